This design comes from an exercise in tuning for small area and a short achievable clock period on the open sky130 flow, not from production work.
At most, simulation tests tie the RTL to the original design; equivalence was not proved.
Order is by start time. A run may have started before the one above it ended, and the first run may already hold edits.
The series may have gaps, and a smaller design here may also do less where the tests do not look.
For runs 1, 2, 6, 7, 13 and 22, only the layout was checked, not whether the RTL still works.

**flow/config.mk**
```make
export PLATFORM = sky130hd
export DESIGN_NAME = scr_curve_thr
export DESIGN_NICKNAME = scr_curve_thr
export VERILOG_FILES = /design/flow/design.v
export SDC_FILE = /design/flow/constraint.sdc
export NUM_CORES = 4
export LEC_CHECK = 0
export ABC_CLOCK_PERIOD_IN_PS = 40000
export CAP_MARGIN = 20
export CORE_MARGIN = 2
export CORE_UTILIZATION = 40
export PLACE_DENSITY = 0.6
export SLEW_MARGIN = 20
```
**flow/constraint.sdc**
```tcl
create_clock -name core_clock -period 70.0 [get_ports {clk}]
set_input_delay 14.0000 -clock core_clock [delete_from_list [all_inputs] [get_ports {clk}]]
set_output_delay 14.0000 -clock core_clock [all_outputs]
set_load 0.01 [all_outputs]
```
**flow/design.v**
```verilog
module scr_curve_thr (
    input             clk,
    input             rst,
    input             in_valid,
    input      [11:0] g,           
    input      [95:0] curve,       
    input      [55:0] thr,         
    input      [2:0]  nbnd,        
    input             off,         
    output reg        out_valid,
    output reg [11:0] v,
    output reg [2:0]  level
);
    wire [11:0] m_raw = g / 12'd585;
    wire [2:0]  m     = (m_raw > 12'd6) ? 3'd6 : m_raw[2:0];
    wire [11:0] base  = m * 12'd585;
    wire [11:0] f12   = g - base;                      
    wire [9:0]  f     = f12[9:0];
    wire [11:0] y0 = curve[m * 12 +: 12];
    wire [11:0] y1 = curve[m * 12 + 12 +: 12];
    wire signed [12:0] dy   = $signed({1'b0, y1}) - $signed({1'b0, y0});
    wire signed [24:0] num  = dy * $signed({1'b0, f}) + 25'sd292;
    wire        [24:0] mag  = num[24] ? -num : num;
    wire        [24:0] qmag = (mag + (num[24] ? 25'd584 : 25'd0)) / 25'd585;
    wire signed [24:0] q    = num[24] ? -$signed(qmag) : $signed(qmag);
    wire signed [24:0] vv   = $signed({13'd0, y0}) + q;
    wire        [11:0] v_c  = vv[24] ? 12'd0 : ((vv > 25'sd4095) ? 12'd4095 : vv[11:0]);
    reg  [2:0]  cnt;
    integer     b;
    always @(*) begin
        cnt = 3'd0;
        for (b = 1; b <= 7; b = b + 1)
            if (b <= nbnd && {1'b0, v_c} >= {1'b0, thr[b * 8 - 1 -: 8], 4'd8})
                cnt = cnt + 3'd1;
    end
    always @(posedge clk) begin
        if (rst) begin
            out_valid <= 1'b0;
        end else begin
            out_valid <= in_valid;
        end
        v     <= v_c;
        level <= off ? 3'd0 : cnt;
    end
endmodule
```
**flow/run.sh**
```bash
#!/bin/bash
# synth_recipe.tcl (not shown) runs the flow's synth.tcl, then flattens the netlist and writes it again
# the make line also repeats each setting of config.mk as NAME=value (left out here)
make -C /OpenROAD-flow-scripts/flow DESIGN_CONFIG=/design/flow/config.mk WORK_HOME=/design/flow/orfs CLKGATE_MAP_FILE= SYNTH_SCRIPT=/design/flow/synth_recipe.tcl finish
```
==> flow_metrics.env, run 1 <==
export IMPL_setup_viol=0
export IMPL_min_period_over_period=0.849
export IMPL_drtIter0Drc=1620
export IMPL_ys_seq_area_frac=0.0153
export IMPL_worst_pin_slew_ps=1080
export IMPL_hold_buffers=0
export IMPL_die_area_um2=54200
export IMPL_vias=21800
export IMPL_antennaDiodeCount=0
export IMPL_grt_max_degree=93
export IMPL_path_class="input port to flop"
export IMPL_hpwlAfterDp_um=57300
export IMPL_slew_viol_final=0
export IMPL_crit_path_max_incr_delay_ps=870
export IMPL_wl_met2_um=32900
export IMPL_wl_met3_um=3210
export IMPL_grt_setup_unrepaired="no"
export IMPL_layout_common_cells="inv_1, nand2_1, nor2_1"
export IMPL_finalCriticalPeriod_ps=59460
export IMPL_critPathArrivalTime_ps=59670
export IMPL_die_h_um=233
export IMPL_core_um2=51500
export IMPL_drt_pass1_iterations=6
export IMPL_cpMostUsedCell="a21oi_1"
export IMPL_yosys_most_used_dff="dfxtp_1"
export IMPL_critPathLaunch="g[4]"
export IMPL_cp_end_kind="flop"
export IMPL_synth_fp_nets=3316
export IMPL_gp_congestion=0.924
export IMPL_synth_seq_cells=16
export IMPL_synthToLayoutAreaGrowth_pct=11.7
export IMPL_clock_fmax_mhz=16.8
export IMPL_crit_required_ps=70210
export IMPL_cap_violations=0
export IMPL_fillers=5353
export IMPL_drive_above_1_share=0.0659
export IMPL_crit_slowest_cell="o211ai_1"
export IMPL_cts_buffer_depth=2
export IMPL_grt_pass1_vias=21200
export IMPL_async_reset_ff_frac=0
export IMPL_synth_edff_count=0
export IMPL_initial_core_util=0.407
export IMPL_cp_top_family="compound AO/OA/AOI/OAI gates"
export IMPL_cp_max_fo=92
export IMPL_netlist_area_um2=20900
export IMPL_portBuffers=186
export IMPL_fin_util=0.454
export IMPL_status="complete, no violations"
export IMPL_fin_nets=3434
export IMPL_syn_area_per_cell_um2=7.37
export IMPL_synth_top_area_cell="fa_1"
export IMPL_cp_start_kind="input port"
export IMPL_drc=0
export IMPL_place_inst=3634
export IMPL_path_clk_slew_ps=60
export IMPL_synth_top_area_share=0.124
export IMPL_routedWlPerCell_um=19.0
export IMPL_tns_ps=0
export IMPL_cts_setup_buffers=0
export IMPL_root_buffer="clkbuf_16"
export IMPL_final_common_cell="inv_1"
export IMPL_grt_pass1_wl_um=112000
export IMPL_routed_wl_um=69000
export IMPL_final_cells=3638
export IMPL_routed_via_density=5.98
export IMPL_ios=187
export IMPL_cts_resized=0
export IMPL_yosysUniqueCellTypes=147
export IMPL_drtAntennaViolNets=0
export IMPL_crit_cells=169
export IMPL_max_slew_margin_rel=0.277
export IMPL_grt_remaining_overflow=0
export IMPL_antenna_found_initial=0
export IMPL_crit_end="level[2]"
export IMPL_hold_class="input port to flop"
export IMPL_tritoncts="built"
export IMPL_cts_htree_levels=1
export IMPL_die_w_um=233
export IMPL_synthTopCellsByArea="fa_1, ha_1, inv_1, xnor2_1, a21oi_1"
export IMPL_syn_inst=2841
export IMPL_crit_buf_inv=18
export IMPL_yosysWarningCount=1
export IMPL_wirelength_met1_um=31600
export IMPL_hold_slack_ps=14280
export IMPL_clock_sinks=16
export IMPL_hold_violations=0
export IMPL_highest_layer="met4"
export IMPL_cts_buffers=3
export IMPL_rows=83
export IMPL_grt_total_usage=0.248
==> final cells by class <==
| class | count | area, um^2 | area share |
|---|---|---|---|
| multi-input cells | 2404 | 18900 | 0.808 |
| repair buffers | 203 | 1990 | 0.0850 |
| inverters | 331 | 1240 | 0.0531 |
| well taps | 680 | 851 | 0.0364 |
| clock buffers | 4 | 88.8 | 0.00380 |
| flip-flops and latches | 16 | 320 | 0.0137 |
==> metrics by stage <==
step	setup slack, ps	instance area [um^2]
after floorplan	18810	20900
after global placement	11570	23300
after detailed placement	10930	23300
after CTS	11050	23400
after global routing	6970	23400
final	10540	23400
==> layer usage <==
metal	global-route usage	vias up
met3	0.0136	82
met5	0	-
met4	0.0504	0
li1	-	10500
met2	0.439	646
met1	0.333	10600
==> Yosys cell counts (all sizes together) (27+ instances only) <==
cell      n
or2      34
nor2    234
mux2i    87
nand2   242
ha      174
a21o     50
o21ai   160
a211oi   55
o21a     30
nand2b   28
clkbuf   40
xor2     46
and2     51
nor3     64
a31oi    28
inv     330
nor2b    43
nand4    29
o211ai   47
or3      28
nand3    69
fa      130
xnor2   139
buf      49
and3     27
a21oi   203
==> flip-flops by register name, summed over array words and instances (netlist names) <==
register   cells
out_valid      1
level          3
v             12
==> worst min-delay path by stage <==
stage / start / endpoint / slack [ps] / cells after the start
CTS: rst / out_valid / 14280 / 2
finish: rst / out_valid / 14280 / 2
global route: rst / out_valid / 14300 / 2
global placement: rst / out_valid / 14540 / 2
detailed placement: rst / out_valid / 14540 / 2
floorplan: off / level[1] / 14070 / 1
==> logic make-up after synthesis <==
| logic type | after synthesis | synth area share |
|---|---|---|
| AO/OA/AOI/OAI | 873 | 0.304 |
| XOR/XNOR | 190 | 0.0872 |
| adder cells (fa/ha/maj) | 319 | 0.235 |
| buffers and inverters | 421 | 0.0860 |
| flip-flops | 16 | 0.0153 |
| multiplexers | 108 | 0.0545 |
| AND/OR/NAND/NOR | 914 | 0.217 |
Power of run 1 is not shown: default switching activity piles up to over one toggle a cycle in this logic, so the estimate is an artifact.
==> run 2: changes to the inputs <==
==> flow/design.v (replaced) <==
module scr_curve_thr (
    input             clk,
    input             rst,
    input             in_valid,
    input      [11:0] g,           
    input      [95:0] curve,       
    input      [55:0] thr,         
    input      [2:0]  nbnd,        
    input             off,         
    output reg        out_valid,
    output reg [11:0] v,
    output reg [2:0]  level
);
    reg        s_valid;
    reg [11:0] s_g;
    reg [95:0] s_curve;
    reg [55:0] s_thr;
    reg [2:0]  s_nbnd;
    reg        s_off;
    always @(posedge clk) begin
        if (rst) s_valid <= 1'b0;
        else     s_valid <= in_valid;
        s_g     <= g;
        s_curve <= curve;
        s_thr   <= thr;
        s_nbnd  <= nbnd;
        s_off   <= off;
    end
    wire [2:0]  g3   = s_g[11:9];
    wire        lt   = s_g[8:0] < {g3, g3, g3};
    wire        cap  = &s_g;                           
    wire        dec  = lt | cap;
    wire [2:0]  m    = g3 - {2'b00, dec};
    wire [11:0] u    = {s_g[8:0], g3} + ~s_g + {11'd0, ~dec};
    wire [11:0] yp [0:7];
    genvar k;
    generate
        for (k = 0; k < 8; k = k + 1) begin : pts
            assign yp[k] = s_curve[12 * k +: 12];
        end
    endgenerate
    wire [1:0]  mh   = m[2:1];
    wire [1:0]  mh1  = mh + {1'b0, m[0]};
    wire [11:0] e0   = yp[{mh, 1'b0}];
    wire [11:0] o0   = yp[{mh, 1'b1}];
    wire [11:0] e1   = yp[{mh1, 1'b0}];
    wire [11:0] y0   = m[0] ? o0 : e0;
    wire [11:0] y1   = m[0] ? e1 : o0;
    reg  [23:0] q;
    integer i;
    always @(*) begin
        q = 24'd2044;
        for (i = 0; i < 12; i = i + 1)
            q = q + ({12'd0, (u[i] ? y1 : y0)} << i);
    end
    wire [11:0] qa   = q[23:12];
    wire [11:0] qb   = q[11:0];
    wire [12:0] ab   = {1'b0, qa} + {1'b0, qb} + 13'd1;
    wire [11:0] v_c  = qa + {11'd0, ab[12]};
    reg  [2:0]  cnt;
    integer b;
    always @(*) begin
        cnt = 3'd0;
        for (b = 1; b <= 7; b = b + 1)
            if (b <= s_nbnd && v_c[11:3] > {s_thr[b * 8 - 1 -: 8], 1'b0})
                cnt = cnt + 3'd1;
    end
    always @(posedge clk) begin
        if (rst) out_valid <= 1'b0;
        else     out_valid <= s_valid;
        v     <= v_c;
        level <= s_off ? 3'd0 : cnt;
    end
endmodule
==> flow_metrics.env, run 2 <==
export IMPL_die_w_um=187
export IMPL_routed_wl_um=31900
export IMPL_reg_top3="s_curve: 96 flops, s_thr: 56 flops"
export IMPL_synthTopCellsByArea="dfxtp_1, fa_1, ha_1, mux2i_1, mux4_2"
export IMPL_synth_seq_cells=185
export IMPL_wl_met2_um=16000
export IMPL_setup_viol=0
export IMPL_crit_slowest_cell="mux2i_1"
export IMPL_min_period_over_period=0.256
export IMPL_portBuffers=186
export IMPL_grt_pass1_wl_um=52100
export IMPL_slew_viol_final=0
export IMPL_cts_buffers=17
export IMPL_cts_resized=0
export IMPL_core_um2=32700
export IMPL_grt_pass1_vias=9773
export IMPL_worst_pin_slew_ps=1030
export IMPL_die_area_um2=34800
export IMPL_gp_congestion=0.829
export IMPL_status="complete, no violations"
export IMPL_clock_fmax_mhz=55.7
export IMPL_die_h_um=187
export IMPL_cts_htree_levels=4
export IMPL_ys_top_cells_by_count="dfxtp_1, inv_1, ha_1, mux2i_1, fa_1"
export IMPL_crit_required_ps=70340
export IMPL_cap_violations=0
export IMPL_yosysWarningCount=1
export IMPL_hpwlAfterDp_um=25700
export IMPL_grt_max_degree=26
export IMPL_synth_fp_nets=1614
export IMPL_synth_most_common_cell="dfxtp_1"
export IMPL_crit_path_max_incr_delay_ps=800
export IMPL_drive_above_1_share=0.150
export IMPL_drt_pass1_iterations=5
export IMPL_syn_inst=1185
export IMPL_r2r_cells=71
export IMPL_largest_register_ffs=96
export IMPL_reg2reg_to="level[2]"
export IMPL_rows=66
export IMPL_cts_buffer_depth=2
export IMPL_netlist_area_um2=13300
export IMPL_hold_violations=0
export IMPL_rrSetupSlack_ps=52050
export IMPL_synth_top_area_share=0.278
export IMPL_path_class="flop to flop"
export IMPL_grt_setup_unrepaired="no"
export IMPL_synth_top_area_cell="dfxtp_1"
export IMPL_tritoncts="built"
export IMPL_grt_total_usage=0.190
export IMPL_drc=0
export IMPL_layout_common_cells="clkdlybuf4s50_1, dfxtp_1, inv_1"
export IMPL_vias=9215
export IMPL_routed_via_density=5.05
export IMPL_hold_path_cell_count=1
export IMPL_yosys_most_used_dff="dfxtp_1"
export IMPL_hold_class="flop to flop"
export IMPL_tns_ps=0
export IMPL_critPathLaunch="s_g[1]"
export IMPL_reg2reg_from="s_g[1]"
export IMPL_cp_end_kind="flop"
export IMPL_largest_register="s_curve"
export IMPL_wl_met3_um=1190
export IMPL_cts_setup_buffers=0
export IMPL_max_slew_margin_rel=0.294
export IMPL_drtIter0Drc=375
export IMPL_root_buffer="clkbuf_16"
export IMPL_syn_area_per_cell_um2=11.3
export IMPL_synthToLayoutAreaGrowth_pct=23.0
export IMPL_hold_buffers=0
export IMPL_highest_layer="met4"
export IMPL_yosysUniqueCellTypes=82
export IMPL_antenna_found_initial=0
export IMPL_ios=187
export IMPL_min_to="out_valid"
export IMPL_cp_max_fo=15
export IMPL_hold_start="s_valid"
export IMPL_async_reset_ff_frac=0
export IMPL_antennaDiodeCount=0
export IMPL_ys_seq_area_frac=0.278
export IMPL_final_common_cell="clkdlybuf4s50_1"
export IMPL_routedWlPerCell_um=17.5
export IMPL_clock_sinks=185
export IMPL_cp_start_kind="flop"
export IMPL_cpMostUsedCell="ha_1"
export IMPL_initial_core_util=0.408
export IMPL_synth_edff_count=0
export IMPL_insertion_delay_ps=450
export IMPL_wirelength_met1_um=14400
export IMPL_grt_remaining_overflow=0
export IMPL_fin_nets=1800
export IMPL_drtAntennaViolNets=0
export IMPL_path_clk_slew_ps=70
export IMPL_fin_worst_skew_ps=9.75
export IMPL_finalCriticalPeriod_ps=17950
export IMPL_critPathArrivalTime_ps=18290
[run 2: cell count changes in the layout (fill, tap and decap cells not counted), sizes merged, moves of 114 or more]
cell	before	now
inv	330	179
o21ai	160	32
a21oi	203	29
xnor2	139	25
dfxtp	16	185
nor2	234	30
nand2	242	13
[run 2: cells by family (layout without fill, tap and decap cells)]
group                      after synthesis  in the layout  share of synthesized area
AOI/OAI and AO/OA                      139            139                     0.0734
xor gates and xnor gates                38             38                     0.0296
adders and majority gates              259            259                      0.301
buffers and inverters                  221            420                     0.0627
DFF                                    185            185                      0.278
muxes                                  209            209                      0.197
and+or+nand+nor                        134            134                     0.0589
[run 2: worst max path at each step]
| stage | depth (start not counted) | to |
|---|---|---|
| 6_report | 71 | level[2] |
| 3_3_place_gp | 68 | level[2] |
| 5_1_grt | 70 | level[2] |
| 2_1_floorplan | 73 | level[2] |
| 4_1_cts | 70 | level[2] |
| 3_5_place_dp | 70 | level[2] |
[run 2: worst max-delay path, delay by kind of cell, from the launching register on]
| family | cells | cell delay, ps |
|---|---|---|
| AO/OA/AOI/OAI | 18 | 3470 |
| XOR/XNOR | 5 | 1390 |
| adder cells (fa/ha/maj) | 17 | 6140 |
| buffers and inverters | 10 | 1260 |
| flip-flops | 1 | 390 |
| multiplexers | 5 | 2170 |
| AND/OR/NAND/NOR | 16 | 3040 |
[run 2: layer usage]
layer	track usage	up-vias
li1	-	4471
met1	0.248	4544
met2	0.324	180
met3	0.0352	20
met4	0.0467	0
met5	0	-
[run 2: stage by stage]
stage                     hold slack, ps   util  instance area (um^2)  instances  setup slack (ps)
after global placement               425  0.483                 15800       1791             52080
after global routing                 457  0.502                 16400       1826             50830
final                                442  0.502                 16400       1826             52050
after floorplan                      414      -                 13300       1185             53510
after detailed placement             429  0.483                 15800       1792             51800
after CTS                            445  0.501                 16400       1824             51730
[run 2: final cells by class]
cell class	instances	area (um^2)
fill	3011	16300
multi-input combinational	779	8860
sequential	185	3700
timing repair buffer	213	2070
inverter	175	662
tap	442	553
clock buffer	19	453
clock inverter	13	113
Power of run 2 is left out for the same reason.
==> run 3: changes to the inputs <==
==> flow/design.v (replaced) <==
module scr_curve_thr (
    input             clk,
    input             rst,
    input             in_valid,
    input      [11:0] g,           
    input      [95:0] curve,       
    input      [55:0] thr,         
    input      [2:0]  nbnd,        
    input             off,         
    output reg        out_valid,
    output reg [11:0] v,
    output reg [2:0]  level
);
    wire [11:0] pa, pb, su;
    wire        dec, m0;
    scr_pick u_pick (.g(g), .curve(curve), .pa(pa), .pb(pb), .s(su), .dec(dec), .m0(m0));
    reg        s_valid;
    reg [11:0] s_pa, s_pb, s_s;
    reg        s_dec, s_m0;
    reg [55:0] s_thr;
    reg [2:0]  s_nbnd;
    reg        s_off;
    always @(posedge clk) begin
        if (rst) s_valid <= 1'b0;
        else     s_valid <= in_valid;
        s_pa   <= pa;
        s_pb   <= pb;
        s_s    <= su;
        s_dec  <= dec;
        s_m0   <= m0;
        s_thr  <= thr;
        s_nbnd <= nbnd;
        s_off  <= off;
    end
    reg  [11:0] w;
    integer i;
    always @(*)
        for (i = 0; i < 12; i = i + 1)
            w[i] = s_s[i] ^ (s_dec & ((s_s & ((12'd1 << i) - 12'd1)) == 12'd0)) ^ s_m0;
    wire pp0_0 = w[0] ? s_pb[0] : s_pa[0];
    wire pp0_1 = w[0] ? s_pb[1] : s_pa[1];
    wire pp0_2 = w[0] ? s_pb[2] : s_pa[2];
    wire pp0_3 = w[0] ? s_pb[3] : s_pa[3];
    wire pp0_4 = w[0] ? s_pb[4] : s_pa[4];
    wire pp0_5 = w[0] ? s_pb[5] : s_pa[5];
    wire pp0_6 = w[0] ? s_pb[6] : s_pa[6];
    wire pp0_7 = w[0] ? s_pb[7] : s_pa[7];
    wire pp0_8 = w[0] ? s_pb[8] : s_pa[8];
    wire pp0_9 = w[0] ? s_pb[9] : s_pa[9];
    wire pp0_10 = w[0] ? s_pb[10] : s_pa[10];
    wire pp0_11 = w[0] ? s_pb[11] : s_pa[11];
    wire pp1_0 = w[1] ? s_pb[0] : s_pa[0];
    wire pp1_1 = w[1] ? s_pb[1] : s_pa[1];
    wire pp1_2 = w[1] ? s_pb[2] : s_pa[2];
    wire pp1_3 = w[1] ? s_pb[3] : s_pa[3];
    wire pp1_4 = w[1] ? s_pb[4] : s_pa[4];
    wire pp1_5 = w[1] ? s_pb[5] : s_pa[5];
    wire pp1_6 = w[1] ? s_pb[6] : s_pa[6];
    wire pp1_7 = w[1] ? s_pb[7] : s_pa[7];
    wire pp1_8 = w[1] ? s_pb[8] : s_pa[8];
    wire pp1_9 = w[1] ? s_pb[9] : s_pa[9];
    wire pp1_10 = w[1] ? s_pb[10] : s_pa[10];
    wire pp1_11 = w[1] ? s_pb[11] : s_pa[11];
    wire pp2_0 = w[2] ? s_pb[0] : s_pa[0];
    wire pp2_1 = w[2] ? s_pb[1] : s_pa[1];
    wire pp2_2 = w[2] ? s_pb[2] : s_pa[2];
    wire pp2_3 = w[2] ? s_pb[3] : s_pa[3];
    wire pp2_4 = w[2] ? s_pb[4] : s_pa[4];
    wire pp2_5 = w[2] ? s_pb[5] : s_pa[5];
    wire pp2_6 = w[2] ? s_pb[6] : s_pa[6];
    wire pp2_7 = w[2] ? s_pb[7] : s_pa[7];
    wire pp2_8 = w[2] ? s_pb[8] : s_pa[8];
    wire pp2_9 = w[2] ? s_pb[9] : s_pa[9];
    wire pp2_10 = w[2] ? s_pb[10] : s_pa[10];
    wire pp2_11 = w[2] ? s_pb[11] : s_pa[11];
    wire pp3_0 = w[3] ? s_pb[0] : s_pa[0];
    wire pp3_1 = w[3] ? s_pb[1] : s_pa[1];
    wire pp3_2 = w[3] ? s_pb[2] : s_pa[2];
    wire pp3_3 = w[3] ? s_pb[3] : s_pa[3];
    wire pp3_4 = w[3] ? s_pb[4] : s_pa[4];
    wire pp3_5 = w[3] ? s_pb[5] : s_pa[5];
    wire pp3_6 = w[3] ? s_pb[6] : s_pa[6];
    wire pp3_7 = w[3] ? s_pb[7] : s_pa[7];
    wire pp3_8 = w[3] ? s_pb[8] : s_pa[8];
    wire pp3_9 = w[3] ? s_pb[9] : s_pa[9];
    wire pp3_10 = w[3] ? s_pb[10] : s_pa[10];
    wire pp3_11 = w[3] ? s_pb[11] : s_pa[11];
    wire pp4_0 = w[4] ? s_pb[0] : s_pa[0];
    wire pp4_1 = w[4] ? s_pb[1] : s_pa[1];
    wire pp4_2 = w[4] ? s_pb[2] : s_pa[2];
    wire pp4_3 = w[4] ? s_pb[3] : s_pa[3];
    wire pp4_4 = w[4] ? s_pb[4] : s_pa[4];
    wire pp4_5 = w[4] ? s_pb[5] : s_pa[5];
    wire pp4_6 = w[4] ? s_pb[6] : s_pa[6];
    wire pp4_7 = w[4] ? s_pb[7] : s_pa[7];
    wire pp4_8 = w[4] ? s_pb[8] : s_pa[8];
    wire pp4_9 = w[4] ? s_pb[9] : s_pa[9];
    wire pp4_10 = w[4] ? s_pb[10] : s_pa[10];
    wire pp4_11 = w[4] ? s_pb[11] : s_pa[11];
    wire pp5_0 = w[5] ? s_pb[0] : s_pa[0];
    wire pp5_1 = w[5] ? s_pb[1] : s_pa[1];
    wire pp5_2 = w[5] ? s_pb[2] : s_pa[2];
    wire pp5_3 = w[5] ? s_pb[3] : s_pa[3];
    wire pp5_4 = w[5] ? s_pb[4] : s_pa[4];
    wire pp5_5 = w[5] ? s_pb[5] : s_pa[5];
    wire pp5_6 = w[5] ? s_pb[6] : s_pa[6];
    wire pp5_7 = w[5] ? s_pb[7] : s_pa[7];
    wire pp5_8 = w[5] ? s_pb[8] : s_pa[8];
    wire pp5_9 = w[5] ? s_pb[9] : s_pa[9];
    wire pp5_10 = w[5] ? s_pb[10] : s_pa[10];
    wire pp5_11 = w[5] ? s_pb[11] : s_pa[11];
    wire pp6_0 = w[6] ? s_pb[0] : s_pa[0];
    wire pp6_1 = w[6] ? s_pb[1] : s_pa[1];
    wire pp6_2 = w[6] ? s_pb[2] : s_pa[2];
    wire pp6_3 = w[6] ? s_pb[3] : s_pa[3];
    wire pp6_4 = w[6] ? s_pb[4] : s_pa[4];
    wire pp6_5 = w[6] ? s_pb[5] : s_pa[5];
    wire pp6_6 = w[6] ? s_pb[6] : s_pa[6];
    wire pp6_7 = w[6] ? s_pb[7] : s_pa[7];
    wire pp6_8 = w[6] ? s_pb[8] : s_pa[8];
    wire pp6_9 = w[6] ? s_pb[9] : s_pa[9];
    wire pp6_10 = w[6] ? s_pb[10] : s_pa[10];
    wire pp6_11 = w[6] ? s_pb[11] : s_pa[11];
    wire pp7_0 = w[7] ? s_pb[0] : s_pa[0];
    wire pp7_1 = w[7] ? s_pb[1] : s_pa[1];
    wire pp7_2 = w[7] ? s_pb[2] : s_pa[2];
    wire pp7_3 = w[7] ? s_pb[3] : s_pa[3];
    wire pp7_4 = w[7] ? s_pb[4] : s_pa[4];
    wire pp7_5 = w[7] ? s_pb[5] : s_pa[5];
    wire pp7_6 = w[7] ? s_pb[6] : s_pa[6];
    wire pp7_7 = w[7] ? s_pb[7] : s_pa[7];
    wire pp7_8 = w[7] ? s_pb[8] : s_pa[8];
    wire pp7_9 = w[7] ? s_pb[9] : s_pa[9];
    wire pp7_10 = w[7] ? s_pb[10] : s_pa[10];
    wire pp7_11 = w[7] ? s_pb[11] : s_pa[11];
    wire pp8_0 = w[8] ? s_pb[0] : s_pa[0];
    wire pp8_1 = w[8] ? s_pb[1] : s_pa[1];
    wire pp8_2 = w[8] ? s_pb[2] : s_pa[2];
    wire pp8_3 = w[8] ? s_pb[3] : s_pa[3];
    wire pp8_4 = w[8] ? s_pb[4] : s_pa[4];
    wire pp8_5 = w[8] ? s_pb[5] : s_pa[5];
    wire pp8_6 = w[8] ? s_pb[6] : s_pa[6];
    wire pp8_7 = w[8] ? s_pb[7] : s_pa[7];
    wire pp8_8 = w[8] ? s_pb[8] : s_pa[8];
    wire pp8_9 = w[8] ? s_pb[9] : s_pa[9];
    wire pp8_10 = w[8] ? s_pb[10] : s_pa[10];
    wire pp8_11 = w[8] ? s_pb[11] : s_pa[11];
    wire pp9_0 = w[9] ? s_pb[0] : s_pa[0];
    wire pp9_1 = w[9] ? s_pb[1] : s_pa[1];
    wire pp9_2 = w[9] ? s_pb[2] : s_pa[2];
    wire pp9_3 = w[9] ? s_pb[3] : s_pa[3];
    wire pp9_4 = w[9] ? s_pb[4] : s_pa[4];
    wire pp9_5 = w[9] ? s_pb[5] : s_pa[5];
    wire pp9_6 = w[9] ? s_pb[6] : s_pa[6];
    wire pp9_7 = w[9] ? s_pb[7] : s_pa[7];
    wire pp9_8 = w[9] ? s_pb[8] : s_pa[8];
    wire pp9_9 = w[9] ? s_pb[9] : s_pa[9];
    wire pp9_10 = w[9] ? s_pb[10] : s_pa[10];
    wire pp9_11 = w[9] ? s_pb[11] : s_pa[11];
    wire pp10_0 = w[10] ? s_pb[0] : s_pa[0];
    wire pp10_1 = w[10] ? s_pb[1] : s_pa[1];
    wire pp10_2 = w[10] ? s_pb[2] : s_pa[2];
    wire pp10_3 = w[10] ? s_pb[3] : s_pa[3];
    wire pp10_4 = w[10] ? s_pb[4] : s_pa[4];
    wire pp10_5 = w[10] ? s_pb[5] : s_pa[5];
    wire pp10_6 = w[10] ? s_pb[6] : s_pa[6];
    wire pp10_7 = w[10] ? s_pb[7] : s_pa[7];
    wire pp10_8 = w[10] ? s_pb[8] : s_pa[8];
    wire pp10_9 = w[10] ? s_pb[9] : s_pa[9];
    wire pp10_10 = w[10] ? s_pb[10] : s_pa[10];
    wire pp10_11 = w[10] ? s_pb[11] : s_pa[11];
    wire pp11_0 = w[11] ? s_pb[0] : s_pa[0];
    wire pp11_1 = w[11] ? s_pb[1] : s_pa[1];
    wire pp11_2 = w[11] ? s_pb[2] : s_pa[2];
    wire pp11_3 = w[11] ? s_pb[3] : s_pa[3];
    wire pp11_4 = w[11] ? s_pb[4] : s_pa[4];
    wire pp11_5 = w[11] ? s_pb[5] : s_pa[5];
    wire pp11_6 = w[11] ? s_pb[6] : s_pa[6];
    wire pp11_7 = w[11] ? s_pb[7] : s_pa[7];
    wire pp11_8 = w[11] ? s_pb[8] : s_pa[8];
    wire pp11_9 = w[11] ? s_pb[9] : s_pa[9];
    wire pp11_10 = w[11] ? s_pb[10] : s_pa[10];
    wire pp11_11 = w[11] ? s_pb[11] : s_pa[11];
    wire s1 = 1'b1 ^ pp0_2 ^ pp1_1;
    wire c2 = (1'b1 & pp0_2) | (1'b1 & pp1_1) | (pp0_2 & pp1_1);
    wire s3 = 1'b1 ^ pp0_3 ^ pp1_2;
    wire c4 = (1'b1 & pp0_3) | (1'b1 & pp1_2) | (pp0_3 & pp1_2);
    wire s5 = pp2_1 ^ pp3_0 ^ c2;
    wire c6 = (pp2_1 & pp3_0) | (pp2_1 & c2) | (pp3_0 & c2);
    wire s7 = 1'b1 ^ pp0_4 ^ pp1_3;
    wire c8 = (1'b1 & pp0_4) | (1'b1 & pp1_3) | (pp0_4 & pp1_3);
    wire s9 = pp2_2 ^ pp3_1 ^ pp4_0;
    wire c10 = (pp2_2 & pp3_1) | (pp2_2 & pp4_0) | (pp3_1 & pp4_0);
    wire s11 = c4 ^ s7 ^ s9;
    wire c12 = (c4 & s7) | (c4 & s9) | (s7 & s9);
    wire s13 = 1'b1 ^ pp0_5 ^ pp1_4;
    wire c14 = (1'b1 & pp0_5) | (1'b1 & pp1_4) | (pp0_5 & pp1_4);
    wire s15 = pp2_3 ^ pp3_2 ^ pp4_1;
    wire c16 = (pp2_3 & pp3_2) | (pp2_3 & pp4_1) | (pp3_2 & pp4_1);
    wire s17 = pp5_0 ^ c10 ^ c8;
    wire c18 = (pp5_0 & c10) | (pp5_0 & c8) | (c10 & c8);
    wire s19 = s13 ^ s15 ^ c12;
    wire c20 = (s13 & s15) | (s13 & c12) | (s15 & c12);
    wire s21 = 1'b1 ^ pp0_6 ^ pp1_5;
    wire c22 = (1'b1 & pp0_6) | (1'b1 & pp1_5) | (pp0_6 & pp1_5);
    wire s23 = pp2_4 ^ pp3_3 ^ pp4_2;
    wire c24 = (pp2_4 & pp3_3) | (pp2_4 & pp4_2) | (pp3_3 & pp4_2);
    wire s25 = pp5_1 ^ pp6_0 ^ c14;
    wire c26 = (pp5_1 & pp6_0) | (pp5_1 & c14) | (pp6_0 & c14);
    wire s27 = c16 ^ s21 ^ s23;
    wire c28 = (c16 & s21) | (c16 & s23) | (s21 & s23);
    wire s29 = c18 ^ s25 ^ s27;
    wire c30 = (c18 & s25) | (c18 & s27) | (s25 & s27);
    wire s31 = 1'b1 ^ pp0_7 ^ pp1_6;
    wire c32 = (1'b1 & pp0_7) | (1'b1 & pp1_6) | (pp0_7 & pp1_6);
    wire s33 = pp2_5 ^ pp3_4 ^ pp4_3;
    wire c34 = (pp2_5 & pp3_4) | (pp2_5 & pp4_3) | (pp3_4 & pp4_3);
    wire s35 = pp5_2 ^ pp6_1 ^ pp7_0;
    wire c36 = (pp5_2 & pp6_1) | (pp5_2 & pp7_0) | (pp6_1 & pp7_0);
    wire s37 = c22 ^ c24 ^ s31;
    wire c38 = (c22 & c24) | (c22 & s31) | (c24 & s31);
    wire s39 = s33 ^ s35 ^ c26;
    wire c40 = (s33 & s35) | (s33 & c26) | (s35 & c26);
    wire s41 = c28 ^ s37 ^ s39;
    wire c42 = (c28 & s37) | (c28 & s39) | (s37 & s39);
    wire s43 = 1'b1 ^ pp0_8 ^ pp1_7;
    wire c44 = (1'b1 & pp0_8) | (1'b1 & pp1_7) | (pp0_8 & pp1_7);
    wire s45 = pp2_6 ^ pp3_5 ^ pp4_4;
    wire c46 = (pp2_6 & pp3_5) | (pp2_6 & pp4_4) | (pp3_5 & pp4_4);
    wire s47 = pp5_3 ^ pp6_2 ^ pp7_1;
    wire c48 = (pp5_3 & pp6_2) | (pp5_3 & pp7_1) | (pp6_2 & pp7_1);
    wire s49 = pp8_0 ^ c32 ^ c34;
    wire c50 = (pp8_0 & c32) | (pp8_0 & c34) | (c32 & c34);
    wire s51 = c36 ^ s43 ^ s45;
    wire c52 = (c36 & s43) | (c36 & s45) | (s43 & s45);
    wire s53 = s47 ^ c38 ^ s49;
    wire c54 = (s47 & c38) | (s47 & s49) | (c38 & s49);
    wire s55 = s51 ^ c40 ^ s53;
    wire c56 = (s51 & c40) | (s51 & s53) | (c40 & s53);
    wire s57 = 1'b1 ^ pp0_9 ^ pp1_8;
    wire c58 = (1'b1 & pp0_9) | (1'b1 & pp1_8) | (pp0_9 & pp1_8);
    wire s59 = pp2_7 ^ pp3_6 ^ pp4_5;
    wire c60 = (pp2_7 & pp3_6) | (pp2_7 & pp4_5) | (pp3_6 & pp4_5);
    wire s61 = pp5_4 ^ pp6_3 ^ pp7_2;
    wire c62 = (pp5_4 & pp6_3) | (pp5_4 & pp7_2) | (pp6_3 & pp7_2);
    wire s63 = pp8_1 ^ pp9_0 ^ c44;
    wire c64 = (pp8_1 & pp9_0) | (pp8_1 & c44) | (pp9_0 & c44);
    wire s65 = c46 ^ c48 ^ s57;
    wire c66 = (c46 & c48) | (c46 & s57) | (c48 & s57);
    wire s67 = s59 ^ s61 ^ c50;
    wire c68 = (s59 & s61) | (s59 & c50) | (s61 & c50);
    wire s69 = c52 ^ s63 ^ s65;
    wire c70 = (c52 & s63) | (c52 & s65) | (s63 & s65);
    wire s71 = s67 ^ c54 ^ s69;
    wire c72 = (s67 & c54) | (s67 & s69) | (c54 & s69);
    wire s73 = 1'b1 ^ pp0_10 ^ pp10_0;
    wire c74 = (1'b1 & pp0_10) | (1'b1 & pp10_0) | (pp0_10 & pp10_0);
    wire s75 = pp1_9 ^ pp2_8 ^ pp3_7;
    wire c76 = (pp1_9 & pp2_8) | (pp1_9 & pp3_7) | (pp2_8 & pp3_7);
    wire s77 = pp4_6 ^ pp5_5 ^ pp6_4;
    wire c78 = (pp4_6 & pp5_5) | (pp4_6 & pp6_4) | (pp5_5 & pp6_4);
    wire s79 = pp7_3 ^ pp8_2 ^ pp9_1;
    wire c80 = (pp7_3 & pp8_2) | (pp7_3 & pp9_1) | (pp8_2 & pp9_1);
    wire s81 = c58 ^ c60 ^ c62;
    wire c82 = (c58 & c60) | (c58 & c62) | (c60 & c62);
    wire s83 = s73 ^ s75 ^ s77;
    wire c84 = (s73 & s75) | (s73 & s77) | (s75 & s77);
    wire s85 = s79 ^ c64 ^ c66;
    wire c86 = (s79 & c64) | (s79 & c66) | (c64 & c66);
    wire s87 = s81 ^ s83 ^ c68;
    wire c88 = (s81 & s83) | (s81 & c68) | (s83 & c68);
    wire s89 = s85 ^ c70 ^ s87;
    wire c90 = (s85 & c70) | (s85 & s87) | (c70 & s87);
    wire s91 = pp0_11 ^ pp10_1 ^ pp11_0;
    wire c92 = (pp0_11 & pp10_1) | (pp0_11 & pp11_0) | (pp10_1 & pp11_0);
    wire s93 = pp1_10 ^ pp2_9 ^ pp3_8;
    wire c94 = (pp1_10 & pp2_9) | (pp1_10 & pp3_8) | (pp2_9 & pp3_8);
    wire s95 = pp4_7 ^ pp5_6 ^ pp6_5;
    wire c96 = (pp4_7 & pp5_6) | (pp4_7 & pp6_5) | (pp5_6 & pp6_5);
    wire s97 = pp7_4 ^ pp8_3 ^ pp9_2;
    wire c98 = (pp7_4 & pp8_3) | (pp7_4 & pp9_2) | (pp8_3 & pp9_2);
    wire s99 = c74 ^ c76 ^ c78;
    wire c100 = (c74 & c76) | (c74 & c78) | (c76 & c78);
    wire s101 = c80 ^ s91 ^ s93;
    wire c102 = (c80 & s91) | (c80 & s93) | (s91 & s93);
    wire s103 = s95 ^ s97 ^ c82;
    wire c104 = (s95 & s97) | (s95 & c82) | (s97 & c82);
    wire s105 = c84 ^ s99 ^ s101;
    wire c106 = (c84 & s99) | (c84 & s101) | (s99 & s101);
    wire s107 = s103 ^ c86 ^ s105;
    wire c108 = (s103 & c86) | (s103 & s105) | (c86 & s105);
    wire s109 = c88 ^ s107 ^ c90;
    wire c110 = (c88 & s107) | (c88 & c90) | (s107 & c90);
    wire s111 = pp10_2 ^ pp11_1 ^ pp1_11;
    wire c112 = (pp10_2 & pp11_1) | (pp10_2 & pp1_11) | (pp11_1 & pp1_11);
    wire s113 = pp2_10 ^ pp3_9 ^ pp4_8;
    wire c114 = (pp2_10 & pp3_9) | (pp2_10 & pp4_8) | (pp3_9 & pp4_8);
    wire s115 = pp5_7 ^ pp6_6 ^ pp7_5;
    wire c116 = (pp5_7 & pp6_6) | (pp5_7 & pp7_5) | (pp6_6 & pp7_5);
    wire s117 = pp8_4 ^ pp9_3 ^ c92;
    wire c118 = (pp8_4 & pp9_3) | (pp8_4 & c92) | (pp9_3 & c92);
    wire s119 = c94 ^ c96 ^ c98;
    wire c120 = (c94 & c96) | (c94 & c98) | (c96 & c98);
    wire s121 = s111 ^ s113 ^ s115;
    wire c122 = (s111 & s113) | (s111 & s115) | (s113 & s115);
    wire s123 = c100 ^ c102 ^ s117;
    wire c124 = (c100 & c102) | (c100 & s117) | (c102 & s117);
    wire s125 = s119 ^ s121 ^ c104;
    wire c126 = (s119 & s121) | (s119 & c104) | (s121 & c104);
    wire s127 = s123 ^ c106 ^ s125;
    wire c128 = (s123 & c106) | (s123 & s125) | (c106 & s125);
    wire s129 = c108 ^ s127 ^ c110;
    wire c130 = (c108 & s127) | (c108 & c110) | (s127 & c110);
    wire s131 = pp10_3 ^ pp11_2 ^ pp2_11;
    wire c132 = (pp10_3 & pp11_2) | (pp10_3 & pp2_11) | (pp11_2 & pp2_11);
    wire s133 = pp3_10 ^ pp4_9 ^ pp5_8;
    wire c134 = (pp3_10 & pp4_9) | (pp3_10 & pp5_8) | (pp4_9 & pp5_8);
    wire s135 = pp6_7 ^ pp7_6 ^ pp8_5;
    wire c136 = (pp6_7 & pp7_6) | (pp6_7 & pp8_5) | (pp7_6 & pp8_5);
    wire s137 = pp9_4 ^ c112 ^ c114;
    wire c138 = (pp9_4 & c112) | (pp9_4 & c114) | (c112 & c114);
    wire s139 = c116 ^ s131 ^ s133;
    wire c140 = (c116 & s131) | (c116 & s133) | (s131 & s133);
    wire s141 = s135 ^ c118 ^ c120;
    wire c142 = (s135 & c118) | (s135 & c120) | (c118 & c120);
    wire s143 = c122 ^ s137 ^ s139;
    wire c144 = (c122 & s137) | (c122 & s139) | (s137 & s139);
    wire s145 = s141 ^ c124 ^ s143;
    wire c146 = (s141 & c124) | (s141 & s143) | (c124 & s143);
    wire s147 = c126 ^ s145 ^ c128;
    wire c148 = (c126 & s145) | (c126 & c128) | (s145 & c128);
    wire s149 = pp10_4 ^ pp11_3 ^ pp3_11;
    wire c150 = (pp10_4 & pp11_3) | (pp10_4 & pp3_11) | (pp11_3 & pp3_11);
    wire s151 = pp4_10 ^ pp5_9 ^ pp6_8;
    wire c152 = (pp4_10 & pp5_9) | (pp4_10 & pp6_8) | (pp5_9 & pp6_8);
    wire s153 = pp7_7 ^ pp8_6 ^ pp9_5;
    wire c154 = (pp7_7 & pp8_6) | (pp7_7 & pp9_5) | (pp8_6 & pp9_5);
    wire s155 = c132 ^ c134 ^ c136;
    wire c156 = (c132 & c134) | (c132 & c136) | (c134 & c136);
    wire s157 = s149 ^ s151 ^ s153;
    wire c158 = (s149 & s151) | (s149 & s153) | (s151 & s153);
    wire s159 = c138 ^ c140 ^ s155;
    wire c160 = (c138 & c140) | (c138 & s155) | (c140 & s155);
    wire s161 = s157 ^ c142 ^ s159;
    wire c162 = (s157 & c142) | (s157 & s159) | (c142 & s159);
    wire s163 = c144 ^ c146 ^ s161;
    wire c164 = (c144 & c146) | (c144 & s161) | (c146 & s161);
    wire s165 = pp10_5 ^ pp11_4 ^ pp4_11;
    wire c166 = (pp10_5 & pp11_4) | (pp10_5 & pp4_11) | (pp11_4 & pp4_11);
    wire s167 = pp5_10 ^ pp6_9 ^ pp7_8;
    wire c168 = (pp5_10 & pp6_9) | (pp5_10 & pp7_8) | (pp6_9 & pp7_8);
    wire s169 = pp8_7 ^ pp9_6 ^ c150;
    wire c170 = (pp8_7 & pp9_6) | (pp8_7 & c150) | (pp9_6 & c150);
    wire s171 = c152 ^ c154 ^ s165;
    wire c172 = (c152 & c154) | (c152 & s165) | (c154 & s165);
    wire s173 = s167 ^ c156 ^ c158;
    wire c174 = (s167 & c156) | (s167 & c158) | (c156 & c158);
    wire s175 = s169 ^ s171 ^ c160;
    wire c176 = (s169 & s171) | (s169 & c160) | (s171 & c160);
    wire s177 = s173 ^ c162 ^ s175;
    wire c178 = (s173 & c162) | (s173 & s175) | (c162 & s175);
    wire s179 = pp10_6 ^ pp11_5 ^ pp5_11;
    wire c180 = (pp10_6 & pp11_5) | (pp10_6 & pp5_11) | (pp11_5 & pp5_11);
    wire s181 = pp6_10 ^ pp7_9 ^ pp8_8;
    wire c182 = (pp6_10 & pp7_9) | (pp6_10 & pp8_8) | (pp7_9 & pp8_8);
    wire s183 = pp9_7 ^ c166 ^ c168;
    wire c184 = (pp9_7 & c166) | (pp9_7 & c168) | (c166 & c168);
    wire s185 = s179 ^ s181 ^ c170;
    wire c186 = (s179 & s181) | (s179 & c170) | (s181 & c170);
    wire s187 = c172 ^ s183 ^ s185;
    wire c188 = (c172 & s183) | (c172 & s185) | (s183 & s185);
    wire s189 = c174 ^ c176 ^ s187;
    wire c190 = (c174 & c176) | (c174 & s187) | (c176 & s187);
    wire s191 = pp10_7 ^ pp11_6 ^ pp6_11;
    wire c192 = (pp10_7 & pp11_6) | (pp10_7 & pp6_11) | (pp11_6 & pp6_11);
    wire s193 = pp7_10 ^ pp8_9 ^ pp9_8;
    wire c194 = (pp7_10 & pp8_9) | (pp7_10 & pp9_8) | (pp8_9 & pp9_8);
    wire s195 = c180 ^ c182 ^ s191;
    wire c196 = (c180 & c182) | (c180 & s191) | (c182 & s191);
    wire s197 = s193 ^ c184 ^ s195;
    wire c198 = (s193 & c184) | (s193 & s195) | (c184 & s195);
    wire s199 = c186 ^ s197 ^ c188;
    wire c200 = (c186 & s197) | (c186 & c188) | (s197 & c188);
    wire s201 = pp10_8 ^ pp11_7 ^ pp7_11;
    wire c202 = (pp10_8 & pp11_7) | (pp10_8 & pp7_11) | (pp11_7 & pp7_11);
    wire s203 = pp8_10 ^ pp9_9 ^ c192;
    wire c204 = (pp8_10 & pp9_9) | (pp8_10 & c192) | (pp9_9 & c192);
    wire s205 = c194 ^ s201 ^ c196;
    wire c206 = (c194 & s201) | (c194 & c196) | (s201 & c196);
    wire s207 = s203 ^ s205 ^ c198;
    wire c208 = (s203 & s205) | (s203 & c198) | (s205 & c198);
    wire s209 = pp10_9 ^ pp11_8 ^ pp8_11;
    wire c210 = (pp10_9 & pp11_8) | (pp10_9 & pp8_11) | (pp11_8 & pp8_11);
    wire s211 = pp9_10 ^ c202 ^ s209;
    wire c212 = (pp9_10 & c202) | (pp9_10 & s209) | (c202 & s209);
    wire s213 = c204 ^ s211 ^ c206;
    wire c214 = (c204 & s211) | (c204 & c206) | (s211 & c206);
    wire s215 = pp10_10 ^ pp11_9 ^ pp9_11;
    wire c216 = (pp10_10 & pp11_9) | (pp10_10 & pp9_11) | (pp11_9 & pp9_11);
    wire s217 = c210 ^ s215 ^ c212;
    wire c218 = (c210 & s215) | (c210 & c212) | (s215 & c212);
    wire s219 = pp10_11 ^ pp11_10 ^ c216;
    wire c220 = (pp10_11 & pp11_10) | (pp10_11 & c216) | (pp11_10 & c216);
    wire [23:0] q;
    wire s221 = 1'b1 ^ pp0_0;
    wire c222 = 1'b1 & pp0_0;
    assign q[0] = s221;
    wire s223 = pp0_1 ^ pp1_0 ^ c222;
    wire c224 = (pp0_1 & pp1_0) | (pp0_1 & c222) | (pp1_0 & c222);
    assign q[1] = s223;
    wire s225 = pp2_0 ^ s1 ^ c224;
    wire c226 = (pp2_0 & s1) | (pp2_0 & c224) | (s1 & c224);
    assign q[2] = s225;
    wire s227 = s3 ^ s5 ^ c226;
    wire c228 = (s3 & s5) | (s3 & c226) | (s5 & c226);
    assign q[3] = s227;
    wire s229 = c6 ^ s11 ^ c228;
    wire c230 = (c6 & s11) | (c6 & c228) | (s11 & c228);
    assign q[4] = s229;
    wire s231 = s17 ^ s19 ^ c230;
    wire c232 = (s17 & s19) | (s17 & c230) | (s19 & c230);
    assign q[5] = s231;
    wire s233 = c20 ^ s29 ^ c232;
    wire c234 = (c20 & s29) | (c20 & c232) | (s29 & c232);
    assign q[6] = s233;
    wire s235 = c30 ^ s41 ^ c234;
    wire c236 = (c30 & s41) | (c30 & c234) | (s41 & c234);
    assign q[7] = s235;
    wire s237 = c42 ^ s55 ^ c236;
    wire c238 = (c42 & s55) | (c42 & c236) | (s55 & c236);
    assign q[8] = s237;
    wire s239 = c56 ^ s71 ^ c238;
    wire c240 = (c56 & s71) | (c56 & c238) | (s71 & c238);
    assign q[9] = s239;
    wire s241 = c72 ^ s89 ^ c240;
    wire c242 = (c72 & s89) | (c72 & c240) | (s89 & c240);
    assign q[10] = s241;
    wire s243 = s109 ^ c242;
    wire c244 = s109 & c242;
    assign q[11] = s243;
    wire s245 = s129 ^ c244;
    wire c246 = s129 & c244;
    assign q[12] = s245;
    wire s247 = s147 ^ c130 ^ c246;
    wire c248 = (s147 & c130) | (s147 & c246) | (c130 & c246);
    assign q[13] = s247;
    wire s249 = s163 ^ c148 ^ c248;
    wire c250 = (s163 & c148) | (s163 & c248) | (c148 & c248);
    assign q[14] = s249;
    wire s251 = c164 ^ s177 ^ c250;
    wire c252 = (c164 & s177) | (c164 & c250) | (s177 & c250);
    assign q[15] = s251;
    wire s253 = c178 ^ s189 ^ c252;
    wire c254 = (c178 & s189) | (c178 & c252) | (s189 & c252);
    assign q[16] = s253;
    wire s255 = c190 ^ s199 ^ c254;
    wire c256 = (c190 & s199) | (c190 & c254) | (s199 & c254);
    assign q[17] = s255;
    wire s257 = s207 ^ c200 ^ c256;
    wire c258 = (s207 & c200) | (s207 & c256) | (c200 & c256);
    assign q[18] = s257;
    wire s259 = c208 ^ s213 ^ c258;
    wire c260 = (c208 & s213) | (c208 & c258) | (s213 & c258);
    assign q[19] = s259;
    wire s261 = s217 ^ c214 ^ c260;
    wire c262 = (s217 & c214) | (s217 & c260) | (c214 & c260);
    assign q[20] = s261;
    wire s263 = s219 ^ c218 ^ c262;
    wire c264 = (s219 & c218) | (s219 & c262) | (c218 & c262);
    assign q[21] = s263;
    wire s265 = pp11_11 ^ c220 ^ c264;
    wire c266 = (pp11_11 & c220) | (pp11_11 & c264) | (c220 & c264);
    assign q[22] = s265;
    assign q[23] = c266;
    wire [11:0] qa = q[23:12];
    wire [11:0] qb = q[11:0];
    reg  [11:0] v_c;
    reg         k;
    always @(*) begin
        k = 1'b0;
        for (i = 0; i < 12; i = i + 1)
            k = (qa[i] & qb[i]) | (qa[i] & k) | (qb[i] & k);
        for (i = 0; i < 12; i = i + 1)
            v_c[i] = qa[i] ^ (k & ((qa & ((12'd1 << i) - 12'd1)) == ((12'd1 << i) - 12'd1)));
    end
    reg  [6:0] hit;
    reg  [8:0] tb;
    reg        gt;
    integer b, j;
    always @(*) begin
        for (b = 0; b < 7; b = b + 1) begin
            tb = {s_thr[8 * b +: 8], 1'b0};
            gt = 1'b0;
            for (j = 0; j < 9; j = j + 1)
                gt = (v_c[3 + j] & ~tb[j]) | ((v_c[3 + j] | ~tb[j]) & gt);
            hit[b] = gt & (b + 1 <= s_nbnd) & ~s_off;
        end
    end
    wire h1s = hit[0] ^ hit[1] ^ hit[2];
    wire h1c = (hit[0] & hit[1]) | (hit[0] & hit[2]) | (hit[1] & hit[2]);
    wire h2s = hit[3] ^ hit[4] ^ hit[5];
    wire h2c = (hit[3] & hit[4]) | (hit[3] & hit[5]) | (hit[4] & hit[5]);
    wire h3s = h1s ^ h2s ^ hit[6];
    wire h3c = (h1s & h2s) | (h1s & hit[6]) | (h2s & hit[6]);
    wire h4s = h1c ^ h2c ^ h3c;
    wire h4c = (h1c & h2c) | (h1c & h3c) | (h2c & h3c);
    wire [2:0] cnt = {h4c, h4s, h3s};
    always @(posedge clk) begin
        if (rst) out_valid <= 1'b0;
        else     out_valid <= s_valid;
        v     <= v_c;
        level <= cnt;
    end
endmodule
module scr_pick (
    input      [11:0] g,
    input      [95:0] curve,
    output     [11:0] pa,
    output     [11:0] pb,
    output     [11:0] s,
    output            dec,
    output            m0
);
    wire [2:0]  g3 = g[11:9];
    wire [12:0] d  = {1'b0, g[8:0], g3} - {1'b0, g};
    wire        lt = d[12];
    integer i;
    assign      dec = lt | (&g);                   
    reg  [3:0]  ea0, ea1, ob0, ob1;                
    always @(*) begin
        case (g3)
            3'd0:    begin ea0 = 4'b0001; ea1 = 4'b0001; ob0 = 4'b0001; ob1 = 4'b0001; end
            3'd1:    begin ea0 = 4'b0010; ea1 = 4'b0001; ob0 = 4'b0001; ob1 = 4'b0001; end
            3'd2:    begin ea0 = 4'b0010; ea1 = 4'b0010; ob0 = 4'b0010; ob1 = 4'b0001; end
            3'd3:    begin ea0 = 4'b0100; ea1 = 4'b0010; ob0 = 4'b0010; ob1 = 4'b0010; end
            3'd4:    begin ea0 = 4'b0100; ea1 = 4'b0100; ob0 = 4'b0100; ob1 = 4'b0010; end
            3'd5:    begin ea0 = 4'b1000; ea1 = 4'b0100; ob0 = 4'b0100; ob1 = 4'b0100; end
            3'd6:    begin ea0 = 4'b1000; ea1 = 4'b1000; ob0 = 4'b1000; ob1 = 4'b0100; end
            default: begin ea0 = 4'b1000; ea1 = 4'b1000; ob0 = 4'b1000; ob1 = 4'b1000; end
        endcase
    end
    wire [3:0]  ea = lt ? ea1 : ea0;
    wire [3:0]  ob = lt ? ob1 : ob0;
    assign pa = ({12{ea[0]}} & curve[11:0])  | ({12{ea[1]}} & curve[35:24])
              | ({12{ea[2]}} & curve[59:48]) | ({12{ea[3]}} & curve[83:72]);
    assign pb = ({12{ob[0]}} & curve[23:12]) | ({12{ob[1]}} & curve[47:36])
              | ({12{ob[2]}} & curve[71:60]) | ({12{ob[3]}} & curve[95:84]);
    assign s  = d[11:0];
    assign m0 = g[9] ^ dec;
endmodule
--- a/flow/config.mk
+++ b/flow/config.mk
@@ -13 +13,3 @@
 export SLEW_MARGIN = 20
+export SYNTH_HIERARCHICAL = 1
+export SYNTH_MINIMUM_KEEP_SIZE = 0
==> flow_metrics.env, run 3 <==
export IMPL_status="complete, no violations"
export IMPL_cts_buffer_depth=2
export IMPL_cp_start_kind="input port"
export IMPL_ys_top_cells_by_count="inv_1, fa_1, dfxtp_1, mux2i_1, mux2_2"
export IMPL_tns_ps=0
export IMPL_clock_sinks=115
export IMPL_fin_nets=1549
export IMPL_synth_edff_count=0
export IMPL_cts_resized=0
export IMPL_syn_inst=1070
export IMPL_hpwlAfterDp_um=23200
export IMPL_fin_worst_skew_ps=12.5
export IMPL_yosysUniqueCellTypes=72
export IMPL_max_slew_margin_rel=0.240
export IMPL_final_common_cell="clkdlybuf4s50_1"
export IMPL_cp_max_fo=25
export IMPL_critPathLaunch="g[10]"
export IMPL_ios=187
export IMPL_hold_buffers=0
export IMPL_rows=59
export IMPL_synth_seq_cells=115
export IMPL_clock_fmax_mhz=57.0
export IMPL_crit_required_ps=70310
export IMPL_finalCriticalPeriod_ps=17540
export IMPL_async_reset_ff_frac=0
export IMPL_routed_via_density=5.33
export IMPL_cts_htree_levels=4
export IMPL_cap_violations=0
export IMPL_insertion_delay_ps=420
export IMPL_drtIter0Drc=499
export IMPL_drt_pass1_iterations=5
export IMPL_setup_viol=0
export IMPL_grt_remaining_overflow=0
export IMPL_ys_seq_area_frac=0.218
export IMPL_core_um2=26000
export IMPL_worst_pin_slew_ps=1140
export IMPL_vias=8398
export IMPL_largest_register="s_thr"
export IMPL_die_area_um2=27700
export IMPL_cts_buffers=17
export IMPL_path_class="input port to flop"
export IMPL_reg2reg_from="s_dec"
export IMPL_grt_max_degree=31
export IMPL_portBuffers=186
export IMPL_fillers=2407
export IMPL_yosys_most_used_dff="dfxtp_1"
export IMPL_routedWlPerCell_um=18.9
export IMPL_largest_register_ffs=56
export IMPL_initial_core_util=0.407
export IMPL_yosysWarningCount=8
export IMPL_antenna_found_initial=0
export IMPL_grt_pass1_vias=8758
export IMPL_root_buffer="clkbuf_16"
export IMPL_cp_end_kind="flop"
export IMPL_cts_setup_buffers=0
export IMPL_synth_fp_nets=1392
export IMPL_critPathArrivalTime_ps=17850
export IMPL_grt_setup_unrepaired="no"
export IMPL_slew_viol_final=0
export IMPL_die_w_um=167
export IMPL_synth_top_area_cell="fa_1"
export IMPL_gp_congestion=0.838
export IMPL_synth_most_common_cell="inv_1"
export IMPL_routed_wl_um=29700
export IMPL_hold_violations=0
export IMPL_synthToLayoutAreaGrowth_pct=26.0
export IMPL_syn_area_per_cell_um2=9.88
export IMPL_synth_top_area_share=0.239
export IMPL_min_period_over_period=0.251
export IMPL_drc=0
export IMPL_tritoncts="built"
export IMPL_hold_class="flop to flop"
export IMPL_netlist_area_um2=10600
export IMPL_grt_pass1_wl_um=47400
export IMPL_path_clk_slew_ps=60
export IMPL_drive_above_1_share=0.102
export IMPL_synthTopCellsByArea="fa_1, dfxtp_1, mux2i_1, mux2_2, inv_1"
export IMPL_drtAntennaViolNets=0
export IMPL_die_h_um=167
export IMPL_antennaDiodeCount=0
export IMPL_layout_common_cells="clkdlybuf4s50_1, inv_1, fa_1"
export IMPL_hold_start="s_valid"
export IMPL_grt_total_usage=0.217
[run 3: final cells by class]
| type | instances | area [um^2] | share of cell area |
|---|---|---|---|
| Clock buffer | 18 | 439 | 0.0330 |
| Clock inverter | 14 | 178 | 0.0133 |
| Inverter | 167 | 627 | 0.0471 |
| Multi-Input combinational cell | 723 | 7360 | 0.553 |
| Sequential cell | 115 | 2300 | 0.173 |
| Tap cell | 335 | 419 | 0.0315 |
| Timing Repair Buffer | 203 | 1990 | 0.149 |
[run 3: critical path: stages]
cell,delay [ps]
clkdlybuf4s50_1,1030
inv_1,240
fa_1,480
nand2b_1,170
a21oi_1,310
o21a_4,240
a21o_1,770
a221oi_1,230
o32ai_1,380
[run 3: metrics by stage]
step / std cells / setup WS (ps) / util / area, um^2 / hold slack (ps)
final: 1575 / 52460 / 0.512 / 13300 / 440
after global routing: 1575 / 52210 / 0.512 / 13300 / 465
after CTS: 1575 / 52490 / 0.512 / 13300 / 444
after detailed placement: 1543 / 52050 / 0.489 / 12700 / 429
after global placement: 1543 / 52200 / 0.489 / 12700 / 425
after floorplan: 1070 / 53670 / - / 10600 / 414
[run 3: per-module statistics from Yosys (local to each module, per instance)]
module         flip-flops and latches  cell area (um^2)  cells
scr_pick                            0              1710    239
scr_curve_thr                     115              8860    831
[run 3: metal layers]
metal  vias up  GRT usage  routed length, um
met1      4059      0.288              13400
li1       3985          -                  -
met5         -          0                  0
met3        29     0.0413               2000
met2       325      0.363              14000
met4         0     0.0570                401
[run 3: cells by family after synthesis]
group                    synth area share
AO/OA/AOI/OAI                       0.145
XOR/XNOR                           0.0340
adder cells (fa/ha/maj)             0.273
buffers and inverters              0.0856
flip-flops                          0.218
multiplexers                        0.166
AND/OR/NAND/NOR                    0.0790
[run 3: worst paths after layout]
path / endpoint / slack [ps] / cells after the start
worst max-delay path: s_pb[0] / 52460 / 9
worst min-delay path: out_valid / 440 / 1
worst max register to register: level[1] / 55750 / 48
worst min register to register: out_valid / 440 / 1
Power of run 3 is left out for the same reason.
==> run 4: changes to the inputs <==
==> flow/design.v (replaced) <==
module scr_curve_thr (
    input             clk,
    input             rst,
    input             in_valid,
    input      [11:0] g,           
    input      [95:0] curve,       
    input      [55:0] thr,         
    input      [2:0]  nbnd,        
    input             off,         
    output reg        out_valid,
    output reg [11:0] v,
    output reg [2:0]  level
);
    wire [11:0] pa, pb, su;
    wire        dec, m0;
    scr_pick u_pick (.g(g), .curve(curve), .pa(pa), .pb(pb), .s(su), .dec(dec), .m0(m0));
    reg        s_valid;
    reg [11:0] s_pa, s_pb, s_s;
    reg        s_dec, s_m0;
    reg [55:0] s_thr;
    reg [2:0]  s_nbnd;
    reg        s_off;
    always @(posedge clk) begin
        if (rst) s_valid <= 1'b0;
        else     s_valid <= in_valid;
        s_pa   <= pa;
        s_pb   <= pb;
        s_s    <= su;
        s_dec  <= dec;
        s_m0   <= m0;
        s_thr  <= thr;
        s_nbnd <= nbnd;
        s_off  <= off;
    end
    reg  [11:0] w;
    integer i;
    always @(*)
        for (i = 0; i < 12; i = i + 1)
            w[i] = s_s[i] ^ (~s_dec & ((s_s & ((12'd1 << i) - 12'd1)) == ((12'd1 << i) - 12'd1)))
                 ^ s_m0;
    wire pp0_0 = ~(w[0] ? s_pb[0] : s_pa[0]);
    wire pp0_1 = ~(w[0] ? s_pb[1] : s_pa[1]);
    wire pp0_2 = ~(w[0] ? s_pb[2] : s_pa[2]);
    wire pp0_3 = ~(w[0] ? s_pb[3] : s_pa[3]);
    wire pp0_4 = ~(w[0] ? s_pb[4] : s_pa[4]);
    wire pp0_5 = ~(w[0] ? s_pb[5] : s_pa[5]);
    wire pp0_6 = ~(w[0] ? s_pb[6] : s_pa[6]);
    wire pp0_7 = ~(w[0] ? s_pb[7] : s_pa[7]);
    wire pp0_8 = ~(w[0] ? s_pb[8] : s_pa[8]);
    wire pp0_9 = ~(w[0] ? s_pb[9] : s_pa[9]);
    wire pp0_10 = ~(w[0] ? s_pb[10] : s_pa[10]);
    wire pp0_11 = ~(w[0] ? s_pb[11] : s_pa[11]);
    wire pp1_0 = ~(w[1] ? s_pb[0] : s_pa[0]);
    wire pp1_1 = ~(w[1] ? s_pb[1] : s_pa[1]);
    wire pp1_2 = ~(w[1] ? s_pb[2] : s_pa[2]);
    wire pp1_3 = ~(w[1] ? s_pb[3] : s_pa[3]);
    wire pp1_4 = ~(w[1] ? s_pb[4] : s_pa[4]);
    wire pp1_5 = ~(w[1] ? s_pb[5] : s_pa[5]);
    wire pp1_6 = ~(w[1] ? s_pb[6] : s_pa[6]);
    wire pp1_7 = ~(w[1] ? s_pb[7] : s_pa[7]);
    wire pp1_8 = ~(w[1] ? s_pb[8] : s_pa[8]);
    wire pp1_9 = ~(w[1] ? s_pb[9] : s_pa[9]);
    wire pp1_10 = ~(w[1] ? s_pb[10] : s_pa[10]);
    wire pp1_11 = ~(w[1] ? s_pb[11] : s_pa[11]);
    wire pp2_0 = ~(w[2] ? s_pb[0] : s_pa[0]);
    wire pp2_1 = ~(w[2] ? s_pb[1] : s_pa[1]);
    wire pp2_2 = ~(w[2] ? s_pb[2] : s_pa[2]);
    wire pp2_3 = ~(w[2] ? s_pb[3] : s_pa[3]);
    wire pp2_4 = ~(w[2] ? s_pb[4] : s_pa[4]);
    wire pp2_5 = ~(w[2] ? s_pb[5] : s_pa[5]);
    wire pp2_6 = ~(w[2] ? s_pb[6] : s_pa[6]);
    wire pp2_7 = ~(w[2] ? s_pb[7] : s_pa[7]);
    wire pp2_8 = ~(w[2] ? s_pb[8] : s_pa[8]);
    wire pp2_9 = ~(w[2] ? s_pb[9] : s_pa[9]);
    wire pp2_10 = ~(w[2] ? s_pb[10] : s_pa[10]);
    wire pp2_11 = ~(w[2] ? s_pb[11] : s_pa[11]);
    wire pp3_0 = ~(w[3] ? s_pb[0] : s_pa[0]);
    wire pp3_1 = ~(w[3] ? s_pb[1] : s_pa[1]);
    wire pp3_2 = ~(w[3] ? s_pb[2] : s_pa[2]);
    wire pp3_3 = ~(w[3] ? s_pb[3] : s_pa[3]);
    wire pp3_4 = ~(w[3] ? s_pb[4] : s_pa[4]);
    wire pp3_5 = ~(w[3] ? s_pb[5] : s_pa[5]);
    wire pp3_6 = ~(w[3] ? s_pb[6] : s_pa[6]);
    wire pp3_7 = ~(w[3] ? s_pb[7] : s_pa[7]);
    wire pp3_8 = ~(w[3] ? s_pb[8] : s_pa[8]);
    wire pp3_9 = ~(w[3] ? s_pb[9] : s_pa[9]);
    wire pp3_10 = ~(w[3] ? s_pb[10] : s_pa[10]);
    wire pp3_11 = ~(w[3] ? s_pb[11] : s_pa[11]);
    wire pp4_0 = ~(w[4] ? s_pb[0] : s_pa[0]);
    wire pp4_1 = ~(w[4] ? s_pb[1] : s_pa[1]);
    wire pp4_2 = ~(w[4] ? s_pb[2] : s_pa[2]);
    wire pp4_3 = ~(w[4] ? s_pb[3] : s_pa[3]);
    wire pp4_4 = ~(w[4] ? s_pb[4] : s_pa[4]);
    wire pp4_5 = ~(w[4] ? s_pb[5] : s_pa[5]);
    wire pp4_6 = ~(w[4] ? s_pb[6] : s_pa[6]);
    wire pp4_7 = ~(w[4] ? s_pb[7] : s_pa[7]);
    wire pp4_8 = ~(w[4] ? s_pb[8] : s_pa[8]);
    wire pp4_9 = ~(w[4] ? s_pb[9] : s_pa[9]);
    wire pp4_10 = ~(w[4] ? s_pb[10] : s_pa[10]);
    wire pp4_11 = ~(w[4] ? s_pb[11] : s_pa[11]);
    wire pp5_0 = ~(w[5] ? s_pb[0] : s_pa[0]);
    wire pp5_1 = ~(w[5] ? s_pb[1] : s_pa[1]);
    wire pp5_2 = ~(w[5] ? s_pb[2] : s_pa[2]);
    wire pp5_3 = ~(w[5] ? s_pb[3] : s_pa[3]);
    wire pp5_4 = ~(w[5] ? s_pb[4] : s_pa[4]);
    wire pp5_5 = ~(w[5] ? s_pb[5] : s_pa[5]);
    wire pp5_6 = ~(w[5] ? s_pb[6] : s_pa[6]);
    wire pp5_7 = ~(w[5] ? s_pb[7] : s_pa[7]);
    wire pp5_8 = ~(w[5] ? s_pb[8] : s_pa[8]);
    wire pp5_9 = ~(w[5] ? s_pb[9] : s_pa[9]);
    wire pp5_10 = ~(w[5] ? s_pb[10] : s_pa[10]);
    wire pp5_11 = ~(w[5] ? s_pb[11] : s_pa[11]);
    wire pp6_0 = ~(w[6] ? s_pb[0] : s_pa[0]);
    wire pp6_1 = ~(w[6] ? s_pb[1] : s_pa[1]);
    wire pp6_2 = ~(w[6] ? s_pb[2] : s_pa[2]);
    wire pp6_3 = ~(w[6] ? s_pb[3] : s_pa[3]);
    wire pp6_4 = ~(w[6] ? s_pb[4] : s_pa[4]);
    wire pp6_5 = ~(w[6] ? s_pb[5] : s_pa[5]);
    wire pp6_6 = ~(w[6] ? s_pb[6] : s_pa[6]);
    wire pp6_7 = ~(w[6] ? s_pb[7] : s_pa[7]);
    wire pp6_8 = ~(w[6] ? s_pb[8] : s_pa[8]);
    wire pp6_9 = ~(w[6] ? s_pb[9] : s_pa[9]);
    wire pp6_10 = ~(w[6] ? s_pb[10] : s_pa[10]);
    wire pp6_11 = ~(w[6] ? s_pb[11] : s_pa[11]);
    wire pp7_0 = ~(w[7] ? s_pb[0] : s_pa[0]);
    wire pp7_1 = ~(w[7] ? s_pb[1] : s_pa[1]);
    wire pp7_2 = ~(w[7] ? s_pb[2] : s_pa[2]);
    wire pp7_3 = ~(w[7] ? s_pb[3] : s_pa[3]);
    wire pp7_4 = ~(w[7] ? s_pb[4] : s_pa[4]);
    wire pp7_5 = ~(w[7] ? s_pb[5] : s_pa[5]);
    wire pp7_6 = ~(w[7] ? s_pb[6] : s_pa[6]);
    wire pp7_7 = ~(w[7] ? s_pb[7] : s_pa[7]);
    wire pp7_8 = ~(w[7] ? s_pb[8] : s_pa[8]);
    wire pp7_9 = ~(w[7] ? s_pb[9] : s_pa[9]);
    wire pp7_10 = ~(w[7] ? s_pb[10] : s_pa[10]);
    wire pp7_11 = ~(w[7] ? s_pb[11] : s_pa[11]);
    wire pp8_0 = ~(w[8] ? s_pb[0] : s_pa[0]);
    wire pp8_1 = ~(w[8] ? s_pb[1] : s_pa[1]);
    wire pp8_2 = ~(w[8] ? s_pb[2] : s_pa[2]);
    wire pp8_3 = ~(w[8] ? s_pb[3] : s_pa[3]);
    wire pp8_4 = ~(w[8] ? s_pb[4] : s_pa[4]);
    wire pp8_5 = ~(w[8] ? s_pb[5] : s_pa[5]);
    wire pp8_6 = ~(w[8] ? s_pb[6] : s_pa[6]);
    wire pp8_7 = ~(w[8] ? s_pb[7] : s_pa[7]);
    wire pp8_8 = ~(w[8] ? s_pb[8] : s_pa[8]);
    wire pp8_9 = ~(w[8] ? s_pb[9] : s_pa[9]);
    wire pp8_10 = ~(w[8] ? s_pb[10] : s_pa[10]);
    wire pp8_11 = ~(w[8] ? s_pb[11] : s_pa[11]);
    wire pp9_0 = ~(w[9] ? s_pb[0] : s_pa[0]);
    wire pp9_1 = ~(w[9] ? s_pb[1] : s_pa[1]);
    wire pp9_2 = ~(w[9] ? s_pb[2] : s_pa[2]);
    wire pp9_3 = ~(w[9] ? s_pb[3] : s_pa[3]);
    wire pp9_4 = ~(w[9] ? s_pb[4] : s_pa[4]);
    wire pp9_5 = ~(w[9] ? s_pb[5] : s_pa[5]);
    wire pp9_6 = ~(w[9] ? s_pb[6] : s_pa[6]);
    wire pp9_7 = ~(w[9] ? s_pb[7] : s_pa[7]);
    wire pp9_8 = ~(w[9] ? s_pb[8] : s_pa[8]);
    wire pp9_9 = ~(w[9] ? s_pb[9] : s_pa[9]);
    wire pp9_10 = ~(w[9] ? s_pb[10] : s_pa[10]);
    wire pp9_11 = ~(w[9] ? s_pb[11] : s_pa[11]);
    wire pp10_0 = ~(w[10] ? s_pb[0] : s_pa[0]);
    wire pp10_1 = ~(w[10] ? s_pb[1] : s_pa[1]);
    wire pp10_2 = ~(w[10] ? s_pb[2] : s_pa[2]);
    wire pp10_3 = ~(w[10] ? s_pb[3] : s_pa[3]);
    wire pp10_4 = ~(w[10] ? s_pb[4] : s_pa[4]);
    wire pp10_5 = ~(w[10] ? s_pb[5] : s_pa[5]);
    wire pp10_6 = ~(w[10] ? s_pb[6] : s_pa[6]);
    wire pp10_7 = ~(w[10] ? s_pb[7] : s_pa[7]);
    wire pp10_8 = ~(w[10] ? s_pb[8] : s_pa[8]);
    wire pp10_9 = ~(w[10] ? s_pb[9] : s_pa[9]);
    wire pp10_10 = ~(w[10] ? s_pb[10] : s_pa[10]);
    wire pp10_11 = ~(w[10] ? s_pb[11] : s_pa[11]);
    wire pp11_0 = ~(w[11] ? s_pb[0] : s_pa[0]);
    wire pp11_1 = ~(w[11] ? s_pb[1] : s_pa[1]);
    wire pp11_2 = ~(w[11] ? s_pb[2] : s_pa[2]);
    wire pp11_3 = ~(w[11] ? s_pb[3] : s_pa[3]);
    wire pp11_4 = ~(w[11] ? s_pb[4] : s_pa[4]);
    wire pp11_5 = ~(w[11] ? s_pb[5] : s_pa[5]);
    wire pp11_6 = ~(w[11] ? s_pb[6] : s_pa[6]);
    wire pp11_7 = ~(w[11] ? s_pb[7] : s_pa[7]);
    wire pp11_8 = ~(w[11] ? s_pb[8] : s_pa[8]);
    wire pp11_9 = ~(w[11] ? s_pb[9] : s_pa[9]);
    wire pp11_10 = ~(w[11] ? s_pb[10] : s_pa[10]);
    wire pp11_11 = ~(w[11] ? s_pb[11] : s_pa[11]);
    wire s1, c2;
    scr_ha ha3 (.a(pp0_2), .b(pp1_1), .s(s1), .co(c2));
    wire s4, c5;
    scr_ha ha6 (.a(pp0_3), .b(pp1_2), .s(s4), .co(c5));
    wire s7, c8;
    scr_fa fa9 (.a(pp2_1), .b(pp3_0), .c(c2), .s(s7), .co(c8));
    wire s10, c11;
    scr_ha ha12 (.a(pp0_4), .b(pp1_3), .s(s10), .co(c11));
    wire s13, c14;
    scr_fa fa15 (.a(pp2_2), .b(pp3_1), .c(pp4_0), .s(s13), .co(c14));
    wire s16, c17;
    scr_fa fa18 (.a(c5), .b(s10), .c(s13), .s(s16), .co(c17));
    wire s19, c20;
    scr_ha ha21 (.a(pp0_5), .b(pp1_4), .s(s19), .co(c20));
    wire s22, c23;
    scr_fa fa24 (.a(pp2_3), .b(pp3_2), .c(pp4_1), .s(s22), .co(c23));
    wire s25, c26;
    scr_fa fa27 (.a(pp5_0), .b(c11), .c(c14), .s(s25), .co(c26));
    wire s28, c29;
    scr_fa fa30 (.a(s19), .b(s22), .c(c17), .s(s28), .co(c29));
    wire s31, c32;
    scr_ha ha33 (.a(pp0_6), .b(pp1_5), .s(s31), .co(c32));
    wire s34, c35;
    scr_fa fa36 (.a(pp2_4), .b(pp3_3), .c(pp4_2), .s(s34), .co(c35));
    wire s37, c38;
    scr_fa fa39 (.a(pp5_1), .b(pp6_0), .c(c20), .s(s37), .co(c38));
    wire s40, c41;
    scr_fa fa42 (.a(c23), .b(s31), .c(s34), .s(s40), .co(c41));
    wire s43, c44;
    scr_fa fa45 (.a(c26), .b(s37), .c(s40), .s(s43), .co(c44));
    wire s46, c47;
    scr_ha ha48 (.a(pp0_7), .b(pp1_6), .s(s46), .co(c47));
    wire s49, c50;
    scr_fa fa51 (.a(pp2_5), .b(pp3_4), .c(pp4_3), .s(s49), .co(c50));
    wire s52, c53;
    scr_fa fa54 (.a(pp5_2), .b(pp6_1), .c(pp7_0), .s(s52), .co(c53));
    wire s55, c56;
    scr_fa fa57 (.a(c32), .b(c35), .c(s46), .s(s55), .co(c56));
    wire s58, c59;
    scr_fa fa60 (.a(s49), .b(s52), .c(c38), .s(s58), .co(c59));
    wire s61, c62;
    scr_fa fa63 (.a(c41), .b(s55), .c(s58), .s(s61), .co(c62));
    wire s64, c65;
    scr_ha ha66 (.a(pp0_8), .b(pp1_7), .s(s64), .co(c65));
    wire s67, c68;
    scr_fa fa69 (.a(pp2_6), .b(pp3_5), .c(pp4_4), .s(s67), .co(c68));
    wire s70, c71;
    scr_fa fa72 (.a(pp5_3), .b(pp6_2), .c(pp7_1), .s(s70), .co(c71));
    wire s73, c74;
    scr_fa fa75 (.a(pp8_0), .b(c47), .c(c50), .s(s73), .co(c74));
    wire s76, c77;
    scr_fa fa78 (.a(c53), .b(s64), .c(s67), .s(s76), .co(c77));
    wire s79, c80;
    scr_fa fa81 (.a(s70), .b(c56), .c(s73), .s(s79), .co(c80));
    wire s82, c83;
    scr_fa fa84 (.a(s76), .b(c59), .c(s79), .s(s82), .co(c83));
    wire s85, c86;
    scr_ha ha87 (.a(pp0_9), .b(pp1_8), .s(s85), .co(c86));
    wire s88, c89;
    scr_fa fa90 (.a(pp2_7), .b(pp3_6), .c(pp4_5), .s(s88), .co(c89));
    wire s91, c92;
    scr_fa fa93 (.a(pp5_4), .b(pp6_3), .c(pp7_2), .s(s91), .co(c92));
    wire s94, c95;
    scr_fa fa96 (.a(pp8_1), .b(pp9_0), .c(c65), .s(s94), .co(c95));
    wire s97, c98;
    scr_fa fa99 (.a(c68), .b(c71), .c(s85), .s(s97), .co(c98));
    wire s100, c101;
    scr_fa fa102 (.a(s88), .b(s91), .c(c74), .s(s100), .co(c101));
    wire s103, c104;
    scr_fa fa105 (.a(c77), .b(s94), .c(s97), .s(s103), .co(c104));
    wire s106, c107;
    scr_fa fa108 (.a(s100), .b(c80), .c(s103), .s(s106), .co(c107));
    wire s109, c110;
    scr_ha ha111 (.a(pp0_10), .b(pp10_0), .s(s109), .co(c110));
    wire s112, c113;
    scr_fa fa114 (.a(pp1_9), .b(pp2_8), .c(pp3_7), .s(s112), .co(c113));
    wire s115, c116;
    scr_fa fa117 (.a(pp4_6), .b(pp5_5), .c(pp6_4), .s(s115), .co(c116));
    wire s118, c119;
    scr_fa fa120 (.a(pp7_3), .b(pp8_2), .c(pp9_1), .s(s118), .co(c119));
    wire s121, c122;
    scr_fa fa123 (.a(c86), .b(c89), .c(c92), .s(s121), .co(c122));
    wire s124, c125;
    scr_fa fa126 (.a(s109), .b(s112), .c(s115), .s(s124), .co(c125));
    wire s127, c128;
    scr_fa fa129 (.a(s118), .b(c95), .c(c98), .s(s127), .co(c128));
    wire s130, c131;
    scr_fa fa132 (.a(s121), .b(s124), .c(c101), .s(s130), .co(c131));
    wire s133, c134;
    scr_fa fa135 (.a(s127), .b(c104), .c(s130), .s(s133), .co(c134));
    wire s136, c137;
    scr_fa fa138 (.a(pp0_11), .b(pp10_1), .c(pp11_0), .s(s136), .co(c137));
    wire s139, c140;
    scr_fa fa141 (.a(pp1_10), .b(pp2_9), .c(pp3_8), .s(s139), .co(c140));
    wire s142, c143;
    scr_fa fa144 (.a(pp4_7), .b(pp5_6), .c(pp6_5), .s(s142), .co(c143));
    wire s145, c146;
    scr_fa fa147 (.a(pp7_4), .b(pp8_3), .c(pp9_2), .s(s145), .co(c146));
    wire s148, c149;
    scr_fa fa150 (.a(c110), .b(c113), .c(c116), .s(s148), .co(c149));
    wire s151, c152;
    scr_fa fa153 (.a(c119), .b(s136), .c(s139), .s(s151), .co(c152));
    wire s154, c155;
    scr_fa fa156 (.a(s142), .b(s145), .c(c122), .s(s154), .co(c155));
    wire s157, c158;
    scr_fa fa159 (.a(c125), .b(s148), .c(s151), .s(s157), .co(c158));
    wire s160, c161;
    scr_fa fa162 (.a(s154), .b(c128), .c(s157), .s(s160), .co(c161));
    wire s163, c164;
    scr_fa fa165 (.a(c131), .b(s160), .c(c134), .s(s163), .co(c164));
    wire s166, c167;
    scr_fa fa168 (.a(pp10_2), .b(pp11_1), .c(pp1_11), .s(s166), .co(c167));
    wire s169, c170;
    scr_fa fa171 (.a(pp2_10), .b(pp3_9), .c(pp4_8), .s(s169), .co(c170));
    wire s172, c173;
    scr_fa fa174 (.a(pp5_7), .b(pp6_6), .c(pp7_5), .s(s172), .co(c173));
    wire s175, c176;
    scr_fa fa177 (.a(pp8_4), .b(pp9_3), .c(c137), .s(s175), .co(c176));
    wire s178, c179;
    scr_fa fa180 (.a(c140), .b(c143), .c(c146), .s(s178), .co(c179));
    wire s181, c182;
    scr_fa fa183 (.a(s166), .b(s169), .c(s172), .s(s181), .co(c182));
    wire s184, c185;
    scr_fa fa186 (.a(c149), .b(c152), .c(s175), .s(s184), .co(c185));
    wire s187, c188;
    scr_fa fa189 (.a(s178), .b(s181), .c(c155), .s(s187), .co(c188));
    wire s190, c191;
    scr_fa fa192 (.a(s184), .b(c158), .c(s187), .s(s190), .co(c191));
    wire s193, c194;
    scr_fa fa195 (.a(c161), .b(s190), .c(c164), .s(s193), .co(c194));
    wire s196, c197;
    scr_fa fa198 (.a(pp10_3), .b(pp11_2), .c(pp2_11), .s(s196), .co(c197));
    wire s199, c200;
    scr_fa fa201 (.a(pp3_10), .b(pp4_9), .c(pp5_8), .s(s199), .co(c200));
    wire s202, c203;
    scr_fa fa204 (.a(pp6_7), .b(pp7_6), .c(pp8_5), .s(s202), .co(c203));
    wire s205, c206;
    scr_fa fa207 (.a(pp9_4), .b(c167), .c(c170), .s(s205), .co(c206));
    wire s208, c209;
    scr_fa fa210 (.a(c173), .b(s196), .c(s199), .s(s208), .co(c209));
    wire s211, c212;
    scr_fa fa213 (.a(s202), .b(c176), .c(c179), .s(s211), .co(c212));
    wire s214, c215;
    scr_fa fa216 (.a(c182), .b(s205), .c(s208), .s(s214), .co(c215));
    wire s217, c218;
    scr_fa fa219 (.a(s211), .b(c185), .c(s214), .s(s217), .co(c218));
    wire s220, c221;
    scr_fa fa222 (.a(c188), .b(s217), .c(c191), .s(s220), .co(c221));
    wire s223, c224;
    scr_fa fa225 (.a(pp10_4), .b(pp11_3), .c(pp3_11), .s(s223), .co(c224));
    wire s226, c227;
    scr_fa fa228 (.a(pp4_10), .b(pp5_9), .c(pp6_8), .s(s226), .co(c227));
    wire s229, c230;
    scr_fa fa231 (.a(pp7_7), .b(pp8_6), .c(pp9_5), .s(s229), .co(c230));
    wire s232, c233;
    scr_fa fa234 (.a(c197), .b(c200), .c(c203), .s(s232), .co(c233));
    wire s235, c236;
    scr_fa fa237 (.a(s223), .b(s226), .c(s229), .s(s235), .co(c236));
    wire s238, c239;
    scr_fa fa240 (.a(c206), .b(c209), .c(s232), .s(s238), .co(c239));
    wire s241, c242;
    scr_fa fa243 (.a(s235), .b(c212), .c(s238), .s(s241), .co(c242));
    wire s244, c245;
    scr_fa fa246 (.a(c215), .b(c218), .c(s241), .s(s244), .co(c245));
    wire s247, c248;
    scr_fa fa249 (.a(pp10_5), .b(pp11_4), .c(pp4_11), .s(s247), .co(c248));
    wire s250, c251;
    scr_fa fa252 (.a(pp5_10), .b(pp6_9), .c(pp7_8), .s(s250), .co(c251));
    wire s253, c254;
    scr_fa fa255 (.a(pp8_7), .b(pp9_6), .c(c224), .s(s253), .co(c254));
    wire s256, c257;
    scr_fa fa258 (.a(c227), .b(c230), .c(s247), .s(s256), .co(c257));
    wire s259, c260;
    scr_fa fa261 (.a(s250), .b(c233), .c(c236), .s(s259), .co(c260));
    wire s262, c263;
    scr_fa fa264 (.a(s253), .b(s256), .c(c239), .s(s262), .co(c263));
    wire s265, c266;
    scr_fa fa267 (.a(s259), .b(c242), .c(s262), .s(s265), .co(c266));
    wire s268, c269;
    scr_fa fa270 (.a(pp10_6), .b(pp11_5), .c(pp5_11), .s(s268), .co(c269));
    wire s271, c272;
    scr_fa fa273 (.a(pp6_10), .b(pp7_9), .c(pp8_8), .s(s271), .co(c272));
    wire s274, c275;
    scr_fa fa276 (.a(pp9_7), .b(c248), .c(c251), .s(s274), .co(c275));
    wire s277, c278;
    scr_fa fa279 (.a(s268), .b(s271), .c(c254), .s(s277), .co(c278));
    wire s280, c281;
    scr_fa fa282 (.a(c257), .b(s274), .c(s277), .s(s280), .co(c281));
    wire s283, c284;
    scr_fa fa285 (.a(c260), .b(c263), .c(s280), .s(s283), .co(c284));
    wire s286, c287;
    scr_fa fa288 (.a(pp10_7), .b(pp11_6), .c(pp6_11), .s(s286), .co(c287));
    wire s289, c290;
    scr_fa fa291 (.a(pp7_10), .b(pp8_9), .c(pp9_8), .s(s289), .co(c290));
    wire s292, c293;
    scr_fa fa294 (.a(c269), .b(c272), .c(s286), .s(s292), .co(c293));
    wire s295, c296;
    scr_fa fa297 (.a(s289), .b(c275), .c(s292), .s(s295), .co(c296));
    wire s298, c299;
    scr_fa fa300 (.a(c278), .b(s295), .c(c281), .s(s298), .co(c299));
    wire s301, c302;
    scr_fa fa303 (.a(pp10_8), .b(pp11_7), .c(pp7_11), .s(s301), .co(c302));
    wire s304, c305;
    scr_fa fa306 (.a(pp8_10), .b(pp9_9), .c(c287), .s(s304), .co(c305));
    wire s307, c308;
    scr_fa fa309 (.a(c290), .b(s301), .c(c293), .s(s307), .co(c308));
    wire s310, c311;
    scr_fa fa312 (.a(s304), .b(s307), .c(c296), .s(s310), .co(c311));
    wire s313, c314;
    scr_fa fa315 (.a(pp10_9), .b(pp11_8), .c(pp8_11), .s(s313), .co(c314));
    wire s316, c317;
    scr_fa fa318 (.a(pp9_10), .b(c302), .c(s313), .s(s316), .co(c317));
    wire s319, c320;
    scr_fa fa321 (.a(c305), .b(s316), .c(c308), .s(s319), .co(c320));
    wire s322, c323;
    scr_fa fa324 (.a(pp10_10), .b(pp11_9), .c(pp9_11), .s(s322), .co(c323));
    wire s325, c326;
    scr_fa fa327 (.a(c314), .b(s322), .c(c317), .s(s325), .co(c326));
    wire s328, c329;
    scr_fa fa330 (.a(pp10_11), .b(pp11_10), .c(c323), .s(s328), .co(c329));
    wire [23:0] q, qn;
    assign q = ~qn;
    wire s331 = ~pp0_0;
    wire c332 = pp0_0;
    assign qn[0] = s331;
    wire s333, c334;
    scr_fa fa335 (.a(pp0_1), .b(pp1_0), .c(c332), .s(s333), .co(c334));
    assign qn[1] = s333;
    wire s336, c337;
    scr_fa fa338 (.a(pp2_0), .b(s1), .c(c334), .s(s336), .co(c337));
    assign qn[2] = s336;
    wire s339, c340;
    scr_fa fa341 (.a(s4), .b(s7), .c(c337), .s(s339), .co(c340));
    assign qn[3] = s339;
    wire s342, c343;
    scr_fa fa344 (.a(c8), .b(s16), .c(c340), .s(s342), .co(c343));
    assign qn[4] = s342;
    wire s345, c346;
    scr_fa fa347 (.a(s25), .b(s28), .c(c343), .s(s345), .co(c346));
    assign qn[5] = s345;
    wire s348, c349;
    scr_fa fa350 (.a(c29), .b(s43), .c(c346), .s(s348), .co(c349));
    assign qn[6] = s348;
    wire s351, c352;
    scr_fa fa353 (.a(c44), .b(s61), .c(c349), .s(s351), .co(c352));
    assign qn[7] = s351;
    wire s354, c355;
    scr_fa fa356 (.a(c62), .b(s82), .c(c352), .s(s354), .co(c355));
    assign qn[8] = s354;
    wire s357, c358;
    scr_fa fa359 (.a(c83), .b(s106), .c(c355), .s(s357), .co(c358));
    assign qn[9] = s357;
    wire s360, c361;
    scr_fa fa362 (.a(c107), .b(s133), .c(c358), .s(s360), .co(c361));
    assign qn[10] = s360;
    wire s363 = ~(s163 ^ c361);
    wire c364 = s163 | c361;
    assign qn[11] = s363;
    wire s365 = ~(s193 ^ c364);
    wire c366 = s193 | c364;
    assign qn[12] = s365;
    wire s367, c368;
    scr_fa fa369 (.a(s220), .b(c194), .c(c366), .s(s367), .co(c368));
    assign qn[13] = s367;
    wire s370, c371;
    scr_fa fa372 (.a(s244), .b(c221), .c(c368), .s(s370), .co(c371));
    assign qn[14] = s370;
    wire s373, c374;
    scr_fa fa375 (.a(c245), .b(s265), .c(c371), .s(s373), .co(c374));
    assign qn[15] = s373;
    wire s376, c377;
    scr_fa fa378 (.a(c266), .b(s283), .c(c374), .s(s376), .co(c377));
    assign qn[16] = s376;
    wire s379, c380;
    scr_fa fa381 (.a(c284), .b(s298), .c(c377), .s(s379), .co(c380));
    assign qn[17] = s379;
    wire s382, c383;
    scr_fa fa384 (.a(s310), .b(c299), .c(c380), .s(s382), .co(c383));
    assign qn[18] = s382;
    wire s385, c386;
    scr_fa fa387 (.a(c311), .b(s319), .c(c383), .s(s385), .co(c386));
    assign qn[19] = s385;
    wire s388, c389;
    scr_fa fa390 (.a(s325), .b(c320), .c(c386), .s(s388), .co(c389));
    assign qn[20] = s388;
    wire s391, c392;
    scr_fa fa393 (.a(s328), .b(c326), .c(c389), .s(s391), .co(c392));
    assign qn[21] = s391;
    wire s394, c395;
    scr_fa fa396 (.a(pp11_11), .b(c329), .c(c392), .s(s394), .co(c395));
    assign qn[22] = s394;
    assign qn[23] = c395;
    wire [11:0] qa = q[23:12];
    wire [11:0] qb = q[11:0];
    reg  [11:0] v_c;
    reg         k;
    always @(*) begin
        k = 1'b0;
        for (i = 0; i < 12; i = i + 1)
            k = (qa[i] & qb[i]) | (qa[i] & k) | (qb[i] & k);
        for (i = 0; i < 12; i = i + 1)
            v_c[i] = qa[i] ^ (k & ((qa & ((12'd1 << i) - 12'd1)) == ((12'd1 << i) - 12'd1)));
    end
    reg  [6:0] hit;
    reg  [8:0] tb;
    reg        gt;
    integer b, j;
    always @(*) begin
        for (b = 0; b < 7; b = b + 1) begin
            tb = {s_thr[8 * b +: 8], 1'b0};
            gt = 1'b0;
            for (j = 0; j < 9; j = j + 1)
                gt = (v_c[3 + j] & ~tb[j]) | ((v_c[3 + j] | ~tb[j]) & gt);
            hit[b] = gt & (b + 1 <= s_nbnd) & ~s_off;
        end
    end
    wire h1s = hit[0] ^ hit[1] ^ hit[2];
    wire h1c = (hit[0] & hit[1]) | (hit[0] & hit[2]) | (hit[1] & hit[2]);
    wire h2s = hit[3] ^ hit[4] ^ hit[5];
    wire h2c = (hit[3] & hit[4]) | (hit[3] & hit[5]) | (hit[4] & hit[5]);
    wire h3s = h1s ^ h2s ^ hit[6];
    wire h3c = (h1s & h2s) | (h1s & hit[6]) | (h2s & hit[6]);
    wire h4s = h1c ^ h2c ^ h3c;
    wire h4c = (h1c & h2c) | (h1c & h3c) | (h2c & h3c);
    wire [2:0] cnt = {h4c, h4s, h3s};
    always @(posedge clk) begin
        if (rst) out_valid <= 1'b0;
        else     out_valid <= s_valid;
        v     <= v_c;
        level <= cnt;
    end
endmodule
module scr_pick (
    input      [11:0] g,
    input      [95:0] curve,
    output     [11:0] pa,
    output     [11:0] pb,
    output     [11:0] s,
    output            dec,
    output            m0
);
    wire [2:0]  g3 = g[11:9];
    reg  [2:0]  b0, b1;
    reg         x0, x1;
    integer k, i;
    always @(*) begin
        for (k = 0; k < 3; k = k + 1) begin
            x0 = 1'b0;
            x1 = 1'b1;
            for (i = 0; i < 3; i = i + 1) begin
                x0 = (~g[3 * k + i] & g3[i]) | ((~g[3 * k + i] | g3[i]) & x0);
                x1 = (~g[3 * k + i] & g3[i]) | ((~g[3 * k + i] | g3[i]) & x1);
            end
            b0[k] = x0;
            b1[k] = x1;
        end
    end
    wire        l1 = b0[0] ? b1[1] : b0[1];
    wire        lt = l1 ? b1[2] : b0[2];
    assign      dec = lt | (&g);                   
    reg  [3:0]  ea0, ea1, ob0, ob1;                
    always @(*) begin
        case (g3)
            3'd0:    begin ea0 = 4'b0001; ea1 = 4'b0001; ob0 = 4'b0001; ob1 = 4'b0001; end
            3'd1:    begin ea0 = 4'b0010; ea1 = 4'b0001; ob0 = 4'b0001; ob1 = 4'b0001; end
            3'd2:    begin ea0 = 4'b0010; ea1 = 4'b0010; ob0 = 4'b0010; ob1 = 4'b0001; end
            3'd3:    begin ea0 = 4'b0100; ea1 = 4'b0010; ob0 = 4'b0010; ob1 = 4'b0010; end
            3'd4:    begin ea0 = 4'b0100; ea1 = 4'b0100; ob0 = 4'b0100; ob1 = 4'b0010; end
            3'd5:    begin ea0 = 4'b1000; ea1 = 4'b0100; ob0 = 4'b0100; ob1 = 4'b0100; end
            3'd6:    begin ea0 = 4'b1000; ea1 = 4'b1000; ob0 = 4'b1000; ob1 = 4'b0100; end
            default: begin ea0 = 4'b1000; ea1 = 4'b1000; ob0 = 4'b1000; ob1 = 4'b1000; end
        endcase
    end
    wire [3:0]  ea = lt ? ea1 : ea0;
    wire [3:0]  ob = lt ? ob1 : ob0;
    assign pa = ({12{ea[0]}} & curve[11:0])  | ({12{ea[1]}} & curve[35:24])
              | ({12{ea[2]}} & curve[59:48]) | ({12{ea[3]}} & curve[83:72]);
    assign pb = ({12{ob[0]}} & curve[23:12]) | ({12{ob[1]}} & curve[47:36])
              | ({12{ob[2]}} & curve[71:60]) | ({12{ob[3]}} & curve[95:84]);
    scr_rot u_rot (.g(g), .s(s));
    assign m0 = g[9] ^ dec;
endmodule
module scr_rot (
    input      [11:0] g,
    output     [11:0] s
);
    assign s = {g[8:0], g[11:9]} + ~g;
endmodule
module scr_fa (input a, input b, input c, output s, output co);
    assign s  = a ^ b ^ c;
    assign co = (a & b) | (a & c) | (b & c);
endmodule
module scr_ha (input a, input b, output s, output co);
    assign s  = a ^ b;
    assign co = a & b;
endmodule
==> flow/flow/run.sh (new file) <==
#!/bin/bash
# The standard layout (standard.sh), with each port buffered by a
# sky130_fd_sc_hd__buf_2 instead of the cell buffer_ports picks by default.
# make's full output goes to standard.log; ORFS writes each step's log under
# orfs/logs/.
set -euo pipefail
export BUFFER_PORTS_ARGS="-buffer_cell sky130_fd_sc_hd__buf_2"
bash standard.sh > standard.log 2>&1
==> flow/standard.sh (new file) <==
#!/bin/bash
# synth_recipe.tcl (not shown) runs the flow's synth.tcl, then flattens the netlist and writes it again
# the make line also repeats each setting of config.mk as NAME=value (left out here)
make -C /OpenROAD-flow-scripts/flow DESIGN_CONFIG=/design/flow/config.mk WORK_HOME=/design/flow/orfs CLKGATE_MAP_FILE= SYNTH_SCRIPT=/design/flow/synth_recipe.tcl "${@:-finish}"
removed: flow/run.sh
==> flow_metrics.env, run 4 <==
export IMPL_status="complete, no violations"
export IMPL_yosysWarningCount=8
export IMPL_async_reset_ff_frac=0
export IMPL_routed_wl_um=29800
export IMPL_drtAntennaViolNets=0
export IMPL_initial_core_util=0.408
export IMPL_tns_ps=0
export IMPL_vias=8504
export IMPL_layout_common_cells="buf_2, mux2i_1, fa_1"
export IMPL_portBuffers=186
export IMPL_synth_fp_nets=1319
export IMPL_largest_register_ffs=56
export IMPL_tritoncts="built"
export IMPL_die_h_um=164
export IMPL_antenna_found_initial=0
export IMPL_synth_seq_cells=115
export IMPL_finalCriticalPeriod_ps=16360
export IMPL_grt_max_degree=31
export IMPL_synthTopCellsByArea="fa_1, dfxtp_1, mux2i_1, ha_1, xnor2_1"
export IMPL_final_common_cell="buf_2"
export IMPL_setup_viol=0
export IMPL_crit_end="s_pb[7]"
export IMPL_muxShareOfSynthArea=0.142
export IMPL_critPathArrivalTime_ps=16720
export IMPL_path_clk_slew_ps=60
export IMPL_synth_compound_area_frac=0.167
export IMPL_synth_edff_count=0
export IMPL_fin_worst_skew_ps=10.9
export IMPL_insertion_delay_ps=430
export IMPL_hold_violations=0
export IMPL_crit_path_max_incr_delay_ps=1010
export IMPL_core_um2=25200
export IMPL_rows=58
export IMPL_synthAdderAreaFrac=0.286
export IMPL_max_slew_margin_rel=0.278
export IMPL_reg2reg_to="level[1]"
export IMPL_cap_violations=0
export IMPL_cp_top_family="compound AO/OA/AOI/OAI gates"
export IMPL_clock_sinks=115
export IMPL_crit_slowest_cell="a2111oi_2"
export IMPL_fin_util=0.478
export IMPL_yosysUniqueCellTypes=84
export IMPL_cp_max_fo=30
export IMPL_reg2reg_from="s_m0"
export IMPL_synth_xor_area_frac=0.0357
export IMPL_grt_remaining_overflow=0
export IMPL_crit_cells=8
export IMPL_hold_buffers=0
export IMPL_synth_top_area_cell="fa_1"
export IMPL_synth_top_area_share=0.245
export IMPL_cts_resized=0
export IMPL_crit_chain="buf_2, inv_1, nor2_1, o31a_1, o41ai_4, a2111oi_2, o21ai_0, nand3_1"
export IMPL_routed_via_density=5.71
export IMPL_cts_htree_levels=4
export IMPL_drt_pass1_iterations=5
export IMPL_synthToLayoutAreaGrowth_pct=17.0
export IMPL_slew_viol_final=0
export IMPL_cts_buffers=17
export IMPL_crit_buf_inv=2
export IMPL_synth_comb_area_leader="adder cells"
export IMPL_crit_required_ps=70360
export IMPL_drive_above_1_share=0.230
export IMPL_grt_pass1_vias=8775
export IMPL_routedWlPerCell_um=20.0
export IMPL_ios=187
export IMPL_ys_seq_area_frac=0.224
export IMPL_die_area_um2=27000
export IMPL_synth_most_common_cell="mux2i_1"
export IMPL_grt_pass1_wl_um=47000
export IMPL_cts_setup_buffers=0
export IMPL_rrSetupSlack_ps=54950
export IMPL_hold_start="s_valid"
export IMPL_cp_start_kind="input port"
export IMPL_hpwlAfterDp_um=22000
export IMPL_fin_nets=1466
export IMPL_yosys_area_share_simple=0.0983
export IMPL_netlist_area_um2=10300
export IMPL_drc=0
export IMPL_largest_register="s_thr"
export IMPL_worst_pin_slew_ps=1080
export IMPL_syn_inst=998
export IMPL_ys_top_cells_by_count="mux2i_1, fa_1, dfxtp_1, clkbuf_1, nor2_1"
export IMPL_hold_class="flop to flop"
export IMPL_yosys_most_used_dff="dfxtp_1"
export IMPL_r2r_cells=41
export IMPL_clock_fmax_mhz=61.1
export IMPL_grt_total_usage=0.224
export IMPL_cp_end_kind="flop"
export IMPL_root_buffer="clkbuf_16"
export IMPL_cts_buffer_depth=2
export IMPL_syn_area_per_cell_um2=10.3
export IMPL_critPathLaunch="g[11]"
export IMPL_gp_congestion=0.858
export IMPL_grt_setup_unrepaired="no"
export IMPL_drtIter0Drc=619
export IMPL_min_period_over_period=0.234
export IMPL_die_w_um=164
export IMPL_path_class="input port to flop"
[run 4: changes by cell type in the layout (fill, tap and decap cells not counted), moves of 10 or more]
cell	previous run	this run
clkdlybuf4s50_1	186	0
a22o_1	0	14
mux2_2	56	0
buf_2	0	186
nand3_1	4	33
nand4_1	3	19
inv_1	165	40
nand2_1	49	39
mux2i_1	112	146
nor3_1	38	13
o32ai_1	13	1
nor2_1	29	43
[run 4: worst register-to-register path: cells and delay by family (launching register included)]
family	cells	cell delay, ps
mux	1	150
fa+ha+maj	26	10380
compound gates	5	1660
flops	1	720
buf+inv	4	460
xor+xnor	3	780
simple gates	2	770
[run 4: final cells by class]
cell class	instances	area (um^2)
fill	2341	13100
multi-input combinational	767	7510
sequential	115	2300
timing repair buffer	202	1050
clock buffer	17	425
tap	330	413
clock inverter	15	173
inverter	42	160
antenna	1	2.50
[run 4: how the worst min path moves through the flow]
stage | endpoint | slack (ps) | cells after the start
global placement | out_valid | 420 | 1
detailed placement | out_valid | 440 | 1
finish | out_valid | 450 | 1
CTS | out_valid | 450 | 1
floorplan | out_valid | 410 | 1
global route | out_valid | 460 | 1
[run 4: cells by family after synthesis]
group	after synthesis
AOI/OAI and AO/OA	221
xor gates and xnor gates	41
adders and majority gates	161
buffers and inverters	116
DFF	115
muxes	146
and+or+nand+nor	198
[run 4: per-stage QoR]
step	instances	setup slack (ps)	area, um^2	hold slack (ps)
global placement	1456	53350	11400	419
CTS	1488	53760	12000	451
detailed placement	1456	53310	11400	437
global route	1488	53470	12000	456
floorplan	998	54120	10300	414
finish	1489	53640	12000	446
[run 4: per-module statistics from Yosys, one instance, submodules excluded]
module | cells inside | times used | flip-flops and latches
scr_ha | 1 | 9 | 0
scr_curve_thr | 634 | 1 | 115
scr_fa | 1 | 121 | 0
scr_pick | 168 | 1 | 0
scr_rot | 66 | 1 | 0
[run 4: layer usage]
| metal | vias up | GRT usage | part of all wire |
|---|---|---|---|
| li1 | 3927 | - | - |
| met1 | 4101 | 0.300 | 0.44 |
| met2 | 420 | 0.373 | 0.47 |
| met3 | 56 | 0.0326 | 0.072 |
| met4 | 0 | 0.0750 | 0.023 |
| met5 | - | 0 | 0 |
Power of run 4 is left out for the same reason.
==> run 5: changes to the inputs <==
--- a/flow/config.mk
+++ b/flow/config.mk
@@ -8,3 +8,3 @@
 export ABC_CLOCK_PERIOD_IN_PS = 40000
-export CAP_MARGIN = 20
+export CAP_MARGIN = 50
 export CORE_MARGIN = 2
@@ -12,3 +12,3 @@
 export PLACE_DENSITY = 0.6
-export SLEW_MARGIN = 20
+export SLEW_MARGIN = 75
 export SYNTH_HIERARCHICAL = 1
==> flow_metrics.env, run 5 <==
export IMPL_worst_pin_slew_ps=365
export IMPL_path_clk_slew_ps=60
export IMPL_fin_area_um2=12400
export IMPL_cp_start_kind="input port"
export IMPL_status="complete, no violations"
export IMPL_cap_violations=0
export IMPL_synth_most_common_cell="mux2i_1"
export IMPL_vias=8591
export IMPL_insertion_delay_ps=430
export IMPL_portBuffers=186
export IMPL_syn_area_per_cell_um2=10.3
export IMPL_cts_htree_levels=4
export IMPL_ys_top_cells_by_count="mux2i_1, fa_1, dfxtp_1, clkbuf_1, nor2_1"
export IMPL_syn_inst=998
export IMPL_routed_via_density=5.69
export IMPL_fin_nets=1487
export IMPL_grt_total_usage=0.229
export IMPL_synth_top_area_share=0.245
export IMPL_cts_setup_buffers=0
export IMPL_cp_max_fo=30
export IMPL_grt_setup_unrepaired="no"
export IMPL_clock_fmax_mhz=62.1
export IMPL_routed_wl_um=30200
export IMPL_fin_worst_skew_ps=11.9
export IMPL_drive_above_1_share=0.280
export IMPL_synth_top_area_cell="fa_1"
export IMPL_place_inst=1476
export IMPL_tns_ps=0
export IMPL_r2r_cells=47
export IMPL_yosysUniqueCellTypes=84
export IMPL_grt_max_degree=31
export IMPL_rows=58
export IMPL_core_um2=25200
export IMPL_final_common_cell="buf_2"
export IMPL_die_h_um=164
export IMPL_hold_path_cell_count=1
export IMPL_initial_core_util=0.408
export IMPL_synthTopCellsByArea="fa_1, dfxtp_1, mux2i_1, ha_1, xnor2_1"
export IMPL_hold_violations=0
export IMPL_cts_resized=0
export IMPL_slew_viol_final=0
export IMPL_synthToLayoutAreaGrowth_pct=20.9
export IMPL_final_cells=1510
export IMPL_root_buffer="clkbuf_16"
export IMPL_finalCriticalPeriod_ps=16110
export IMPL_ios=187
export IMPL_drtAntennaViolNets=0
export IMPL_die_area_um2=27000
export IMPL_setup_viol=0
export IMPL_grt_pass1_vias=9016
export IMPL_largest_register_ffs=56
export IMPL_hpwlAfterDp_um=22600
export IMPL_drt_pass1_iterations=5
export IMPL_hold_class="flop to flop"
export IMPL_tritoncts="built"
export IMPL_hold_buffers=0
export IMPL_fillers=2313
export IMPL_crit_required_ps=70310
export IMPL_cts_buffers=17
export IMPL_grt_pass1_wl_um=47600
export IMPL_clock_sinks=115
export IMPL_synth_seq_cells=115
export IMPL_placed_area_um2=11800
export IMPL_yosysWarningCount=8
export IMPL_layout_common_cells="buf_2, mux2i_1, fa_1"
export IMPL_cp_end_kind="flop"
export IMPL_largest_register="s_thr"
export IMPL_critPathArrivalTime_ps=16410
export IMPL_max_slew_margin_rel=0.757
export IMPL_gp_congestion=0.858
export IMPL_async_reset_ff_frac=0
export IMPL_path_class="input port to flop"
export IMPL_ys_seq_area_frac=0.224
export IMPL_min_period_over_period=0.230
export IMPL_antenna_found_initial=0
export IMPL_netlist_area_um2=10300
export IMPL_die_w_um=164
export IMPL_synth_edff_count=0
export IMPL_routedWlPerCell_um=20.0
export IMPL_yosys_most_used_dff="dfxtp_1"
export IMPL_grt_remaining_overflow=0
export IMPL_drc=0
export IMPL_cts_buffer_depth=2
export IMPL_drtIter0Drc=627
export IMPL_synth_fp_nets=1319
-- run 5: changes by cell type in the layout (fill, tap and decap cells not counted), moves of 4 or more --
cell | previous run | this run
buf_1 | 0 | 11
buf_2 | 186 | 190
buf_4 | 16 | 20
dfxtp_1 | 115 | 90
dfxtp_2 | 0 | 24
fa_1 | 126 | 119
fa_4 | 0 | 5
-- run 5: per-stage QoR --
step | hold WS [ps] | worst slack, ps | util
final | 446 | 53890 | 0.494
after global placement | 419 | 53350 | 0.454
after CTS | 451 | 53920 | 0.491
after floorplan | 414 | 54120 | -
after detailed placement | 437 | 53480 | 0.468
after global routing | 457 | 53830 | 0.494
-- run 5: final timing paths --
| kind | from | end | slack, ps |
|---|---|---|---|
| worst min-delay path | s_valid | out_valid | 450 |
| worst min register to register | s_valid | out_valid | 450 |
| worst max register to register | s_m0 | level[1] | 55190 |
| worst max-delay path | g[11] | s_pa[7] | 53890 |
-- run 5: logic make-up (layout without fill, tap and decap cells) --
family | count (synthesis) | count (layout) | share of synthesized area
other | 0 | 1 | 0
AOI/OAI and AO/OA | 221 | 221 | 0.167
DFF | 115 | 115 | 0.224
xor gates and xnor gates | 41 | 41 | 0.0357
and+or+nand+nor | 198 | 198 | 0.0983
buffers and inverters | 116 | 297 | 0.0473
muxes | 146 | 146 | 0.142
adders and majority gates | 161 | 161 | 0.286
-- run 5: worst max-delay path, stage by stage --
cell and delay, ps:
buf_4 220, inv_1 240, a21o_1 200, a22oi_4 100, o41ai_4 370, buf_1 250
buf_1 230, o2bb2ai_1 90, a22o_2 320, a221o_1 390
-- run 5: per-layer routing --
metal	GRT usage	vias to the layer above	part of all wire
li1	-	3966	-
met1	0.293	4132	0.42
met2	0.383	444	0.48
met3	0.0447	49	0.079
met4	0.0841	0	0.023
met5	0	-	0
-- run 5: area by class of cell --
type,instances,area (um^2),area share
antenna,1,2.50,0.000201
multi-input combinational,767,7770,0.625
inverter,42,160,0.0129
clock inverter,15,160,0.0129
clock buffer,17,425,0.0342
sequential,115,2340,0.188
timing repair buffer,223,1160,0.0934
tap,330,413,0.0332
-- run 5: Yosys stat by module, one instance, submodules excluded --
module | times used | cells | flops+latches
scr_rot | 1 | 66 | 0
scr_curve_thr | 1 | 634 | 115
scr_fa | 121 | 1 | 0
scr_ha | 9 | 1 | 0
scr_pick | 1 | 168 | 0
Power of run 5 is left out for the same reason.
==> run 6: changes to the inputs <==
--- a/flow/design.v
+++ b/flow/design.v
@@ -454,24 +454,55 @@
     assign qn[15] = s373;
-    wire s376, c377;
-    scr_fa fa378 (.a(c266), .b(s283), .c(c374), .s(s376), .co(c377));
-    assign qn[16] = s376;
-    wire s379, c380;
-    scr_fa fa381 (.a(c284), .b(s298), .c(c377), .s(s379), .co(c380));
-    assign qn[17] = s379;
-    wire s382, c383;
-    scr_fa fa384 (.a(s310), .b(c299), .c(c380), .s(s382), .co(c383));
-    assign qn[18] = s382;
-    wire s385, c386;
-    scr_fa fa387 (.a(c311), .b(s319), .c(c383), .s(s385), .co(c386));
-    assign qn[19] = s385;
-    wire s388, c389;
-    scr_fa fa390 (.a(s325), .b(c320), .c(c386), .s(s388), .co(c389));
-    assign qn[20] = s388;
-    wire s391, c392;
-    scr_fa fa393 (.a(s328), .b(c326), .c(c389), .s(s391), .co(c392));
-    assign qn[21] = s391;
-    wire s394, c395;
-    scr_fa fa396 (.a(pp11_11), .b(c329), .c(c392), .s(s394), .co(c395));
-    assign qn[22] = s394;
-    assign qn[23] = c395;
+    wire [23:0] qs0, qs1;
+    wire s376 = ~(c266 ^ s283);
+    wire c377 = c266 | s283;
+    assign qs0[16] = s376;
+    wire s378, c379;
+    scr_fa fa380 (.a(c284), .b(s298), .c(c377), .s(s378), .co(c379));
+    assign qs0[17] = s378;
+    wire s381, c382;
+    scr_fa fa383 (.a(s310), .b(c299), .c(c379), .s(s381), .co(c382));
+    assign qs0[18] = s381;
+    wire s384, c385;
+    scr_fa fa386 (.a(c311), .b(s319), .c(c382), .s(s384), .co(c385));
+    assign qs0[19] = s384;
+    wire s387, c388;
+    scr_fa fa389 (.a(s325), .b(c320), .c(c385), .s(s387), .co(c388));
+    assign qs0[20] = s387;
+    wire s390, c391;
+    scr_fa fa392 (.a(s328), .b(c326), .c(c388), .s(s390), .co(c391));
+    assign qs0[21] = s390;
+    wire s393, c394;
+    scr_fa fa395 (.a(pp11_11), .b(c329), .c(c391), .s(s393), .co(c394));
+    assign qs0[22] = s393;
+    assign qs0[23] = c394;
+    wire s396, c397;
+    scr_ha ha398 (.a(c266), .b(s283), .s(s396), .co(c397));
+    assign qs1[16] = s396;
+    wire s399, c400;
+    scr_fa fa401 (.a(c284), .b(s298), .c(c397), .s(s399), .co(c400));
+    assign qs1[17] = s399;
+    wire s402, c403;
+    scr_fa fa404 (.a(s310), .b(c299), .c(c400), .s(s402), .co(c403));
+    assign qs1[18] = s402;
+    wire s405, c406;
+    scr_fa fa407 (.a(c311), .b(s319), .c(c403), .s(s405), .co(c406));
+    assign qs1[19] = s405;
+    wire s408, c409;
+    scr_fa fa410 (.a(s325), .b(c320), .c(c406), .s(s408), .co(c409));
+    assign qs1[20] = s408;
+    wire s411, c412;
+    scr_fa fa413 (.a(s328), .b(c326), .c(c409), .s(s411), .co(c412));
+    assign qs1[21] = s411;
+    wire s414, c415;
+    scr_fa fa416 (.a(pp11_11), .b(c329), .c(c412), .s(s414), .co(c415));
+    assign qs1[22] = s414;
+    assign qs1[23] = c415;
+    assign qn[16] = c374 ? qs0[16] : qs1[16];
+    assign qn[17] = c374 ? qs0[17] : qs1[17];
+    assign qn[18] = c374 ? qs0[18] : qs1[18];
+    assign qn[19] = c374 ? qs0[19] : qs1[19];
+    assign qn[20] = c374 ? qs0[20] : qs1[20];
+    assign qn[21] = c374 ? qs0[21] : qs1[21];
+    assign qn[22] = c374 ? qs0[22] : qs1[22];
+    assign qn[23] = c374 ? qs0[23] : qs1[23];
     wire [11:0] qa = q[23:12];
--- a/flow/config.mk
+++ b/flow/config.mk
@@ -8,3 +8,3 @@
 export ABC_CLOCK_PERIOD_IN_PS = 40000
-export CAP_MARGIN = 50
+export CAP_MARGIN = 20
 export CORE_MARGIN = 2
@@ -12,3 +12,3 @@
 export PLACE_DENSITY = 0.6
-export SLEW_MARGIN = 75
+export SLEW_MARGIN = 20
 export SYNTH_HIERARCHICAL = 1
==> flow_metrics.env, run 6 <==
export IMPL_slew_viol_final=0
export IMPL_layout_common_cells="buf_2, mux2i_1, fa_1"
export IMPL_die_w_um=165
export IMPL_min_to="out_valid"
export IMPL_drt_pass1_iterations=5
export IMPL_hold_class="flop to flop"
export IMPL_worst_pin_slew_ps=1050
export IMPL_synth_seq_cells=115
export IMPL_antenna_found_initial=0
export IMPL_synth_compound_area_frac=0.158
export IMPL_cp_max_fo=30
export IMPL_grt_pass1_wl_um=46200
export IMPL_synth_comb_area_leader="adder cells"
export IMPL_cts_setup_buffers=0
export IMPL_clock_sinks=115
export IMPL_fin_nets=1466
export IMPL_initial_core_util=0.404
export IMPL_hold_buffers=0
export IMPL_finalCriticalPeriod_ps=16250
export IMPL_cap_violations=0
export IMPL_setup_viol=0
export IMPL_yosysUniqueCellTypes=87
export IMPL_cts_htree_levels=4
export IMPL_muxShareOfSynthArea=0.154
export IMPL_synth_top_area_cell="fa_1"
export IMPL_syn_area_per_cell_um2=10.6
export IMPL_path_class="input port to flop"
export IMPL_async_reset_ff_frac=0
export IMPL_multi_input_area_um2=7640
export IMPL_reg2reg_to="level[1]"
export IMPL_netlist_area_um2=10400
export IMPL_largest_register="s_thr"
export IMPL_hold_start="s_valid"
export IMPL_hold_violations=0
export IMPL_synth_fp_nets=1310
export IMPL_gp_congestion=0.879
export IMPL_core_um2=25800
export IMPL_cp_end_kind="flop"
export IMPL_tns_ps=0
export IMPL_critPathArrivalTime_ps=16600
export IMPL_drtAntennaViolNets=0
export IMPL_rrSetupSlack_ps=57400
export IMPL_path_clk_slew_ps=60
export IMPL_antennaDiodeCount=0
export IMPL_reg2reg_from="s_m0"
export IMPL_portBuffers=186
export IMPL_drtIter0Drc=570
export IMPL_clock_fmax_mhz=61.5
export IMPL_cp_start_kind="input port"
export IMPL_hold_path_cell_count=1
export IMPL_cts_resized=0
export IMPL_drive_above_1_share=0.233
export IMPL_rows=59
export IMPL_min_period_over_period=0.232
export IMPL_ff_latch_area_um2=2300
export IMPL_grt_max_degree=31
export IMPL_status="complete, no violations"
export IMPL_cts_buffer_depth=2
export IMPL_tritoncts="built"
export IMPL_die_h_um=165
export IMPL_synthAdderAreaFrac=0.287
export IMPL_synthToLayoutAreaGrowth_pct=16.5
export IMPL_yosysWarningCount=8
export IMPL_routedWlPerCell_um=19.9
export IMPL_synthTopCellsByArea="fa_1, dfxtp_1, mux2i_1, ha_1, xnor2_1"
export IMPL_final_common_cell="buf_2"
export IMPL_synth_top_area_share=0.252
export IMPL_ys_seq_area_frac=0.221
export IMPL_yosys_most_used_dff="dfxtp_1"
export IMPL_grt_setup_unrepaired="no"
export IMPL_hpwlAfterDp_um=22300
export IMPL_grt_pass1_vias=8726
export IMPL_yosys_area_share_simple=0.0957
export IMPL_cts_buffers=17
export IMPL_vias=8392
export IMPL_synth_most_common_cell="mux2i_1"
export IMPL_routed_wl_um=29500
export IMPL_synth_edff_count=0
export IMPL_ys_top_cells_by_count="mux2i_1, fa_1, dfxtp_1, clkbuf_1"
export IMPL_routed_via_density=5.65
export IMPL_largest_register_ffs=56
export IMPL_fillers=2424
export IMPL_grt_remaining_overflow=0
export IMPL_insertion_delay_ps=420
export IMPL_crit_required_ps=70350
export IMPL_r2r_cells=36
export IMPL_root_buffer="clkbuf_16"
export IMPL_synth_xor_area_frac=0.0398
export IMPL_ios=187
export IMPL_syn_inst=982
export IMPL_drc=0
export IMPL_fin_worst_skew_ps=11.3
export IMPL_grt_total_usage=0.220
export IMPL_max_slew_margin_rel=0.299
export IMPL_die_area_um2=27300
==> run 6: cell count changes after synthesis, sizes merged, moves of 4 or more <==
cell / previous run / this run
buf: 19 / 15
clkbuf: 55 / 51
fa: 126 / 131
inv: 42 / 38
maj3: 11 / 4
mux2: 0 / 6
nand3b: 0 / 4
nor2: 43 / 33
o21a: 5 / 1
o22ai: 11 / 5
xnor2: 28 / 32
==> run 6: worst max-delay path: stages <==
cell,delay [ps]
buf_2,440
inv_1,190
nor2_1,300
o31a_1,240
o41ai_4,140
a2111oi_2,980
o21ai_0,190
nand3_1,110
==> run 6: cell type report <==
| class | count | share of cell area |
|---|---|---|
| Clock inverter | 11 | 0.00868 |
| Sequential cell | 115 | 0.190 |
| Clock buffer | 21 | 0.0364 |
| Multi-Input combinational cell | 763 | 0.631 |
| Tap cell | 335 | 0.0346 |
| Inverter | 38 | 0.0120 |
| Timing Repair Buffer | 203 | 0.0874 |
==> run 6: metrics by stage <==
step                      std cells   util  area, um^2  setup WS (ps)  hold slack, ps
final                          1486  0.470       12100          53750             451
after global routing           1486  0.470       12100          53430             475
after CTS                      1486  0.470       12100          53780             464
after detailed placement       1454  0.449       11600          53340             456
after global placement         1454  0.449       11600          53390             460
after floorplan                 982      -       10400          54120             414
==> run 6: worst max path at each step <==
stage	startpoint	endpoint	slack, ps	cells after the start
after global placement	g[11]	s_pb[3]	53390	8
after detailed placement	g[11]	s_pb[9]	53340	8
after global routing	g[11]	s_pb[11]	53430	8
final	g[11]	s_pb[9]	53750	8
after floorplan	g[9]	s_pa[1]	54120	9
after CTS	g[11]	s_pb[9]	53780	8
==> run 6: cell families (layout without fill, tap and decap cells) <==
group           count (synthesis)  after routing
compound gates                213            213
simple gates                  190            190
fa+ha+maj                     161            161
mux                           156            156
flops                         115            115
xor+xnor                       43             43
buf+inv                       104            273
==> run 6: layer usage <==
layer / part of all wire / wire length (um) / global-route usage / up-vias
li1: - / - / - / 3901
met1: 0.43 / 12700 / 0.277 / 4062
met2: 0.47 / 14000 / 0.379 / 384
met3: 0.073 / 2140 / 0.0430 / 45
met4: 0.021 / 633 / 0.0700 / 0
met5: 0 / 0 / 0 / -
==> run 6: Yosys stat by module, one instance, submodules excluded <==
module	cells	cell area (um^2)	flops+latches
scr_rot	66	477	0
scr_ha	1	12.5	0
scr_curve_thr	612	6130	115
scr_pick	168	1150	0
scr_fa	1	20.0	0
Power of run 6 is left out for the same reason.
==> run 7: changes to the inputs <==
==> flow/flow/run.sh (replaced) <==
#!/bin/bash
# The standard layout (standard.sh), with each port buffered by a
# sky130_fd_sc_hd__buf_2 instead of the cell buffer_ports picks by default,
# and a fanout limit for repair_design (flow/fanout.tcl).
# make's full output goes to standard.log; ORFS writes each step's log under
# orfs/logs/.
set -euo pipefail
export BUFFER_PORTS_ARGS="-buffer_cell sky130_fd_sc_hd__buf_2"
export PRE_RESIZE_TCL="$PWD/flow/fanout.tcl"
bash standard.sh > standard.log 2>&1
==> flow/flow/fanout.tcl (new file) <==
# Sourced before ORFS's repair_design (PRE_RESIZE_TCL): a fanout limit, so
# that repair_design buffers the nets that drive many pins.
set_max_fanout 6 [current_design]
==> flow_metrics.env, run 7 <==
export IMPL_synth_comb_area_leader="adder cells"
export IMPL_yosys_area_share_simple=0.0957
export IMPL_hpwlAfterDp_um=27600
export IMPL_routed_wl_um=34000
export IMPL_netlist_area_um2=10400
export IMPL_synth_top_area_share=0.252
export IMPL_synthToLayoutAreaGrowth_pct=32.8
export IMPL_core_um2=25800
export IMPL_cp_end_kind="flop"
export IMPL_synth_top_area_cell="fa_1"
export IMPL_drive_above_1_share=0.206
export IMPL_synth_most_common_cell="mux2i_1"
export IMPL_crit_slowest_cell="clkdlybuf4s50_1"
export IMPL_highest_layer="met5"
export IMPL_finalCriticalPeriod_ps=19700
export IMPL_drtAntennaViolNets=0
export IMPL_final_common_cell="buf_2"
export IMPL_drt_pass1_iterations=7
export IMPL_synth_edff_count=0
export IMPL_ys_seq_area_frac=0.221
export IMPL_path_class="input port to flop"
export IMPL_cp_max_fo=6
export IMPL_fin_worst_skew_ps=11.8
export IMPL_min_period_over_period=0.281
export IMPL_cts_buffers=17
export IMPL_cp_top_family="buffers and inverters"
export IMPL_ios=187
export IMPL_cts_htree_levels=4
export IMPL_syn_area_per_cell_um2=10.6
export IMPL_routedWlPerCell_um=20.6
export IMPL_synth_compound_area_frac=0.158
export IMPL_worst_pin_slew_ps=637
export IMPL_crit_chain="buf_2, clkdlybuf4s50_1, clkdlybuf4s50_1, clkdlybuf4s50_1, inv_1, a21o_1, a22oi_4, clkdlybuf4s50_1, o41ai_4, clkdlybuf4s50_1, a2111oi_2, clkdlybuf4s50_1, clkdlybuf4s50_1, o21ai_0, nand3_1"
export IMPL_crit_buf_inv=9
export IMPL_synth_fp_nets=1310
export IMPL_drc=0
export IMPL_crit_required_ps=70370
export IMPL_max_slew_margin_rel=0.564
export IMPL_antenna_found_initial=2
export IMPL_cpMostUsedCell="clkdlybuf4s50_1"
export IMPL_synth_xor_area_frac=0.0398
export IMPL_critPathArrivalTime_ps=20060
export IMPL_vias=9378
export IMPL_ys_top_cells_by_count="mux2i_1, fa_1, dfxtp_1, clkbuf_1"
export IMPL_portBuffers=186
export IMPL_yosysUniqueCellTypes=87
export IMPL_tritoncts="built"
export IMPL_tns_ps=0
export IMPL_rows=59
export IMPL_status="complete, no violations"
export IMPL_grt_pass1_wl_um=52200
export IMPL_hold_class="flop to flop"
export IMPL_synthTopCellsByArea="fa_1, dfxtp_1, mux2i_1, ha_1, xnor2_1"
export IMPL_fin_nets=1625
export IMPL_wl_met2_um=15900
export IMPL_setup_ws_ps=50300
export IMPL_grt_pass1_vias=9759
export IMPL_grt_remaining_overflow=0
export IMPL_slew_viol_final=0
export IMPL_synthAdderAreaFrac=0.287
export IMPL_dp_slack_ps=49960
export IMPL_cts_buffer_depth=2
export IMPL_yosys_most_used_dff="dfxtp_1"
export IMPL_clock_fmax_mhz=50.8
export IMPL_hold_slack_ps=448
export IMPL_die_area_um2=27300
export IMPL_routed_via_density=5.70
export IMPL_crit_path_max_incr_delay_ps=740
export IMPL_cap_violations=0
export IMPL_fillers=2285
export IMPL_yosysWarningCount=8
export IMPL_syn_inst=982
export IMPL_die_h_um=165
export IMPL_wl_met3_um=2960
export IMPL_path_clk_slew_ps=60
export IMPL_grt_total_usage=0.252
export IMPL_die_w_um=165
export IMPL_hold_buffers=0
export IMPL_insertion_delay_ps=430
export IMPL_initial_core_util=0.404
export IMPL_clock_sinks=115
export IMPL_wirelength_met1_um=13200
export IMPL_synth_seq_cells=115
export IMPL_hold_violations=0
export IMPL_largest_register="s_thr"
export IMPL_drtIter0Drc=829
export IMPL_grt_max_degree=17
export IMPL_fin_area_um2=13800
export IMPL_muxShareOfSynthArea=0.154
export IMPL_cts_resized=0
export IMPL_largest_register_ffs=56
export IMPL_cp_start_kind="input port"
export IMPL_setup_viol=0
export IMPL_cts_setup_buffers=0
export IMPL_layout_common_cells="buf_2, clkdlybuf4s50_1, mux2i_1"
export IMPL_async_reset_ff_frac=0
export IMPL_grt_setup_unrepaired="no"
export IMPL_root_buffer="clkbuf_16"
export IMPL_placed_area_um2=13200
export IMPL_gp_congestion=0.879
run 7: cell counts after synthesis:
No cell type changed its count.
run 7: layout make-up:
type / count / area, um^2 / share of cell area
sequential: 115 / 2300 / 0.167
tap: 335 / 419 / 0.0304
timing repair buffer: 362 / 2650 / 0.192
clock buffer: 20 / 447 / 0.0324
multi-input combinational: 763 / 7640 / 0.553
antenna: 1 / 2.50 / 0.000181
inverter: 38 / 145 / 0.0105
clock inverter: 11 / 200 / 0.0145
run 7: worst paths after layout:
path	start	endpoint	slack (ps)	cells past startpoint
worst max-delay path	g[11]	s_pb[7]	50300	15
worst min-delay path	s_valid	out_valid	450	1
worst max register to register	s_m0	level[1]	52400	45
worst min register to register	s_valid	out_valid	450	1
run 7: logic make-up after synthesis:
kind of cell / Yosys count
compound gates: 213
buf+inv: 104
xor+xnor: 43
mux: 156
flops: 115
fa+ha+maj: 161
simple gates: 190
run 7: worst register-to-register path, delay by kind of cell, from the launching register on:
| family | cells | cell delay [ps] |
|---|---|---|
| mux | 2 | 650 |
| buf+inv | 14 | 7000 |
| simple gates | 3 | 1050 |
| fa+ha+maj | 17 | 6590 |
| compound gates | 6 | 1400 |
| flops | 1 | 350 |
| xor+xnor | 3 | 460 |
run 7: Yosys stat by module (local to each module, per instance):
module	cells inside	area (um^2)	times used
scr_fa	1	20.0	126
scr_pick	168	1150	1
scr_ha	1	12.5	10
scr_rot	66	477	1
scr_curve_thr	612	6130	1
run 7: metrics by stage:
step                utilization  instances
floorplan                     -        982
global placement          0.449       1454
detailed placement        0.511       1613
CTS                       0.536       1644
global route              0.536       1645
finish                    0.536       1645
run 7: routing by layer:
layer	GRT usage	up-vias
li1	-	4241
met1	0.298	4487
met2	0.427	529
met3	0.0549	119
met4	0.137	2
met5	0	-
Power of run 7 is left out for the same reason.
==> run 8: changes to the inputs <==
--- a/flow/design.v
+++ b/flow/design.v
@@ -454,55 +454,24 @@
     assign qn[15] = s373;
-    wire [23:0] qs0, qs1;
-    wire s376 = ~(c266 ^ s283);
-    wire c377 = c266 | s283;
-    assign qs0[16] = s376;
-    wire s378, c379;
-    scr_fa fa380 (.a(c284), .b(s298), .c(c377), .s(s378), .co(c379));
-    assign qs0[17] = s378;
-    wire s381, c382;
-    scr_fa fa383 (.a(s310), .b(c299), .c(c379), .s(s381), .co(c382));
-    assign qs0[18] = s381;
-    wire s384, c385;
-    scr_fa fa386 (.a(c311), .b(s319), .c(c382), .s(s384), .co(c385));
-    assign qs0[19] = s384;
-    wire s387, c388;
-    scr_fa fa389 (.a(s325), .b(c320), .c(c385), .s(s387), .co(c388));
-    assign qs0[20] = s387;
-    wire s390, c391;
-    scr_fa fa392 (.a(s328), .b(c326), .c(c388), .s(s390), .co(c391));
-    assign qs0[21] = s390;
-    wire s393, c394;
-    scr_fa fa395 (.a(pp11_11), .b(c329), .c(c391), .s(s393), .co(c394));
-    assign qs0[22] = s393;
-    assign qs0[23] = c394;
-    wire s396, c397;
-    scr_ha ha398 (.a(c266), .b(s283), .s(s396), .co(c397));
-    assign qs1[16] = s396;
-    wire s399, c400;
-    scr_fa fa401 (.a(c284), .b(s298), .c(c397), .s(s399), .co(c400));
-    assign qs1[17] = s399;
-    wire s402, c403;
-    scr_fa fa404 (.a(s310), .b(c299), .c(c400), .s(s402), .co(c403));
-    assign qs1[18] = s402;
-    wire s405, c406;
-    scr_fa fa407 (.a(c311), .b(s319), .c(c403), .s(s405), .co(c406));
-    assign qs1[19] = s405;
-    wire s408, c409;
-    scr_fa fa410 (.a(s325), .b(c320), .c(c406), .s(s408), .co(c409));
-    assign qs1[20] = s408;
-    wire s411, c412;
-    scr_fa fa413 (.a(s328), .b(c326), .c(c409), .s(s411), .co(c412));
-    assign qs1[21] = s411;
-    wire s414, c415;
-    scr_fa fa416 (.a(pp11_11), .b(c329), .c(c412), .s(s414), .co(c415));
-    assign qs1[22] = s414;
-    assign qs1[23] = c415;
-    assign qn[16] = c374 ? qs0[16] : qs1[16];
-    assign qn[17] = c374 ? qs0[17] : qs1[17];
-    assign qn[18] = c374 ? qs0[18] : qs1[18];
-    assign qn[19] = c374 ? qs0[19] : qs1[19];
-    assign qn[20] = c374 ? qs0[20] : qs1[20];
-    assign qn[21] = c374 ? qs0[21] : qs1[21];
-    assign qn[22] = c374 ? qs0[22] : qs1[22];
-    assign qn[23] = c374 ? qs0[23] : qs1[23];
+    wire s376, c377;
+    scr_fa fa378 (.a(c266), .b(s283), .c(c374), .s(s376), .co(c377));
+    assign qn[16] = s376;
+    wire s379, c380;
+    scr_fa fa381 (.a(c284), .b(s298), .c(c377), .s(s379), .co(c380));
+    assign qn[17] = s379;
+    wire s382, c383;
+    scr_fa fa384 (.a(s310), .b(c299), .c(c380), .s(s382), .co(c383));
+    assign qn[18] = s382;
+    wire s385, c386;
+    scr_fa fa387 (.a(c311), .b(s319), .c(c383), .s(s385), .co(c386));
+    assign qn[19] = s385;
+    wire s388, c389;
+    scr_fa fa390 (.a(s325), .b(c320), .c(c386), .s(s388), .co(c389));
+    assign qn[20] = s388;
+    wire s391, c392;
+    scr_fa fa393 (.a(s328), .b(c326), .c(c389), .s(s391), .co(c392));
+    assign qn[21] = s391;
+    wire s394, c395;
+    scr_fa fa396 (.a(pp11_11), .b(c329), .c(c392), .s(s394), .co(c395));
+    assign qn[22] = s394;
+    assign qn[23] = c395;
     wire [11:0] qa = q[23:12];
@@ -590,6 +559,4 @@
     wire [3:0]  ob = lt ? ob1 : ob0;
-    assign pa = ({12{ea[0]}} & curve[11:0])  | ({12{ea[1]}} & curve[35:24])
-              | ({12{ea[2]}} & curve[59:48]) | ({12{ea[3]}} & curve[83:72]);
-    assign pb = ({12{ob[0]}} & curve[23:12]) | ({12{ob[1]}} & curve[47:36])
-              | ({12{ob[2]}} & curve[71:60]) | ({12{ob[3]}} & curve[95:84]);
+    scr_sel4 u_sela (.sel(ea), .p0(curve[11:0]),  .p1(curve[35:24]), .p2(curve[59:48]), .p3(curve[83:72]), .y(pa));
+    scr_sel4 u_selb (.sel(ob), .p0(curve[23:12]), .p1(curve[47:36]), .p2(curve[71:60]), .p3(curve[95:84]), .y(pb));
     scr_rot u_rot (.g(g), .s(s));
@@ -597,2 +564,13 @@
 endmodule
+module scr_sel4 (
+    input      [3:0]  sel,
+    input      [11:0] p0,
+    input      [11:0] p1,
+    input      [11:0] p2,
+    input      [11:0] p3,
+    output     [11:0] y
+);
+    assign y = ({12{sel[0]}} & p0) | ({12{sel[1]}} & p1)
+             | ({12{sel[2]}} & p2) | ({12{sel[3]}} & p3);
+endmodule
 module scr_rot (
==> flow/flow/run.sh (replaced) <==
#!/bin/bash
# The standard layout (standard.sh), with each port buffered by a
# sky130_fd_sc_hd__buf_2 instead of the cell buffer_ports picks by default.
# make's full output goes to standard.log; ORFS writes each step's log under
# orfs/logs/.
set -euo pipefail
export BUFFER_PORTS_ARGS="-buffer_cell sky130_fd_sc_hd__buf_2"
bash standard.sh > standard.log 2>&1
removed: flow/flow/fanout.tcl
==> flow_metrics.env, run 8 <==
export IMPL_largest_register_ffs=56
export IMPL_drt_pass1_iterations=5
export IMPL_cts_htree_levels=4
export IMPL_core_um2=25000
export IMPL_ys_seq_area_frac=0.227
export IMPL_fin_nets=1449
export IMPL_portBuffers=186
export IMPL_synth_edff_count=0
export IMPL_synth_top_area_share=0.249
export IMPL_ys_top_cells_by_count="mux2i_1, fa_1, dfxtp_1, nand2_1, a22oi_1"
export IMPL_cts_buffer_depth=2
export IMPL_min_period_over_period=0.232
export IMPL_grt_setup_unrepaired="no"
export IMPL_grt_max_degree=21
export IMPL_routed_wl_um=28600
export IMPL_initial_core_util=0.405
export IMPL_die_h_um=163
export IMPL_setup_ws_ps=53750
export IMPL_tns_ps=0
export IMPL_yosysWarningCount=8
export IMPL_drc=0
export IMPL_max_slew_margin_rel=0.270
export IMPL_synth_most_common_cell="mux2i_1"
export IMPL_gp_congestion=0.884
export IMPL_cp_max_fo=17
export IMPL_async_reset_ff_frac=0
export IMPL_synthToLayoutAreaGrowth_pct=16.9
export IMPL_status="complete, no violations"
export IMPL_grt_pass1_wl_um=45800
export IMPL_synth_top_area_cell="fa_1"
export IMPL_drtIter0Drc=584
export IMPL_cts_setup_buffers=0
export IMPL_grt_total_usage=0.221
export IMPL_cp_start_kind="input port"
export IMPL_die_area_um2=26600
export IMPL_routed_via_density=5.57
export IMPL_final_common_cell="buf_2"
export IMPL_grt_remaining_overflow=0
export IMPL_syn_inst=976
export IMPL_yosys_most_used_dff="dfxtp_1"
export IMPL_yosysUniqueCellTypes=79
export IMPL_netlist_area_um2=10100
export IMPL_synth_seq_cells=115
export IMPL_fin_worst_skew_ps=19.8
export IMPL_path_clk_slew_ps=70
export IMPL_antenna_found_initial=1
export IMPL_die_w_um=163
export IMPL_syn_area_per_cell_um2=10.4
export IMPL_cap_violations=0
export IMPL_vias=8204
export IMPL_drive_above_1_share=0.229
export IMPL_critPathArrivalTime_ps=16610
export IMPL_finalCriticalPeriod_ps=16250
export IMPL_hpwlAfterDp_um=21300
export IMPL_synth_fp_nets=1297
export IMPL_crit_required_ps=70360
export IMPL_worst_pin_slew_ps=1090
export IMPL_drtAntennaViolNets=0
export IMPL_slew_viol_final=0
export IMPL_tritoncts="built"
export IMPL_insertion_delay_ps=430
export IMPL_synthTopCellsByArea="fa_1, dfxtp_1, mux2i_1, a22oi_1, ha_1"
export IMPL_grt_pass1_vias=8592
export IMPL_fin_area_um2=11900
export IMPL_root_buffer="clkbuf_16"
export IMPL_dp_slack_ps=53370
export IMPL_ios=187
export IMPL_layout_common_cells="buf_2, mux2i_1, fa_1"
export IMPL_hold_violations=0
export IMPL_cts_resized=0
export IMPL_cp_end_kind="flop"
export IMPL_path_class="input port to flop"
export IMPL_cts_buffers=17
export IMPL_clock_fmax_mhz=61.5
export IMPL_setup_viol=0
export IMPL_rows=58
export IMPL_placed_area_um2=11200
export IMPL_routedWlPerCell_um=19.5
export IMPL_clock_sinks=115
export IMPL_hold_class="flop to flop"
export IMPL_largest_register="s_thr"
export IMPL_hold_buffers=0
## run 8: cell types whose count changed after synthesis, sizes merged, moves of 7 or more
cell,delta
nor2,+9
a221o,-14
o21ai,-16
a22oi,+50
a22o,-15
a32oi,-12
nand2,+24
o22ai,+8
buf,+7
nand3,-14
nand4,-16
## run 8: area by class of cell
cell class / instances / area [um^2]
inverters: 42 / 160
multi-input cells: 752 / 7340
repair buffers: 200 / 1040
diodes: 1 / 2.50
fillers: 2412 / 13200
clock inverters: 14 / 176
well taps: 330 / 413
clock buffers: 18 / 429
flip-flops and latches: 115 / 2300
## run 8: through the flow
| step | utilization | instances | hold WS, ps |
|---|---|---|---|
| after floorplan | - | 976 | 414 |
| after global placement | 0.449 | 1439 | 419 |
| after detailed placement | 0.449 | 1439 | 430 |
| after CTS | 0.473 | 1471 | 464 |
| after global routing | 0.474 | 1472 | 484 |
| final | 0.474 | 1472 | 460 |
## run 8: kinds of logic after synthesis
family | count (synthesis) | synth area share
compound gates | 216 | 0.163
xor+xnor | 41 | 0.0362
fa+ha+maj | 160 | 0.289
buf+inv | 109 | 0.0492
flops | 115 | 0.227
mux | 147 | 0.145
simple gates | 188 | 0.0899
## run 8: final timing paths
check	startpoint	to	slack, ps	depth (start not counted)
worst min-delay path	s_valid	out_valid	460	1
worst min register to register	s_valid	out_valid	460	1
worst max-delay path	g[10]	s_pa[7]	53750	9
worst max register to register	s_m0	level[1]	55040	41
## run 8: layer usage
metal	wire, um	track usage	vias up
met5	0	0	-
met2	13600	0.369	360
met1	12600	0.292	4003
met4	384	0.0567	0
li1	-	-	3808
met3	2110	0.0457	33
## run 8: worst max-delay path, cell delays in order
cell and delay, ps:
buf_2 290, nand2b_1 130, and2_1 200, a2111oi_4 410, a2bb2oi_4 290, o21ai_0 160, a31oi_1 840, a22oi_1 170
nand2_1 120
## run 8: Yosys stat by module (local to each module, per instance)
module	copies in the design	flops+latches	area, um^2
scr_sel4	2	0	267
scr_fa	121	0	20.0
scr_curve_thr	1	115	6120
scr_pick	1	0	470
scr_ha	9	0	12.5
scr_rot	1	0	477
Power of run 8 is left out for the same reason.
==> run 9: changes to the inputs <==
--- a/flow/config.mk
+++ b/flow/config.mk
@@ -11,2 +11,3 @@
 export CORE_UTILIZATION = 40
+export CTS_BUF_LIST = sky130_fd_sc_hd__clkbuf_8
 export PLACE_DENSITY = 0.6
==> flow_metrics.env, run 9 <==
export IMPL_ios=187
export IMPL_layout_common_cells="buf_2, mux2i_1, fa_1"
export IMPL_grt_pass1_wl_um=45700
export IMPL_max_slew_margin_rel=0.254
export IMPL_hpwlAfterDp_um=21300
export IMPL_grt_setup_unrepaired="no"
export IMPL_finalCriticalPeriod_ps=16250
export IMPL_cp_end_kind="flop"
export IMPL_cts_buffers=17
export IMPL_root_buffer="clkbuf_8"
export IMPL_clock_fmax_mhz=61.5
export IMPL_fin_nets=1449
export IMPL_cp_max_fo=17
export IMPL_hold_buffers=0
export IMPL_synth_top_area_share=0.249
export IMPL_syn_area_per_cell_um2=10.4
export IMPL_drtIter0Drc=493
export IMPL_r2r_cells=41
export IMPL_cap_violations=0
export IMPL_routed_via_density=5.56
export IMPL_largest_register_ffs=56
export IMPL_path_class="input port to flop"
export IMPL_path_clk_slew_ps=100
export IMPL_critPathArrivalTime_ps=16630
export IMPL_cts_buffer_depth=2
export IMPL_routed_wl_um=28600
export IMPL_tritoncts="built"
export IMPL_core_um2=25000
export IMPL_clock_sinks=115
export IMPL_crit_required_ps=70380
export IMPL_syn_inst=976
export IMPL_drc=0
export IMPL_ff_latch_area_um2=2300
export IMPL_hold_start="s_valid"
export IMPL_gp_congestion=0.884
export IMPL_cts_htree_levels=4
export IMPL_critPathLaunch="g[10]"
export IMPL_ys_seq_area_frac=0.227
export IMPL_largest_register="s_thr"
export IMPL_vias=8190
export IMPL_synth_seq_cells=115
export IMPL_ys_top_cells_by_count="mux2i_1, fa_1, dfxtp_1, nand2_1, a22oi_1"
export IMPL_multi_input_area_um2=7340
export IMPL_cts_setup_buffers=0
export IMPL_netlist_area_um2=10100
export IMPL_yosys_most_used_dff="dfxtp_1"
export IMPL_hold_path_cell_count=1
export IMPL_drive_above_1_share=0.229
export IMPL_routedWlPerCell_um=19.4
export IMPL_hold_violations=0
export IMPL_die_h_um=163
export IMPL_reg2reg_to="level[1]"
export IMPL_min_to="out_valid"
export IMPL_synth_top_area_cell="fa_1"
export IMPL_yosysUniqueCellTypes=79
export IMPL_setup_viol=0
export IMPL_rrSetupSlack_ps=55080
export IMPL_cp_start_kind="input port"
export IMPL_synth_fp_nets=1297
export IMPL_fin_worst_skew_ps=28.5
export IMPL_drtAntennaViolNets=0
export IMPL_initial_core_util=0.405
export IMPL_hold_class="flop to flop"
export IMPL_rows=58
export IMPL_reg2reg_from="s_m0"
export IMPL_grt_remaining_overflow=0
export IMPL_synth_edff_count=0
export IMPL_insertion_delay_ps=470
export IMPL_grt_pass1_vias=8568
export IMPL_die_area_um2=26600
export IMPL_portBuffers=186
export IMPL_fillers=2437
export IMPL_antenna_found_initial=1
export IMPL_cts_resized=0
export IMPL_yosysWarningCount=8
export IMPL_slew_viol_final=0
export IMPL_worst_pin_slew_ps=1110
export IMPL_status="complete, no violations"
export IMPL_synthToLayoutAreaGrowth_pct=15.1
export IMPL_min_period_over_period=0.232
export IMPL_async_reset_ff_frac=0
export IMPL_die_w_um=163
export IMPL_drt_pass1_iterations=5
export IMPL_synthTopCellsByArea="fa_1, dfxtp_1, mux2i_1, a22oi_1, ha_1"
export IMPL_final_common_cell="buf_2"
export IMPL_grt_total_usage=0.220
export IMPL_synth_most_common_cell="mux2i_1"
export IMPL_grt_max_degree=21
export IMPL_tns_ps=0
[run 9: logic make-up (layout without fill, tap and decap cells)]
family,Yosys count,in the layout,synth area share
AO/OA/AOI/OAI,216,216,0.163
XOR/XNOR,41,41,0.0362
adder cells (fa/ha/maj),160,160,0.289
buffers and inverters,109,274,0.0492
flip-flops,115,115,0.227
multiplexers,147,147,0.145
other,0,1,0
AND/OR/NAND/NOR,188,188,0.0899
[run 9: layer usage]
metal | GRT usage | vias up | part of all wire
met5 | 0 | - | 0
met4 | 0.0575 | 0 | 0.011
met3 | 0.0455 | 25 | 0.075
met2 | 0.367 | 350 | 0.48
met1 | 0.291 | 4018 | 0.44
li1 | - | 3797 | -
[run 9: worst max-delay path by stage]
stage | end | slack [ps] | depth (start not counted)
final | s_pa[7] | 53750 | 9
after global routing | s_pa[7] | 53560 | 9
after global placement | s_pa[0] | 53460 | 9
after CTS | s_pa[7] | 53830 | 9
after floorplan | s_pa[0] | 54250 | 9
after detailed placement | s_pa[7] | 53370 | 9
[run 9: per-module statistics from Yosys, one instance, submodules excluded]
module | cells inside | times used | flip-flops and latches
scr_rot | 66 | 1 | 0
scr_pick | 66 | 1 | 0
scr_fa | 1 | 121 | 0
scr_ha | 1 | 9 | 0
scr_curve_thr | 634 | 1 | 115
scr_sel4 | 40 | 2 | 0
[run 9: area by class of cell]
cell class                 count  area share
clock buffer                  17      0.0201
sequential                   115       0.197
tap                          330      0.0354
antenna                        1    0.000215
clock inverter                15      0.0154
inverter                      42      0.0137
timing repair buffer         200      0.0888
multi-input combinational    752       0.629
[run 9: through the flow]
stage	utilization	worst slack [ps]	cell area [um^2]	std cells	hold slack, ps
detailed placement	0.449	53370	11200	1439	430
finish	0.466	53750	11700	1472	466
floorplan	-	54250	10100	976	414
CTS	0.466	53830	11700	1471	472
global route	0.466	53560	11700	1472	490
global placement	0.449	53460	11200	1439	419
[run 9: worst max-delay path: stages]
cell,delay [ps]
buf_2,290
nand2b_1,130
and2_1,200
a2111oi_4,410
a2bb2oi_4,290
o21ai_0,160
a31oi_1,860
a22oi_1,170
nand2_1,120
Power of run 9 is left out for the same reason.
==> run 10: changes to the inputs <==
--- a/flow/config.mk
+++ b/flow/config.mk
@@ -11,3 +11,3 @@
 export CORE_UTILIZATION = 40
-export CTS_BUF_LIST = sky130_fd_sc_hd__clkbuf_8
+export GPL_TIMING_DRIVEN = 0
 export PLACE_DENSITY = 0.6
==> flow_metrics.env, run 10 <==
export IMPL_drtAntennaViolNets=0
export IMPL_fin_nets=1502
export IMPL_synthTopCellsByArea="fa_1, dfxtp_1, mux2i_1, a22oi_1, ha_1"
export IMPL_layout_common_cells="buf_2, mux2i_1, fa_1"
export IMPL_synth_most_common_cell="mux2i_1"
export IMPL_hold_buffers=0
export IMPL_core_um2=25000
export IMPL_crit_required_ps=70360
export IMPL_routedWlPerCell_um=18.7
export IMPL_cp_max_fo=10
export IMPL_tritoncts="built"
export IMPL_drt_pass1_iterations=6
export IMPL_ios=187
export IMPL_grt_pass1_wl_um=45200
export IMPL_crit_chain="buf_2, buf_6, inv_4, a2bb2oi_4, a2111oi_4, a2bb2oi_4, o21ai_0, a31oi_1, buf_4, a22oi_1, nand2_1"
export IMPL_async_reset_ff_frac=0
export IMPL_cp_end_kind="flop"
export IMPL_die_h_um=163
export IMPL_slew_viol_final=0
export IMPL_finalCriticalPeriod_ps=15930
export IMPL_die_area_um2=26600
export IMPL_cp_top_family="compound AO/OA/AOI/OAI gates"
export IMPL_cts_setup_buffers=0
export IMPL_synth_seq_cells=115
export IMPL_grt_setup_unrepaired="no"
export IMPL_wl_met3_um=2420
export IMPL_vias=8445
export IMPL_antenna_found_initial=0
export IMPL_drive_above_1_share=0.224
export IMPL_min_period_over_period=0.228
export IMPL_ys_seq_area_frac=0.227
export IMPL_wl_met2_um=13200
export IMPL_status="complete, no violations"
export IMPL_syn_area_per_cell_um2=10.4
export IMPL_place_inst=1492
export IMPL_worst_pin_slew_ps=953
export IMPL_yosysUniqueCellTypes=79
export IMPL_antennaDiodeCount=0
export IMPL_cts_buffers=17
export IMPL_rows=58
export IMPL_highest_layer="met4"
export IMPL_netlist_area_um2=10100
export IMPL_cpMostUsedCell="a2bb2oi_4"
export IMPL_setup_viol=0
export IMPL_hpwlAfterDp_um=22400
export IMPL_gp_congestion=0.900
export IMPL_clock_sinks=115
export IMPL_cts_buffer_depth=2
export IMPL_clock_fmax_mhz=62.8
export IMPL_grt_max_degree=17
export IMPL_max_slew_margin_rel=0.365
export IMPL_final_cells=1524
export IMPL_synth_top_area_share=0.249
export IMPL_synth_top_area_cell="fa_1"
export IMPL_fillers=2384
export IMPL_largest_register_ffs=56
export IMPL_cap_violations=0
export IMPL_yosys_most_used_dff="dfxtp_1"
export IMPL_muxShareOfSynthArea=0.145
export IMPL_synth_comb_area_leader="adder cells"
export IMPL_root_buffer="clkbuf_16"
export IMPL_hold_violations=0
export IMPL_portBuffers=186
export IMPL_wirelength_met1_um=12100
export IMPL_synth_fp_nets=1297
export IMPL_largest_register="s_thr"
export IMPL_crit_slowest_cell="a31oi_1"
export IMPL_cp_start_kind="input port"
export IMPL_die_w_um=163
export IMPL_yosysWarningCount=8
export IMPL_hold_class="flop to flop"
export IMPL_drtIter0Drc=580
export IMPL_routed_wl_um=28500
export IMPL_critPathArrivalTime_ps=16290
export IMPL_final_common_cell="buf_2"
export IMPL_cts_htree_levels=4
export IMPL_grt_remaining_overflow=0
export IMPL_routed_via_density=5.54
export IMPL_path_clk_slew_ps=60
export IMPL_path_class="input port to flop"
export IMPL_tns_ps=0
export IMPL_ys_top_cells_by_count="mux2i_1, fa_1, dfxtp_1, nand2_1, a22oi_1"
export IMPL_cts_resized=0
export IMPL_crit_path_max_incr_delay_ps=480
export IMPL_grt_pass1_vias=8494
export IMPL_fin_worst_skew_ps=10.3
export IMPL_initial_core_util=0.405
export IMPL_synth_edff_count=0
export IMPL_yosys_area_share_simple=0.0899
export IMPL_syn_inst=976
export IMPL_crit_buf_inv=4
export IMPL_grt_total_usage=0.218
export IMPL_drc=0
export IMPL_synth_compound_area_frac=0.163
export IMPL_synthAdderAreaFrac=0.289
export IMPL_synth_xor_area_frac=0.0362
export IMPL_insertion_delay_ps=430
export IMPL_synthToLayoutAreaGrowth_pct=19.0
==> run 10: cell types whose count changed in the layout (fill, tap and decap cells not counted), sizes merged <==
| cell | previous run | this run |
|---|---|---|
| diode | 1 | 0 |
| bufinv | 3 | 1 |
| inv | 47 | 46 |
| clkbuf | 17 | 65 |
| buf | 200 | 208 |
==> run 10: worst paths after layout <==
kind	start	end	slack, ps	depth (start not counted)
max	g[9]	s_pa[6]	54070	11
min	s_valid	out_valid	440	1
max reg2reg	s_m0	level[1]	54780	43
min reg2reg	s_valid	out_valid	440	1
==> run 10: Yosys stat by module, one instance, submodules excluded <==
module,times used,cell area [um^2],flops+latches
scr_pick,1,470,0
scr_sel4,2,267,0
scr_ha,9,12.5,0
scr_curve_thr,1,6120,115
scr_fa,121,20.0,0
scr_rot,1,477,0
==> run 10: routing by layer <==
metal	GRT usage	vias up
li1	-	3910
met5	0	-
met3	0.0508	46
met2	0.351	389
met1	0.286	4100
met4	0.0776	0
==> run 10: cells by family after synthesis <==
kind of cell | Yosys count
AO/OA/AOI/OAI | 216
AND/OR/NAND/NOR | 188
adder cells (fa/ha/maj) | 160
multiplexers | 147
flip-flops | 115
buffers and inverters | 109
XOR/XNOR | 41
==> run 10: metrics by stage <==
| step | worst slack, ps | util | hold slack (ps) | area, um^2 |
|---|---|---|---|---|
| after floorplan | 54250 | - | 414 | 10100 |
| after detailed placement | 53720 | 0.459 | 431 | 11500 |
| after CTS | 54160 | 0.482 | 450 | 12100 |
| final | 54070 | 0.482 | 444 | 12100 |
| after global routing | 53870 | 0.482 | 460 | 12100 |
| after global placement | 53700 | 0.459 | 419 | 11500 |
==> run 10: final cells by class <==
cell class                      instances  area [um^2]  area share
Sequential cell                       115         2300       0.191
Inverter                               42          160      0.0133
Multi-Input combinational cell        752         7340       0.608
Tap cell                              330          413      0.0342
Clock inverter                         12          120     0.00995
Buffer                                 67          339      0.0281
Timing Repair Buffer                  186          931      0.0771
Clock buffer                           20          467      0.0387
Power of run 10 is left out for the same reason.
==> run 11: changes to the inputs <==
--- a/flow/config.mk
+++ b/flow/config.mk
@@ -11,2 +11,3 @@
 export CORE_UTILIZATION = 40
+export CTS_BUF_LIST = sky130_fd_sc_hd__clkbuf_8
 export GPL_TIMING_DRIVEN = 0
==> flow_metrics.env, run 11 <==
export IMPL_ys_seq_area_frac=0.227
export IMPL_crit_required_ps=70380
export IMPL_slew_viol_final=0
export IMPL_rows=58
export IMPL_finalCriticalPeriod_ps=15890
export IMPL_routed_via_density=5.47
export IMPL_path_class="input port to flop"
export IMPL_synth_most_common_cell="mux2i_1"
export IMPL_crit_slowest_cell="a31oi_1"
export IMPL_cts_resized=0
export IMPL_cts_buffer_depth=2
export IMPL_tns_ps=0
export IMPL_synth_top_area_share=0.249
export IMPL_cap_violations=0
export IMPL_grt_pass1_wl_um=45000
export IMPL_ios=187
export IMPL_clock_fmax_mhz=62.9
export IMPL_grt_pass1_vias=8425
export IMPL_initial_core_util=0.405
export IMPL_reg2reg_from="s_m0"
export IMPL_min_to="out_valid"
export IMPL_max_slew_margin_rel=0.390
export IMPL_yosysUniqueCellTypes=79
export IMPL_path_clk_slew_ps=90
export IMPL_antennaDiodeCount=0
export IMPL_insertion_delay_ps=450
export IMPL_drtAntennaViolNets=0
export IMPL_yosys_most_used_dff="dfxtp_1"
export IMPL_tritoncts="built"
export IMPL_grt_setup_unrepaired="no"
export IMPL_core_um2=25000
export IMPL_r2r_cells=43
export IMPL_hold_path_cell_count=1
export IMPL_syn_area_per_cell_um2=10.4
export IMPL_setup_viol=0
export IMPL_rrSetupSlack_ps=54830
export IMPL_gp_congestion=0.900
export IMPL_hold_start="s_valid"
export IMPL_status="complete, no violations"
export IMPL_reg2reg_to="level[1]"
export IMPL_largest_register="s_thr"
export IMPL_fin_worst_skew_ps=12.6
export IMPL_worst_pin_slew_ps=915
export IMPL_netlist_area_um2=10100
export IMPL_yosysWarningCount=8
export IMPL_syn_inst=976
export IMPL_largest_register_ffs=56
export IMPL_cts_htree_levels=4
export IMPL_final_common_cell="buf_2"
export IMPL_cts_setup_buffers=0
export IMPL_synthTopCellsByArea="fa_1, dfxtp_1, mux2i_1, a22oi_1, ha_1"
export IMPL_cts_buffers=17
export IMPL_grt_remaining_overflow=0
export IMPL_layout_common_cells="buf_2, mux2i_1, fa_1"
export IMPL_drt_pass1_iterations=5
export IMPL_vias=8334
export IMPL_routedWlPerCell_um=18.5
export IMPL_clock_sinks=115
export IMPL_fin_nets=1502
export IMPL_cpMostUsedCell="a2bb2oi_4"
export IMPL_drtIter0Drc=640
export IMPL_ys_top_cells_by_count="mux2i_1, fa_1, dfxtp_1, nand2_1, a22oi_1"
export IMPL_hold_class="flop to flop"
export IMPL_synthToLayoutAreaGrowth_pct=17.2
export IMPL_antenna_found_initial=0
export IMPL_grt_max_degree=17
export IMPL_die_w_um=163
export IMPL_hpwlAfterDp_um=22400
export IMPL_portBuffers=186
export IMPL_die_h_um=163
export IMPL_cp_start_kind="input port"
export IMPL_crit_chain="buf_2, buf_6, inv_4, a2bb2oi_4, a2111oi_4, a2bb2oi_4, o21ai_0, a31oi_1, buf_4, a22oi_1, nand2_1"
export IMPL_crit_path_max_incr_delay_ps=470
export IMPL_hold_buffers=0
export IMPL_drive_above_1_share=0.224
export IMPL_hold_violations=0
export IMPL_die_area_um2=26600
export IMPL_min_period_over_period=0.227
export IMPL_critPathArrivalTime_ps=16280
export IMPL_cp_end_kind="flop"
export IMPL_root_buffer="clkbuf_8"
export IMPL_grt_total_usage=0.216
export IMPL_async_reset_ff_frac=0
export IMPL_cp_max_fo=10
export IMPL_synth_top_area_cell="fa_1"
export IMPL_synth_edff_count=0
export IMPL_routed_wl_um=28200
export IMPL_synth_seq_cells=115
export IMPL_synth_fp_nets=1297
export IMPL_drc=0
==> run 11: per-layer routing <==
layer,global-route usage,routed length [um],share of wire,vias to the layer above
li1,-,-,-,3908
met1,0.289,12400,0.44,4025
met2,0.355,13200,0.47,366
met3,0.0447,2120,0.075,35
met4,0.0615,540,0.019,0
met5,0,0,0,-
==> run 11: worst max-delay path: cells and delay by family <==
kind / cells / cell delay (ps)
AOI/OAI and AO/OA: 6 / 1550
and+or+nand+nor: 1 / 100
buffers and inverters: 4 / 620
==> run 11: modules after synthesis, one instance, submodules excluded <==
module	times used	flip-flops and latches	area, um^2
scr_curve_thr	1	115	6120
scr_rot	1	0	477
scr_pick	1	0	470
scr_sel4	2	0	267
scr_fa	121	0	20.0
scr_ha	9	0	12.5
==> run 11: kinds of logic after synthesis <==
family          Yosys count  synth area share
compound gates          216             0.163
simple gates            188            0.0899
fa+ha+maj               160             0.289
mux                     147             0.145
flops                   115             0.227
buf+inv                 109            0.0492
xor+xnor                 41            0.0362
==> run 11: per-stage QoR <==
| step | hold WS [ps] | instance area (um^2) | worst slack [ps] | utilization | std cells |
|---|---|---|---|---|---|
| global placement | 419 | 11500 | 53700 | 0.459 | 1492 |
| global route | 469 | 11900 | 53910 | 0.474 | 1524 |
| floorplan | 414 | 10100 | 54250 | - | 976 |
| CTS | 460 | 11900 | 54200 | 0.474 | 1524 |
| finish | 457 | 11900 | 54110 | 0.474 | 1524 |
| detailed placement | 431 | 11500 | 53720 | 0.459 | 1492 |
==> run 11: cell type report <==
class                           count  area (um^2)
Inverter                           42          160
Buffer                             67          339
Clock buffer                       20          275
Multi-Input combinational cell    752         7340
Fill cell                        2402        13200
Clock inverter                     12          120
Timing Repair Buffer              186          931
Sequential cell                   115         2300
Tap cell                          330          413
==> run 11: worst max-delay path by stage <==
stage | start | to | slack [ps] | cells after the start
finish | g[9] | s_pa[6] | 54110 | 11
global route | g[10] | s_pb[0] | 53910 | 11
floorplan | g[4] | s_pa[0] | 54250 | 9
CTS | g[9] | s_pa[6] | 54200 | 11
global placement | g[9] | s_pa[6] | 53700 | 11
detailed placement | g[9] | s_pa[6] | 53720 | 11
Power of run 11 is left out for the same reason.
==> run 12: changes to the inputs <==
==> flow/flow/run.sh (replaced) <==
#!/bin/bash
# The standard layout (standard.sh), with each port buffered by a
# sky130_fd_sc_hd__buf_1 instead of the cell buffer_ports picks by default.
# make's full output goes to standard.log; ORFS writes each step's log under
# orfs/logs/.
set -euo pipefail
export BUFFER_PORTS_ARGS="-buffer_cell sky130_fd_sc_hd__buf_1"
bash standard.sh > standard.log 2>&1
==> flow_metrics.env, run 12 <==
export IMPL_path_class="input port to flop"
export IMPL_finalCriticalPeriod_ps=16080
export IMPL_fin_util=0.466
export IMPL_largest_register_ffs=56
export IMPL_drtIter0Drc=547
export IMPL_layout_common_cells="buf_1, mux2i_1, fa_1"
export IMPL_synth_top_area_share=0.249
export IMPL_core_um2=25000
export IMPL_cp_max_fo=10
export IMPL_synth_fp_nets=1297
export IMPL_crit_slowest_cell="a31oi_1"
export IMPL_antennaDiodeCount=0
export IMPL_tritoncts="built"
export IMPL_async_reset_ff_frac=0
export IMPL_clock_fmax_mhz=62.2
export IMPL_grt_pass1_wl_um=45300
export IMPL_fin_nets=1502
export IMPL_portBuffers=186
export IMPL_cts_htree_levels=4
export IMPL_root_buffer="clkbuf_8"
export IMPL_synth_most_common_cell="mux2i_1"
export IMPL_routed_wl_um=28200
export IMPL_routed_via_density=5.45
export IMPL_syn_inst=976
export IMPL_die_h_um=163
export IMPL_die_area_um2=26600
export IMPL_use_met3=0.0442
export IMPL_drt_pass1_iterations=5
export IMPL_drtAntennaViolNets=0
export IMPL_top_usage_layer="met2"
export IMPL_cts_buffer_depth=2
export IMPL_crit_path_max_incr_delay_ps=480
export IMPL_yosysWarningCount=8
export IMPL_drc=0
export IMPL_grt_remaining_overflow=0
export IMPL_setup_viol=0
export IMPL_grt_total_usage=0.218
export IMPL_synthToLayoutAreaGrowth_pct=15.2
export IMPL_antenna_found_initial=0
export IMPL_ios=187
export IMPL_synth_top_area_cell="fa_1"
export IMPL_cp_start_kind="input port"
export IMPL_rows=58
export IMPL_tns_ps=0
export IMPL_cp_end_kind="flop"
export IMPL_largest_register="s_thr"
export IMPL_insertion_delay_ps=450
export IMPL_syn_area_per_cell_um2=10.4
export IMPL_synth_seq_cells=115
export IMPL_netlist_area_um2=10100
export IMPL_routedWlPerCell_um=18.5
export IMPL_yosysUniqueCellTypes=79
export IMPL_grt_pass1_vias=8471
export IMPL_crit_chain="buf_1, nand2b_1, and2_1, a2111oi_4, a2bb2oi_4, o21ai_0, a31oi_1, buf_4, a22oi_1, nand2_1"
export IMPL_grt_setup_unrepaired="no"
export IMPL_hold_class="flop to flop"
export IMPL_path_clk_slew_ps=90
export IMPL_drive_above_1_share=0.0678
export IMPL_hpwlAfterDp_um=22400
export IMPL_cts_resized=0
export IMPL_crit_required_ps=70390
export IMPL_gp_congestion=0.888
export IMPL_yosys_most_used_dff="dfxtp_1"
export IMPL_min_period_over_period=0.230
export IMPL_cap_violations=0
export IMPL_gr_usage_met2=0.360
export IMPL_use_met1=0.292
export IMPL_synthTopCellsByArea="fa_1, dfxtp_1, mux2i_1, a22oi_1, ha_1"
export IMPL_fin_worst_skew_ps=9.27
export IMPL_clock_sinks=115
export IMPL_vias=8305
export IMPL_grt_max_degree=17
export IMPL_synth_edff_count=0
export IMPL_worst_pin_slew_ps=932
export IMPL_final_common_cell="buf_1"
export IMPL_ys_seq_area_frac=0.227
export IMPL_initial_core_util=0.405
export IMPL_ys_top_cells_by_count="mux2i_1, fa_1, dfxtp_1, nand2_1, a22oi_1"
export IMPL_status="complete, no violations"
export IMPL_hold_buffers=0
export IMPL_rrSetupSlack_ps=54750
export IMPL_slew_viol_final=0
export IMPL_hold_violations=0
export IMPL_critPathArrivalTime_ps=16470
export IMPL_cts_buffers=17
export IMPL_cts_setup_buffers=0
export IMPL_max_slew_margin_rel=0.379
export IMPL_die_w_um=163
run 12: cell counts after synthesis:
Identical to the previous run, type by type.
run 12: path summary, 6_finish.rpt:
| kind | start | to | cells after the start |
|---|---|---|---|
| hold / removal | s_valid | out_valid | 1 |
| setup reg to reg | s_m0 | level[1] | 43 |
| hold reg to reg | s_valid | out_valid | 1 |
| setup / recovery | g[10] | s_pa[6] | 10 |
run 12: logic make-up (layout without fill, tap and decap cells):
family                   after synthesis  in the layout  share of synthesized area
multiplexers                         147            147                      0.145
AO/OA/AOI/OAI                        216            216                      0.163
adder cells (fa/ha/maj)              160            160                      0.289
AND/OR/NAND/NOR                      188            188                     0.0899
flip-flops                           115            115                      0.227
XOR/XNOR                              41             41                     0.0362
buffers and inverters                109            327                     0.0492
run 12: per-layer routing:
metal  vias to the layer above  wire (um)
met5                         -          0
met4                         0        425
li1                       3916          -
met3                        29       2080
met2                       354      13300
met1                      4006      12400
run 12: worst max-delay path: cells and delay by family:
kind | cells | cell delay (ps)
AND/OR/NAND/NOR | 3 | 420
buffers and inverters | 2 | 620
AO/OA/AOI/OAI | 5 | 1410
run 12: final cells by class:
cell class | count | area [um^2]
inverter | 42 | 160
multi-input combinational | 752 | 7340
clock buffer | 17 | 234
sequential | 115 | 2300
fill | 2462 | 13400
tap | 330 | 413
buffer | 67 | 339
clock inverter | 15 | 194
timing repair buffer | 186 | 698
run 12: modules after synthesis (local to each module, per instance):
module | flops+latches | times used
scr_curve_thr | 115 | 1
scr_fa | 0 | 121
scr_ha | 0 | 9
scr_pick | 0 | 1
scr_rot | 0 | 1
scr_sel4 | 0 | 2
run 12: per-stage QoR:
stage | worst slack, ps | area [um^2] | std cells | hold slack, ps
final | 53920 | 11700 | 1524 | 453
after global routing | 53750 | 11700 | 1524 | 464
after CTS | 53980 | 11700 | 1524 | 460
after detailed placement | 53500 | 11200 | 1492 | 428
after global placement | 53570 | 11200 | 1492 | 419
after floorplan | 54250 | 10100 | 976 | 414
Power of run 12 is left out for the same reason.
==> run 13: changes to the inputs <==
--- a/flow/design.v
+++ b/flow/design.v
@@ -526,19 +526,5 @@
     wire [2:0]  g3 = g[11:9];
-    reg  [2:0]  b0, b1;
-    reg         x0, x1;
-    integer k, i;
-    always @(*) begin
-        for (k = 0; k < 3; k = k + 1) begin
-            x0 = 1'b0;
-            x1 = 1'b1;
-            for (i = 0; i < 3; i = i + 1) begin
-                x0 = (~g[3 * k + i] & g3[i]) | ((~g[3 * k + i] | g3[i]) & x0);
-                x1 = (~g[3 * k + i] & g3[i]) | ((~g[3 * k + i] | g3[i]) & x1);
-            end
-            b0[k] = x0;
-            b1[k] = x1;
-        end
-    end
-    wire        l1 = b0[0] ? b1[1] : b0[1];
-    wire        lt = l1 ? b1[2] : b0[2];
+    wire        lt;
+    scr_lt u_lt (.g(g), .lt(lt));
+    integer i;
     assign      dec = lt | (&g);                   
@@ -564,2 +550,25 @@
 endmodule
+module scr_lt (
+    input      [11:0] g,
+    output            lt
+);
+    wire [2:0]  g3 = g[11:9];
+    reg  [2:0]  b0, b1;
+    reg         x0, x1;
+    integer k, i;
+    always @(*) begin
+        for (k = 0; k < 3; k = k + 1) begin
+            x0 = 1'b0;
+            x1 = 1'b1;
+            for (i = 0; i < 3; i = i + 1) begin
+                x0 = (~g[3 * k + i] & g3[i]) | ((~g[3 * k + i] | g3[i]) & x0);
+                x1 = (~g[3 * k + i] & g3[i]) | ((~g[3 * k + i] | g3[i]) & x1);
+            end
+            b0[k] = x0;
+            b1[k] = x1;
+        end
+    end
+    wire        l1 = b0[0] ? b1[1] : b0[1];
+    assign      lt = l1 ? b1[2] : b0[2];
+endmodule
 module scr_sel4 (
==> flow/flow/run.sh (replaced) <==
#!/bin/bash
# The standard layout (standard.sh), with each port buffered by a
# sky130_fd_sc_hd__buf_2 instead of the cell buffer_ports picks by default.
# make's full output goes to standard.log; ORFS writes each step's log under
# orfs/logs/.
set -euo pipefail
export BUFFER_PORTS_ARGS="-buffer_cell sky130_fd_sc_hd__buf_2"
bash standard.sh > standard.log 2>&1
==> flow_metrics.env, run 13 <==
export IMPL_status="complete, no violations"
export IMPL_largest_register="s_thr"
export IMPL_rows=57
export IMPL_final_cells=1498
export IMPL_cts_buffer_depth=2
export IMPL_syn_inst=956
export IMPL_yosysWarningCount=9
export IMPL_gp_congestion=0.860
export IMPL_highest_layer="met4"
export IMPL_clock_sinks=115
export IMPL_crit_path_max_incr_delay_ps=450
export IMPL_cp_end_kind="flop"
export IMPL_synth_fp_nets=1277
export IMPL_cap_violations=0
export IMPL_slew_viol_final=0
export IMPL_cts_setup_buffers=0
export IMPL_insertion_delay_ps=460
export IMPL_netlist_area_um2=10000
export IMPL_hpwlAfterDp_um=21500
export IMPL_tns_ps=0
export IMPL_finalCriticalPeriod_ps=15780
export IMPL_final_common_cell="buf_2"
export IMPL_core_um2=24500
export IMPL_grt_pass1_vias=8288
export IMPL_hold_buffers=0
export IMPL_cts_htree_levels=4
export IMPL_grt_total_usage=0.213
export IMPL_wl_met2_um=12200
export IMPL_die_h_um=162
export IMPL_synth_top_area_share=0.252
export IMPL_routed_via_density=5.34
export IMPL_worst_pin_slew_ps=975
export IMPL_path_class="input port to flop"
export IMPL_syn_area_per_cell_um2=10.5
export IMPL_die_w_um=162
export IMPL_largest_register_ffs=56
export IMPL_ios=187
export IMPL_drtIter0Drc=480
export IMPL_min_period_over_period=0.225
export IMPL_cp_max_fo=11
export IMPL_layout_common_cells="buf_2, mux2i_1, fa_1"
export IMPL_path_clk_slew_ps=80
export IMPL_yosys_area_share_simple=0.0946
export IMPL_hold_class="flop to flop"
export IMPL_grt_remaining_overflow=0
export IMPL_ys_seq_area_frac=0.230
export IMPL_hold_violations=0
export IMPL_drc=0
export IMPL_ys_top_cells_by_count="mux2i_1, fa_1, dfxtp_1, a22oi_1, nand2_1"
export IMPL_place_inst=1466
export IMPL_synth_most_common_cell="mux2i_1"
export IMPL_synthAdderAreaFrac=0.296
export IMPL_yosys_most_used_dff="dfxtp_1"
export IMPL_synth_comb_area_leader="adder cells"
export IMPL_root_buffer="clkbuf_8"
export IMPL_synthToLayoutAreaGrowth_pct=18.1
export IMPL_antennaDiodeCount=0
export IMPL_grt_setup_unrepaired="no"
export IMPL_grt_max_degree=17
export IMPL_routed_wl_um=27100
export IMPL_tritoncts="built"
export IMPL_yosysUniqueCellTypes=83
export IMPL_drt_pass1_iterations=6
export IMPL_muxShareOfSynthArea=0.148
export IMPL_setup_viol=0
export IMPL_drive_above_1_share=0.229
export IMPL_grt_pass1_wl_um=43500
export IMPL_wirelength_met1_um=12300
export IMPL_synth_compound_area_frac=0.143
export IMPL_async_reset_ff_frac=0
export IMPL_synth_edff_count=0
export IMPL_crit_buf_inv=2
export IMPL_synth_seq_cells=115
export IMPL_wl_met3_um=1890
export IMPL_cp_top_family="compound AO/OA/AOI/OAI gates"
export IMPL_routedWlPerCell_um=18.1
export IMPL_clock_fmax_mhz=63.4
export IMPL_vias=7993
export IMPL_die_area_um2=26300
export IMPL_portBuffers=186
export IMPL_drtAntennaViolNets=0
export IMPL_fin_nets=1482
export IMPL_synth_top_area_cell="fa_1"
export IMPL_crit_chain="buf_2, nor2b_4, maj3_2, o221ai_2, a32oi_1, and2b_1, xnor2_1, nor2_1, buf_4, a22oi_1, nand2_1"
export IMPL_initial_core_util=0.409
export IMPL_crit_slowest_cell="a32oi_1"
export IMPL_synthTopCellsByArea="fa_1, dfxtp_1, mux2i_1, a22oi_1, ha_1"
export IMPL_cts_buffers=17
export IMPL_max_slew_margin_rel=0.350
export IMPL_cts_resized=0
export IMPL_crit_required_ps=70330
export IMPL_critPathArrivalTime_ps=16110
export IMPL_cp_start_kind="input port"
export IMPL_fin_worst_skew_ps=17.1
export IMPL_antenna_found_initial=0
export IMPL_synth_xor_area_frac=0.0384
## run 13: cell types whose count changed after synthesis, sizes merged, moves of 3 or more
cell	before	now
nor2	42	37
a211oi	9	5
a21oi	34	30
a2bb2oi	4	1
maj3	10	13
nand2	61	58
o21ai	22	19
## run 13: cell families after synthesis
kind of cell | Yosys count
compound gates | 192
mux | 148
fa+ha+maj | 163
xor+xnor | 43
buf+inv | 108
flops | 115
simple gates | 187
## run 13: path summary, 6_finish.rpt
path | endpoint | start | slack, ps | cells past startpoint
hold reg to reg | out_valid | s_valid | 440 | 1
setup reg to reg | level[1] | s_m0 | 54830 | 43
hold / removal | out_valid | s_valid | 440 | 1
setup / recovery | s_pa[8] | g[9] | 54220 | 11
## run 13: final cells by class
class | instances | area (um^2)
plain buffers | 66 | 334
clock buffers | 18 | 248
clock inverters | 14 | 224
fillers | 2331 | 12700
inverters | 42 | 158
multi-input cells | 733 | 7200
flip-flops and latches | 115 | 2300
well taps | 324 | 405
repair buffers | 186 | 931
## run 13: per-module statistics from Yosys, one instance, submodules excluded
module         flip-flops and latches  area (um^2)  copies in the design  cells inside
scr_ha                              0         12.5                     9             1
scr_curve_thr                     115         6120                     1           634
scr_rot                             0          477                     1            66
scr_lt                              0          159                     1            23
scr_pick                            0          173                     1            23
scr_sel4                            0          267                     2            40
scr_fa                              0         20.0                   121             1
## run 13: metal layers
layer,GRT usage,vias up
met5,0,-
met4,0.0740,0
met3,0.0470,41
met2,0.343,331
met1,0.285,3811
li1,-,3810
## run 13: through the flow
stage	instance area, um^2	setup slack (ps)	util	hold slack, ps
floorplan	10000	54330	-	414
global placement	11300	53740	0.463	420
detailed placement	11300	53730	0.463	437
CTS	11800	54220	0.483	452
global route	11800	54000	0.483	468
finish	11800	54220	0.483	444
Power of run 13 is left out for the same reason.
==> run 14: changes to the inputs <==
--- a/flow/design.v
+++ b/flow/design.v
@@ -454,24 +454,55 @@
     assign qn[15] = s373;
-    wire s376, c377;
-    scr_fa fa378 (.a(c266), .b(s283), .c(c374), .s(s376), .co(c377));
-    assign qn[16] = s376;
-    wire s379, c380;
-    scr_fa fa381 (.a(c284), .b(s298), .c(c377), .s(s379), .co(c380));
-    assign qn[17] = s379;
-    wire s382, c383;
-    scr_fa fa384 (.a(s310), .b(c299), .c(c380), .s(s382), .co(c383));
-    assign qn[18] = s382;
-    wire s385, c386;
-    scr_fa fa387 (.a(c311), .b(s319), .c(c383), .s(s385), .co(c386));
-    assign qn[19] = s385;
-    wire s388, c389;
-    scr_fa fa390 (.a(s325), .b(c320), .c(c386), .s(s388), .co(c389));
-    assign qn[20] = s388;
-    wire s391, c392;
-    scr_fa fa393 (.a(s328), .b(c326), .c(c389), .s(s391), .co(c392));
-    assign qn[21] = s391;
-    wire s394, c395;
-    scr_fa fa396 (.a(pp11_11), .b(c329), .c(c392), .s(s394), .co(c395));
-    assign qn[22] = s394;
-    assign qn[23] = c395;
+    wire [23:0] qs0, qs1;
+    wire s376 = ~(c266 ^ s283);
+    wire c377 = c266 | s283;
+    assign qs0[16] = s376;
+    wire s378, c379;
+    scr_fa fa380 (.a(c284), .b(s298), .c(c377), .s(s378), .co(c379));
+    assign qs0[17] = s378;
+    wire s381, c382;
+    scr_fa fa383 (.a(s310), .b(c299), .c(c379), .s(s381), .co(c382));
+    assign qs0[18] = s381;
+    wire s384, c385;
+    scr_fa fa386 (.a(c311), .b(s319), .c(c382), .s(s384), .co(c385));
+    assign qs0[19] = s384;
+    wire s387, c388;
+    scr_fa fa389 (.a(s325), .b(c320), .c(c385), .s(s387), .co(c388));
+    assign qs0[20] = s387;
+    wire s390, c391;
+    scr_fa fa392 (.a(s328), .b(c326), .c(c388), .s(s390), .co(c391));
+    assign qs0[21] = s390;
+    wire s393, c394;
+    scr_fa fa395 (.a(pp11_11), .b(c329), .c(c391), .s(s393), .co(c394));
+    assign qs0[22] = s393;
+    assign qs0[23] = c394;
+    wire s396, c397;
+    scr_ha ha398 (.a(c266), .b(s283), .s(s396), .co(c397));
+    assign qs1[16] = s396;
+    wire s399, c400;
+    scr_fa fa401 (.a(c284), .b(s298), .c(c397), .s(s399), .co(c400));
+    assign qs1[17] = s399;
+    wire s402, c403;
+    scr_fa fa404 (.a(s310), .b(c299), .c(c400), .s(s402), .co(c403));
+    assign qs1[18] = s402;
+    wire s405, c406;
+    scr_fa fa407 (.a(c311), .b(s319), .c(c403), .s(s405), .co(c406));
+    assign qs1[19] = s405;
+    wire s408, c409;
+    scr_fa fa410 (.a(s325), .b(c320), .c(c406), .s(s408), .co(c409));
+    assign qs1[20] = s408;
+    wire s411, c412;
+    scr_fa fa413 (.a(s328), .b(c326), .c(c409), .s(s411), .co(c412));
+    assign qs1[21] = s411;
+    wire s414, c415;
+    scr_fa fa416 (.a(pp11_11), .b(c329), .c(c412), .s(s414), .co(c415));
+    assign qs1[22] = s414;
+    assign qs1[23] = c415;
+    assign qn[16] = c374 ? qs0[16] : qs1[16];
+    assign qn[17] = c374 ? qs0[17] : qs1[17];
+    assign qn[18] = c374 ? qs0[18] : qs1[18];
+    assign qn[19] = c374 ? qs0[19] : qs1[19];
+    assign qn[20] = c374 ? qs0[20] : qs1[20];
+    assign qn[21] = c374 ? qs0[21] : qs1[21];
+    assign qn[22] = c374 ? qs0[22] : qs1[22];
+    assign qn[23] = c374 ? qs0[23] : qs1[23];
     wire [11:0] qa = q[23:12];
==> flow_metrics.env, run 14 <==
export IMPL_cts_buffers=17
export IMPL_crit_required_ps=70330
export IMPL_crit_chain="buf_2, nor2b_4, maj3_2, o221ai_2, a32oi_1, and2b_1, xnor2_1, nor2_1, buf_4, a22oi_1, nand2_1"
export IMPL_fillers=2349
export IMPL_drtIter0Drc=547
export IMPL_hold_class="flop to flop"
export IMPL_netlist_area_um2=10100
export IMPL_die_w_um=163
export IMPL_finalCriticalPeriod_ps=15750
export IMPL_syn_area_per_cell_um2=10.8
export IMPL_cp_max_fo=11
export IMPL_routed_via_density=5.37
export IMPL_grt_setup_unrepaired="no"
export IMPL_synth_most_common_cell="mux2i_1"
export IMPL_setup_viol=0
export IMPL_insertion_delay_ps=450
export IMPL_hold_violations=0
export IMPL_path_class="input port to flop"
export IMPL_cp_top_family="compound AO/OA/AOI/OAI gates"
export IMPL_die_area_um2=26600
export IMPL_fin_nets=1473
export IMPL_root_buffer="clkbuf_8"
export IMPL_reg2reg_from="s_m0"
export IMPL_antennaDiodeCount=0
export IMPL_gp_congestion=0.875
export IMPL_crit_slowest_cell="a32oi_1"
export IMPL_worst_pin_slew_ps=974
export IMPL_cts_resized=0
export IMPL_final_common_cell="buf_2"
export IMPL_crit_buf_inv=2
export IMPL_synthToLayoutAreaGrowth_pct=17.5
export IMPL_path_clk_slew_ps=70
export IMPL_die_h_um=163
export IMPL_cts_buffer_depth=2
export IMPL_ios=187
export IMPL_async_reset_ff_frac=0
export IMPL_rrSetupSlack_ps=56760
export IMPL_ys_seq_area_frac=0.228
export IMPL_hold_path_cell_count=1
export IMPL_grt_total_usage=0.205
export IMPL_grt_pass1_wl_um=42200
export IMPL_antenna_found_initial=0
export IMPL_tritoncts="built"
export IMPL_rows=58
export IMPL_portBuffers=186
export IMPL_hpwlAfterDp_um=21600
export IMPL_hold_start="s_valid"
export IMPL_yosysUniqueCellTypes=86
export IMPL_clock_sinks=115
export IMPL_layout_common_cells="buf_2, mux2i_1, fa_1"
export IMPL_largest_register="s_thr"
export IMPL_slew_viol_final=0
export IMPL_ys_top_cells_by_count="mux2i_1, fa_1, dfxtp_1, a22oi_1, nand2_1"
export IMPL_routed_wl_um=27100
export IMPL_synth_edff_count=0
export IMPL_synth_seq_cells=115
export IMPL_grt_max_degree=17
export IMPL_yosysWarningCount=9
export IMPL_synth_fp_nets=1268
export IMPL_multi_input_area_um2=7350
export IMPL_largest_register_ffs=56
export IMPL_initial_core_util=0.404
export IMPL_drive_above_1_share=0.235
export IMPL_crit_path_max_incr_delay_ps=440
export IMPL_core_um2=25000
export IMPL_status="complete, no violations"
export IMPL_grt_remaining_overflow=0
export IMPL_reg2reg_to="level[1]"
export IMPL_routedWlPerCell_um=18.2
export IMPL_cts_htree_levels=4
export IMPL_min_period_over_period=0.225
export IMPL_drc=0
export IMPL_clock_fmax_mhz=63.5
export IMPL_max_slew_margin_rel=0.332
export IMPL_vias=7995
export IMPL_min_to="out_valid"
export IMPL_hold_buffers=0
export IMPL_fin_worst_skew_ps=13.0
export IMPL_synth_top_area_share=0.259
export IMPL_r2r_cells=38
export IMPL_synth_top_area_cell="fa_1"
export IMPL_cap_violations=0
export IMPL_synthTopCellsByArea="fa_1, dfxtp_1, mux2i_1, a22oi_1, ha_1"
export IMPL_cts_setup_buffers=0
export IMPL_cp_start_kind="input port"
export IMPL_grt_pass1_vias=7978
export IMPL_cp_end_kind="flop"
export IMPL_critPathArrivalTime_ps=16080
export IMPL_ff_latch_area_um2=2300
export IMPL_yosys_most_used_dff="dfxtp_1"
export IMPL_drt_pass1_iterations=5
export IMPL_tns_ps=0
export IMPL_syn_inst=940
export IMPL_drtAntennaViolNets=0
run 14: cell families (layout without fill, tap and decap cells):
logic type	after synthesis	count (layout)	synth area share
buffers and inverters	96	314	0.0455
AOI/OAI and AO/OA	184	184	0.135
adders and majority gates	163	163	0.298
DFF	115	115	0.228
xor gates and xnor gates	45	45	0.0427
and+or+nand+nor	179	179	0.0919
muxes	158	158	0.160
run 14: how the worst max path moves through the flow:
stage          start  slack, ps  depth (start not counted)  endpoint
2_1_floorplan   g[0]      54330                          8   s_s[10]
3_3_place_gp    g[9]      53780                         10   s_pa[6]
3_5_place_dp    g[9]      53770                         10   s_pa[6]
4_1_cts         g[9]      54270                         10   s_pa[6]
5_1_grt         g[9]      54110                         11   s_pa[2]
6_report        g[9]      54250                         11   s_pa[2]
run 14: metrics by stage:
| stage | std cells | setup WS (ps) | utilization | cell area (um^2) | hold slack, ps |
|---|---|---|---|---|---|
| finish | 1488 | 54250 | 0.475 | 11900 | 440 |
| global route | 1488 | 54110 | 0.475 | 11900 | 454 |
| CTS | 1488 | 54270 | 0.475 | 11900 | 446 |
| detailed placement | 1456 | 53770 | 0.458 | 11500 | 428 |
| global placement | 1456 | 53780 | 0.458 | 11500 | 419 |
| floorplan | 940 | 54330 | - | 10100 | 414 |
run 14: cell type report:
cell class / instances / share of cell area
Inverter: 38 / 0.0120
Multi-Input combinational cell: 729 / 0.618
Clock buffer: 20 / 0.0232
Timing Repair Buffer: 186 / 0.0783
Sequential cell: 115 / 0.194
Buffer: 58 / 0.0267
Tap cell: 330 / 0.0347
Clock inverter: 12 / 0.0130
run 14: worst register-to-register path: cells and delay by family, from the launching register on:
family / cells / cell delay [ps]
adders and majority gates: 18 / 6770
buffers and inverters: 8 / 1830
muxes: 3 / 1580
and+or+nand+nor: 3 / 980
AOI/OAI and AO/OA: 4 / 970
xor gates and xnor gates: 2 / 580
DFF: 1 / 430
run 14: per-module statistics from Yosys, one instance, submodules excluded:
module	area [um^2]	cells	times used
scr_curve_thr	6130	612	1
scr_fa	20.0	1	126
scr_ha	12.5	1	10
scr_lt	159	23	1
scr_pick	173	23	1
scr_rot	477	66	1
scr_sel4	267	40	2
run 14: layer usage:
layer	global-route usage	wire, um	vias up
li1	-	-	3776
met3	0.0427	1840	44
met4	0.0708	711	0
met5	0	0	-
met2	0.335	12400	348
met1	0.270	12200	3827
Power of run 14 is left out for the same reason.
==> run 15: changes to the inputs <==
==> flow/flow/run.sh (replaced) <==
#!/bin/bash
# The standard layout (standard.sh), with each port buffered by a
# sky130_fd_sc_hd__buf_1 instead of the cell buffer_ports picks by default.
# make's full output goes to standard.log; ORFS writes each step's log under
# orfs/logs/.
set -euo pipefail
export BUFFER_PORTS_ARGS="-buffer_cell sky130_fd_sc_hd__buf_1"
bash standard.sh > standard.log 2>&1
==> flow_metrics.env, run 15 <==
export IMPL_synth_fp_nets=1268
export IMPL_largest_register_ffs=56
export IMPL_syn_area_per_cell_um2=10.8
export IMPL_largest_register="s_thr"
export IMPL_gp_congestion=0.890
export IMPL_fin_worst_skew_ps=12.1
export IMPL_tns_ps=0
export IMPL_clock_sinks=115
export IMPL_min_period_over_period=0.229
export IMPL_die_w_um=163
export IMPL_synth_seq_cells=115
export IMPL_setup_viol=0
export IMPL_synthTopCellsByArea="fa_1, dfxtp_1, mux2i_1, a22oi_1, ha_1"
export IMPL_hold_buffers=0
export IMPL_core_um2=25000
export IMPL_finalCriticalPeriod_ps=16020
export IMPL_routedWlPerCell_um=18.3
export IMPL_synth_most_common_cell="mux2i_1"
export IMPL_drtIter0Drc=471
export IMPL_ios=187
export IMPL_worst_pin_slew_ps=996
export IMPL_antenna_found_initial=0
export IMPL_synth_top_area_share=0.259
export IMPL_crit_slowest_cell="a32oi_1"
export IMPL_grt_total_usage=0.209
export IMPL_fin_nets=1473
export IMPL_clock_fmax_mhz=62.4
export IMPL_crit_chain="buf_1, nor2b_4, maj3_2, o221ai_2, a32oi_1, and2b_1, xnor2_1, nor2_1, buf_4, a22oi_1, nand2_1"
export IMPL_hold_class="flop to flop"
export IMPL_drive_above_1_share=0.0760
export IMPL_crit_path_max_incr_delay_ps=490
export IMPL_hpwlAfterDp_um=21700
export IMPL_yosys_most_used_dff="dfxtp_1"
export IMPL_critPathArrivalTime_ps=16420
export IMPL_insertion_delay_ps=460
export IMPL_vias=8016
export IMPL_hold_violations=0
export IMPL_cp_end_kind="flop"
export IMPL_portBuffers=186
export IMPL_die_area_um2=26600
export IMPL_cts_htree_levels=4
export IMPL_initial_core_util=0.404
export IMPL_grt_remaining_overflow=0
export IMPL_multi_input_area_um2=7350
export IMPL_hold_path_cell_count=1
export IMPL_cts_setup_buffers=0
export IMPL_fillers=2407
export IMPL_max_slew_margin_rel=0.317
export IMPL_grt_setup_unrepaired="no"
export IMPL_layout_common_cells="buf_1, mux2i_1, fa_1"
export IMPL_netlist_area_um2=10100
export IMPL_routed_wl_um=27300
export IMPL_slew_viol_final=0
export IMPL_drt_pass1_iterations=5
export IMPL_routed_via_density=5.39
export IMPL_path_clk_slew_ps=80
export IMPL_drc=0
export IMPL_ys_seq_area_frac=0.228
export IMPL_die_h_um=163
export IMPL_yosysWarningCount=9
export IMPL_cts_resized=0
export IMPL_synth_edff_count=0
export IMPL_ff_latch_area_um2=2300
export IMPL_syn_inst=940
export IMPL_ys_top_cells_by_count="mux2i_1, fa_1, dfxtp_1, a22oi_1, nand2_1"
export IMPL_crit_required_ps=70400
export IMPL_tritoncts="built"
export IMPL_path_class="input port to flop"
export IMPL_cp_max_fo=11
export IMPL_grt_pass1_wl_um=43000
export IMPL_r2r_cells=40
export IMPL_grt_pass1_vias=8030
export IMPL_grt_max_degree=17
export IMPL_synthToLayoutAreaGrowth_pct=14.9
export IMPL_cp_start_kind="input port"
export IMPL_cap_violations=0
export IMPL_root_buffer="clkbuf_8"
export IMPL_drtAntennaViolNets=0
export IMPL_cts_buffer_depth=2
export IMPL_synth_top_area_cell="fa_1"
export IMPL_yosysUniqueCellTypes=86
export IMPL_final_common_cell="buf_1"
export IMPL_rows=58
export IMPL_async_reset_ff_frac=0
export IMPL_antennaDiodeCount=0
export IMPL_rrSetupSlack_ps=56680
export IMPL_status="complete, no violations"
export IMPL_cts_buffers=17
run 15: changes by cell type in the layout (fill, tap and decap cells not counted):
cell       previous run  this run
inv_6                 2         4
clkinv_4              2         3
inv_1                37        35
buf_1                 1       187
clkinv_2              0         1
bufinv_16             3         1
buf_2               188         2
run 15: through the flow:
stage	utilization	setup WS (ps)	std cells	hold slack (ps)	area [um^2]
floorplan	-	54330	940	414	10100
global placement	0.448	53550	1456	418	11200
detailed placement	0.448	53530	1456	428	11200
CTS	0.464	54010	1488	446	11600
global route	0.464	53790	1488	458	11600
finish	0.464	53980	1488	440	11600
run 15: layer usage:
layer | routed length [um] | share of wire | global-route usage | vias up
met5 | 0 | 0 | 0 | -
met4 | 524 | 0.019 | 0.0623 | 0
met3 | 1780 | 0.065 | 0.0363 | 39
met2 | 12700 | 0.47 | 0.346 | 298
met1 | 12200 | 0.45 | 0.279 | 3909
li1 | - | - | - | 3770
run 15: logic make-up (layout without fill, tap and decap cells):
group,after synthesis,after routing,synth area share
multiplexers,158,158,0.160
buffers and inverters,96,314,0.0455
adder cells (fa/ha/maj),163,163,0.298
flip-flops,115,115,0.228
AND/OR/NAND/NOR,179,179,0.0919
XOR/XNOR,45,45,0.0427
AO/OA/AOI/OAI,184,184,0.135
run 15: path summary, 6_finish.rpt:
kind,to,from
setup / recovery,s_pa[10],g[9]
hold / removal,out_valid,s_valid
setup reg to reg,level[1],s_m0
hold reg to reg,out_valid,s_valid
run 15: worst max-delay path: cells and delay by family:
family / cells / cell delay (ps)
simple gates: 4 / 850
xor+xnor: 1 / 130
fa+ha+maj: 1 / 200
compound gates: 3 / 650
buf+inv: 2 / 590
run 15: modules after synthesis, one instance, submodules excluded:
module | cells inside | flops+latches | times used | cell area, um^2
scr_curve_thr | 612 | 115 | 1 | 6130
scr_fa | 1 | 0 | 126 | 20.0
scr_ha | 1 | 0 | 10 | 12.5
scr_lt | 23 | 0 | 1 | 159
scr_pick | 23 | 0 | 1 | 173
scr_rot | 66 | 0 | 1 | 477
scr_sel4 | 40 | 0 | 2 | 267
run 15: area by class of cell:
type | count | area share
Clock inverter | 12 | 0.0102
Clock buffer | 20 | 0.0237
Buffer | 58 | 0.0274
Tap cell | 330 | 0.0355
Timing Repair Buffer | 186 | 0.0601
Sequential cell | 115 | 0.198
Multi-Input combinational cell | 729 | 0.633
Inverter | 38 | 0.0123
Power of run 15 is left out for the same reason.
==> run 16: changes to the inputs <==
--- a/flow/design.v
+++ b/flow/design.v
@@ -561,17 +561,8 @@
     assign      dec = lt | (&g);                   
-    reg  [3:0]  ea0, ea1, ob0, ob1;                
-    always @(*) begin
-        case (g3)
-            3'd0:    begin ea0 = 4'b0001; ea1 = 4'b0001; ob0 = 4'b0001; ob1 = 4'b0001; end
-            3'd1:    begin ea0 = 4'b0010; ea1 = 4'b0001; ob0 = 4'b0001; ob1 = 4'b0001; end
-            3'd2:    begin ea0 = 4'b0010; ea1 = 4'b0010; ob0 = 4'b0010; ob1 = 4'b0001; end
-            3'd3:    begin ea0 = 4'b0100; ea1 = 4'b0010; ob0 = 4'b0010; ob1 = 4'b0010; end
-            3'd4:    begin ea0 = 4'b0100; ea1 = 4'b0100; ob0 = 4'b0100; ob1 = 4'b0010; end
-            3'd5:    begin ea0 = 4'b1000; ea1 = 4'b0100; ob0 = 4'b0100; ob1 = 4'b0100; end
-            3'd6:    begin ea0 = 4'b1000; ea1 = 4'b1000; ob0 = 4'b1000; ob1 = 4'b0100; end
-            default: begin ea0 = 4'b1000; ea1 = 4'b1000; ob0 = 4'b1000; ob1 = 4'b1000; end
-        endcase
-    end
-    wire [3:0]  ea = lt ? ea1 : ea0;
-    wire [3:0]  ob = lt ? ob1 : ob0;
+    wire [3:0]  hh = 4'b0001 << g[11:10];          
+    wire        pa1 = g[9] & ~(g[11] & g[10]);     
+    wire [3:0]  hd = {hh[2:0], 1'b0};              
+    wire [3:0]  hu = {1'b0, hh[3:1]};              
+    wire [3:0]  ea = lt ? hh : (pa1 ? hd : hh);
+    wire [3:0]  ob = lt ? (g[9] ? hh : hu) : hh;
     scr_sel4 u_sela (.sel(ea), .p0(curve[11:0]),  .p1(curve[35:24]), .p2(curve[59:48]), .p3(curve[83:72]), .y(pa));
==> flow/flow/run.sh (replaced) <==
#!/bin/bash
# The standard layout (standard.sh), with each port buffered by a
# sky130_fd_sc_hd__buf_2 instead of the cell buffer_ports picks by default.
# make's full output goes to standard.log; ORFS writes each step's log under
# orfs/logs/.
set -euo pipefail
export BUFFER_PORTS_ARGS="-buffer_cell sky130_fd_sc_hd__buf_2"
bash standard.sh > standard.log 2>&1
==> flow_metrics.env, run 16 <==
export IMPL_synth_top_area_cell="fa_1"
export IMPL_path_class="input port to flop"
export IMPL_tritoncts="built"
export IMPL_routed_wl_um=26700
export IMPL_synth_fp_nets=1272
export IMPL_hpwlAfterDp_um=21700
export IMPL_ff_latch_area_um2=2300
export IMPL_crit_slowest_cell="a32oi_1"
export IMPL_rows=57
export IMPL_reg2reg_from="s_m0"
export IMPL_die_area_um2=26200
export IMPL_finalCriticalPeriod_ps=15810
export IMPL_insertion_delay_ps=450
export IMPL_fin_worst_skew_ps=17.8
export IMPL_drive_above_1_share=0.219
export IMPL_cts_setup_buffers=0
export IMPL_clock_fmax_mhz=63.3
export IMPL_grt_remaining_overflow=0
export IMPL_r2r_cells=38
export IMPL_netlist_area_um2=9980
export IMPL_vias=7885
export IMPL_crit_chain="buf_2, nor2b_4, maj3_2, o221ai_2, a32oi_1, nand2b_2, xnor2_1, nor2_1, buf_6, a22oi_1, nand2_1"
export IMPL_gp_congestion=0.892
export IMPL_cp_start_kind="input port"
export IMPL_drt_pass1_iterations=4
export IMPL_core_um2=24400
export IMPL_fin_util=0.479
export IMPL_cap_violations=0
export IMPL_setup_ws_ps=54190
export IMPL_final_common_cell="buf_2"
export IMPL_async_reset_ff_frac=0
export IMPL_layout_common_cells="buf_2, mux2i_1, fa_1"
export IMPL_reg2reg_to="level[1]"
export IMPL_ios=187
export IMPL_synth_top_area_share=0.263
export IMPL_yosysWarningCount=8
export IMPL_cts_resized=0
export IMPL_largest_register_ffs=56
export IMPL_ys_top_cells_by_count="mux2i_1, fa_1, dfxtp_1, nand2_1, a22oi_1"
export IMPL_portBuffers=186
export IMPL_synthTopCellsByArea="fa_1, dfxtp_1, mux2i_1, a22oi_1, ha_1"
export IMPL_critPathArrivalTime_ps=16130
export IMPL_hold_violations=0
export IMPL_hold_path_cell_count=1
export IMPL_crit_path_max_incr_delay_ps=510
export IMPL_grt_setup_unrepaired="no"
export IMPL_synth_xor_area_frac=0.0404
export IMPL_ys_seq_area_frac=0.231
export IMPL_grt_pass1_vias=8195
export IMPL_largest_register="s_thr"
export IMPL_cts_htree_levels=4
export IMPL_grt_max_degree=17
export IMPL_yosysUniqueCellTypes=72
export IMPL_yosys_most_used_dff="dfxtp_1"
export IMPL_root_buffer="clkbuf_8"
export IMPL_routedWlPerCell_um=18.0
export IMPL_critPathLaunch="g[9]"
export IMPL_min_to="out_valid"
export IMPL_tns_ps=0
export IMPL_grt_pass1_wl_um=43000
export IMPL_dp_slack_ps=53720
export IMPL_crit_required_ps=70320
export IMPL_cts_buffers=17
export IMPL_max_slew_margin_rel=0.384
export IMPL_hold_start="s_valid"
export IMPL_worst_pin_slew_ps=924
export IMPL_setup_viol=0
export IMPL_yosys_area_share_simple=0.0820
export IMPL_drc=0
export IMPL_synthAdderAreaFrac=0.314
export IMPL_status="complete, no violations"
export IMPL_synthToLayoutAreaGrowth_pct=16.9
export IMPL_muxShareOfSynthArea=0.159
export IMPL_grt_total_usage=0.210
export IMPL_synth_most_common_cell="mux2i_1"
export IMPL_slew_viol_final=0
export IMPL_cp_max_fo=11
export IMPL_rrSetupSlack_ps=56870
export IMPL_multi_input_area_um2=7230
export IMPL_fin_nets=1477
export IMPL_cts_buffer_depth=2
export IMPL_synth_edff_count=0
export IMPL_cp_end_kind="flop"
export IMPL_path_clk_slew_ps=60
export IMPL_drtAntennaViolNets=0
export IMPL_clock_sinks=115
export IMPL_drtIter0Drc=453
export IMPL_syn_inst=944
export IMPL_routed_via_density=5.31
export IMPL_hold_class="flop to flop"
export IMPL_synth_seq_cells=115
export IMPL_antenna_found_initial=1
export IMPL_hold_buffers=0
export IMPL_synth_comb_area_leader="adder cells"
export IMPL_die_h_um=162
export IMPL_die_w_um=162
export IMPL_min_period_over_period=0.226
export IMPL_syn_area_per_cell_um2=10.6
export IMPL_fillers=2367
export IMPL_initial_core_util=0.409
export IMPL_synth_compound_area_frac=0.129
[run 16: cell count changes in the layout (fill, tap and decap cells not counted), moves of 5 or more]
cell / previous run / this run
nand3_1: 21 / 12
a211oi_1: 3 / 9
nor3_1: 9 / 14
maj3_1: 4 / 13
buf_2: 2 / 187
nor2_1: 27 / 45
buf_6: 11 / 6
buf_1: 187 / 1
o21ai_1: 5 / 10
clkbuf_1: 40 / 46
inv_1: 35 / 41
[run 16: how the worst max path moves through the flow]
stage / end / depth (start not counted) / slack [ps]
after floorplan: s_s[10] / 8 / 54330
after global placement: s_pa[1] / 10 / 53770
after detailed placement: s_pa[1] / 10 / 53720
after CTS: s_pb[1] / 11 / 54220
after global routing: s_pb[1] / 11 / 54050
final: s_pb[1] / 11 / 54190
[run 16: layout make-up]
class / instances / area share
antenna: 1 / 0.000214
buffer: 60 / 0.0252
clock buffer: 19 / 0.0224
clock inverter: 11 / 0.00772
inverter: 42 / 0.0135
multi-input combinational: 727 / 0.619
sequential: 115 / 0.197
tap: 324 / 0.0347
timing repair buffer: 186 / 0.0798
[run 16: cells by family after synthesis]
kind of cell | count (synthesis)
multiplexers | 157
AO/OA/AOI/OAI | 177
XOR/XNOR | 46
adder cells (fa/ha/maj) | 175
buffers and inverters | 102
flip-flops | 115
AND/OR/NAND/NOR | 172
[run 16: metrics by stage]
step           cell area [um^2]  instances  hold WS (ps)
6_report                  11700       1485           445
2_1_floorplan              9980        944           414
3_5_place_dp              11300       1454           436
4_1_cts                   11700       1484           448
3_3_place_gp              11300       1454           445
5_1_grt                   11700       1485           457
[run 16: Yosys stat by module (local to each module, per instance)]
module | cell area (um^2) | flip-flops and latches | copies in the design
scr_sel4 | 267 | 0 | 2
scr_curve_thr | 6010 | 115 | 1
scr_pick | 159 | 0 | 1
scr_fa | 20.0 | 0 | 126
scr_rot | 477 | 0 | 1
scr_ha | 12.5 | 0 | 10
scr_lt | 159 | 0 | 1
[run 16: critical path, delay by kind of cell]
kind	cells	cell delay [ps]
AO/OA/AOI/OAI	3	820
XOR/XNOR	1	220
buffers and inverters	2	340
adder cells (fa/ha/maj)	1	200
AND/OR/NAND/NOR	4	540
[run 16: layer usage]
metal,track usage,part of all wire,vias to the layer above
met5,0,0,-
met4,0.0736,0.024,0
met3,0.0432,0.051,39
met2,0.344,0.47,218
met1,0.276,0.45,3879
li1,-,-,3749
Power of run 16 is left out for the same reason.
==> run 17: changes to the inputs <==
==> flow/flow/run.sh (replaced) <==
#!/bin/bash
# The standard layout (standard.sh), with each port buffered by a
# sky130_fd_sc_hd__buf_1 instead of the cell buffer_ports picks by default.
# make's full output goes to standard.log; ORFS writes each step's log under
# orfs/logs/.
set -euo pipefail
export BUFFER_PORTS_ARGS="-buffer_cell sky130_fd_sc_hd__buf_1"
bash standard.sh > standard.log 2>&1
==> flow_metrics.env, run 17 <==
export IMPL_rows=57
export IMPL_top_usage_layer="met2"
export IMPL_ff_latch_area_um2=2300
export IMPL_muxShareOfSynthArea=0.159
export IMPL_grt_pass1_vias=8148
export IMPL_yosys_area_share_simple=0.0820
export IMPL_fillers=2374
export IMPL_synth_fp_nets=1272
export IMPL_drtIter0Drc=453
export IMPL_routed_wl_um=26700
export IMPL_cp_end_kind="flop"
export IMPL_crit_path_max_incr_delay_ps=530
export IMPL_cts_setup_buffers=0
export IMPL_die_w_um=162
export IMPL_finalCriticalPeriod_ps=16080
export IMPL_synth_xor_area_frac=0.0404
export IMPL_synth_seq_cells=115
export IMPL_worst_pin_slew_ps=958
export IMPL_min_period_over_period=0.230
export IMPL_final_common_cell="buf_1"
export IMPL_crit_slowest_cell="a32oi_1"
export IMPL_cap_violations=0
export IMPL_die_h_um=162
export IMPL_synth_most_common_cell="mux2i_1"
export IMPL_syn_area_per_cell_um2=10.6
export IMPL_gr_usage_met2=0.342
export IMPL_synth_comb_area_leader="adder cells"
export IMPL_netlist_area_um2=9980
export IMPL_ios=187
export IMPL_setup_viol=0
export IMPL_critPathLaunch="g[11]"
export IMPL_hold_class="flop to flop"
export IMPL_hpwlAfterDp_um=21500
export IMPL_cts_buffer_depth=2
export IMPL_max_slew_margin_rel=0.361
export IMPL_grt_remaining_overflow=0
export IMPL_clock_sinks=115
export IMPL_routed_via_density=5.22
export IMPL_cts_resized=0
export IMPL_tritoncts="built"
export IMPL_fin_worst_skew_ps=19.4
export IMPL_critPathArrivalTime_ps=16410
export IMPL_path_clk_slew_ps=80
export IMPL_drc=0
export IMPL_tns_ps=0
export IMPL_multi_input_area_um2=7230
export IMPL_drive_above_1_share=0.0611
export IMPL_cts_htree_levels=4
export IMPL_synth_edff_count=0
export IMPL_root_buffer="clkbuf_8"
export IMPL_hold_buffers=0
export IMPL_use_met1=0.280
export IMPL_gp_congestion=0.878
export IMPL_portBuffers=186
export IMPL_largest_register="s_thr"
export IMPL_antennaDiodeCount=0
export IMPL_path_class="input port to flop"
export IMPL_yosysUniqueCellTypes=72
export IMPL_reg2reg_from="s_m0"
export IMPL_status="complete, no violations"
export IMPL_cp_max_fo=13
export IMPL_largest_register_ffs=56
export IMPL_rrSetupSlack_ps=56880
export IMPL_synth_top_area_share=0.263
export IMPL_yosys_most_used_dff="dfxtp_1"
export IMPL_grt_setup_unrepaired="no"
export IMPL_antenna_found_initial=0
export IMPL_ys_seq_area_frac=0.231
export IMPL_grt_pass1_wl_um=42700
export IMPL_async_reset_ff_frac=0
export IMPL_clock_fmax_mhz=62.2
export IMPL_cts_buffers=17
export IMPL_synthAdderAreaFrac=0.314
export IMPL_use_met3=0.0439
export IMPL_grt_total_usage=0.208
export IMPL_cp_start_kind="input port"
export IMPL_initial_core_util=0.409
export IMPL_drtAntennaViolNets=0
export IMPL_die_area_um2=26200
export IMPL_grt_max_degree=17
export IMPL_drt_pass1_iterations=5
export IMPL_crit_end="s_pb[9]"
export IMPL_synth_top_area_cell="fa_1"
export IMPL_reg2reg_to="level[1]"
export IMPL_crit_chain="buf_1, nand2b_1, maj3_1, o221ai_2, a32oi_1, nand2b_2, xnor2_1, nor2_1, buf_6, a22oi_1, nand2_1"
export IMPL_vias=7761
export IMPL_synthTopCellsByArea="fa_1, dfxtp_1, mux2i_1, a22oi_1, ha_1"
export IMPL_syn_inst=944
export IMPL_r2r_cells=38
export IMPL_synthToLayoutAreaGrowth_pct=14.7
export IMPL_ys_top_cells_by_count="mux2i_1, fa_1, dfxtp_1, nand2_1, a22oi_1"
export IMPL_synth_compound_area_frac=0.129
export IMPL_yosysWarningCount=8
export IMPL_slew_viol_final=0
export IMPL_routedWlPerCell_um=17.9
export IMPL_crit_required_ps=70330
export IMPL_fin_nets=1477
export IMPL_layout_common_cells="buf_1, mux2i_1, fa_1"
export IMPL_core_um2=24400
export IMPL_insertion_delay_ps=460
export IMPL_hold_violations=0
[run 17: cell counts after synthesis]
No cell type changed its count.
[run 17: how the worst min path moves through the flow]
stage	cells after the start	start	end
6_report	1	s_valid	out_valid
5_1_grt	1	s_valid	out_valid
4_1_cts	1	s_valid	out_valid
3_5_place_dp	1	s_valid	out_valid
3_3_place_gp	1	s_valid	out_valid
2_1_floorplan	1	s_valid	out_valid
[run 17: area by class of cell]
cell class,instances,share of cell area
plain buffers,60,0.0257
clock buffers,17,0.0204
clock inverters,15,0.0116
inverters,42,0.0138
multi-input cells,727,0.631
flip-flops and latches,115,0.201
well taps,324,0.0354
repair buffers,186,0.0610
[run 17: per-module statistics from Yosys, one instance, submodules excluded]
module | area [um^2] | times used | flip-flops and latches | cells inside
scr_fa | 20.0 | 126 | 0 | 1
scr_pick | 159 | 1 | 0 | 24
scr_sel4 | 267 | 2 | 0 | 40
scr_lt | 159 | 1 | 0 | 23
scr_ha | 12.5 | 10 | 0 | 1
scr_rot | 477 | 1 | 0 | 66
scr_curve_thr | 6010 | 1 | 115 | 615
[run 17: metal layers]
layer	wire [um]	vias to the layer above
li1	-	3752
met1	12200	3763
met2	12600	227
met3	1300	19
met4	485	0
met5	0	-
[run 17: worst max-delay path, delay by kind of cell]
kind,cells,cell delay (ps)
AOI/OAI and AO/OA,3,780
buffers and inverters,2,640
and+or+nand+nor,4,580
xor gates and xnor gates,1,210
adders and majority gates,1,180
[run 17: cells by family (layout without fill, tap and decap cells)]
group | Yosys count | in the layout
flops | 115 | 115
buf+inv | 102 | 320
fa+ha+maj | 175 | 175
simple gates | 172 | 172
xor+xnor | 46 | 46
mux | 157 | 157
compound gates | 177 | 177
[run 17: stage by stage]
step | utilization | instances | setup slack [ps] | area (um^2) | hold WS [ps]
finish | 0.469 | 1486 | 53920 | 11500 | 457
floorplan | - | 944 | 54330 | 9980 | 414
global placement | 0.454 | 1454 | 53520 | 11100 | 469
CTS | 0.469 | 1486 | 53980 | 11500 | 465
global route | 0.469 | 1486 | 53720 | 11500 | 471
detailed placement | 0.454 | 1454 | 53470 | 11100 | 467
Power of run 17 is left out for the same reason.
==> run 18: changes to the inputs <==
--- a/flow/config.mk
+++ b/flow/config.mk
@@ -10,6 +10,6 @@
 export CORE_MARGIN = 2
-export CORE_UTILIZATION = 40
+export CORE_UTILIZATION = 60
 export CTS_BUF_LIST = sky130_fd_sc_hd__clkbuf_8
 export GPL_TIMING_DRIVEN = 0
-export PLACE_DENSITY = 0.6
+export PLACE_DENSITY = 0.75
 export SLEW_MARGIN = 20
==> flow_metrics.env, run 18 <==
export IMPL_status="complete, no violations"
export IMPL_syn_inst=944
export IMPL_hpwlAfterDp_um=20100
export IMPL_grt_remaining_overflow=0
export IMPL_yosys_most_used_dff="dfxtp_1"
export IMPL_synthTopCellsByArea="fa_1, dfxtp_1, mux2i_1, a22oi_1, ha_1"
export IMPL_path_class="input port to flop"
export IMPL_synth_top_area_cell="fa_1"
export IMPL_grt_pass1_wl_um=40900
export IMPL_die_w_um=133
export IMPL_hold_class="flop to flop"
export IMPL_cts_buffer_depth=2
export IMPL_layout_common_cells="buf_1, mux2i_1, fa_1"
export IMPL_gp_congestion=0.944
export IMPL_cap_violations=0
export IMPL_crit_required_ps=70330
export IMPL_path_clk_slew_ps=70
export IMPL_drtIter0Drc=609
export IMPL_clock_fmax_mhz=62.6
export IMPL_drtAntennaViolNets=0
export IMPL_cts_htree_levels=4
export IMPL_finalCriticalPeriod_ps=15980
export IMPL_antenna_found_initial=0
export IMPL_synthToLayoutAreaGrowth_pct=14.1
export IMPL_clock_sinks=115
export IMPL_drt_pass1_iterations=5
export IMPL_grt_pass1_vias=8328
export IMPL_final_common_cell="buf_1"
export IMPL_cts_buffers=17
export IMPL_cts_setup_buffers=0
export IMPL_synth_top_area_share=0.263
export IMPL_drc=0
export IMPL_insertion_delay_ps=460
export IMPL_die_h_um=133
export IMPL_fin_worst_skew_ps=12.2
export IMPL_rows=47
export IMPL_vias=8019
export IMPL_slew_viol_final=0
export IMPL_core_um2=16400
export IMPL_cts_resized=0
export IMPL_synth_edff_count=0
export IMPL_portBuffers=186
export IMPL_ys_top_cells_by_count="mux2i_1, fa_1, dfxtp_1, nand2_1, a22oi_1"
export IMPL_initial_core_util=0.608
export IMPL_grt_max_degree=17
export IMPL_worst_pin_slew_ps=932
export IMPL_drive_above_1_share=0.0611
export IMPL_grt_total_usage=0.297
export IMPL_hold_buffers=0
export IMPL_largest_register="s_thr"
export IMPL_ios=187
export IMPL_async_reset_ff_frac=0
export IMPL_largest_register_ffs=56
export IMPL_setup_viol=0
export IMPL_critPathArrivalTime_ps=16310
export IMPL_synth_most_common_cell="mux2i_1"
export IMPL_fin_nets=1477
export IMPL_synth_seq_cells=115
export IMPL_root_buffer="clkbuf_8"
export IMPL_cp_end_kind="flop"
export IMPL_yosysUniqueCellTypes=72
export IMPL_yosysWarningCount=8
export IMPL_syn_area_per_cell_um2=10.6
export IMPL_die_area_um2=17700
export IMPL_tritoncts="built"
export IMPL_routed_wl_um=25200
export IMPL_min_period_over_period=0.228
export IMPL_tns_ps=0
export IMPL_netlist_area_um2=9980
export IMPL_antennaDiodeCount=0
export IMPL_routed_via_density=5.80
export IMPL_fin_util=0.694
export IMPL_hold_violations=0
export IMPL_synth_fp_nets=1272
export IMPL_max_slew_margin_rel=0.361
export IMPL_ys_seq_area_frac=0.231
export IMPL_cp_max_fo=13
export IMPL_cp_start_kind="input port"
export IMPL_routedWlPerCell_um=18.2
export IMPL_grt_setup_unrepaired="no"
==> run 18: cell counts after synthesis <==
No cell type changed its count.
==> run 18: kinds of logic after synthesis <==
group | Yosys count | synth area share
adder cells (fa/ha/maj) | 175 | 0.314
AND/OR/NAND/NOR | 172 | 0.0820
XOR/XNOR | 46 | 0.0404
multiplexers | 157 | 0.159
flip-flops | 115 | 0.231
buffers and inverters | 102 | 0.0453
AO/OA/AOI/OAI | 177 | 0.129
==> run 18: final cells by class <==
class                      instances  area [um^2]
timing repair buffer             186          698
clock inverter                    13          170
buffer                            60          294
inverter                          42          158
sequential                       115         2300
tap                              220          275
clock buffer                      19          262
fill                            1278         5020
multi-input combinational        727         7230
==> run 18: through the flow <==
| step | setup slack [ps] | cells | hold slack (ps) | cell area [um^2] |
|---|---|---|---|---|
| 2_1_floorplan | 54330 | 944 | 414 | 9980 |
| 3_3_place_gp | 53560 | 1350 | 428 | 11000 |
| 3_5_place_dp | 53570 | 1350 | 439 | 11000 |
| 4_1_cts | 54060 | 1382 | 455 | 11400 |
| 5_1_grt | 53760 | 1382 | 472 | 11400 |
| 6_report | 54020 | 1382 | 450 | 11400 |
==> run 18: path summary, 6_finish.rpt <==
| kind | endpoint | start | slack (ps) | depth (start not counted) |
|---|---|---|---|---|
| worst min register to register | out_valid | s_valid | 450 | 1 |
| worst max-delay path | s_pb[2] | g[11] | 54020 | 11 |
| worst min-delay path | out_valid | s_valid | 450 | 1 |
| worst max register to register | level[1] | s_m0 | 56700 | 39 |
==> run 18: per-layer routing <==
metal | vias to the layer above | global-route usage | part of all wire
met4 | 0 | 0.0926 | 0.023
met1 | 3872 | 0.383 | 0.42
met3 | 51 | 0.0774 | 0.083
met5 | - | 0.0167 | 0
met2 | 336 | 0.489 | 0.48
li1 | 3760 | - | -
==> run 18: per-module statistics from Yosys, one instance, submodules excluded <==
module         area, um^2  cells
scr_curve_thr        6010    615
scr_fa               20.0      1
scr_ha               12.5      1
scr_lt                159     23
scr_pick              159     24
scr_rot               477     66
scr_sel4              267     40
==> run 18: critical path: stages <==
cell and delay [ps]:
buf_1 400, nand2b_1 180, maj3_1 170, o221ai_2 80
a32oi_1 520, nand2b_2 180, xnor2_1 210, nor2_1 110
buf_6 190, a22oi_1 160, nand2_1 100
Power of run 18 is left out for the same reason.
==> run 19: changes to the inputs <==
==> flow/flow/run.sh (replaced) <==
#!/bin/bash
# The standard layout (standard.sh), with each port buffered by a
# sky130_fd_sc_hd__buf_2 instead of the cell buffer_ports picks by default.
# make's full output goes to standard.log; ORFS writes each step's log under
# orfs/logs/.
set -euo pipefail
export BUFFER_PORTS_ARGS="-buffer_cell sky130_fd_sc_hd__buf_2"
bash standard.sh > standard.log 2>&1
--- a/flow/config.mk
+++ b/flow/config.mk
@@ -12,2 +12,3 @@
 export CTS_BUF_LIST = sky130_fd_sc_hd__clkbuf_8
+export CTS_CLUSTER_SIZE = 20
 export GPL_TIMING_DRIVEN = 0
==> flow_metrics.env, run 19 <==
export IMPL_vias=8167
export IMPL_cts_buffer_depth=2
export IMPL_hold_start="s_valid"
export IMPL_syn_inst=944
export IMPL_synth_top_area_cell="fa_1"
export IMPL_routedWlPerCell_um=19.0
export IMPL_syn_area_per_cell_um2=10.6
export IMPL_drive_above_1_share=0.219
export IMPL_cts_buffers=17
export IMPL_grt_setup_unrepaired="no"
export IMPL_cp_end_kind="flop"
export IMPL_grt_pass1_vias=8525
export IMPL_crit_required_ps=70340
export IMPL_cts_setup_buffers=0
export IMPL_critPathLaunch="g[9]"
export IMPL_min_period_over_period=0.226
export IMPL_grt_pass1_wl_um=42300
export IMPL_path_class="input port to flop"
export IMPL_synth_edff_count=0
export IMPL_cts_resized=0
export IMPL_hold_violations=0
export IMPL_hold_slack_ps=451
export IMPL_synthTopCellsByArea="fa_1, dfxtp_1, mux2i_1, a22oi_1, ha_1"
export IMPL_cap_violations=0
export IMPL_synth_top_area_share=0.263
export IMPL_rows=47
export IMPL_synth_most_common_cell="mux2i_1"
export IMPL_cp_start_kind="input port"
export IMPL_synth_compound_area_frac=0.129
export IMPL_die_area_um2=17700
export IMPL_portBuffers=186
export IMPL_clock_sinks=115
export IMPL_largest_register="s_thr"
export IMPL_reg2reg_from="s_m0"
export IMPL_yosys_most_used_dff="dfxtp_1"
export IMPL_synthToLayoutAreaGrowth_pct=16.2
export IMPL_placed_area_um2=11200
export IMPL_yosysWarningCount=8
export IMPL_setup_viol=0
export IMPL_die_w_um=133
export IMPL_yosys_area_share_simple=0.0820
export IMPL_hold_buffers=0
export IMPL_drt_pass1_iterations=6
export IMPL_critPathArrivalTime_ps=16150
export IMPL_tritoncts="built"
export IMPL_synth_comb_area_leader="adder cells"
export IMPL_core_um2=16400
export IMPL_synth_seq_cells=115
export IMPL_final_common_cell="buf_2"
export IMPL_worst_pin_slew_ps=961
export IMPL_fillers=1279
export IMPL_hpwlAfterDp_um=20400
export IMPL_hold_class="flop to flop"
export IMPL_rrSetupSlack_ps=56640
export IMPL_drtIter0Drc=599
export IMPL_fin_area_um2=11600
export IMPL_async_reset_ff_frac=0
export IMPL_root_buffer="clkbuf_8"
export IMPL_insertion_delay_ps=450
export IMPL_synthAdderAreaFrac=0.314
export IMPL_yosysUniqueCellTypes=72
export IMPL_setup_ws_ps=54190
export IMPL_ios=187
export IMPL_drc=0
export IMPL_finalCriticalPeriod_ps=15810
export IMPL_grt_remaining_overflow=0
export IMPL_initial_core_util=0.608
export IMPL_netlist_area_um2=9980
export IMPL_antenna_found_initial=0
export IMPL_gp_congestion=0.984
export IMPL_tns_ps=0
export IMPL_routed_wl_um=26200
export IMPL_max_slew_margin_rel=0.341
export IMPL_grt_total_usage=0.306
export IMPL_muxShareOfSynthArea=0.159
export IMPL_fin_worst_skew_ps=16.8
export IMPL_cp_max_fo=11
export IMPL_synth_fp_nets=1272
export IMPL_ys_seq_area_frac=0.231
export IMPL_largest_register_ffs=56
export IMPL_grt_max_degree=17
export IMPL_path_clk_slew_ps=80
export IMPL_clock_fmax_mhz=63.3
export IMPL_drtAntennaViolNets=0
export IMPL_cts_htree_levels=4
export IMPL_fin_nets=1477
export IMPL_dp_slack_ps=53740
export IMPL_synth_xor_area_frac=0.0404
export IMPL_ys_top_cells_by_count="mux2i_1, fa_1, dfxtp_1, nand2_1, a22oi_1"
export IMPL_die_h_um=133
export IMPL_layout_common_cells="buf_2, mux2i_1, fa_1"
export IMPL_status="complete, no violations"
export IMPL_slew_viol_final=0
export IMPL_routed_via_density=5.91
export IMPL_antennaDiodeCount=0
## run 19: cell types whose count changed in the layout (fill, tap and decap cells not counted)
cell,before,now
clkbuf_8,19,20
inv_6,4,0
clkinv_4,2,3
inv_1,40,42
bufinv_16,3,2
inv_8,0,1
buf_1,187,1
buf_2,1,187
## run 19: through the flow
stage / util / std cells
floorplan: - / 944
global placement: 0.682 / 1350
detailed placement: 0.682 / 1350
CTS: 0.707 / 1382
global route: 0.707 / 1382
finish: 0.707 / 1382
## run 19: final cells by class
class	count	area, um^2	share of cell area
tap	220	275	0.0237
clock buffer	20	275	0.0237
multi-input combinational	727	7230	0.623
clock inverter	12	133	0.0114
inverter	42	158	0.0136
timing repair buffer	186	931	0.0803
sequential	115	2300	0.199
buffer	60	294	0.0254
## run 19: logic make-up after synthesis
kind of cell	Yosys count
xor gates and xnor gates	46
adders and majority gates	175
muxes	157
AOI/OAI and AO/OA	177
DFF	115
buffers and inverters	102
and+or+nand+nor	172
## run 19: critical path, stage by stage
cell and delay, ps:
buf_2 180, nor2b_4 170, maj3_2 200, o221ai_2 80, a32oi_1 510, nand2b_2 180, xnor2_1 210, nor2_1 120
buf_6 160, a22oi_1 230, nand2_1 90
## run 19: worst paths after layout
kind,end,cells past startpoint
worst max-delay path,s_pb[4],11
worst max register to register,level[1],38
worst min register to register,out_valid,1
worst min-delay path,out_valid,1
## run 19: routing by layer
| metal | vias up | track usage | part of all wire |
|---|---|---|---|
| li1 | 3759 | - | - |
| met5 | - | 0 | 0 |
| met2 | 334 | 0.509 | 0.48 |
| met3 | 42 | 0.0828 | 0.077 |
| met1 | 4032 | 0.395 | 0.42 |
| met4 | 0 | 0.0860 | 0.018 |
## run 19: per-module statistics from Yosys, one instance, submodules excluded
module,area (um^2),cells
scr_fa,20.0,1
scr_lt,159,23
scr_sel4,267,40
scr_pick,159,24
scr_curve_thr,6010,615
scr_ha,12.5,1
scr_rot,477,66
Power of run 19 is left out for the same reason.
==> run 20: changes to the inputs <==
==> flow/flow/run.sh (replaced) <==
#!/bin/bash
# The standard layout (standard.sh), with each port buffered by a
# sky130_fd_sc_hd__buf_1 instead of the cell buffer_ports picks by default,
# except the ports g[*], whose buffers become buf_4 after global placement;
# the same step (flow/upsize.tcl) gives the weakest gates on the slowest input
# paths the next drive strength up.
# make's full output goes to standard.log; ORFS writes each step's log under
# orfs/logs/.
set -euo pipefail
export BUFFER_PORTS_ARGS="-buffer_cell sky130_fd_sc_hd__buf_1"
export POST_GLOBAL_PLACE_TCL="$PWD/flow/upsize.tcl"
bash standard.sh > standard.log 2>&1
==> flow/flow/upsize.tcl (new file) <==
# Sourced after global placement (POST_GLOBAL_PLACE_TCL). The buffers of the
# ports g[*], which feed the segment logic, become buf_4; then the weakest
# gates (drive 0 or 1, three or more loads) on the ten slowest paths from the
# inputs to the registers get the next drive strength up. Every port keeps its
# buffer; the netlist's function does not change.
set block [ord::get_db_block]
foreach bterm [$block getBTerms] {
  if {![string match {g\[*} [$bterm getName]]} { continue }
  foreach iterm [[$bterm getNet] getITerms] {
    set inst [$iterm getInst]
    set master [[$inst getMaster] getName]
    if {[string match "sky130_fd_sc_hd__buf_*" $master]} {
      puts "port buffer [$inst getName]: $master -> sky130_fd_sc_hd__buf_4"
      replace_cell [get_cells [$inst getName]] sky130_fd_sc_hd__buf_4
    }
  }
}

proc next_size {master} {
  if {![regexp {^(sky130_fd_sc_hd__[a-z0-9]+)_([0-9]+)$} $master -> base n]} { return "" }
  if {[string match "*dfxtp*" $base] || [string match "*clkbuf*" $base]} { return "" }
  set best ""
  foreach lc [get_lib_cells ${base}_*] {
    set nm [get_name $lc]
    if {[regexp "^${base}_(\[0-9\]+)\$" $nm -> m] && $m > $n && $m <= 4} {
      if {$best eq "" || $m < $bestn} { set best $nm; set bestn $m }
    }
  }
  return $best
}

set ins [delete_from_list [all_inputs] [get_ports clk]]
set done {}
foreach {npaths minload} {10 3} {
  estimate_parasitics -placement
  foreach pe [find_timing_paths -from $ins -to [all_registers -data_pins] -group_path_count $npaths -endpoint_path_count 1 -sort_by_slack] {
    foreach pin [[$pe path] pins] {
      if {[get_property $pin direction] ne "output"} { continue }
      set inst [get_cells -of_objects $pin]
      set iname [get_full_name $inst]
      if {[string match "input*" $iname] || [lsearch $done $iname] >= 0} { continue }
      set master [get_property [get_lib_cells -of_objects $inst] name]
      if {![regexp {_[01]$} $master]} { continue }
      set net [get_nets -of_objects $pin]
      if {[llength [get_pins -of_objects $net -filter "direction==input"]] < $minload} { continue }
      set up [next_size $master]
      if {$up ne ""} {
        puts "upsize $iname: $master -> $up"
        replace_cell $inst $up
        lappend done $iname
      }
    }
  }
}
estimate_parasitics -placement
--- a/flow/config.mk
+++ b/flow/config.mk
@@ -10,7 +10,6 @@
 export CORE_MARGIN = 2
-export CORE_UTILIZATION = 60
+export CORE_UTILIZATION = 40
 export CTS_BUF_LIST = sky130_fd_sc_hd__clkbuf_8
-export CTS_CLUSTER_SIZE = 20
 export GPL_TIMING_DRIVEN = 0
-export PLACE_DENSITY = 0.75
+export PLACE_DENSITY = 0.6
 export SLEW_MARGIN = 20
==> flow_metrics.env, run 20 <==
export IMPL_cts_htree_levels=4
export IMPL_layout_common_cells="buf_1, mux2i_1, fa_1"
export IMPL_synth_top_area_share=0.263
export IMPL_synth_edff_count=0
export IMPL_clock_sinks=115
export IMPL_synthAdderAreaFrac=0.314
export IMPL_die_h_um=162
export IMPL_cts_buffer_depth=2
export IMPL_max_slew_margin_rel=0.378
export IMPL_drc=0
export IMPL_syn_inst=944
export IMPL_yosysUniqueCellTypes=72
export IMPL_synth_fp_nets=1272
export IMPL_portBuffers=186
export IMPL_cts_buffers=17
export IMPL_hpwlAfterDp_um=21500
export IMPL_reg2reg_to="level[1]"
export IMPL_insertion_delay_ps=450
export IMPL_cp_max_fo=11
export IMPL_rows=57
export IMPL_ios=187
export IMPL_drive_above_1_share=0.0749
export IMPL_root_buffer="clkbuf_8"
export IMPL_path_class="input port to flop"
export IMPL_vias=7855
export IMPL_hold_violations=0
export IMPL_fin_nets=1477
export IMPL_hold_class="flop to flop"
export IMPL_dp_slack_ps=53970
export IMPL_async_reset_ff_frac=0
export IMPL_min_to="out_valid"
export IMPL_drtIter0Drc=423
export IMPL_largest_register="s_thr"
export IMPL_fillers=2378
export IMPL_synth_comb_area_leader="adder cells"
export IMPL_r2r_cells=38
export IMPL_final_common_cell="buf_1"
export IMPL_antenna_found_initial=0
export IMPL_tritoncts="built"
export IMPL_cp_start_kind="input port"
export IMPL_cts_setup_buffers=0
export IMPL_synthTopCellsByArea="fa_1, dfxtp_1, mux2i_1, a22oi_1, ha_1"
export IMPL_slew_viol_final=0
export IMPL_reg2reg_from="s_m0"
export IMPL_fin_worst_skew_ps=20.0
export IMPL_antennaDiodeCount=0
export IMPL_routedWlPerCell_um=18.0
export IMPL_synth_top_area_cell="fa_1"
export IMPL_hold_buffers=0
export IMPL_rrSetupSlack_ps=56920
export IMPL_status="complete, no violations"
export IMPL_synth_compound_area_frac=0.129
export IMPL_largest_register_ffs=56
export IMPL_yosysWarningCount=8
export IMPL_cp_end_kind="flop"
export IMPL_critPathArrivalTime_ps=15950
export IMPL_die_w_um=162
export IMPL_synth_seq_cells=115
export IMPL_ys_top_cells_by_count="mux2i_1, fa_1, dfxtp_1, nand2_1, a22oi_1"
export IMPL_routed_wl_um=26800
export IMPL_grt_pass1_wl_um=43100
export IMPL_synth_most_common_cell="mux2i_1"
export IMPL_grt_pass1_vias=8212
export IMPL_cap_violations=0
export IMPL_finalCriticalPeriod_ps=15640
export IMPL_initial_core_util=0.409
export IMPL_synthToLayoutAreaGrowth_pct=16.3
export IMPL_grt_remaining_overflow=0
export IMPL_worst_pin_slew_ps=934
export IMPL_hold_start="s_valid"
export IMPL_hold_path_cell_count=1
export IMPL_netlist_area_um2=9980
export IMPL_cts_resized=0
export IMPL_yosys_most_used_dff="dfxtp_1"
export IMPL_drtAntennaViolNets=0
export IMPL_multi_input_area_um2=7240
export IMPL_grt_max_degree=17
export IMPL_grt_total_usage=0.210
export IMPL_min_period_over_period=0.223
export IMPL_clock_fmax_mhz=64.0
export IMPL_tns_ps=0
export IMPL_core_um2=24400
export IMPL_synth_xor_area_frac=0.0404
export IMPL_path_clk_slew_ps=70
export IMPL_muxShareOfSynthArea=0.159
export IMPL_syn_area_per_cell_um2=10.6
export IMPL_yosys_area_share_simple=0.0820
export IMPL_drt_pass1_iterations=5
export IMPL_ys_seq_area_frac=0.231
export IMPL_crit_required_ps=70310
export IMPL_die_area_um2=26200
export IMPL_grt_setup_unrepaired="no"
export IMPL_routed_via_density=5.29
export IMPL_setup_ws_ps=54360
export IMPL_ff_latch_area_um2=2300
export IMPL_setup_viol=0
==> run 20: routing by layer <==
metal,GRT usage,up-vias,share of wire
met3,0.0426,31,0.058
met4,0.0708,0,0.024
met1,0.279,3820,0.44
met2,0.342,245,0.47
li1,-,3759,-
met5,0,-,0
==> run 20: logic make-up (layout without fill, tap and decap cells) <==
| logic type | Yosys count | count (layout) |
|---|---|---|
| flops | 115 | 115 |
| xor+xnor | 46 | 46 |
| mux | 157 | 157 |
| compound gates | 177 | 177 |
| fa+ha+maj | 175 | 175 |
| buf+inv | 102 | 320 |
| simple gates | 172 | 172 |
==> run 20: worst max path at each step <==
| stage | start | endpoint |
|---|---|---|
| 2_1_floorplan | g[0] | s_s[10] |
| 3_3_place_gp | g[11] | s_pb[9] |
| 3_5_place_dp | g[9] | s_pb[0] |
| 4_1_cts | g[9] | s_pb[0] |
| 5_1_grt | g[11] | s_pb[0] |
| 6_report | g[9] | s_pb[0] |
==> run 20: area by class of cell <==
type,count,share of cell area
Multi-Input combinational cell,727,0.624
Sequential cell,115,0.198
Timing Repair Buffer,186,0.0640
Tap cell,324,0.0349
Buffer,60,0.0253
Clock buffer,21,0.0249
Clock inverter,11,0.0150
Inverter,42,0.0136
==> run 20: modules after synthesis (local to each module, per instance) <==
module | copies in the design | area (um^2) | flops+latches
scr_curve_thr | 1 | 6010 | 115
scr_fa | 126 | 20.0 | 0
scr_ha | 10 | 12.5 | 0
scr_lt | 1 | 159 | 0
scr_pick | 1 | 159 | 0
scr_rot | 1 | 477 | 0
scr_sel4 | 2 | 267 | 0
==> run 20: worst max-delay path: stages <==
cell and delay (ps):
buf_4 150, nor2b_4 150, maj3_2 200, o221ai_2 90
a32oi_2 370, nand2b_2 150, xnor2_1 270, nor2_2 90
buf_6 150, a22oi_1 200, nand2_1 120
==> run 20: stage by stage <==
step	cells	instance area [um^2]	utilization	hold WS, ps
2_1_floorplan	944	9980	-	414
3_3_place_gp	1454	11100	0.454	469
3_5_place_dp	1454	11100	0.457	467
4_1_cts	1486	11600	0.476	468
5_1_grt	1486	11600	0.476	474
6_report	1486	11600	0.476	458
Power of run 20 is left out for the same reason.
==> run 21: changes to the inputs <==
==> flow/flow/run.sh (replaced) <==
#!/bin/bash
# The standard layout (standard.sh), with each port buffered by a
# sky130_fd_sc_hd__buf_1 instead of the cell buffer_ports picks by default,
# except the ports g[*], whose buffers become buf_4 after global placement
# (flow/portbuf.tcl); they feed the segment logic.
# make's full output goes to standard.log; ORFS writes each step's log under
# orfs/logs/.
set -euo pipefail
export BUFFER_PORTS_ARGS="-buffer_cell sky130_fd_sc_hd__buf_1"
export POST_GLOBAL_PLACE_TCL="$PWD/flow/portbuf.tcl"
bash standard.sh > standard.log 2>&1
==> flow/flow/portbuf.tcl (new file) <==
# Sourced after global placement (POST_GLOBAL_PLACE_TCL): the buffers of the
# gathered-value ports g[*], which feed the segment logic, become buf_4.
set block [ord::get_db_block]
foreach bterm [$block getBTerms] {
  if {![string match {g\[*} [$bterm getName]]} { continue }
  foreach iterm [[$bterm getNet] getITerms] {
    set inst [$iterm getInst]
    set master [[$inst getMaster] getName]
    if {[string match "sky130_fd_sc_hd__buf_*" $master]} {
      puts "port buffer [$inst getName]: $master -> sky130_fd_sc_hd__buf_4"
      replace_cell [get_cells [$inst getName]] sky130_fd_sc_hd__buf_4
    }
  }
}
removed: flow/flow/upsize.tcl
==> flow_metrics.env, run 21 <==
export IMPL_grt_remaining_overflow=0
export IMPL_grt_total_usage=0.209
export IMPL_slew_viol_final=0
export IMPL_max_slew_margin_rel=0.387
export IMPL_hold_start="s_valid"
export IMPL_yosysWarningCount=8
export IMPL_cp_max_fo=11
export IMPL_use_met3=0.0424
export IMPL_top_usage_layer="met2"
export IMPL_grt_max_degree=17
export IMPL_netlist_area_um2=9980
export IMPL_min_period_over_period=0.225
export IMPL_grt_pass1_wl_um=42900
export IMPL_async_reset_ff_frac=0
export IMPL_layout_common_cells="buf_1, mux2i_1, fa_1"
export IMPL_die_h_um=162
export IMPL_largest_register_ffs=56
export IMPL_synth_most_common_cell="mux2i_1"
export IMPL_routed_wl_um=26800
export IMPL_cts_buffer_depth=2
export IMPL_cts_htree_levels=4
export IMPL_tns_ps=0
export IMPL_die_area_um2=26200
export IMPL_die_w_um=162
export IMPL_finalCriticalPeriod_ps=15740
export IMPL_synthTopCellsByArea="fa_1, dfxtp_1, mux2i_1, a22oi_1, ha_1"
export IMPL_critPathArrivalTime_ps=16120
export IMPL_routed_via_density=5.26
export IMPL_crit_cells=10
export IMPL_reg2reg_to="level[1]"
export IMPL_use_met1=0.277
export IMPL_hpwlAfterDp_um=21600
export IMPL_grt_pass1_vias=8179
export IMPL_core_um2=24400
export IMPL_hold_slack_ps=468
export IMPL_fin_nets=1477
export IMPL_drive_above_1_share=0.0706
export IMPL_path_class="input port to flop"
export IMPL_gr_usage_met2=0.341
export IMPL_critPathLaunch="g[9]"
export IMPL_crit_slowest_cell="a32oi_1"
export IMPL_antennaDiodeCount=0
export IMPL_hold_class="flop to flop"
export IMPL_worst_pin_slew_ps=919
export IMPL_synth_seq_cells=115
export IMPL_hold_violations=0
export IMPL_yosys_most_used_dff="dfxtp_1"
export IMPL_reg2reg_from="s_m0"
export IMPL_grt_setup_unrepaired="no"
export IMPL_root_buffer="clkbuf_8"
export IMPL_cts_buffers=17
export IMPL_tritoncts="built"
export IMPL_syn_area_per_cell_um2=10.6
export IMPL_largest_register="s_thr"
export IMPL_portBuffers=186
export IMPL_cp_end_kind="flop"
export IMPL_synth_fp_nets=1272
export IMPL_crit_path_max_incr_delay_ps=510
export IMPL_placed_area_um2=11100
export IMPL_syn_inst=944
export IMPL_path_clk_slew_ps=90
export IMPL_status="complete, no violations"
export IMPL_rows=57
export IMPL_cp_top_family="compound AO/OA/AOI/OAI gates"
export IMPL_crit_required_ps=70380
export IMPL_ios=187
export IMPL_cts_resized=0
export IMPL_initial_core_util=0.409
export IMPL_clock_fmax_mhz=63.5
export IMPL_crit_end="s_pa[1]"
export IMPL_drtIter0Drc=398
export IMPL_cap_violations=0
export IMPL_synth_top_area_cell="fa_1"
export IMPL_rrSetupSlack_ps=56870
export IMPL_final_common_cell="buf_1"
export IMPL_crit_buf_inv=2
export IMPL_fin_area_um2=11500
export IMPL_drt_pass1_iterations=5
export IMPL_drtAntennaViolNets=0
export IMPL_cts_setup_buffers=0
export IMPL_ys_top_cells_by_count="mux2i_1, fa_1, dfxtp_1, nand2_1, a22oi_1"
export IMPL_crit_chain="buf_4, nor2b_4, maj3_2, o221ai_2, a32oi_1, nand2b_1, mux2i_1, buf_6, a22oi_1, nand2_1"
export IMPL_clock_sinks=115
export IMPL_synth_top_area_share=0.263
export IMPL_hold_buffers=0
export IMPL_fin_worst_skew_ps=21.3
export IMPL_r2r_cells=38
export IMPL_yosysUniqueCellTypes=72
export IMPL_drc=0
export IMPL_synth_edff_count=0
export IMPL_ys_seq_area_frac=0.231
export IMPL_vias=7816
export IMPL_cp_start_kind="input port"
export IMPL_antenna_found_initial=0
export IMPL_insertion_delay_ps=450
export IMPL_synthToLayoutAreaGrowth_pct=15.7
export IMPL_setup_viol=0
export IMPL_routedWlPerCell_um=18.0
run 21: cell types whose count changed in the layout (fill, tap and decap cells not counted), moves of 2 or more:
| cell | change |
|---|---|
| clkbuf_8 | -2 |
| clkinv_2 | +2 |
| nor2_1 | +2 |
| nor2_2 | -2 |
run 21: worst min-delay path by stage:
stage,endpoint,cells after the start
final,out_valid,1
after global routing,out_valid,1
after CTS,out_valid,1
after detailed placement,out_valid,1
after global placement,out_valid,1
after floorplan,out_valid,1
run 21: area by class of cell:
type / instances / area (um^2)
fill: 2376 / 12800
multi-input combinational: 727 / 7230
sequential: 115 / 2300
timing repair buffer: 186 / 743
tap: 324 / 405
buffer: 60 / 294
clock buffer: 19 / 262
clock inverter: 13 / 159
inverter: 42 / 158
run 21: layer usage:
| layer | routed length (um) | up-vias | share of wire |
|---|---|---|---|
| met5 | 0 | - | 0 |
| li1 | - | 3753 | - |
| met2 | 12700 | 255 | 0.47 |
| met3 | 1430 | 37 | 0.053 |
| met4 | 644 | 0 | 0.024 |
| met1 | 12000 | 3771 | 0.45 |
run 21: metrics by stage:
step / utilization / cells / worst slack, ps
2_1_floorplan: - / 944 / 54330
3_3_place_gp: 0.454 / 1454 / 53520
3_5_place_dp: 0.456 / 1454 / 53800
4_1_cts: 0.474 / 1486 / 54280
5_1_grt: 0.474 / 1486 / 54100
6_report: 0.474 / 1486 / 54260
run 21: cell families (layout without fill, tap and decap cells):
group                    after synthesis  after routing  synth area share
AO/OA/AOI/OAI                        177            177             0.129
adder cells (fa/ha/maj)              175            175             0.314
AND/OR/NAND/NOR                      172            172            0.0820
multiplexers                         157            157             0.159
flip-flops                           115            115             0.231
buffers and inverters                102            320            0.0453
XOR/XNOR                              46             46            0.0404
run 21: modules after synthesis (local to each module, per instance):
module         cells inside  cell area, um^2  copies in the design
scr_curve_thr           615             6010                     1
scr_rot                  66              477                     1
scr_sel4                 40              267                     2
scr_lt                   23              159                     1
scr_pick                 24              159                     1
scr_fa                    1             20.0                   126
scr_ha                    1             12.5                    10
Power of run 21 is left out for the same reason.
==> run 22: changes to the inputs <==
--- a/flow/design.v
+++ b/flow/design.v
@@ -454,55 +454,24 @@
     assign qn[15] = s373;
-    wire [23:0] qs0, qs1;
-    wire s376 = ~(c266 ^ s283);
-    wire c377 = c266 | s283;
-    assign qs0[16] = s376;
-    wire s378, c379;
-    scr_fa fa380 (.a(c284), .b(s298), .c(c377), .s(s378), .co(c379));
-    assign qs0[17] = s378;
-    wire s381, c382;
-    scr_fa fa383 (.a(s310), .b(c299), .c(c379), .s(s381), .co(c382));
-    assign qs0[18] = s381;
-    wire s384, c385;
-    scr_fa fa386 (.a(c311), .b(s319), .c(c382), .s(s384), .co(c385));
-    assign qs0[19] = s384;
-    wire s387, c388;
-    scr_fa fa389 (.a(s325), .b(c320), .c(c385), .s(s387), .co(c388));
-    assign qs0[20] = s387;
-    wire s390, c391;
-    scr_fa fa392 (.a(s328), .b(c326), .c(c388), .s(s390), .co(c391));
-    assign qs0[21] = s390;
-    wire s393, c394;
-    scr_fa fa395 (.a(pp11_11), .b(c329), .c(c391), .s(s393), .co(c394));
-    assign qs0[22] = s393;
-    assign qs0[23] = c394;
-    wire s396, c397;
-    scr_ha ha398 (.a(c266), .b(s283), .s(s396), .co(c397));
-    assign qs1[16] = s396;
-    wire s399, c400;
-    scr_fa fa401 (.a(c284), .b(s298), .c(c397), .s(s399), .co(c400));
-    assign qs1[17] = s399;
-    wire s402, c403;
-    scr_fa fa404 (.a(s310), .b(c299), .c(c400), .s(s402), .co(c403));
-    assign qs1[18] = s402;
-    wire s405, c406;
-    scr_fa fa407 (.a(c311), .b(s319), .c(c403), .s(s405), .co(c406));
-    assign qs1[19] = s405;
-    wire s408, c409;
-    scr_fa fa410 (.a(s325), .b(c320), .c(c406), .s(s408), .co(c409));
-    assign qs1[20] = s408;
-    wire s411, c412;
-    scr_fa fa413 (.a(s328), .b(c326), .c(c409), .s(s411), .co(c412));
-    assign qs1[21] = s411;
-    wire s414, c415;
-    scr_fa fa416 (.a(pp11_11), .b(c329), .c(c412), .s(s414), .co(c415));
-    assign qs1[22] = s414;
-    assign qs1[23] = c415;
-    assign qn[16] = c374 ? qs0[16] : qs1[16];
-    assign qn[17] = c374 ? qs0[17] : qs1[17];
-    assign qn[18] = c374 ? qs0[18] : qs1[18];
-    assign qn[19] = c374 ? qs0[19] : qs1[19];
-    assign qn[20] = c374 ? qs0[20] : qs1[20];
-    assign qn[21] = c374 ? qs0[21] : qs1[21];
-    assign qn[22] = c374 ? qs0[22] : qs1[22];
-    assign qn[23] = c374 ? qs0[23] : qs1[23];
+    wire s376, c377;
+    scr_fa fa378 (.a(c266), .b(s283), .c(c374), .s(s376), .co(c377));
+    assign qn[16] = s376;
+    wire s379, c380;
+    scr_fa fa381 (.a(c284), .b(s298), .c(c377), .s(s379), .co(c380));
+    assign qn[17] = s379;
+    wire s382, c383;
+    scr_fa fa384 (.a(s310), .b(c299), .c(c380), .s(s382), .co(c383));
+    assign qn[18] = s382;
+    wire s385, c386;
+    scr_fa fa387 (.a(c311), .b(s319), .c(c383), .s(s385), .co(c386));
+    assign qn[19] = s385;
+    wire s388, c389;
+    scr_fa fa390 (.a(s325), .b(c320), .c(c386), .s(s388), .co(c389));
+    assign qn[20] = s388;
+    wire s391, c392;
+    scr_fa fa393 (.a(s328), .b(c326), .c(c389), .s(s391), .co(c392));
+    assign qn[21] = s391;
+    wire s394, c395;
+    scr_fa fa396 (.a(pp11_11), .b(c329), .c(c392), .s(s394), .co(c395));
+    assign qn[22] = s394;
+    assign qn[23] = c395;
     wire [11:0] qa = q[23:12];
==> flow/flow/run.sh (replaced) <==
#!/bin/bash
# The standard layout (standard.sh), with each port buffered by a
# sky130_fd_sc_hd__buf_1 instead of the cell buffer_ports picks by default,
# except the ports g[*], whose buffers become buf_4 after global placement;
# the same step (flow/upsize.tcl) gives the weakest gates on the slowest input
# paths the next drive strength up.
# make's full output goes to standard.log; ORFS writes each step's log under
# orfs/logs/.
set -euo pipefail
export BUFFER_PORTS_ARGS="-buffer_cell sky130_fd_sc_hd__buf_1"
export POST_GLOBAL_PLACE_TCL="$PWD/flow/upsize.tcl"
bash standard.sh > standard.log 2>&1
==> flow/flow/upsize.tcl (new file) <==
# Sourced after global placement (POST_GLOBAL_PLACE_TCL). The buffers of the
# ports g[*], which feed the segment logic, become buf_4; then the weakest
# gates (drive 0 or 1, three or more loads) on the ten slowest paths from the
# inputs to the registers get the next drive strength up. Every port keeps its
# buffer; the netlist's function does not change.
set block [ord::get_db_block]
foreach bterm [$block getBTerms] {
  if {![string match {g\[*} [$bterm getName]]} { continue }
  foreach iterm [[$bterm getNet] getITerms] {
    set inst [$iterm getInst]
    set master [[$inst getMaster] getName]
    if {[string match "sky130_fd_sc_hd__buf_*" $master]} {
      puts "port buffer [$inst getName]: $master -> sky130_fd_sc_hd__buf_4"
      replace_cell [get_cells [$inst getName]] sky130_fd_sc_hd__buf_4
    }
  }
}

proc next_size {master} {
  if {![regexp {^(sky130_fd_sc_hd__[a-z0-9]+)_([0-9]+)$} $master -> base n]} { return "" }
  if {[string match "*dfxtp*" $base] || [string match "*clkbuf*" $base]} { return "" }
  set best ""
  foreach lc [get_lib_cells ${base}_*] {
    set nm [get_name $lc]
    if {[regexp "^${base}_(\[0-9\]+)\$" $nm -> m] && $m > $n && $m <= 4} {
      if {$best eq "" || $m < $bestn} { set best $nm; set bestn $m }
    }
  }
  return $best
}

set ins [delete_from_list [all_inputs] [get_ports clk]]
set done {}
foreach {npaths minload} {10 3} {
  estimate_parasitics -placement
  foreach pe [find_timing_paths -from $ins -to [all_registers -data_pins] -group_path_count $npaths -endpoint_path_count 1 -sort_by_slack] {
    foreach pin [[$pe path] pins] {
      if {[get_property $pin direction] ne "output"} { continue }
      set inst [get_cells -of_objects $pin]
      set iname [get_full_name $inst]
      if {[string match "input*" $iname] || [lsearch $done $iname] >= 0} { continue }
      set master [get_property [get_lib_cells -of_objects $inst] name]
      if {![regexp {_[01]$} $master]} { continue }
      set net [get_nets -of_objects $pin]
      if {[llength [get_pins -of_objects $net -filter "direction==input"]] < $minload} { continue }
      set up [next_size $master]
      if {$up ne ""} {
        puts "upsize $iname: $master -> $up"
        replace_cell $inst $up
        lappend done $iname
      }
    }
  }
}
estimate_parasitics -placement
removed: flow/flow/portbuf.tcl
==> flow_metrics.env, run 22 <==
export IMPL_placed_area_um2=11200
export IMPL_ios=187
export IMPL_syn_area_per_cell_um2=10.5
export IMPL_cts_buffers=17
export IMPL_synth_seq_cells=115
export IMPL_largest_register="s_thr"
export IMPL_setup_ws_ps=54430
export IMPL_synthToLayoutAreaGrowth_pct=16.1
export IMPL_drive_above_1_share=0.0891
export IMPL_routed_via_density=5.29
export IMPL_setup_viol=0
export IMPL_grt_max_degree=17
export IMPL_tritoncts="built"
export IMPL_initial_core_util=0.403
export IMPL_ys_top_cells_by_count="mux2i_1, fa_1, dfxtp_1, a22oi_1, nand2_1"
export IMPL_crit_chain="buf_4, nand2b_1, maj3_1, o221ai_2, a32oi_2, nand2b_1, mux2i_2, buf_6, a22oi_1, nand2_1"
export IMPL_syn_inst=961
export IMPL_crit_buf_inv=2
export IMPL_synth_edff_count=0
export IMPL_root_buffer="clkbuf_8"
export IMPL_synth_top_area_share=0.251
export IMPL_routed_wl_um=27300
export IMPL_hold_violations=0
export IMPL_ff_latch_area_um2=2300
export IMPL_largest_register_ffs=56
export IMPL_grt_remaining_overflow=0
export IMPL_grt_pass1_vias=8294
export IMPL_hpwlAfterDp_um=21600
export IMPL_antennaDiodeCount=0
export IMPL_yosysWarningCount=8
export IMPL_status="complete, no violations"
export IMPL_multi_input_area_um2=7290
export IMPL_synthTopCellsByArea="fa_1, dfxtp_1, mux2i_1, a22oi_1, ha_1"
export IMPL_fin_worst_skew_ps=18.2
export IMPL_reg2reg_from="s_m0"
export IMPL_synth_top_area_cell="fa_1"
export IMPL_drc=0
export IMPL_cts_htree_levels=4
export IMPL_routedWlPerCell_um=18.1
export IMPL_cp_end_kind="flop"
export IMPL_cpMostUsedCell="nand2b_1"
export IMPL_cap_violations=0
export IMPL_insertion_delay_ps=460
export IMPL_path_class="input port to flop"
export IMPL_drtAntennaViolNets=0
export IMPL_tns_ps=0
export IMPL_cp_top_family="simple AND/OR/NAND/NOR gates"
export IMPL_clock_fmax_mhz=64.2
export IMPL_grt_setup_unrepaired="no"
export IMPL_fin_area_um2=11700
export IMPL_path_clk_slew_ps=90
export IMPL_crit_path_max_incr_delay_ps=360
export IMPL_layout_common_cells="buf_1, mux2i_1, fa_1"
export IMPL_fillers=2440
export IMPL_ys_seq_area_frac=0.229
export IMPL_cp_start_kind="input port"
export IMPL_clock_sinks=115
export IMPL_critPathLaunch="g[11]"
export IMPL_min_period_over_period=0.222
export IMPL_die_area_um2=26400
export IMPL_worst_pin_slew_ps=933
export IMPL_drtIter0Drc=512
export IMPL_drt_pass1_iterations=5
export IMPL_vias=7989
export IMPL_core_um2=25000
export IMPL_cts_buffer_depth=2
export IMPL_async_reset_ff_frac=0
export IMPL_synth_most_common_cell="mux2i_1"
export IMPL_cts_resized=0
export IMPL_hold_buffers=0
export IMPL_synth_fp_nets=1282
export IMPL_grt_pass1_wl_um=43300
export IMPL_cts_setup_buffers=0
export IMPL_antenna_found_initial=0
export IMPL_grt_total_usage=0.209
export IMPL_dp_slack_ps=53930
export IMPL_portBuffers=186
export IMPL_fin_nets=1487
export IMPL_hold_slack_ps=439
export IMPL_yosys_most_used_dff="dfxtp_1"
export IMPL_rows=58
export IMPL_die_w_um=163
export IMPL_hold_class="flop to flop"
export IMPL_max_slew_margin_rel=0.378
export IMPL_slew_viol_final=0
export IMPL_yosysUniqueCellTypes=86
export IMPL_finalCriticalPeriod_ps=15570
export IMPL_netlist_area_um2=10100
export IMPL_critPathArrivalTime_ps=15900
export IMPL_final_common_cell="buf_1"
export IMPL_crit_slowest_cell="maj3_1"
export IMPL_cp_max_fo=13
export IMPL_crit_required_ps=70330
export IMPL_hold_start="s_valid"
export IMPL_die_h_um=163
## run 22: changes by cell type in the layout (fill, tap and decap cells not counted), moves of 6 or more
cell / delta
o22ai_1: +7
nand3_1: +7
a22oi_1: +7
a211oi_1: -6
maj3_1: -9
o21ai_1: -8
o21a_1: +7
## run 22: area by class of cell
cell class                 count  share of cell area
buffer                        65              0.0280
clock buffer                  18              0.0212
clock inverter                14              0.0171
inverter                      44              0.0141
multi-input combinational    737               0.624
sequential                   115               0.197
tap                          330              0.0353
timing repair buffer         186              0.0636
## run 22: cell families after synthesis
group	Yosys count	synth area share
flip-flops	115	0.229
buffers and inverters	109	0.0489
adder cells (fa/ha/maj)	163	0.295
multiplexers	148	0.147
XOR/XNOR	42	0.0373
AO/OA/AOI/OAI	193	0.147
AND/OR/NAND/NOR	191	0.0960
## run 22: per-layer routing
layer	wire length, um	up-vias	GRT usage
met5	0	-	0
li1	-	3825	-
met4	435	0	0.0571
met1	12500	3812	0.279
met3	1820	23	0.0336
met2	12600	329	0.353
## run 22: worst register-to-register path, delay by kind of cell (launching register included)
family,cells,cell delay (ps)
AO/OA/AOI/OAI,6,1810
adder cells (fa/ha/maj),26,9950
XOR/XNOR,2,560
multiplexers,1,260
buffers and inverters,6,1590
flip-flops,1,400
AND/OR/NAND/NOR,2,640
## run 22: through the flow
stage          utilization  cells
2_1_floorplan            -    961
3_3_place_gp         0.448   1477
3_5_place_dp         0.450   1477
4_1_cts              0.468   1509
5_1_grt              0.468   1509
6_report             0.468   1509
## run 22: worst paths after layout
check | endpoint | slack [ps] | cells after the start
min reg2reg | out_valid | 440 | 1
max reg2reg | level[1] | 54660 | 43
max | s_pa[0] | 54430 | 10
min | out_valid | 440 | 1
## run 22: per-module statistics from Yosys (local to each module, per instance)
module         flops+latches  area (um^2)  cells
scr_sel4                   0          267     40
scr_lt                     0          159     23
scr_fa                     0         20.0      1
scr_curve_thr            115         6120    634
scr_ha                     0         12.5      1
scr_rot                    0          556     70
scr_pick                   0          159     24
Power of run 22 is left out for the same reason.

==> static timing again, ports no longer ideal <==
No port has a modelled driver above. Below, the same layouts with a new extraction and two added sets of constraints.
Step 1, drivers: a clkbuf_16 drives clk and a buf_2 each remaining input, both assumed.
Step 2 also shifts input and output timing later by t, the mid clock arrival at the registers, as if the neighbouring blocks saw the same clock.
Three values: ideal ports, drivers, drivers and shift; two values: the first two.
| run | shift t [ns] | setup slack, ns | worst data-port slew with drivers (ns) |
|---|---|---|---|
| run 1 | 0.295 | 10.542 / 10.546 / 10.251 | 0.10 |
| run 2 | 0.490 | 52.048 / 52.048 / 52.048 | 0.06 |
| run 3 | 0.466 | 52.458 / 52.484 / 52.018 | 0.06 |
| run 4 | 0.471 | 53.640 / 53.666 / 53.196 | 0.07 |
| run 5 | 0.474 | 53.895 / 53.921 / 53.447 | 0.07 |
| run 6 | 0.461 | 53.751 / 53.772 / 53.311 | 0.07 |
| run 7 | 0.476 | 50.304 / 50.333 / 49.858 | 0.07 |
| run 8 | 0.470 | 53.747 / 53.775 / 53.305 | 0.06 |
| run 9 | 0.497 | 53.749 / 53.773 / 53.275 | 0.06 |
| run 10 | 0.474 | 54.073 / 54.090 / 53.616 | 0.07 |
| run 11 | 0.489 | 54.108 / 54.121 / 53.631 | 0.07 |
| run 12 | 0.488 | 53.919 / 53.940 / 53.452 | 0.07 |
| run 13 | 0.491 | 54.219 / 54.243 / 53.751 | 0.08 |
| run 14 | 0.488 | 54.253 / 54.275 / 53.786 | 0.06 |
| run 15 | 0.499 | 53.976 / 54.001 / 53.502 | 0.06 |
| run 16 | 0.482 | 54.192 / 54.214 / 53.731 | 0.08 |
| run 17 | 0.494 | 53.923 / 53.945 / 53.451 | 0.09 |
| run 18 | 0.487 | 54.017 / 54.033 / 53.545 | 0.05 |
| run 19 | 0.484 | 54.194 / 54.214 / 53.730 | 0.04 |
| run 20 | 0.488 | 54.364 / 54.388 / 53.900 | 0.08 |
| run 21 | 0.485 | 54.263 / 54.284 / 53.799 | 0.09 |
| run 22 | 0.488 | 54.435 / 54.456 / 53.968 | 0.07 |
After both steps setup and hold are still met in every run listed. The setup slack of run 11, which loses most, moves by +0.013 ns with the drivers and by -0.477 ns with both steps.
